Source: an optimization exercise on an open RTL-to-GDS flow (aim: small area, a short achievable clock period and few clock cycles per item). Production flows keep margins and buffers that such runs may drop.
At most, simulation tests tie the RTL to the original design; equivalence was not proved.
Order is by start time. A run may have started before the one above it ended, and the first run may already hold edits.
Not every run is shown, and edits may drop behaviour that the tests do not exercise.
Only the layout flow was run in run 3; the RTL was not checked for function there.

===== flow/design.v =====
module fp32_mul (
    input  wire [31:0] a,
    input  wire [31:0] b,
    output reg  [31:0] y
);
    wire        sy = a[31] ^ b[31];
    wire [7:0]  ea = a[30:23];
    wire [7:0]  eb = b[30:23];
    wire [22:0] fa = a[22:0];
    wire [22:0] fb = b[22:0];
    wire a_ez = (ea == 8'h00);
    wire b_ez = (eb == 8'h00);
    wire a_em = (ea == 8'hFF);
    wire b_em = (eb == 8'hFF);
    wire a_fz = (fa == 23'd0);
    wire b_fz = (fb == 23'd0);
    wire a_nan  = a_em & ~a_fz;
    wire b_nan  = b_em & ~b_fz;
    wire a_inf  = a_em & a_fz;
    wire b_inf  = b_em & b_fz;
    wire a_zero = a_ez & a_fz;
    wire b_zero = b_ez & b_fz;
    wire [23:0] ma = {~a_ez, fa};
    wire [23:0] mb = {~b_ez, fb};
    function [4:0] lzc24(input [23:0] m);
        integer i;
        begin
            lzc24 = 5'd24;
            for (i = 0; i < 24; i = i + 1)
                if (m[i]) lzc24 = 5'd23 - i[4:0];
        end
    endfunction
    function [4:0] tzc24(input [23:0] m);
        integer i;
        begin
            tzc24 = 5'd24;
            for (i = 23; i >= 0; i = i - 1)
                if (m[i]) tzc24 = i[4:0];
        end
    endfunction
    wire [4:0] lza = lzc24(ma);
    wire [4:0] lzb = lzc24(mb);
    wire [5:0] lzs = lza + lzb;       
    wire [5:0] tzs = tzc24(ma) + tzc24(mb);
    wire [47:0] p = ma * mb;
    wire signed [10:0] E0 = $signed({3'b0, ea}) + $signed({10'b0, a_ez})
                          + $signed({3'b0, eb}) + $signed({10'b0, b_ez})
                          - $signed({5'b0, lzs}) - 11'sd127;
    wire [47:0] q = p << lzs;
    wire        e_pos  = ~E0[10] & (E0 != 0);           
    wire        e_zero = (E0 == 0);
    wire        normal = e_pos | (e_zero & q[47]);
    wire [10:0] nE0 = -E0;
    wire [5:0]  rs  = (E0[10] & (nE0 > 11'd48)) ? 6'd48 : (E0[10] ? nE0[5:0] : 6'd0);
    wire [47:0] qr  = q >> rs;
    wire        st_r = ({1'b0, tzs} + {1'b0, lzs}) < {1'b0, rs};
    wire [47:0] m  = normal ? (q[47] ? q : {q[46:0], 1'b0}) : qr;
    wire [7:0]  ef = normal ? (E0[7:0] + {7'd0, q[47]}) : 8'd0;
    wire        ovf = normal & ((E0 + {10'd0, q[47]}) > 11'sd254);
    wire        guard = m[23];
    wire        stk   = (|m[22:0]) | (~normal & st_r);
    wire        rup   = guard & (stk | m[24]);
    wire [30:0] mag   = {ef, m[46:24]} + {30'd0, rup};
    always @* begin
        if (a_nan | b_nan | (a_inf & b_zero) | (b_inf & a_zero))
            y = 32'h7FC00000;
        else if (a_inf | b_inf | ovf)
            y = {sy, 8'hFF, 23'd0};
        else if (a_zero | b_zero | (a_ez & b_ez))
            y = {sy, 31'd0};
        else
            y = {sy, mag};
    end
endmodule
module fp32_add (
    input  wire [31:0] a,
    input  wire [31:0] b,
    output reg  [31:0] y
);
    wire a_em = (a[30:23] == 8'hFF);
    wire b_em = (b[30:23] == 8'hFF);
    wire a_nan = a_em & (a[22:0] != 0);
    wire b_nan = b_em & (b[22:0] != 0);
    wire a_inf = a_em & (a[22:0] == 0);
    wire b_inf = b_em & (b[22:0] == 0);
    wire        swap = b[30:0] > a[30:0];
    wire [31:0] x    = swap ? b : a;
    wire [31:0] z    = swap ? a : b;
    wire        sx = x[31];
    wire        sub = x[31] ^ z[31];
    wire [7:0]  ex = x[30:23];
    wire [7:0]  ez = z[30:23];
    wire        xn = (ex != 0);
    wire        zn = (ez != 0);
    wire [7:0]  xx = {ex[7:1], ex[0] | ~xn};
    wire [23:0] mx = {xn, x[22:0]};
    wire [23:0] mz = {zn, z[22:0]};
    wire [7:0]  d  = ex - ez - {7'd0, zn ^ xn};
    function [4:0] tzc24(input [23:0] m);
        integer i;
        begin
            tzc24 = 5'd24;
            for (i = 23; i >= 0; i = i - 1)
                if (m[i]) tzc24 = i[4:0];
        end
    endfunction
    wire [4:0]  ds  = (d > 8'd26) ? 5'd27 : d[4:0];
    wire [26:0] mzs = {mz, 3'b000} >> ds;
    wire        st  = (d > 8'd26) ? (mz != 0) : ({1'b0, tzc24(mz)} + 6'd3 < {1'b0, ds});
    wire [26:0] mza = {mzs[26:1], mzs[0] | st};
    wire [27:0] s = sub ? ({1'b0, mx, 3'b000} - {1'b0, mza})
                        : ({1'b0, mx, 3'b000} + {1'b0, mza});
    function [4:0] lzc27(input [26:0] v);
        integer i;
        begin
            lzc27 = 5'd27;
            for (i = 0; i < 27; i = i + 1)
                if (v[i]) lzc27 = 5'd26 - i[4:0];
        end
    endfunction
    wire [4:0]  lz  = lzc27(s[26:0]);
    wire [7:0]  xm1 = xx - 8'd1;
    wire [4:0]  ls  = ({3'b0, lz} <= xm1) ? lz : xm1[4:0];
    wire [26:0] sl  = s[26:0] << ls;
    wire [26:0] sn  = s[27] ? {s[27:2], s[1] | s[0]} : sl;
    wire [8:0]  en  = s[27] ? ({1'b0, xx} + 9'd1) : ({1'b0, xx} - {4'd0, ls});
    wire [7:0]  ef  = sn[26] ? en[7:0] : 8'd0;
    wire        guard = sn[2];
    wire        stk   = sn[1] | sn[0];
    wire        rup   = guard & (stk | sn[3]);
    wire [30:0] mag   = {ef, sn[25:3]} + {30'd0, rup};
    always @* begin
        if (a_nan | b_nan | (a_inf & b_inf & (a[31] != b[31])))
            y = 32'h7FC00000;
        else if (a_inf)
            y = a;
        else if (b_inf)
            y = b;
        else if (s == 28'd0)
            y = {sub ? 1'b0 : sx, 31'd0};
        else if (en >= 9'd255)
            y = {sx, 8'hFF, 23'd0};
        else
            y = {sx, mag};
    end
endmodule
module therm_lane (
    input  wire         clk,
    input  wire         rst,
    input  wire         in_valid,
    output wire         in_ready,
    input  wire [127:0] in_a,       
    input  wire [127:0] in_c,       
    input  wire [127:0] in_theta,   
    input  wire [31:0]  in_p,       
    input  wire [31:0]  in_tref,    
    output wire         out_valid,
    input  wire         out_ready,
    output wire [127:0] out_theta,  
    output wire [31:0]  out_tj      
);
    reg  ov_r;
    wire stall = ov_r & ~out_ready;
    reg  [2:0] cnt;
    wire       issue = ~stall & ((cnt != 3'd0) | in_valid);
    wire [1:0] ik = cnt[2:1];
    reg  [31:0] op_x, op_y;    
    reg         vm;            
    reg  [2:0]  sm;            
    always @(posedge clk) begin
        if (rst) begin
            cnt <= 3'd0;
            vm  <= 1'b0;
        end else if (!stall) begin
            vm <= issue;
            sm <= cnt;
            if (issue) cnt <= cnt + 3'd1;
        end
        if (issue) begin
            op_x <= cnt[0] ? in_c[32*ik +: 32] : in_a[32*ik +: 32];
            op_y <= cnt[0] ? in_p              : in_theta[32*ik +: 32];
        end
    end
    assign in_ready = (cnt == 3'd7);
    wire [31:0] mul_r;
    fp32_mul u_mul (.a(op_x), .b(op_y), .y(mul_r));
    reg  [31:0] p1, p2;        
    reg         vp;
    reg  [2:0]  sp;
    always @(posedge clk) begin
        if (rst)
            vp <= 1'b0;
        else if (!stall) begin
            vp <= vm;
            sp <= sm;
        end
        if (!stall && vm) begin
            p1 <= mul_r;
            p2 <= p1;
        end
    end
    wire        do_th = vp & sp[0];
    reg         do_tj;
    reg  [1:0]  kt;
    reg  [31:0] th_last;
    reg  [127:0] oth;
    reg  [31:0]  otj;
    wire [31:0] add_x = do_th ? p2 : ((kt == 2'd0) ? in_tref : otj);
    wire [31:0] add_y = do_th ? p1 : th_last;
    wire [31:0] add_r;
    fp32_add u_add (.a(add_x), .b(add_y), .y(add_r));
    always @(posedge clk) begin
        if (rst) begin
            do_tj <= 1'b0;
            ov_r  <= 1'b0;
        end else begin
            if (!stall) do_tj <= do_th;
            ov_r <= (!stall & do_tj & (kt == 2'd3)) | stall;
        end
        if (!stall) begin
            if (do_th) begin
                kt      <= sp[2:1];
                th_last <= add_r;
                oth[32*sp[2:1] +: 32] <= add_r;
            end
            if (do_tj)
                otj <= add_r;
        end
    end
    assign out_valid = ov_r;
    assign out_theta = oth;
    assign out_tj    = otj;
endmodule

===== flow/run.sh =====
#!/bin/bash
# synth_recipe.tcl (not shown) runs the flow's synth.tcl, then flattens the netlist and writes it again
# the make line also repeats each setting of config.mk as NAME=value (left out here)
make -C /OpenROAD-flow-scripts/flow DESIGN_CONFIG=/design/flow/config.mk WORK_HOME=/design/flow/orfs CLKGATE_MAP_FILE= SYNTH_SCRIPT=/design/flow/synth_recipe.tcl finish

===== flow/config.mk =====
export PLATFORM = sky130hd
export DESIGN_NAME = therm_lane
export DESIGN_NICKNAME = therm_lane
export VERILOG_FILES = /design/flow/design.v
export SDC_FILE = /design/flow/constraint.sdc
export NUM_CORES = 4
export LEC_CHECK = 0
export ABC_AREA = 1
export CAP_MARGIN = 20
export CORE_MARGIN = 2
export CORE_UTILIZATION = 40
export PLACE_DENSITY = 0.6
export SLEW_MARGIN = 20

===== flow/constraint.sdc =====
create_clock -name core_clock -period 18.0 [get_ports {clk}]
set_input_delay 3.6000 -clock core_clock [delete_from_list [all_inputs] [get_ports {clk}]]
set_output_delay 3.6000 -clock core_clock [all_outputs]
set_load 0.01 [all_outputs]

==> results of run 1 <==
cell usage after synthesis (all sizes together), types with 18 or more instances:
cell type / n
nand3: 413
o211ai: 51
o21bai: 19
buf: 95
or2: 32
o21a: 25
clkbuf: 339
nor4: 31
nand4: 72
nand2: 2172
xnor2: 26
nor2: 883
o21ai: 775
o22ai: 65
a31oi: 90
nor3: 40
ha: 324
mux2i: 21
a21oi: 226
fa: 501
xor2: 82
o31ai: 18
inv: 1305
edfxtp: 328
kinds of logic after synthesis:
group,count (synthesis),synth area share
muxes,21,0.003845
buffers and inverters,1751,0.1245
adders and majority gates,825,0.2576
DFF,335,0.1827
AOI/OAI and AO/OA,1339,0.1385
and+or+nand+nor,3665,0.2749
xor gates and xnor gates,108,0.01792
final cells by class:
class                           count  area (sq um)  share of cell area
Tap cell                         1781          2228             0.03271
Sequential cell                   335          9998              0.1468
Antenna cell                        8         20.02           0.0002939
Multi-Input combinational cell   5958         38550              0.5659
Timing Repair Buffer             1231         10990              0.1613
Timing Repair inverter              1         7.507           0.0001102
Clock buffer                       44          1016             0.01491
Inverter                         1313          4949             0.07264
Clock inverter                     29         371.6            0.005455
registers in the layout, indices dropped and copies added (netlist names):
register,cells
oth,128
op_x,32
op_y,32
otj,32
p1,32
p2,32
th_last,32
cnt,3
sm,3
sp,3
kt,2
do_tj,1
ov_r,1
vm,1
vp,1
path summary, 6_finish.rpt:
kind | to | slack [ns] | depth (start not counted)
hold / removal | sp[0] | 0.42 | 0
setup / recovery | oth[21] | 0.56 | 96
hold reg to reg | sp[0] | 0.42 | 0
setup reg to reg | oth[21] | 1.97 | 98
timing repair:
action / 4_1_cts / 5_1_grt
gates resized for setup: 4 / 198
gates cloned: 0 / 3
hold endpoints to repair: 0 / 0
endpoints found under the setup margin: 25 / 186
pin swaps: 0 / 97
setup buffers: 0 / 45
metal layers:
| metal | share of wire | GRT usage |
|---|---|---|
| met1 | 0.39 | 0.3534 |
| met2 | 0.51 | 0.5461 |
| met3 | 0.052 | 0.02840 |
| met4 | 0.051 | 0.1388 |
| met5 | 0 | 0 |
stage by stage:
step | cells | util | setup TNS [ns] | hold slack (ns)
5_1_grt | 10700 | 0.5023 | -18.83 | 0.4264
3_3_place_gp | 10570 | 0.4838 | -71.10 | 0.4025
2_1_floorplan | 8044 | - | 0 | 0.4003
3_5_place_dp | 10570 | 0.4838 | -96.60 | 0.4075
6_report | 10700 | 0.5023 | 0 | 0.4185
4_1_cts | 10640 | 0.4942 | 0 | 0.4222
critical path, delay by kind of cell:
family	cells	cell delay, ns
buf+inv	21	2.52
compound gates	24	3.47
xor+xnor	4	0.69
fa+ha+maj	7	2.08
simple gates	40	5.29
==> impl_metrics.py, run 1 <==
metrics = {
    "global_route": {
        "gr-total-overflow": 0,
        "grt_pass1_wl_mm": 326.1,
        "grt_start_max_net_pins": 143,
        "grt_use_total": 0.2996,
        "antenna_found_initial": 10,
        "grt_pass1_vias": 56050,
    },
    "yosys": {
        "netlist_top_cells_area": "fa_1 18%, edfxtp_1 18%, nand2_1 15%",
        "synthCells": 8044,
        "syn-num-nets": 9321,
        "ys_async_sr_fraction": 0,
        "synth_ff_type": "edfxtp_1",
        "syn_area_per_cell_sq_um": 6.797,
        "synth_edf_count": 328,
        "synth_top_area_share": 0.1834,
        "ys_seq_area_frac": 0.1827,
        "ys_warn_count": 3,
        "ys_types": 78,
        "yosys.area.top_type": "fa_1",
        "netlist_area_sq_mm": 0.05467,
        "synth-seq-cells": 335,
    },
    "clock_network": {
        "tritoncts": "built",
        "clk_latency_ns": 0.61,
        "cts.sinks": 335,
        "clk_pin_slew_ns": 0.06,
        "hold_buffers": 0,
        "cts_buffers": 40,
        "cts-root-buf": "clkbuf_16",
        "cts_buffer_depth": 3,
        "htreeDepth": 2,
    },
    "sta": {
        "setup_viol": 0,
        "fin_skew_ns": 0.02470,
        "setup_slack_ns": 0.5626,
        "worst_pin_slew_ns": 1.148,
        "period_share": 0.9687,
        "finalHoldViolations": 0,
        "relSlewSlack": 0.2267,
        "fmax_mhz": 57.35,
        "finalCriticalPeriod_ns": 17.44,
        "slew_viol_final": 0,
    },
    "layout": {
        "areaGrowthSynthToFinish_pct": 24.61,
        "nFillCells": 13650,
        "nNetsFinal": 10160,
        "design_area_sq_mm": 0.06813,
        "drive_gt1_frac": 0.1121,
        "mostFrequentLayoutCells": "2122 x nand2_1, 1252 x inv_1, 834 x nor2_1",
        "layout_commonest_cell": "nand2_1",
    },
    "critical_path": {
        "crit_fanout": 10,
        "required_ns": 18.31,
        "slowest_delay_ns": 0.56,
        "cp.arrival_ns": 17.75,
        "reg2reg_from": "sp[0]",
        "startpoint_type": "input port",
        "startpoint": "in_tref[20]",
        "slowest_stage": "or4_4",
        "critPathMostFrequentCell": "nand2_2",
        "worstSetupPathType": "in2reg",
        "crit_path_end_kind": "flop",
    },
    "route": {
        "dr.pass1.iters": 6,
        "wl_per_cell_um": 20.16,
        "avgViaCountPerCell": 5.284,
        "vias": 56540,
        "drtIter0Drc": 4746,
        "final_antenna_net_count": 0,
        "wirelength_mm": 215.7,
        "drc": 0,
    },
    "status": {
        "run_status": "finished clean",
    },
    "die": {
        "start_util": 0.4031,
        "die_area_sq_mm": 0.1397,
        "die_x_um": 373.7,
        "row_count": 135,
        "ios": 614,
        "fp.dieH_um": 373.7,
        "coreArea_sq_mm": 0.1356,
    },
    "placement": {
        "dpl_cell_area_sq_mm": 0.06563,
        "gp_congestion": 0.9967,
        "dp_hpwl_mm": 173.9,
        "port_buffers": 613,
        "place_ws_ns": -0.8738,
    },
    "worst_hold_path": {
        "hp-start": "sm[0]",
        "hold_class": "reg2reg",
    },
    "run": {
        "max_cap_viol_count": 0,
    },
}
Testbench counts, summed over its fixed seeds: cycles 64,032, items 8,000.
Power of run 1 is not shown: default switching activity piles up to over one toggle a cycle in this logic, so the estimate is an artifact.
==> inputs of run 2 (changes only) <==
==> flow/design.v (replaced) <==
module fp32_mul (
    input  wire        clk,
    input  wire        en,
    input  wire [31:0] a,
    input  wire [31:0] b,
    output reg  [31:0] y
);
    wire        sy = a[31] ^ b[31];
    wire [7:0]  ea = a[30:23];
    wire [7:0]  eb = b[30:23];
    wire [22:0] fa = a[22:0];
    wire [22:0] fb = b[22:0];
    wire a_ez = (ea == 8'h00);
    wire b_ez = (eb == 8'h00);
    wire a_em = (ea == 8'hFF);
    wire b_em = (eb == 8'hFF);
    wire a_fz = (fa == 23'd0);
    wire b_fz = (fb == 23'd0);
    wire a_nan  = a_em & ~a_fz;
    wire b_nan  = b_em & ~b_fz;
    wire a_inf  = a_em & a_fz;
    wire b_inf  = b_em & b_fz;
    wire a_zero = a_ez & a_fz;
    wire b_zero = b_ez & b_fz;
    wire [23:0] ma = {~a_ez, fa};
    wire [23:0] mb = {~b_ez, fb};
    function [4:0] lzc24(input [23:0] m);
        integer i;
        begin
            lzc24 = 5'd24;
            for (i = 0; i < 24; i = i + 1)
                if (m[i]) lzc24 = 5'd23 - i[4:0];
        end
    endfunction
    function [4:0] tzc24(input [23:0] m);
        integer i;
        begin
            tzc24 = 5'd24;
            for (i = 23; i >= 0; i = i - 1)
                if (m[i]) tzc24 = i[4:0];
        end
    endfunction
    wire [5:0] lzs = lzc24(ma) + lzc24(mb);
    wire [5:0] tzs = tzc24(ma) + tzc24(mb);
    wire [47:0] p;
    mul24 u_m (.a(ma), .b(mb), .p(p));
    wire signed [10:0] E0 = $signed({3'b0, ea}) + $signed({10'b0, a_ez})
                          + $signed({3'b0, eb}) + $signed({10'b0, b_ez})
                          - $signed({5'b0, lzs}) - 11'sd127;
    wire        e_pos  = ~E0[10] & (E0 != 0);
    wire        e_zero = (E0 == 0);
    wire        e_gt   = ~E0[10] & (E0 > 11'sd254);
    wire        e_eq   = (E0 == 11'sd254);
    wire [10:0] nE0 = -E0;
    wire [6:0]  rs  = (E0[10] & (nE0 > 11'd48)) ? 7'd48 : (E0[10] ? nE0[6:0] : 7'd0);
    wire [7:0]  shw = 8'd24 + {1'b0, rs} - {2'b0, lzs};
    wire [6:0]  sh  = shw[7] ? 7'd0 : shw[6:0];
    wire [7:0]  tzw = {2'b0, tzs};
    wire        st23 = (tzw + 8'd1) < {1'b0, sh};
    wire        st22 = (tzw + 8'd2) < {1'b0, sh};
    wire [1:0]  cls = (a_nan | b_nan | (a_inf & b_zero) | (b_inf & a_zero)) ? 2'd1 :
                      (a_inf | b_inf) ? 2'd2 :
                      (a_zero | b_zero | (a_ez & b_ez)) ? 2'd3 : 2'd0;
    reg [47:0] p_r;
    reg        sy_r, e_pos_r, e_zero_r, e_gt_r, e_eq_r, st23_r, st22_r;
    reg [6:0]  sh_r;
    reg [7:0]  e_r;
    reg [1:0]  cls_r;
    always @(posedge clk) if (en) begin
        p_r <= p; sy_r <= sy; e_pos_r <= e_pos; e_zero_r <= e_zero;
        e_gt_r <= e_gt; e_eq_r <= e_eq; st23_r <= st23; st22_r <= st22;
        sh_r <= sh; e_r <= E0[7:0]; cls_r <= cls;
    end
    wire [71:0] tw = {p_r, 24'd0} >> sh_r;
    wire [25:0] t  = tw[47:22];               
    wire        t47 = t[25];
    wire        normal = e_pos_r | (e_zero_r & t47);
    wire        lsh = normal & ~t47;         
    wire [24:0] m   = lsh ? t[24:0] : t[25:1];    
    wire [7:0]  ef  = normal ? (e_r + {7'd0, t47}) : 8'd0;
    wire        ovf = normal & (e_gt_r | (e_eq_r & t47));
    wire        guard = m[0];
    wire        stk   = lsh ? st22_r : st23_r;
    wire        rup   = guard & (stk | m[1]);
    wire [30:0] mag   = {ef, m[23:1]} + {30'd0, rup};
    always @* begin
        case (cls_r)
            2'd1: y = 32'h7FC00000;
            2'd2: y = {sy_r, 8'hFF, 23'd0};
            2'd3: y = {sy_r, 31'd0};
            default: y = ovf ? {sy_r, 8'hFF, 23'd0} : {sy_r, mag};
        endcase
    end
endmodule
module mul24 (
    input  wire [23:0] a,
    input  wire [23:0] b,
    output wire [47:0] p
);
    wire [26:0] bx = {2'b00, b, 1'b0};
    reg  [47:0] rows [0:12];
    reg  [11:0] neg;
    integer j;
    reg one, two;
    reg [24:0] mg;
    always @* begin
        for (j = 0; j < 12; j = j + 1) begin
            one = bx[2*j+1] ^ bx[2*j];
            two = (bx[2*j+2] & ~bx[2*j+1] & ~bx[2*j]) | (~bx[2*j+2] & bx[2*j+1] & bx[2*j]);
            neg[j] = bx[2*j+2];
            mg = ({25{one}} & {1'b0, a}) | ({25{two}} & {a, 1'b0});
            rows[j] = {22'd0, ~neg[j], mg ^ {25{neg[j]}}} << (2*j);
        end
        rows[12] = {24'd0, a & {24{bx[24]}}} << 24;
    end
    localparam [47:0] K = -(48'h2000000 * 48'h555555);
    wire [47:0] negs = {25'd0, neg[11], 1'b0, neg[10], 1'b0, neg[9], 1'b0, neg[8], 1'b0,
                        neg[7], 1'b0, neg[6], 1'b0, neg[5], 1'b0, neg[4], 1'b0, neg[3], 1'b0,
                        neg[2], 1'b0, neg[1], 1'b0, neg[0]};
    assign p = rows[0] + rows[1] + rows[2] + rows[3] + rows[4] + rows[5] + rows[6]
             + rows[7] + rows[8] + rows[9] + rows[10] + rows[11] + rows[12] + negs + K;
endmodule
module fp32_add (
    input  wire        clk,
    input  wire        en,
    input  wire [31:0] a,
    input  wire [31:0] b,
    output reg  [31:0] y
);
    wire a_em = (a[30:23] == 8'hFF);
    wire b_em = (b[30:23] == 8'hFF);
    wire a_nan = a_em & (a[22:0] != 0);
    wire b_nan = b_em & (b[22:0] != 0);
    wire a_inf = a_em & (a[22:0] == 0);
    wire b_inf = b_em & (b[22:0] == 0);
    wire        swap = b[30:0] > a[30:0];
    wire [31:0] x    = swap ? b : a;
    wire [31:0] z    = swap ? a : b;
    wire        sx = x[31];
    wire        sub = x[31] ^ z[31];
    wire [7:0]  ex = x[30:23];
    wire [7:0]  ez = z[30:23];
    wire        xn = (ex != 0);
    wire        zn = (ez != 0);
    wire [7:0]  xx = {ex[7:1], ex[0] | ~xn};
    wire [23:0] mx = {xn, x[22:0]};
    wire [23:0] mz = {zn, z[22:0]};
    wire [7:0]  d  = ex - ez - {7'd0, zn ^ xn};
    function [4:0] tzc24(input [23:0] m);
        integer i;
        begin
            tzc24 = 5'd24;
            for (i = 23; i >= 0; i = i - 1)
                if (m[i]) tzc24 = i[4:0];
        end
    endfunction
    wire [4:0]  ds  = (d > 8'd26) ? 5'd27 : d[4:0];
    wire [26:0] mzs = {mz, 3'b000} >> ds;
    wire        st  = (d > 8'd26) ? (mz != 0) : ({1'b0, tzc24(mz)} + 6'd3 < {1'b0, ds});
    wire [26:0] mza = {mzs[26:1], mzs[0] | st};
    wire [27:0] s = sub ? ({1'b0, mx, 3'b000} - {1'b0, mza})
                        : ({1'b0, mx, 3'b000} + {1'b0, mza});
    wire [1:0]  cls = (a_nan | b_nan | (a_inf & b_inf & (a[31] != b[31]))) ? 2'd1 :
                      (a_inf | b_inf) ? 2'd2 : 2'd0;
    wire        si  = a_inf ? a[31] : b[31];
    reg [27:0] s_r;
    reg [7:0]  xx_r;
    reg        sx_r, sub_r, si_r;
    reg [1:0]  cls_r;
    always @(posedge clk) if (en) begin
        s_r <= s; xx_r <= xx; sx_r <= sx; sub_r <= sub; si_r <= si; cls_r <= cls;
    end
    function [4:0] lzc27(input [26:0] v);
        integer i;
        begin
            lzc27 = 5'd27;
            for (i = 0; i < 27; i = i + 1)
                if (v[i]) lzc27 = 5'd26 - i[4:0];
        end
    endfunction
    wire [4:0]  lz  = lzc27(s_r[26:0]);
    wire [7:0]  xm1 = xx_r - 8'd1;
    wire [4:0]  ls  = ({3'b0, lz} <= xm1) ? lz : xm1[4:0];
    wire [26:0] sl  = s_r[26:0] << ls;
    wire [26:0] sn  = s_r[27] ? {s_r[27:2], s_r[1] | s_r[0]} : sl;
    wire [8:0]  en_ = s_r[27] ? ({1'b0, xx_r} + 9'd1) : ({1'b0, xx_r} - {4'd0, ls});
    wire [7:0]  ef  = sn[26] ? en_[7:0] : 8'd0;
    wire        guard = sn[2];
    wire        stk   = sn[1] | sn[0];
    wire        rup   = guard & (stk | sn[3]);
    wire [30:0] mag   = {ef, sn[25:3]} + {30'd0, rup};
    always @* begin
        if (cls_r == 2'd1)
            y = 32'h7FC00000;
        else if (cls_r == 2'd2)
            y = {si_r, 8'hFF, 23'd0};
        else if (s_r == 28'd0)
            y = {sub_r ? 1'b0 : sx_r, 31'd0};
        else if (en_ >= 9'd255)
            y = {sx_r, 8'hFF, 23'd0};
        else
            y = {sx_r, mag};
    end
endmodule
module therm_lane (
    input  wire         clk,
    input  wire         rst,
    input  wire         in_valid,
    output wire         in_ready,
    input  wire [127:0] in_a,       
    input  wire [127:0] in_c,       
    input  wire [127:0] in_theta,   
    input  wire [31:0]  in_p,       
    input  wire [31:0]  in_tref,    
    output wire         out_valid,
    input  wire         out_ready,
    output wire [127:0] out_theta,  
    output wire [31:0]  out_tj      
);
    reg  ov_r;        
    reg  ov_first;    
    wire hold   = ov_r & ~ov_first;
    reg  [2:0] cnt;   
    wire run    = ~(hold & (~out_ready | (cnt == 3'd7)));
    reg  [1:0] since7;    
    wire       issue = run & ((cnt != 3'd0) | (in_valid & (since7 != 2'd1)));
    wire [1:0] ik = cnt[2:1];
    reg  [31:0] op_x, op_y;    
    reg  [31:0] tref_r;
    reg         vm, v1, vp;    
    reg  [2:0]  sm, s1, sp;    
    always @(posedge clk) begin
        if (rst) begin
            cnt <= 3'd0;
            since7 <= 2'd2;
            vm  <= 1'b0;
            v1  <= 1'b0;
            vp  <= 1'b0;
        end else if (run) begin
            vm <= issue;
            v1 <= vm;
            vp <= v1;
            if (issue) cnt <= cnt + 3'd1;
            if (issue & (cnt == 3'd7))
                since7 <= 2'd0;
            else if (since7 != 2'd2)
                since7 <= since7 + 2'd1;
        end
        if (run) begin
            sm <= cnt;
            s1 <= sm;
            sp <= s1;
        end
        if (issue) begin
            op_x <= cnt[0] ? in_c[32*ik +: 32] : in_a[32*ik +: 32];
            op_y <= cnt[0] ? in_p              : in_theta[32*ik +: 32];
            if (cnt == 3'd0) tref_r <= in_tref;
        end
    end
    assign in_ready = (cnt == 3'd7) & ~hold;
    wire [31:0] mul_r;
    fp32_mul u_mul (.clk(clk), .en(run), .a(op_x), .b(op_y), .y(mul_r));
    reg  [31:0] p1, p2;
    always @(posedge clk)
        if (run & v1) begin
            p1 <= mul_r;
            p2 <= p1;
        end
    wire        do_th = vp & sp[0];
    reg         do_tj;
    reg  [1:0]  kj;
    reg         a2_th, a2_tj, r_th;
    reg  [1:0]  a2_k, r_k;
    reg  [31:0] r, th_hold;
    reg  [127:0] oth;
    reg  [31:0]  otj;
    wire [31:0] add_x = do_th ? p2 : ((kj == 2'd0) ? tref_r : r);
    wire [31:0] add_y = do_th ? p1 : th_hold;
    wire [31:0] add_r;
    fp32_add u_add (.clk(clk), .en(run), .a(add_x), .b(add_y), .y(add_r));
    wire complete = run & a2_tj & (a2_k == 2'd3);
    always @(posedge clk) begin
        if (rst) begin
            a2_th <= 1'b0;
            a2_tj <= 1'b0;
            r_th  <= 1'b0;
            do_tj <= 1'b0;
            ov_r  <= 1'b0;
            ov_first <= 1'b0;
        end else begin
            if (run) begin
                a2_th <= do_th;
                a2_tj <= do_tj;
                r_th  <= a2_th;
                do_tj <= r_th;
            end
            ov_r     <= complete | (ov_r & ~out_ready);
            ov_first <= complete;
        end
        if (run) begin
            a2_k <= do_th ? sp[2:1] : kj;
            r_k  <= a2_k;
            kj   <= r_k;
            r    <= add_r;
            if (r_th) th_hold <= r;
            if (a2_tj) begin
                otj <= add_r;
                oth[32*a2_k +: 32] <= th_hold;
            end
        end
    end
    assign out_valid = ov_r;
    assign out_theta = oth;
    assign out_tj    = otj;
endmodule
==> impl_metrics.py, run 2 <==
metrics = {
    "critical_path": {
        "r2r_end": "u_add.s_r[25]",
        "cp.arrival_ns": 13.21,
        "critPathMostFrequentCell": "nand2_1",
        "crit_fanout": 92,
        "r2r_cells": 59,
        "slowest_delay_ns": 0.68,
        "worstSetupPathType": "reg2reg",
        "r2r_slack_ns": 5.20,
        "startpoint_type": "flop",
        "crit_path_end_kind": "flop",
        "reg2reg_from": "sp[0]",
        "required_ns": 18.41,
        "slowest_stage": "buf_4",
    },
    "layout": {
        "nFillCells": 13500,
        "nNetsFinal": 8633,
        "mostFrequentLayoutCells": "1293 x nand2_1, 876 x inv_1, 813 x nor2_1",
        "reg_top3": "oth: 128 flops, u_mul.p_r: 48 flops",
        "drive_gt1_frac": 0.05053,
        "layout_commonest_cell": "nand2_1",
        "final_cells": 9423,
        "design_area_sq_mm": 0.06398,
        "largest_register_ffs": 128,
        "areaGrowthSynthToFinish_pct": 17.91,
        "multi_input_area_sq_mm": 0.03346,
        "regArea_sq_mm": 0.01566,
    },
    "clock_network": {
        "cts_buffers": 60,
        "cts_buffer_depth": 3,
        "tritoncts": "built",
        "cts-root-buf": "clkbuf_16",
        "cts.sinks": 526,
        "ctsResizeCount": 0,
        "postCtsSetupRepairBufs": 0,
        "hold_buffers": 0,
        "htreeDepth": 2,
        "clk_pin_slew_ns": 0.06,
        "clk_latency_ns": 0.72,
    },
    "route": {
        "drc": 0,
        "avgViaCountPerCell": 5.473,
        "final_antenna_net_count": 0,
        "drtIter0Drc": 4651,
        "vias": 51570,
        "dr.pass1.iters": 6,
        "wirelength_mm": 210.6,
        "wl_per_cell_um": 22.35,
    },
    "sta": {
        "finalHoldViolations": 0,
        "rsz0062_at_grt": "no",
        "fmax_mhz": 78.12,
        "slew_viol_final": 0,
        "period_share": 0.7111,
        "finalSetupTns_ns": 0,
        "worst_pin_slew_ns": 1.105,
        "setup_viol": 0,
        "fin_skew_ns": 0.07482,
        "finalCriticalPeriod_ns": 12.80,
        "relSlewSlack": 0.2559,
    },
    "global_route": {
        "antenna_found_initial": 5,
        "gr-total-overflow": 0,
        "grt_start_max_net_pins": 143,
        "grt_pass1_vias": 50310,
        "grt_pass1_wl_mm": 312.6,
        "grt_use_total": 0.2964,
    },
    "yosys": {
        "syn_area_per_cell_sq_um": 7.558,
        "ys_async_sr_fraction": 0,
        "syn-num-nets": 8223,
        "netlist_area_sq_mm": 0.05427,
        "ys_warn_count": 5,
        "synth_top_area_share": 0.2833,
        "synth_ff_type": "edfxtp_1",
        "synth-seq-cells": 526,
        "synthCells": 7180,
        "netlist_top_cells_area": "edfxtp_1 28%, fa_1 9.0%, nand2_1 9.0%",
        "yosys.area.top_type": "edfxtp_1",
        "ys_seq_area_frac": 0.2885,
        "ys_top_cells_by_count": "1295 x nand2_1, 880 x inv_1, 816 x nor2_1",
        "synth.most_common_cell": "nand2_1",
        "ys_types": 70,
        "synth_edf_count": 512,
    },
    "die": {
        "fp.dieH_um": 372.3,
        "die_area_sq_mm": 0.1386,
        "row_count": 135,
        "ios": 614,
        "coreArea_sq_mm": 0.1351,
        "start_util": 0.4016,
        "die_x_um": 372.3,
    },
    "worst_hold_path": {
        "hold_class": "reg2reg",
        "holdPathStages": 0,
        "min_to": "s1[2]",
        "hp-start": "sm[2]",
    },
    "placement": {
        "dpl_cell_area_sq_mm": 0.06198,
        "port_buffers": 613,
        "gp_congestion": 1.027,
        "placed_cells": 9309,
        "dp_hpwl_mm": 165.3,
    },
    "run": {
        "max_cap_viol_count": 0,
    },
    "status": {
        "run_status": "finished clean",
    },
}
[run 2: routing by layer]
metal	up-vias	wire length, um	global-route usage
met1	24350	84040	0.3614
li1	24820	-	-
met5	-	23	0
met3	369	13490	0.04195
met4	4	10310	0.1299
met2	2026	102700	0.5187
[run 2: layout make-up]
class	instances	share of cell area
Clock buffer	76	0.02472
Tap cell	1781	0.03483
Clock inverter	35	0.006531
Timing Repair Buffer	736	0.1105
Inverter	942	0.05558
Multi-Input combinational cell	5324	0.5229
Sequential cell	526	0.2448
Antenna cell	3	0.0001173
[run 2: metrics by stage]
| step | setup WS [ns] | hold WS, ns | util |
|---|---|---|---|
| floorplan | 3.605 | 0.4003 | - |
| global placement | 5.440 | 0.4036 | 0.4586 |
| detailed placement | 5.349 | 0.4045 | 0.4586 |
| CTS | 5.238 | 0.4184 | 0.4734 |
| global route | 3.919 | 0.4268 | 0.4735 |
| finish | 5.200 | 0.4174 | 0.4735 |
[run 2: how the worst max path moves through the flow]
| stage | startpoint | end | cells past startpoint |
|---|---|---|---|
| CTS | sp[0] | u_add.s_r[25] | 59 |
| detailed placement | sp[0] | u_add.s_r[25] | 59 |
| floorplan | out_ready | ov_r | 6 |
| global route | sp[0] | u_add.s_r[25] | 59 |
| global placement | sp[0] | u_add.s_r[25] | 59 |
| finish | sp[0] | u_add.s_r[25] | 59 |
[run 2: kinds of logic after synthesis]
kind of cell,after synthesis,share of synthesized area
flip-flops,526,0.2885
multiplexers,20,0.003689
other,1,0.00006910
XOR/XNOR,429,0.06938
buffers and inverters,1330,0.09564
adder cells (fa/ha/maj),591,0.1702
AND/OR/NAND/NOR,2611,0.1986
AO/OA/AOI/OAI,1672,0.1739
[run 2: worst max-delay path: cells and delay by family, from the launching register on]
| family | cells | cell delay, ns |
|---|---|---|
| compound gates | 17 | 3.43 |
| xor+xnor | 2 | 0.38 |
| fa+ha+maj | 5 | 1.58 |
| buf+inv | 8 | 1.73 |
| flops | 1 | 0.38 |
| simple gates | 27 | 4.90 |
Testbench counts for the RTL of run 2, summed over its fixed seeds: cycles 64,064, items 8,000.
Power of run 2 is left out for the same reason.
==> inputs of run 3 (changes only) <==
--- a/flow/design.v
+++ b/flow/design.v
@@ -227,19 +227,17 @@
     wire [1:0] ik = cnt[2:1];
     reg  [31:0] op_x, op_y;    
     reg  [31:0] tref_r;
-    reg         vm, v1, vp;    
-    reg  [2:0]  sm, s1, sp;    
+    reg         vm, v1;        
+    reg  [2:0]  sm, s1;        
     always @(posedge clk) begin
         if (rst) begin
             cnt <= 3'd0;
             since7 <= 2'd2;
             vm  <= 1'b0;
             v1  <= 1'b0;
-            vp  <= 1'b0;
         end else if (run) begin
             vm <= issue;
             v1 <= vm;
-            vp <= v1;
             if (issue) cnt <= cnt + 3'd1;
             if (issue & (cnt == 3'd7))
                 since7 <= 2'd0;
@@ -249,7 +247,6 @@
         if (run) begin
             sm <= cnt;
             s1 <= sm;
-            sp <= s1;
         end
         if (issue) begin
             op_x <= cnt[0] ? in_c[32*ik +: 32] : in_a[32*ik +: 32];
@@ -260,48 +257,54 @@
     assign in_ready = (cnt == 3'd7) & ~hold;
     wire [31:0] mul_r;
     fp32_mul u_mul (.clk(clk), .en(run), .a(op_x), .b(op_y), .y(mul_r));
-    reg  [31:0] p1, p2;
+    reg  [31:0] p1;            
     always @(posedge clk)
-        if (run & v1) begin
+        if (run & v1)
             p1 <= mul_r;
-            p2 <= p1;
-        end
-    wire        do_th = vp & sp[0];
-    reg         do_tj;
-    reg  [1:0]  kj;
-    reg         a2_th, a2_tj, r_th;
-    reg  [1:0]  a2_k, r_k;
-    reg  [31:0] r, th_hold;
+    wire        th_next = v1 & s1[0];    
+    reg         r_th;                    
+    wire        tj_next = r_th;
+    reg  [1:0]  r_k;
+    reg         op_th, op_tj, a2_th, a2_tj;
+    reg  [1:0]  op_k, a2_k;
+    reg  [31:0] ax, ay, r, th_hold;
     reg  [127:0] oth;
     reg  [31:0]  otj;
-    wire [31:0] add_x = do_th ? p2 : ((kj == 2'd0) ? tref_r : r);
-    wire [31:0] add_y = do_th ? p1 : th_hold;
     wire [31:0] add_r;
-    fp32_add u_add (.clk(clk), .en(run), .a(add_x), .b(add_y), .y(add_r));
+    fp32_add u_add (.clk(clk), .en(run), .a(ax), .b(ay), .y(add_r));
     wire complete = run & a2_tj & (a2_k == 2'd3);
     always @(posedge clk) begin
         if (rst) begin
+            op_th <= 1'b0;
+            op_tj <= 1'b0;
             a2_th <= 1'b0;
             a2_tj <= 1'b0;
             r_th  <= 1'b0;
-            do_tj <= 1'b0;
             ov_r  <= 1'b0;
             ov_first <= 1'b0;
         end else begin
             if (run) begin
-                a2_th <= do_th;
-                a2_tj <= do_tj;
+                op_th <= th_next;
+                op_tj <= tj_next;
+                a2_th <= op_th;
+                a2_tj <= op_tj;
                 r_th  <= a2_th;
-                do_tj <= r_th;
             end
             ov_r     <= complete | (ov_r & ~out_ready);
             ov_first <= complete;
         end
         if (run) begin
-            a2_k <= do_th ? sp[2:1] : kj;
+            op_k <= th_next ? s1[2:1] : r_k;
+            a2_k <= op_k;
             r_k  <= a2_k;
-            kj   <= r_k;
             r    <= add_r;
+            if (th_next) begin
+                ax <= p1;
+                ay <= mul_r;
+            end else if (tj_next) begin
+                ax <= (r_k == 2'd0) ? tref_r : add_r;
+                ay <= r;
+            end
             if (r_th) th_hold <= r;
             if (a2_tj) begin
                 otj <= add_r;
==> flow/flow/run.sh (new file) <==
#!/bin/bash
# The standard layout, with timing repair aiming for a setup slack of
# MARGIN ns at the design's clock period, and the smallest buffer on the ports.
set -euo pipefail
MARGIN=10
bash standard.sh SETUP_SLACK_MARGIN=$MARGIN \
    "BUFFER_PORTS_ARGS=-buffer_cell sky130_fd_sc_hd__buf_1" finish > standard.log 2>&1
==> flow/standard.sh (new file) <==
#!/bin/bash
# synth_recipe.tcl (not shown) runs the flow's synth.tcl, then flattens the netlist and writes it again
# the make line also repeats each setting of config.mk as NAME=value (left out here)
make -C /OpenROAD-flow-scripts/flow DESIGN_CONFIG=/design/flow/config.mk WORK_HOME=/design/flow/orfs CLKGATE_MAP_FILE= SYNTH_SCRIPT=/design/flow/synth_recipe.tcl "${@:-finish}"
removed: flow/run.sh
==> impl_metrics.py, run 3 <==
metrics = {
    "yosys": {
        "synthCells": 7363,
        "netlist_top_cells_area": "edfxtp_1 29%, nand2_1 9.6%, fa_1 8.8%",
        "synth-seq-cells": 555,
        "ys_async_sr_fraction": 0,
        "yosys.area.top_type": "edfxtp_1",
        "synth.most_common_cell": "nand2_1",
        "netlist_area_sq_mm": 0.05553,
        "syn_area_per_cell_sq_um": 7.542,
        "ys_seq_area_frac": 0.2976,
        "synth_edf_count": 541,
        "ys_top_cells_by_count": "1420 x nand2_1, 882 x inv_1, 873 x nor2_1",
        "syn-num-nets": 8406,
        "ys_warn_count": 5,
        "ys_types": 71,
        "synth_ff_type": "edfxtp_1",
        "synth_top_area_share": 0.2925,
    },
    "sta": {
        "worst_pin_slew_ns": 1.093,
        "slew_viol_final": 0,
        "rsz0062_at_grt": "yes",
        "setup_slack_ns": 8.989,
        "finalSetupTns_ns": 0,
        "relSlewSlack": 0.2692,
        "finalCriticalPeriod_ns": 9.011,
        "setup_viol": 0,
        "fmax_mhz": 111.0,
        "finalHoldViolations": 0,
        "fin_skew_ns": 0.02865,
        "period_share": 0.5006,
    },
    "clock_network": {
        "tritoncts": "built",
        "hold_buffers": 0,
        "cts_buffer_depth": 3,
        "cts.sinks": 555,
        "cts_buffers": 67,
        "htreeDepth": 3,
        "clk_pin_slew_ns": 0.06,
        "clk_latency_ns": 0.67,
        "cts-root-buf": "clkbuf_16",
    },
    "route": {
        "final_antenna_net_count": 0,
        "wl_per_cell_um": 21.67,
        "vias": 55420,
        "wirelength_mm": 214.7,
        "dr.pass1.iters": 8,
        "drtIter0Drc": 5140,
        "avgViaCountPerCell": 5.595,
        "drc": 0,
    },
    "global_route": {
        "grt_start_max_net_pins": 159,
        "grt_pass1_vias": 52990,
        "antenna_found_initial": 14,
        "grt_use_total": 0.2875,
        "use_met2": 0.5057,
        "met3_usage": 0.03761,
        "groute.layer.met1.usage": 0.3465,
        "gr-total-overflow": 0,
        "top_usage_layer": "met2",
        "grt_pass1_wl_mm": 315.6,
    },
    "layout": {
        "drive_gt1_frac": 0.1202,
        "areaGrowthSynthToFinish_pct": 19.85,
        "final_cells": 9904,
        "design_area_sq_mm": 0.06655,
        "nFillCells": 13520,
        "layout_commonest_cell": "nand2_1",
        "reg_top3": "oth: 128 flops, u_mul.p_r: 48 flops",
        "mostFrequentLayoutCells": "1365 x nand2_1, 842 x nor2_1, 830 x inv_1",
        "largest_register_ffs": 128,
        "nNetsFinal": 9088,
    },
    "critical_path": {
        "worstSetupPathType": "reg2reg",
        "cp.arrival_ns": 9.42,
        "slowest_stage": "fa_1",
        "startpoint_type": "flop",
        "slowest_delay_ns": 0.56,
        "required_ns": 18.41,
        "crit_path_end_kind": "flop",
        "crit_fanout": 5,
        "critPathMostFrequentCell": "nand2_2",
    },
    "die": {
        "die_x_um": 376.6,
        "die_area_sq_mm": 0.1418,
        "coreArea_sq_mm": 0.1377,
        "fp.dieH_um": 376.6,
        "row_count": 136,
        "start_util": 0.4034,
        "ios": 614,
    },
    "run": {
        "max_cap_viol_count": 0,
    },
    "status": {
        "run_status": "finished clean",
    },
    "placement": {
        "gp_congestion": 0.9631,
        "dpl_cell_area_sq_mm": 0.05935,
        "port_buffers": 613,
        "placed_cells": 9486,
        "place_ws_ns": 6.844,
        "dp_hpwl_mm": 159.6,
    },
    "worst_hold_path": {
        "hold_class": "reg2reg",
    },
}
-- run 3: cell types whose count changed after synthesis, moves of 17 or more --
| cell | delta |
|---|---|
| nor2_1 | +57 |
| or2_2 | -43 |
| edfxtp_1 | +29 |
| a21oi_1 | -17 |
| o21ai_0 | -46 |
| nand3_1 | +134 |
| o21ai_1 | -30 |
| nand2_1 | +125 |
-- run 3: cell type report --
class / instances / area (sq um) / share of cell area
Timing Repair inverter: 4 / 25.02 / 0.0003760
Inverter: 938 / 3621 / 0.05441
Tap cell: 1794 / 2245 / 0.03373
Clock inverter: 42 / 484.2 / 0.007276
Multi-Input combinational cell: 5486 / 36210 / 0.5441
Timing Repair Buffer: 993 / 5667 / 0.08514
Clock buffer: 80 / 1735 / 0.02608
Sequential cell: 555 / 16530 / 0.2484
Antenna cell: 12 / 30.03 / 0.0004512
-- run 3: metal layers --
metal  vias to the layer above  share of wire
met4                         2          0.054
li1                      26020              -
met1                     26390           0.38
met5                         -       0.000051
met2                      2485           0.50
met3                       516          0.066
-- run 3: metrics by stage --
stage / util / hold WS [ns]
5_1_grt: 0.4834 / 0.4223
6_report: 0.4835 / 0.4103
2_1_floorplan: - / 0.4003
4_1_cts: 0.4666 / 0.4132
3_3_place_gp: 0.4311 / 0.4026
3_5_place_dp: 0.4311 / 0.4056
-- run 3: worst max-delay path, delay by kind of cell (launching register included) --
kind | cells | cell delay, ns
compound gates | 8 | 0.92
flops | 1 | 0.37
fa+ha+maj | 7 | 3.15
xor+xnor | 3 | 0.42
buf+inv | 15 | 1.61
simple gates | 28 | 2.26
-- run 3: worst paths after layout --
| check | startpoint | endpoint | slack [ns] | depth (start not counted) |
|---|---|---|---|---|
| worst max register to register | op_y[2] | u_mul.p_r[40] | 8.99 | 61 |
| worst min register to register | sm[1] | s1[1] | 0.41 | 0 |
| worst min-delay path | sm[1] | s1[1] | 0.41 | 0 |
| worst max-delay path | op_y[2] | u_mul.p_r[40] | 8.99 | 61 |
-- run 3: cells by family after synthesis --
kind of cell    Yosys count  synth area share
other cells               1        0.00006753
buf+inv                1332           0.09341
mux                      18          0.003244
xor+xnor                434           0.06845
flops                   555            0.2976
simple gates           2865            0.2113
compound gates         1567            0.1597
fa+ha+maj               591            0.1663
-- run 3: timing repair --
item | in CTS | in global routing
gates resized for setup | 317 | 326
endpoints found under the hold margin | 0 | 0
pin swaps | 138 | 224
gates cloned | 17 | 5
setup buffers | 158 | 104
setup endpoints to repair | 71 | 149
Power of run 3 is left out for the same reason.
==> inputs of run 4 (changes only) <==
--- a/flow/design.v
+++ b/flow/design.v
@@ -97,28 +97,977 @@
     input  wire [23:0] b,
     output wire [47:0] p
 );
-    wire [26:0] bx = {2'b00, b, 1'b0};
-    reg  [47:0] rows [0:12];
-    reg  [11:0] neg;
-    integer j;
-    reg one, two;
-    reg [24:0] mg;
-    always @* begin
-        for (j = 0; j < 12; j = j + 1) begin
-            one = bx[2*j+1] ^ bx[2*j];
-            two = (bx[2*j+2] & ~bx[2*j+1] & ~bx[2*j]) | (~bx[2*j+2] & bx[2*j+1] & bx[2*j]);
-            neg[j] = bx[2*j+2];
-            mg = ({25{one}} & {1'b0, a}) | ({25{two}} & {a, 1'b0});
-            rows[j] = {22'd0, ~neg[j], mg ^ {25{neg[j]}}} << (2*j);
-        end
-        rows[12] = {24'd0, a & {24{bx[24]}}} << 24;
-    end
-    localparam [47:0] K = -(48'h2000000 * 48'h555555);
-    wire [47:0] negs = {25'd0, neg[11], 1'b0, neg[10], 1'b0, neg[9], 1'b0, neg[8], 1'b0,
-                        neg[7], 1'b0, neg[6], 1'b0, neg[5], 1'b0, neg[4], 1'b0, neg[3], 1'b0,
-                        neg[2], 1'b0, neg[1], 1'b0, neg[0]};
-    assign p = rows[0] + rows[1] + rows[2] + rows[3] + rows[4] + rows[5] + rows[6]
-             + rows[7] + rows[8] + rows[9] + rows[10] + rows[11] + rows[12] + negs + K;
+    wire one0 = b[0] ^ 1'b0;
+    wire two0 = (b[1] & ~b[0] & ~1'b0) | (~b[1] & b[0] & 1'b0);
+    wire neg0 = b[1];
+    wire pp0_0 = ((one0 & a[0]) | (two0 & 1'b0)) ^ neg0;
+    wire pp0_1 = ((one0 & a[1]) | (two0 & a[0])) ^ neg0;
+    wire pp0_2 = ((one0 & a[2]) | (two0 & a[1])) ^ neg0;
+    wire pp0_3 = ((one0 & a[3]) | (two0 & a[2])) ^ neg0;
+    wire pp0_4 = ((one0 & a[4]) | (two0 & a[3])) ^ neg0;
+    wire pp0_5 = ((one0 & a[5]) | (two0 & a[4])) ^ neg0;
+    wire pp0_6 = ((one0 & a[6]) | (two0 & a[5])) ^ neg0;
+    wire pp0_7 = ((one0 & a[7]) | (two0 & a[6])) ^ neg0;
+    wire pp0_8 = ((one0 & a[8]) | (two0 & a[7])) ^ neg0;
+    wire pp0_9 = ((one0 & a[9]) | (two0 & a[8])) ^ neg0;
+    wire pp0_10 = ((one0 & a[10]) | (two0 & a[9])) ^ neg0;
+    wire pp0_11 = ((one0 & a[11]) | (two0 & a[10])) ^ neg0;
+    wire pp0_12 = ((one0 & a[12]) | (two0 & a[11])) ^ neg0;
+    wire pp0_13 = ((one0 & a[13]) | (two0 & a[12])) ^ neg0;
+    wire pp0_14 = ((one0 & a[14]) | (two0 & a[13])) ^ neg0;
+    wire pp0_15 = ((one0 & a[15]) | (two0 & a[14])) ^ neg0;
+    wire pp0_16 = ((one0 & a[16]) | (two0 & a[15])) ^ neg0;
+    wire pp0_17 = ((one0 & a[17]) | (two0 & a[16])) ^ neg0;
+    wire pp0_18 = ((one0 & a[18]) | (two0 & a[17])) ^ neg0;
+    wire pp0_19 = ((one0 & a[19]) | (two0 & a[18])) ^ neg0;
+    wire pp0_20 = ((one0 & a[20]) | (two0 & a[19])) ^ neg0;
+    wire pp0_21 = ((one0 & a[21]) | (two0 & a[20])) ^ neg0;
+    wire pp0_22 = ((one0 & a[22]) | (two0 & a[21])) ^ neg0;
+    wire pp0_23 = ((one0 & a[23]) | (two0 & a[22])) ^ neg0;
+    wire pp0_24 = ((one0 & 1'b0) | (two0 & a[23])) ^ neg0;
+    wire sn0 = ~neg0;
+    wire one1 = b[2] ^ b[1];
+    wire two1 = (b[3] & ~b[2] & ~b[1]) | (~b[3] & b[2] & b[1]);
+    wire neg1 = b[3];
+    wire pp1_0 = ((one1 & a[0]) | (two1 & 1'b0)) ^ neg1;
+    wire pp1_1 = ((one1 & a[1]) | (two1 & a[0])) ^ neg1;
+    wire pp1_2 = ((one1 & a[2]) | (two1 & a[1])) ^ neg1;
+    wire pp1_3 = ((one1 & a[3]) | (two1 & a[2])) ^ neg1;
+    wire pp1_4 = ((one1 & a[4]) | (two1 & a[3])) ^ neg1;
+    wire pp1_5 = ((one1 & a[5]) | (two1 & a[4])) ^ neg1;
+    wire pp1_6 = ((one1 & a[6]) | (two1 & a[5])) ^ neg1;
+    wire pp1_7 = ((one1 & a[7]) | (two1 & a[6])) ^ neg1;
+    wire pp1_8 = ((one1 & a[8]) | (two1 & a[7])) ^ neg1;
+    wire pp1_9 = ((one1 & a[9]) | (two1 & a[8])) ^ neg1;
+    wire pp1_10 = ((one1 & a[10]) | (two1 & a[9])) ^ neg1;
+    wire pp1_11 = ((one1 & a[11]) | (two1 & a[10])) ^ neg1;
+    wire pp1_12 = ((one1 & a[12]) | (two1 & a[11])) ^ neg1;
+    wire pp1_13 = ((one1 & a[13]) | (two1 & a[12])) ^ neg1;
+    wire pp1_14 = ((one1 & a[14]) | (two1 & a[13])) ^ neg1;
+    wire pp1_15 = ((one1 & a[15]) | (two1 & a[14])) ^ neg1;
+    wire pp1_16 = ((one1 & a[16]) | (two1 & a[15])) ^ neg1;
+    wire pp1_17 = ((one1 & a[17]) | (two1 & a[16])) ^ neg1;
+    wire pp1_18 = ((one1 & a[18]) | (two1 & a[17])) ^ neg1;
+    wire pp1_19 = ((one1 & a[19]) | (two1 & a[18])) ^ neg1;
+    wire pp1_20 = ((one1 & a[20]) | (two1 & a[19])) ^ neg1;
+    wire pp1_21 = ((one1 & a[21]) | (two1 & a[20])) ^ neg1;
+    wire pp1_22 = ((one1 & a[22]) | (two1 & a[21])) ^ neg1;
+    wire pp1_23 = ((one1 & a[23]) | (two1 & a[22])) ^ neg1;
+    wire pp1_24 = ((one1 & 1'b0) | (two1 & a[23])) ^ neg1;
+    wire sn1 = ~neg1;
+    wire one2 = b[4] ^ b[3];
+    wire two2 = (b[5] & ~b[4] & ~b[3]) | (~b[5] & b[4] & b[3]);
+    wire neg2 = b[5];
+    wire pp2_0 = ((one2 & a[0]) | (two2 & 1'b0)) ^ neg2;
+    wire pp2_1 = ((one2 & a[1]) | (two2 & a[0])) ^ neg2;
+    wire pp2_2 = ((one2 & a[2]) | (two2 & a[1])) ^ neg2;
+    wire pp2_3 = ((one2 & a[3]) | (two2 & a[2])) ^ neg2;
+    wire pp2_4 = ((one2 & a[4]) | (two2 & a[3])) ^ neg2;
+    wire pp2_5 = ((one2 & a[5]) | (two2 & a[4])) ^ neg2;
+    wire pp2_6 = ((one2 & a[6]) | (two2 & a[5])) ^ neg2;
+    wire pp2_7 = ((one2 & a[7]) | (two2 & a[6])) ^ neg2;
+    wire pp2_8 = ((one2 & a[8]) | (two2 & a[7])) ^ neg2;
+    wire pp2_9 = ((one2 & a[9]) | (two2 & a[8])) ^ neg2;
+    wire pp2_10 = ((one2 & a[10]) | (two2 & a[9])) ^ neg2;
+    wire pp2_11 = ((one2 & a[11]) | (two2 & a[10])) ^ neg2;
+    wire pp2_12 = ((one2 & a[12]) | (two2 & a[11])) ^ neg2;
+    wire pp2_13 = ((one2 & a[13]) | (two2 & a[12])) ^ neg2;
+    wire pp2_14 = ((one2 & a[14]) | (two2 & a[13])) ^ neg2;
+    wire pp2_15 = ((one2 & a[15]) | (two2 & a[14])) ^ neg2;
+    wire pp2_16 = ((one2 & a[16]) | (two2 & a[15])) ^ neg2;
+    wire pp2_17 = ((one2 & a[17]) | (two2 & a[16])) ^ neg2;
+    wire pp2_18 = ((one2 & a[18]) | (two2 & a[17])) ^ neg2;
+    wire pp2_19 = ((one2 & a[19]) | (two2 & a[18])) ^ neg2;
+    wire pp2_20 = ((one2 & a[20]) | (two2 & a[19])) ^ neg2;
+    wire pp2_21 = ((one2 & a[21]) | (two2 & a[20])) ^ neg2;
+    wire pp2_22 = ((one2 & a[22]) | (two2 & a[21])) ^ neg2;
+    wire pp2_23 = ((one2 & a[23]) | (two2 & a[22])) ^ neg2;
+    wire pp2_24 = ((one2 & 1'b0) | (two2 & a[23])) ^ neg2;
+    wire sn2 = ~neg2;
+    wire one3 = b[6] ^ b[5];
+    wire two3 = (b[7] & ~b[6] & ~b[5]) | (~b[7] & b[6] & b[5]);
+    wire neg3 = b[7];
+    wire pp3_0 = ((one3 & a[0]) | (two3 & 1'b0)) ^ neg3;
+    wire pp3_1 = ((one3 & a[1]) | (two3 & a[0])) ^ neg3;
+    wire pp3_2 = ((one3 & a[2]) | (two3 & a[1])) ^ neg3;
+    wire pp3_3 = ((one3 & a[3]) | (two3 & a[2])) ^ neg3;
+    wire pp3_4 = ((one3 & a[4]) | (two3 & a[3])) ^ neg3;
+    wire pp3_5 = ((one3 & a[5]) | (two3 & a[4])) ^ neg3;
+    wire pp3_6 = ((one3 & a[6]) | (two3 & a[5])) ^ neg3;
+    wire pp3_7 = ((one3 & a[7]) | (two3 & a[6])) ^ neg3;
+    wire pp3_8 = ((one3 & a[8]) | (two3 & a[7])) ^ neg3;
+    wire pp3_9 = ((one3 & a[9]) | (two3 & a[8])) ^ neg3;
+    wire pp3_10 = ((one3 & a[10]) | (two3 & a[9])) ^ neg3;
+    wire pp3_11 = ((one3 & a[11]) | (two3 & a[10])) ^ neg3;
+    wire pp3_12 = ((one3 & a[12]) | (two3 & a[11])) ^ neg3;
+    wire pp3_13 = ((one3 & a[13]) | (two3 & a[12])) ^ neg3;
+    wire pp3_14 = ((one3 & a[14]) | (two3 & a[13])) ^ neg3;
+    wire pp3_15 = ((one3 & a[15]) | (two3 & a[14])) ^ neg3;
+    wire pp3_16 = ((one3 & a[16]) | (two3 & a[15])) ^ neg3;
+    wire pp3_17 = ((one3 & a[17]) | (two3 & a[16])) ^ neg3;
+    wire pp3_18 = ((one3 & a[18]) | (two3 & a[17])) ^ neg3;
+    wire pp3_19 = ((one3 & a[19]) | (two3 & a[18])) ^ neg3;
+    wire pp3_20 = ((one3 & a[20]) | (two3 & a[19])) ^ neg3;
+    wire pp3_21 = ((one3 & a[21]) | (two3 & a[20])) ^ neg3;
+    wire pp3_22 = ((one3 & a[22]) | (two3 & a[21])) ^ neg3;
+    wire pp3_23 = ((one3 & a[23]) | (two3 & a[22])) ^ neg3;
+    wire pp3_24 = ((one3 & 1'b0) | (two3 & a[23])) ^ neg3;
+    wire sn3 = ~neg3;
+    wire one4 = b[8] ^ b[7];
+    wire two4 = (b[9] & ~b[8] & ~b[7]) | (~b[9] & b[8] & b[7]);
+    wire neg4 = b[9];
+    wire pp4_0 = ((one4 & a[0]) | (two4 & 1'b0)) ^ neg4;
+    wire pp4_1 = ((one4 & a[1]) | (two4 & a[0])) ^ neg4;
+    wire pp4_2 = ((one4 & a[2]) | (two4 & a[1])) ^ neg4;
+    wire pp4_3 = ((one4 & a[3]) | (two4 & a[2])) ^ neg4;
+    wire pp4_4 = ((one4 & a[4]) | (two4 & a[3])) ^ neg4;
+    wire pp4_5 = ((one4 & a[5]) | (two4 & a[4])) ^ neg4;
+    wire pp4_6 = ((one4 & a[6]) | (two4 & a[5])) ^ neg4;
+    wire pp4_7 = ((one4 & a[7]) | (two4 & a[6])) ^ neg4;
+    wire pp4_8 = ((one4 & a[8]) | (two4 & a[7])) ^ neg4;
+    wire pp4_9 = ((one4 & a[9]) | (two4 & a[8])) ^ neg4;
+    wire pp4_10 = ((one4 & a[10]) | (two4 & a[9])) ^ neg4;
+    wire pp4_11 = ((one4 & a[11]) | (two4 & a[10])) ^ neg4;
+    wire pp4_12 = ((one4 & a[12]) | (two4 & a[11])) ^ neg4;
+    wire pp4_13 = ((one4 & a[13]) | (two4 & a[12])) ^ neg4;
+    wire pp4_14 = ((one4 & a[14]) | (two4 & a[13])) ^ neg4;
+    wire pp4_15 = ((one4 & a[15]) | (two4 & a[14])) ^ neg4;
+    wire pp4_16 = ((one4 & a[16]) | (two4 & a[15])) ^ neg4;
+    wire pp4_17 = ((one4 & a[17]) | (two4 & a[16])) ^ neg4;
+    wire pp4_18 = ((one4 & a[18]) | (two4 & a[17])) ^ neg4;
+    wire pp4_19 = ((one4 & a[19]) | (two4 & a[18])) ^ neg4;
+    wire pp4_20 = ((one4 & a[20]) | (two4 & a[19])) ^ neg4;
+    wire pp4_21 = ((one4 & a[21]) | (two4 & a[20])) ^ neg4;
+    wire pp4_22 = ((one4 & a[22]) | (two4 & a[21])) ^ neg4;
+    wire pp4_23 = ((one4 & a[23]) | (two4 & a[22])) ^ neg4;
+    wire pp4_24 = ((one4 & 1'b0) | (two4 & a[23])) ^ neg4;
+    wire sn4 = ~neg4;
+    wire one5 = b[10] ^ b[9];
+    wire two5 = (b[11] & ~b[10] & ~b[9]) | (~b[11] & b[10] & b[9]);
+    wire neg5 = b[11];
+    wire pp5_0 = ((one5 & a[0]) | (two5 & 1'b0)) ^ neg5;
+    wire pp5_1 = ((one5 & a[1]) | (two5 & a[0])) ^ neg5;
+    wire pp5_2 = ((one5 & a[2]) | (two5 & a[1])) ^ neg5;
+    wire pp5_3 = ((one5 & a[3]) | (two5 & a[2])) ^ neg5;
+    wire pp5_4 = ((one5 & a[4]) | (two5 & a[3])) ^ neg5;
+    wire pp5_5 = ((one5 & a[5]) | (two5 & a[4])) ^ neg5;
+    wire pp5_6 = ((one5 & a[6]) | (two5 & a[5])) ^ neg5;
+    wire pp5_7 = ((one5 & a[7]) | (two5 & a[6])) ^ neg5;
+    wire pp5_8 = ((one5 & a[8]) | (two5 & a[7])) ^ neg5;
+    wire pp5_9 = ((one5 & a[9]) | (two5 & a[8])) ^ neg5;
+    wire pp5_10 = ((one5 & a[10]) | (two5 & a[9])) ^ neg5;
+    wire pp5_11 = ((one5 & a[11]) | (two5 & a[10])) ^ neg5;
+    wire pp5_12 = ((one5 & a[12]) | (two5 & a[11])) ^ neg5;
+    wire pp5_13 = ((one5 & a[13]) | (two5 & a[12])) ^ neg5;
+    wire pp5_14 = ((one5 & a[14]) | (two5 & a[13])) ^ neg5;
+    wire pp5_15 = ((one5 & a[15]) | (two5 & a[14])) ^ neg5;
+    wire pp5_16 = ((one5 & a[16]) | (two5 & a[15])) ^ neg5;
+    wire pp5_17 = ((one5 & a[17]) | (two5 & a[16])) ^ neg5;
+    wire pp5_18 = ((one5 & a[18]) | (two5 & a[17])) ^ neg5;
+    wire pp5_19 = ((one5 & a[19]) | (two5 & a[18])) ^ neg5;
+    wire pp5_20 = ((one5 & a[20]) | (two5 & a[19])) ^ neg5;
+    wire pp5_21 = ((one5 & a[21]) | (two5 & a[20])) ^ neg5;
+    wire pp5_22 = ((one5 & a[22]) | (two5 & a[21])) ^ neg5;
+    wire pp5_23 = ((one5 & a[23]) | (two5 & a[22])) ^ neg5;
+    wire pp5_24 = ((one5 & 1'b0) | (two5 & a[23])) ^ neg5;
+    wire sn5 = ~neg5;
+    wire one6 = b[12] ^ b[11];
+    wire two6 = (b[13] & ~b[12] & ~b[11]) | (~b[13] & b[12] & b[11]);
+    wire neg6 = b[13];
+    wire pp6_0 = ((one6 & a[0]) | (two6 & 1'b0)) ^ neg6;
+    wire pp6_1 = ((one6 & a[1]) | (two6 & a[0])) ^ neg6;
+    wire pp6_2 = ((one6 & a[2]) | (two6 & a[1])) ^ neg6;
+    wire pp6_3 = ((one6 & a[3]) | (two6 & a[2])) ^ neg6;
+    wire pp6_4 = ((one6 & a[4]) | (two6 & a[3])) ^ neg6;
+    wire pp6_5 = ((one6 & a[5]) | (two6 & a[4])) ^ neg6;
+    wire pp6_6 = ((one6 & a[6]) | (two6 & a[5])) ^ neg6;
+    wire pp6_7 = ((one6 & a[7]) | (two6 & a[6])) ^ neg6;
+    wire pp6_8 = ((one6 & a[8]) | (two6 & a[7])) ^ neg6;
+    wire pp6_9 = ((one6 & a[9]) | (two6 & a[8])) ^ neg6;
+    wire pp6_10 = ((one6 & a[10]) | (two6 & a[9])) ^ neg6;
+    wire pp6_11 = ((one6 & a[11]) | (two6 & a[10])) ^ neg6;
+    wire pp6_12 = ((one6 & a[12]) | (two6 & a[11])) ^ neg6;
+    wire pp6_13 = ((one6 & a[13]) | (two6 & a[12])) ^ neg6;
+    wire pp6_14 = ((one6 & a[14]) | (two6 & a[13])) ^ neg6;
+    wire pp6_15 = ((one6 & a[15]) | (two6 & a[14])) ^ neg6;
+    wire pp6_16 = ((one6 & a[16]) | (two6 & a[15])) ^ neg6;
+    wire pp6_17 = ((one6 & a[17]) | (two6 & a[16])) ^ neg6;
+    wire pp6_18 = ((one6 & a[18]) | (two6 & a[17])) ^ neg6;
+    wire pp6_19 = ((one6 & a[19]) | (two6 & a[18])) ^ neg6;
+    wire pp6_20 = ((one6 & a[20]) | (two6 & a[19])) ^ neg6;
+    wire pp6_21 = ((one6 & a[21]) | (two6 & a[20])) ^ neg6;
+    wire pp6_22 = ((one6 & a[22]) | (two6 & a[21])) ^ neg6;
+    wire pp6_23 = ((one6 & a[23]) | (two6 & a[22])) ^ neg6;
+    wire pp6_24 = ((one6 & 1'b0) | (two6 & a[23])) ^ neg6;
+    wire sn6 = ~neg6;
+    wire one7 = b[14] ^ b[13];
+    wire two7 = (b[15] & ~b[14] & ~b[13]) | (~b[15] & b[14] & b[13]);
+    wire neg7 = b[15];
+    wire pp7_0 = ((one7 & a[0]) | (two7 & 1'b0)) ^ neg7;
+    wire pp7_1 = ((one7 & a[1]) | (two7 & a[0])) ^ neg7;
+    wire pp7_2 = ((one7 & a[2]) | (two7 & a[1])) ^ neg7;
+    wire pp7_3 = ((one7 & a[3]) | (two7 & a[2])) ^ neg7;
+    wire pp7_4 = ((one7 & a[4]) | (two7 & a[3])) ^ neg7;
+    wire pp7_5 = ((one7 & a[5]) | (two7 & a[4])) ^ neg7;
+    wire pp7_6 = ((one7 & a[6]) | (two7 & a[5])) ^ neg7;
+    wire pp7_7 = ((one7 & a[7]) | (two7 & a[6])) ^ neg7;
+    wire pp7_8 = ((one7 & a[8]) | (two7 & a[7])) ^ neg7;
+    wire pp7_9 = ((one7 & a[9]) | (two7 & a[8])) ^ neg7;
+    wire pp7_10 = ((one7 & a[10]) | (two7 & a[9])) ^ neg7;
+    wire pp7_11 = ((one7 & a[11]) | (two7 & a[10])) ^ neg7;
+    wire pp7_12 = ((one7 & a[12]) | (two7 & a[11])) ^ neg7;
+    wire pp7_13 = ((one7 & a[13]) | (two7 & a[12])) ^ neg7;
+    wire pp7_14 = ((one7 & a[14]) | (two7 & a[13])) ^ neg7;
+    wire pp7_15 = ((one7 & a[15]) | (two7 & a[14])) ^ neg7;
+    wire pp7_16 = ((one7 & a[16]) | (two7 & a[15])) ^ neg7;
+    wire pp7_17 = ((one7 & a[17]) | (two7 & a[16])) ^ neg7;
+    wire pp7_18 = ((one7 & a[18]) | (two7 & a[17])) ^ neg7;
+    wire pp7_19 = ((one7 & a[19]) | (two7 & a[18])) ^ neg7;
+    wire pp7_20 = ((one7 & a[20]) | (two7 & a[19])) ^ neg7;
+    wire pp7_21 = ((one7 & a[21]) | (two7 & a[20])) ^ neg7;
+    wire pp7_22 = ((one7 & a[22]) | (two7 & a[21])) ^ neg7;
+    wire pp7_23 = ((one7 & a[23]) | (two7 & a[22])) ^ neg7;
+    wire pp7_24 = ((one7 & 1'b0) | (two7 & a[23])) ^ neg7;
+    wire sn7 = ~neg7;
+    wire one8 = b[16] ^ b[15];
+    wire two8 = (b[17] & ~b[16] & ~b[15]) | (~b[17] & b[16] & b[15]);
+    wire neg8 = b[17];
+    wire pp8_0 = ((one8 & a[0]) | (two8 & 1'b0)) ^ neg8;
+    wire pp8_1 = ((one8 & a[1]) | (two8 & a[0])) ^ neg8;
+    wire pp8_2 = ((one8 & a[2]) | (two8 & a[1])) ^ neg8;
+    wire pp8_3 = ((one8 & a[3]) | (two8 & a[2])) ^ neg8;
+    wire pp8_4 = ((one8 & a[4]) | (two8 & a[3])) ^ neg8;
+    wire pp8_5 = ((one8 & a[5]) | (two8 & a[4])) ^ neg8;
+    wire pp8_6 = ((one8 & a[6]) | (two8 & a[5])) ^ neg8;
+    wire pp8_7 = ((one8 & a[7]) | (two8 & a[6])) ^ neg8;
+    wire pp8_8 = ((one8 & a[8]) | (two8 & a[7])) ^ neg8;
+    wire pp8_9 = ((one8 & a[9]) | (two8 & a[8])) ^ neg8;
+    wire pp8_10 = ((one8 & a[10]) | (two8 & a[9])) ^ neg8;
+    wire pp8_11 = ((one8 & a[11]) | (two8 & a[10])) ^ neg8;
+    wire pp8_12 = ((one8 & a[12]) | (two8 & a[11])) ^ neg8;
+    wire pp8_13 = ((one8 & a[13]) | (two8 & a[12])) ^ neg8;
+    wire pp8_14 = ((one8 & a[14]) | (two8 & a[13])) ^ neg8;
+    wire pp8_15 = ((one8 & a[15]) | (two8 & a[14])) ^ neg8;
+    wire pp8_16 = ((one8 & a[16]) | (two8 & a[15])) ^ neg8;
+    wire pp8_17 = ((one8 & a[17]) | (two8 & a[16])) ^ neg8;
+    wire pp8_18 = ((one8 & a[18]) | (two8 & a[17])) ^ neg8;
+    wire pp8_19 = ((one8 & a[19]) | (two8 & a[18])) ^ neg8;
+    wire pp8_20 = ((one8 & a[20]) | (two8 & a[19])) ^ neg8;
+    wire pp8_21 = ((one8 & a[21]) | (two8 & a[20])) ^ neg8;
+    wire pp8_22 = ((one8 & a[22]) | (two8 & a[21])) ^ neg8;
+    wire pp8_23 = ((one8 & a[23]) | (two8 & a[22])) ^ neg8;
+    wire pp8_24 = ((one8 & 1'b0) | (two8 & a[23])) ^ neg8;
+    wire sn8 = ~neg8;
+    wire one9 = b[18] ^ b[17];
+    wire two9 = (b[19] & ~b[18] & ~b[17]) | (~b[19] & b[18] & b[17]);
+    wire neg9 = b[19];
+    wire pp9_0 = ((one9 & a[0]) | (two9 & 1'b0)) ^ neg9;
+    wire pp9_1 = ((one9 & a[1]) | (two9 & a[0])) ^ neg9;
+    wire pp9_2 = ((one9 & a[2]) | (two9 & a[1])) ^ neg9;
+    wire pp9_3 = ((one9 & a[3]) | (two9 & a[2])) ^ neg9;
+    wire pp9_4 = ((one9 & a[4]) | (two9 & a[3])) ^ neg9;
+    wire pp9_5 = ((one9 & a[5]) | (two9 & a[4])) ^ neg9;
+    wire pp9_6 = ((one9 & a[6]) | (two9 & a[5])) ^ neg9;
+    wire pp9_7 = ((one9 & a[7]) | (two9 & a[6])) ^ neg9;
+    wire pp9_8 = ((one9 & a[8]) | (two9 & a[7])) ^ neg9;
+    wire pp9_9 = ((one9 & a[9]) | (two9 & a[8])) ^ neg9;
+    wire pp9_10 = ((one9 & a[10]) | (two9 & a[9])) ^ neg9;
+    wire pp9_11 = ((one9 & a[11]) | (two9 & a[10])) ^ neg9;
+    wire pp9_12 = ((one9 & a[12]) | (two9 & a[11])) ^ neg9;
+    wire pp9_13 = ((one9 & a[13]) | (two9 & a[12])) ^ neg9;
+    wire pp9_14 = ((one9 & a[14]) | (two9 & a[13])) ^ neg9;
+    wire pp9_15 = ((one9 & a[15]) | (two9 & a[14])) ^ neg9;
+    wire pp9_16 = ((one9 & a[16]) | (two9 & a[15])) ^ neg9;
+    wire pp9_17 = ((one9 & a[17]) | (two9 & a[16])) ^ neg9;
+    wire pp9_18 = ((one9 & a[18]) | (two9 & a[17])) ^ neg9;
+    wire pp9_19 = ((one9 & a[19]) | (two9 & a[18])) ^ neg9;
+    wire pp9_20 = ((one9 & a[20]) | (two9 & a[19])) ^ neg9;
+    wire pp9_21 = ((one9 & a[21]) | (two9 & a[20])) ^ neg9;
+    wire pp9_22 = ((one9 & a[22]) | (two9 & a[21])) ^ neg9;
+    wire pp9_23 = ((one9 & a[23]) | (two9 & a[22])) ^ neg9;
+    wire pp9_24 = ((one9 & 1'b0) | (two9 & a[23])) ^ neg9;
+    wire sn9 = ~neg9;
+    wire one10 = b[20] ^ b[19];
+    wire two10 = (b[21] & ~b[20] & ~b[19]) | (~b[21] & b[20] & b[19]);
+    wire neg10 = b[21];
+    wire pp10_0 = ((one10 & a[0]) | (two10 & 1'b0)) ^ neg10;
+    wire pp10_1 = ((one10 & a[1]) | (two10 & a[0])) ^ neg10;
+    wire pp10_2 = ((one10 & a[2]) | (two10 & a[1])) ^ neg10;
+    wire pp10_3 = ((one10 & a[3]) | (two10 & a[2])) ^ neg10;
+    wire pp10_4 = ((one10 & a[4]) | (two10 & a[3])) ^ neg10;
+    wire pp10_5 = ((one10 & a[5]) | (two10 & a[4])) ^ neg10;
+    wire pp10_6 = ((one10 & a[6]) | (two10 & a[5])) ^ neg10;
+    wire pp10_7 = ((one10 & a[7]) | (two10 & a[6])) ^ neg10;
+    wire pp10_8 = ((one10 & a[8]) | (two10 & a[7])) ^ neg10;
+    wire pp10_9 = ((one10 & a[9]) | (two10 & a[8])) ^ neg10;
+    wire pp10_10 = ((one10 & a[10]) | (two10 & a[9])) ^ neg10;
+    wire pp10_11 = ((one10 & a[11]) | (two10 & a[10])) ^ neg10;
+    wire pp10_12 = ((one10 & a[12]) | (two10 & a[11])) ^ neg10;
+    wire pp10_13 = ((one10 & a[13]) | (two10 & a[12])) ^ neg10;
+    wire pp10_14 = ((one10 & a[14]) | (two10 & a[13])) ^ neg10;
+    wire pp10_15 = ((one10 & a[15]) | (two10 & a[14])) ^ neg10;
+    wire pp10_16 = ((one10 & a[16]) | (two10 & a[15])) ^ neg10;
+    wire pp10_17 = ((one10 & a[17]) | (two10 & a[16])) ^ neg10;
+    wire pp10_18 = ((one10 & a[18]) | (two10 & a[17])) ^ neg10;
+    wire pp10_19 = ((one10 & a[19]) | (two10 & a[18])) ^ neg10;
+    wire pp10_20 = ((one10 & a[20]) | (two10 & a[19])) ^ neg10;
+    wire pp10_21 = ((one10 & a[21]) | (two10 & a[20])) ^ neg10;
+    wire pp10_22 = ((one10 & a[22]) | (two10 & a[21])) ^ neg10;
+    wire pp10_23 = ((one10 & a[23]) | (two10 & a[22])) ^ neg10;
+    wire pp10_24 = ((one10 & 1'b0) | (two10 & a[23])) ^ neg10;
+    wire sn10 = ~neg10;
+    wire one11 = b[22] ^ b[21];
+    wire two11 = (b[23] & ~b[22] & ~b[21]) | (~b[23] & b[22] & b[21]);
+    wire neg11 = b[23];
+    wire pp11_0 = ((one11 & a[0]) | (two11 & 1'b0)) ^ neg11;
+    wire pp11_1 = ((one11 & a[1]) | (two11 & a[0])) ^ neg11;
+    wire pp11_2 = ((one11 & a[2]) | (two11 & a[1])) ^ neg11;
+    wire pp11_3 = ((one11 & a[3]) | (two11 & a[2])) ^ neg11;
+    wire pp11_4 = ((one11 & a[4]) | (two11 & a[3])) ^ neg11;
+    wire pp11_5 = ((one11 & a[5]) | (two11 & a[4])) ^ neg11;
+    wire pp11_6 = ((one11 & a[6]) | (two11 & a[5])) ^ neg11;
+    wire pp11_7 = ((one11 & a[7]) | (two11 & a[6])) ^ neg11;
+    wire pp11_8 = ((one11 & a[8]) | (two11 & a[7])) ^ neg11;
+    wire pp11_9 = ((one11 & a[9]) | (two11 & a[8])) ^ neg11;
+    wire pp11_10 = ((one11 & a[10]) | (two11 & a[9])) ^ neg11;
+    wire pp11_11 = ((one11 & a[11]) | (two11 & a[10])) ^ neg11;
+    wire pp11_12 = ((one11 & a[12]) | (two11 & a[11])) ^ neg11;
+    wire pp11_13 = ((one11 & a[13]) | (two11 & a[12])) ^ neg11;
+    wire pp11_14 = ((one11 & a[14]) | (two11 & a[13])) ^ neg11;
+    wire pp11_15 = ((one11 & a[15]) | (two11 & a[14])) ^ neg11;
+    wire pp11_16 = ((one11 & a[16]) | (two11 & a[15])) ^ neg11;
+    wire pp11_17 = ((one11 & a[17]) | (two11 & a[16])) ^ neg11;
+    wire pp11_18 = ((one11 & a[18]) | (two11 & a[17])) ^ neg11;
+    wire pp11_19 = ((one11 & a[19]) | (two11 & a[18])) ^ neg11;
+    wire pp11_20 = ((one11 & a[20]) | (two11 & a[19])) ^ neg11;
+    wire pp11_21 = ((one11 & a[21]) | (two11 & a[20])) ^ neg11;
+    wire pp11_22 = ((one11 & a[22]) | (two11 & a[21])) ^ neg11;
+    wire pp11_23 = ((one11 & a[23]) | (two11 & a[22])) ^ neg11;
+    wire pp11_24 = ((one11 & 1'b0) | (two11 & a[23])) ^ neg11;
+    wire sn11 = ~neg11;
+    wire pt_0 = a[0] & b[23];
+    wire pt_1 = a[1] & b[23];
+    wire pt_2 = a[2] & b[23];
+    wire pt_3 = a[3] & b[23];
+    wire pt_4 = a[4] & b[23];
+    wire pt_5 = a[5] & b[23];
+    wire pt_6 = a[6] & b[23];
+    wire pt_7 = a[7] & b[23];
+    wire pt_8 = a[8] & b[23];
+    wire pt_9 = a[9] & b[23];
+    wire pt_10 = a[10] & b[23];
+    wire pt_11 = a[11] & b[23];
+    wire pt_12 = a[12] & b[23];
+    wire pt_13 = a[13] & b[23];
+    wire pt_14 = a[14] & b[23];
+    wire pt_15 = a[15] & b[23];
+    wire pt_16 = a[16] & b[23];
+    wire pt_17 = a[17] & b[23];
+    wire pt_18 = a[18] & b[23];
+    wire pt_19 = a[19] & b[23];
+    wire pt_20 = a[20] & b[23];
+    wire pt_21 = a[21] & b[23];
+    wire pt_22 = a[22] & b[23];
+    wire pt_23 = a[23] & b[23];
+    wire s1 = sn0 ^ pp1_23;
+    wire c2 = sn0 & pp1_23;
+    wire s3 = pp1_24 ^ pp2_22;
+    wire c4 = pp1_24 & pp2_22;
+    wire s5 = pp0_16 ^ pp1_14;
+    wire c6 = pp0_16 & pp1_14;
+    wire s7 = pp0_17 ^ pp1_15;
+    wire c8 = pp0_17 & pp1_15;
+    wire s9 = pp0_18 ^ pp1_16 ^ pp2_14;
+    wire c10 = (pp0_18 & pp1_16) | (pp0_18 & pp2_14) | (pp1_16 & pp2_14);
+    wire s11 = pp3_12 ^ pp4_10;
+    wire c12 = pp3_12 & pp4_10;
+    wire s13 = pp0_19 ^ pp1_17 ^ pp2_15;
+    wire c14 = (pp0_19 & pp1_17) | (pp0_19 & pp2_15) | (pp1_17 & pp2_15);
+    wire s15 = pp3_13 ^ pp4_11;
+    wire c16 = pp3_13 & pp4_11;
+    wire s17 = pp0_20 ^ pp1_18 ^ pp2_16;
+    wire c18 = (pp0_20 & pp1_18) | (pp0_20 & pp2_16) | (pp1_18 & pp2_16);
+    wire s19 = pp3_14 ^ pp4_12 ^ pp5_10;
+    wire c20 = (pp3_14 & pp4_12) | (pp3_14 & pp5_10) | (pp4_12 & pp5_10);
+    wire s21 = pp6_8 ^ pp7_6;
+    wire c22 = pp6_8 & pp7_6;
+    wire s23 = pp0_21 ^ pp1_19 ^ pp2_17;
+    wire c24 = (pp0_21 & pp1_19) | (pp0_21 & pp2_17) | (pp1_19 & pp2_17);
+    wire s25 = pp3_15 ^ pp4_13 ^ pp5_11;
+    wire c26 = (pp3_15 & pp4_13) | (pp3_15 & pp5_11) | (pp4_13 & pp5_11);
+    wire s27 = pp6_9 ^ pp7_7;
+    wire c28 = pp6_9 & pp7_7;
+    wire s29 = pp0_22 ^ pp1_20 ^ pp2_18;
+    wire c30 = (pp0_22 & pp1_20) | (pp0_22 & pp2_18) | (pp1_20 & pp2_18);
+    wire s31 = pp3_16 ^ pp4_14 ^ pp5_12;
+    wire c32 = (pp3_16 & pp4_14) | (pp3_16 & pp5_12) | (pp4_14 & pp5_12);
+    wire s33 = pp6_10 ^ pp7_8 ^ pp8_6;
+    wire c34 = (pp6_10 & pp7_8) | (pp6_10 & pp8_6) | (pp7_8 & pp8_6);
+    wire s35 = pp9_4 ^ pp10_2;
+    wire c36 = pp9_4 & pp10_2;
+    wire s37 = pp0_23 ^ pp1_21 ^ pp2_19;
+    wire c38 = (pp0_23 & pp1_21) | (pp0_23 & pp2_19) | (pp1_21 & pp2_19);
+    wire s39 = pp3_17 ^ pp4_15 ^ pp5_13;
+    wire c40 = (pp3_17 & pp4_15) | (pp3_17 & pp5_13) | (pp4_15 & pp5_13);
+    wire s41 = pp6_11 ^ pp7_9 ^ pp8_7;
+    wire c42 = (pp6_11 & pp7_9) | (pp6_11 & pp8_7) | (pp7_9 & pp8_7);
+    wire s43 = pp9_5 ^ pp10_3;
+    wire c44 = pp9_5 & pp10_3;
+    wire s45 = pp0_24 ^ pp1_22 ^ pp2_20;
+    wire c46 = (pp0_24 & pp1_22) | (pp0_24 & pp2_20) | (pp1_22 & pp2_20);
+    wire s47 = pp3_18 ^ pp4_16 ^ pp5_14;
+    wire c48 = (pp3_18 & pp4_16) | (pp3_18 & pp5_14) | (pp4_16 & pp5_14);
+    wire s49 = pp6_12 ^ pp7_10 ^ pp8_8;
+    wire c50 = (pp6_12 & pp7_10) | (pp6_12 & pp8_8) | (pp7_10 & pp8_8);
+    wire s51 = pp9_6 ^ pp10_4 ^ pp11_2;
+    wire c52 = (pp9_6 & pp10_4) | (pp9_6 & pp11_2) | (pp10_4 & pp11_2);
+    wire s53 = pp2_21 ^ pp3_19 ^ pp4_17;
+    wire c54 = (pp2_21 & pp3_19) | (pp2_21 & pp4_17) | (pp3_19 & pp4_17);
+    wire s55 = pp5_15 ^ pp6_13 ^ pp7_11;
+    wire c56 = (pp5_15 & pp6_13) | (pp5_15 & pp7_11) | (pp6_13 & pp7_11);
+    wire s57 = pp8_9 ^ pp9_7 ^ pp10_5;
+    wire c58 = (pp8_9 & pp9_7) | (pp8_9 & pp10_5) | (pp9_7 & pp10_5);
+    wire s59 = pp11_3 ^ pt_1 ^ 1'b1;
+    wire c60 = (pp11_3 & pt_1) | (pp11_3 & 1'b1) | (pt_1 & 1'b1);
+    wire s61 = pp3_20 ^ pp4_18 ^ pp5_16;
+    wire c62 = (pp3_20 & pp4_18) | (pp3_20 & pp5_16) | (pp4_18 & pp5_16);
+    wire s63 = pp6_14 ^ pp7_12 ^ pp8_10;
+    wire c64 = (pp6_14 & pp7_12) | (pp6_14 & pp8_10) | (pp7_12 & pp8_10);
+    wire s65 = pp9_8 ^ pp10_6 ^ pp11_4;
+    wire c66 = (pp9_8 & pp10_6) | (pp9_8 & pp11_4) | (pp10_6 & pp11_4);
+    wire s67 = pt_2 ^ 1'b1 ^ c2;
+    wire c68 = (pt_2 & 1'b1) | (pt_2 & c2) | (1'b1 & c2);
+    wire s69 = sn1 ^ pp2_23 ^ pp3_21;
+    wire c70 = (sn1 & pp2_23) | (sn1 & pp3_21) | (pp2_23 & pp3_21);
+    wire s71 = pp4_19 ^ pp5_17 ^ pp6_15;
+    wire c72 = (pp4_19 & pp5_17) | (pp4_19 & pp6_15) | (pp5_17 & pp6_15);
+    wire s73 = pp7_13 ^ pp8_11 ^ pp9_9;
+    wire c74 = (pp7_13 & pp8_11) | (pp7_13 & pp9_9) | (pp8_11 & pp9_9);
+    wire s75 = pp10_7 ^ pp11_5 ^ pt_3;
+    wire c76 = (pp10_7 & pp11_5) | (pp10_7 & pt_3) | (pp11_5 & pt_3);
+    wire s77 = pp2_24 ^ pp3_22 ^ pp4_20;
+    wire c78 = (pp2_24 & pp3_22) | (pp2_24 & pp4_20) | (pp3_22 & pp4_20);
+    wire s79 = pp5_18 ^ pp6_16 ^ pp7_14;
+    wire c80 = (pp5_18 & pp6_16) | (pp5_18 & pp7_14) | (pp6_16 & pp7_14);
+    wire s81 = pp8_12 ^ pp9_10 ^ pp10_8;
+    wire c82 = (pp8_12 & pp9_10) | (pp8_12 & pp10_8) | (pp9_10 & pp10_8);
+    wire s83 = pp11_6 ^ pt_4;
+    wire c84 = pp11_6 & pt_4;
+    wire s85 = sn2 ^ pp3_23 ^ pp4_21;
+    wire c86 = (sn2 & pp3_23) | (sn2 & pp4_21) | (pp3_23 & pp4_21);
+    wire s87 = pp5_19 ^ pp6_17 ^ pp7_15;
+    wire c88 = (pp5_19 & pp6_17) | (pp5_19 & pp7_15) | (pp6_17 & pp7_15);
+    wire s89 = pp8_13 ^ pp9_11 ^ pp10_9;
+    wire c90 = (pp8_13 & pp9_11) | (pp8_13 & pp10_9) | (pp9_11 & pp10_9);
+    wire s91 = pp3_24 ^ pp4_22 ^ pp5_20;
+    wire c92 = (pp3_24 & pp4_22) | (pp3_24 & pp5_20) | (pp4_22 & pp5_20);
+    wire s93 = pp6_18 ^ pp7_16 ^ pp8_14;
+    wire c94 = (pp6_18 & pp7_16) | (pp6_18 & pp8_14) | (pp7_16 & pp8_14);
+    wire s95 = pp9_12 ^ pp10_10;
+    wire c96 = pp9_12 & pp10_10;
+    wire s97 = sn3 ^ pp4_23 ^ pp5_21;
+    wire c98 = (sn3 & pp4_23) | (sn3 & pp5_21) | (pp4_23 & pp5_21);
+    wire s99 = pp6_19 ^ pp7_17 ^ pp8_15;
+    wire c100 = (pp6_19 & pp7_17) | (pp6_19 & pp8_15) | (pp7_17 & pp8_15);
+    wire s101 = pp4_24 ^ pp5_22 ^ pp6_20;
+    wire c102 = (pp4_24 & pp5_22) | (pp4_24 & pp6_20) | (pp5_22 & pp6_20);
+    wire s103 = pp7_18 ^ pp8_16;
+    wire c104 = pp7_18 & pp8_16;
+    wire s105 = sn4 ^ pp5_23 ^ pp6_21;
+    wire c106 = (sn4 & pp5_23) | (sn4 & pp6_21) | (pp5_23 & pp6_21);
+    wire s107 = pp5_24 ^ pp6_22;
+    wire c108 = pp5_24 & pp6_22;
+    wire s109 = pp0_10 ^ pp1_8;
+    wire c110 = pp0_10 & pp1_8;
+    wire s111 = pp0_11 ^ pp1_9;
+    wire c112 = pp0_11 & pp1_9;
+    wire s113 = pp0_12 ^ pp1_10 ^ pp2_8;
+    wire c114 = (pp0_12 & pp1_10) | (pp0_12 & pp2_8) | (pp1_10 & pp2_8);
+    wire s115 = pp3_6 ^ pp4_4;
+    wire c116 = pp3_6 & pp4_4;
+    wire s117 = pp0_13 ^ pp1_11 ^ pp2_9;
+    wire c118 = (pp0_13 & pp1_11) | (pp0_13 & pp2_9) | (pp1_11 & pp2_9);
+    wire s119 = pp3_7 ^ pp4_5;
+    wire c120 = pp3_7 & pp4_5;
+    wire s121 = pp0_14 ^ pp1_12 ^ pp2_10;
+    wire c122 = (pp0_14 & pp1_12) | (pp0_14 & pp2_10) | (pp1_12 & pp2_10);
+    wire s123 = pp3_8 ^ pp4_6 ^ pp5_4;
+    wire c124 = (pp3_8 & pp4_6) | (pp3_8 & pp5_4) | (pp4_6 & pp5_4);
+    wire s125 = pp6_2 ^ pp7_0;
+    wire c126 = pp6_2 & pp7_0;
+    wire s127 = pp0_15 ^ pp1_13 ^ pp2_11;
+    wire c128 = (pp0_15 & pp1_13) | (pp0_15 & pp2_11) | (pp1_13 & pp2_11);
+    wire s129 = pp3_9 ^ pp4_7 ^ pp5_5;
+    wire c130 = (pp3_9 & pp4_7) | (pp3_9 & pp5_5) | (pp4_7 & pp5_5);
+    wire s131 = pp6_3 ^ pp7_1;
+    wire c132 = pp6_3 & pp7_1;
+    wire s133 = pp2_12 ^ pp3_10 ^ pp4_8;
+    wire c134 = (pp2_12 & pp3_10) | (pp2_12 & pp4_8) | (pp3_10 & pp4_8);
+    wire s135 = pp5_6 ^ pp6_4 ^ pp7_2;
+    wire c136 = (pp5_6 & pp6_4) | (pp5_6 & pp7_2) | (pp6_4 & pp7_2);
+    wire s137 = pp8_0 ^ neg8 ^ s5;
+    wire c138 = (pp8_0 & neg8) | (pp8_0 & s5) | (neg8 & s5);
+    wire s139 = pp2_13 ^ pp3_11 ^ pp4_9;
+    wire c140 = (pp2_13 & pp3_11) | (pp2_13 & pp4_9) | (pp3_11 & pp4_9);
+    wire s141 = pp5_7 ^ pp6_5 ^ pp7_3;
+    wire c142 = (pp5_7 & pp6_5) | (pp5_7 & pp7_3) | (pp6_5 & pp7_3);
+    wire s143 = pp8_1 ^ c6 ^ s7;
+    wire c144 = (pp8_1 & c6) | (pp8_1 & s7) | (c6 & s7);
+    wire s145 = pp5_8 ^ pp6_6 ^ pp7_4;
+    wire c146 = (pp5_8 & pp6_6) | (pp5_8 & pp7_4) | (pp6_6 & pp7_4);
+    wire s147 = pp8_2 ^ pp9_0 ^ neg9;
+    wire c148 = (pp8_2 & pp9_0) | (pp8_2 & neg9) | (pp9_0 & neg9);
+    wire s149 = c8 ^ s9 ^ s11;
+    wire c150 = (c8 & s9) | (c8 & s11) | (s9 & s11);
+    wire s151 = pp5_9 ^ pp6_7 ^ pp7_5;
+    wire c152 = (pp5_9 & pp6_7) | (pp5_9 & pp7_5) | (pp6_7 & pp7_5);
+    wire s153 = pp8_3 ^ pp9_1 ^ c10;
+    wire c154 = (pp8_3 & pp9_1) | (pp8_3 & c10) | (pp9_1 & c10);
+    wire s155 = c12 ^ s13 ^ s15;
+    wire c156 = (c12 & s13) | (c12 & s15) | (s13 & s15);
+    wire s157 = pp8_4 ^ pp9_2 ^ pp10_0;
+    wire c158 = (pp8_4 & pp9_2) | (pp8_4 & pp10_0) | (pp9_2 & pp10_0);
+    wire s159 = neg10 ^ c14 ^ c16;
+    wire c160 = (neg10 & c14) | (neg10 & c16) | (c14 & c16);
+    wire s161 = s17 ^ s19 ^ s21;
+    wire c162 = (s17 & s19) | (s17 & s21) | (s19 & s21);
+    wire s163 = pp8_5 ^ pp9_3 ^ pp10_1;
+    wire c164 = (pp8_5 & pp9_3) | (pp8_5 & pp10_1) | (pp9_3 & pp10_1);
+    wire s165 = c18 ^ c20 ^ c22;
+    wire c166 = (c18 & c20) | (c18 & c22) | (c20 & c22);
+    wire s167 = s23 ^ s25 ^ s27;
+    wire c168 = (s23 & s25) | (s23 & s27) | (s25 & s27);
+    wire s169 = pp11_0 ^ neg11 ^ c24;
+    wire c170 = (pp11_0 & neg11) | (pp11_0 & c24) | (neg11 & c24);
+    wire s171 = c26 ^ c28 ^ s29;
+    wire c172 = (c26 & c28) | (c26 & s29) | (c28 & s29);
+    wire s173 = s31 ^ s33 ^ s35;
+    wire c174 = (s31 & s33) | (s31 & s35) | (s33 & s35);
+    wire s175 = pp11_1 ^ c30 ^ c32;
+    wire c176 = (pp11_1 & c30) | (pp11_1 & c32) | (c30 & c32);
+    wire s177 = c34 ^ c36 ^ s37;
+    wire c178 = (c34 & c36) | (c34 & s37) | (c36 & s37);
+    wire s179 = s39 ^ s41 ^ s43;
+    wire c180 = (s39 & s41) | (s39 & s43) | (s41 & s43);
+    wire s181 = pt_0 ^ c38 ^ c40;
+    wire c182 = (pt_0 & c38) | (pt_0 & c40) | (c38 & c40);
+    wire s183 = c42 ^ c44 ^ s45;
+    wire c184 = (c42 & c44) | (c42 & s45) | (c44 & s45);
+    wire s185 = s47 ^ s49 ^ s51;
+    wire c186 = (s47 & s49) | (s47 & s51) | (s49 & s51);
+    wire s187 = s1 ^ c46 ^ c48;
+    wire c188 = (s1 & c46) | (s1 & c48) | (c46 & c48);
+    wire s189 = c50 ^ c52 ^ s53;
+    wire c190 = (c50 & c52) | (c50 & s53) | (c52 & s53);
+    wire s191 = s55 ^ s57 ^ s59;
+    wire c192 = (s55 & s57) | (s55 & s59) | (s57 & s59);
+    wire s193 = s3 ^ c54 ^ c56;
+    wire c194 = (s3 & c54) | (s3 & c56) | (c54 & c56);
+    wire s195 = c58 ^ c60 ^ s61;
+    wire c196 = (c58 & c60) | (c58 & s61) | (c60 & s61);
+    wire s197 = s63 ^ s65 ^ s67;
+    wire c198 = (s63 & s65) | (s63 & s67) | (s65 & s67);
+    wire s199 = c4 ^ c62 ^ c64;
+    wire c200 = (c4 & c62) | (c4 & c64) | (c62 & c64);
+    wire s201 = c66 ^ c68 ^ s69;
+    wire c202 = (c66 & c68) | (c66 & s69) | (c68 & s69);
+    wire s203 = s71 ^ s73 ^ s75;
+    wire c204 = (s71 & s73) | (s71 & s75) | (s73 & s75);
+    wire s205 = 1'b1 ^ c70 ^ c72;
+    wire c206 = (1'b1 & c70) | (1'b1 & c72) | (c70 & c72);
+    wire s207 = c74 ^ c76 ^ s77;
+    wire c208 = (c74 & c76) | (c74 & s77) | (c76 & s77);
+    wire s209 = s79 ^ s81 ^ s83;
+    wire c210 = (s79 & s81) | (s79 & s83) | (s81 & s83);
+    wire s211 = pp11_7 ^ pt_5 ^ c78;
+    wire c212 = (pp11_7 & pt_5) | (pp11_7 & c78) | (pt_5 & c78);
+    wire s213 = c80 ^ c82 ^ c84;
+    wire c214 = (c80 & c82) | (c80 & c84) | (c82 & c84);
+    wire s215 = s85 ^ s87 ^ s89;
+    wire c216 = (s85 & s87) | (s85 & s89) | (s87 & s89);
+    wire s217 = pp11_8 ^ pt_6 ^ 1'b1;
+    wire c218 = (pp11_8 & pt_6) | (pp11_8 & 1'b1) | (pt_6 & 1'b1);
+    wire s219 = c86 ^ c88 ^ c90;
+    wire c220 = (c86 & c88) | (c86 & c90) | (c88 & c90);
+    wire s221 = s91 ^ s93 ^ s95;
+    wire c222 = (s91 & s93) | (s91 & s95) | (s93 & s95);
+    wire s223 = pp9_13 ^ pp10_11 ^ pp11_9;
+    wire c224 = (pp9_13 & pp10_11) | (pp9_13 & pp11_9) | (pp10_11 & pp11_9);
+    wire s225 = pt_7 ^ c92 ^ c94;
+    wire c226 = (pt_7 & c92) | (pt_7 & c94) | (c92 & c94);
+    wire s227 = c96 ^ s97 ^ s99;
+    wire c228 = (c96 & s97) | (c96 & s99) | (s97 & s99);
+    wire s229 = pp9_14 ^ pp10_12 ^ pp11_10;
+    wire c230 = (pp9_14 & pp10_12) | (pp9_14 & pp11_10) | (pp10_12 & pp11_10);
+    wire s231 = pt_8 ^ 1'b1 ^ c98;
+    wire c232 = (pt_8 & 1'b1) | (pt_8 & c98) | (1'b1 & c98);
+    wire s233 = c100 ^ s101 ^ s103;
+    wire c234 = (c100 & s101) | (c100 & s103) | (s101 & s103);
+    wire s235 = pp7_19 ^ pp8_17 ^ pp9_15;
+    wire c236 = (pp7_19 & pp8_17) | (pp7_19 & pp9_15) | (pp8_17 & pp9_15);
+    wire s237 = pp10_13 ^ pp11_11 ^ pt_9;
+    wire c238 = (pp10_13 & pp11_11) | (pp10_13 & pt_9) | (pp11_11 & pt_9);
+    wire s239 = c102 ^ c104 ^ s105;
+    wire c240 = (c102 & c104) | (c102 & s105) | (c104 & s105);
+    wire s241 = pp7_20 ^ pp8_18 ^ pp9_16;
+    wire c242 = (pp7_20 & pp8_18) | (pp7_20 & pp9_16) | (pp8_18 & pp9_16);
+    wire s243 = pp10_14 ^ pp11_12 ^ pt_10;
+    wire c244 = (pp10_14 & pp11_12) | (pp10_14 & pt_10) | (pp11_12 & pt_10);
+    wire s245 = 1'b1 ^ c106 ^ s107;
+    wire c246 = (1'b1 & c106) | (1'b1 & s107) | (c106 & s107);
+    wire s247 = sn5 ^ pp6_23 ^ pp7_21;
+    wire c248 = (sn5 & pp6_23) | (sn5 & pp7_21) | (pp6_23 & pp7_21);
+    wire s249 = pp8_19 ^ pp9_17 ^ pp10_15;
+    wire c250 = (pp8_19 & pp9_17) | (pp8_19 & pp10_15) | (pp9_17 & pp10_15);
+    wire s251 = pp11_13 ^ pt_11 ^ c108;
+    wire c252 = (pp11_13 & pt_11) | (pp11_13 & c108) | (pt_11 & c108);
+    wire s253 = pp6_24 ^ pp7_22 ^ pp8_20;
+    wire c254 = (pp6_24 & pp7_22) | (pp6_24 & pp8_20) | (pp7_22 & pp8_20);
+    wire s255 = pp9_18 ^ pp10_16 ^ pp11_14;
+    wire c256 = (pp9_18 & pp10_16) | (pp9_18 & pp11_14) | (pp10_16 & pp11_14);
+    wire s257 = pt_12 ^ 1'b1;
+    wire c258 = pt_12 & 1'b1;
+    wire s259 = sn6 ^ pp7_23 ^ pp8_21;
+    wire c260 = (sn6 & pp7_23) | (sn6 & pp8_21) | (pp7_23 & pp8_21);
+    wire s261 = pp9_19 ^ pp10_17 ^ pp11_15;
+    wire c262 = (pp9_19 & pp10_17) | (pp9_19 & pp11_15) | (pp10_17 & pp11_15);
+    wire s263 = pp7_24 ^ pp8_22 ^ pp9_20;
+    wire c264 = (pp7_24 & pp8_22) | (pp7_24 & pp9_20) | (pp8_22 & pp9_20);
+    wire s265 = pp10_18 ^ pp11_16;
+    wire c266 = pp10_18 & pp11_16;
+    wire s267 = sn7 ^ pp8_23 ^ pp9_21;
+    wire c268 = (sn7 & pp8_23) | (sn7 & pp9_21) | (pp8_23 & pp9_21);
+    wire s269 = pp8_24 ^ pp9_22;
+    wire c270 = pp8_24 & pp9_22;
+    wire s271 = pp0_6 ^ pp1_4;
+    wire c272 = pp0_6 & pp1_4;
+    wire s273 = pp0_7 ^ pp1_5;
+    wire c274 = pp0_7 & pp1_5;
+    wire s275 = pp0_8 ^ pp1_6 ^ pp2_4;
+    wire c276 = (pp0_8 & pp1_6) | (pp0_8 & pp2_4) | (pp1_6 & pp2_4);
+    wire s277 = pp3_2 ^ pp4_0;
+    wire c278 = pp3_2 & pp4_0;
+    wire s279 = pp0_9 ^ pp1_7 ^ pp2_5;
+    wire c280 = (pp0_9 & pp1_7) | (pp0_9 & pp2_5) | (pp1_7 & pp2_5);
+    wire s281 = pp3_3 ^ pp4_1;
+    wire c282 = pp3_3 & pp4_1;
+    wire s283 = pp2_6 ^ pp3_4 ^ pp4_2;
+    wire c284 = (pp2_6 & pp3_4) | (pp2_6 & pp4_2) | (pp3_4 & pp4_2);
+    wire s285 = pp5_0 ^ neg5 ^ s109;
+    wire c286 = (pp5_0 & neg5) | (pp5_0 & s109) | (neg5 & s109);
+    wire s287 = pp2_7 ^ pp3_5 ^ pp4_3;
+    wire c288 = (pp2_7 & pp3_5) | (pp2_7 & pp4_3) | (pp3_5 & pp4_3);
+    wire s289 = pp5_1 ^ c110 ^ s111;
+    wire c290 = (pp5_1 & c110) | (pp5_1 & s111) | (c110 & s111);
+    wire s291 = pp5_2 ^ pp6_0 ^ neg6;
+    wire c292 = (pp5_2 & pp6_0) | (pp5_2 & neg6) | (pp6_0 & neg6);
+    wire s293 = c112 ^ s113 ^ s115;
+    wire c294 = (c112 & s113) | (c112 & s115) | (s113 & s115);
+    wire s295 = pp5_3 ^ pp6_1 ^ c114;
+    wire c296 = (pp5_3 & pp6_1) | (pp5_3 & c114) | (pp6_1 & c114);
+    wire s297 = c116 ^ s117 ^ s119;
+    wire c298 = (c116 & s117) | (c116 & s119) | (s117 & s119);
+    wire s299 = neg7 ^ c118 ^ c120;
+    wire c300 = (neg7 & c118) | (neg7 & c120) | (c118 & c120);
+    wire s301 = s121 ^ s123 ^ s125;
+    wire c302 = (s121 & s123) | (s121 & s125) | (s123 & s125);
+    wire s303 = c122 ^ c124 ^ c126;
+    wire c304 = (c122 & c124) | (c122 & c126) | (c124 & c126);
+    wire s305 = s127 ^ s129 ^ s131;
+    wire c306 = (s127 & s129) | (s127 & s131) | (s129 & s131);
+    wire s307 = c128 ^ c130 ^ c132;
+    wire c308 = (c128 & c130) | (c128 & c132) | (c130 & c132);
+    wire s309 = s133 ^ s135 ^ s137;
+    wire c310 = (s133 & s135) | (s133 & s137) | (s135 & s137);
+    wire s311 = c134 ^ c136 ^ c138;
+    wire c312 = (c134 & c136) | (c134 & c138) | (c136 & c138);
+    wire s313 = s139 ^ s141 ^ s143;
+    wire c314 = (s139 & s141) | (s139 & s143) | (s141 & s143);
+    wire s315 = c140 ^ c142 ^ c144;
+    wire c316 = (c140 & c142) | (c140 & c144) | (c142 & c144);
+    wire s317 = s145 ^ s147 ^ s149;
+    wire c318 = (s145 & s147) | (s145 & s149) | (s147 & s149);
+    wire s319 = c146 ^ c148 ^ c150;
+    wire c320 = (c146 & c148) | (c146 & c150) | (c148 & c150);
+    wire s321 = s151 ^ s153 ^ s155;
+    wire c322 = (s151 & s153) | (s151 & s155) | (s153 & s155);
+    wire s323 = c152 ^ c154 ^ c156;
+    wire c324 = (c152 & c154) | (c152 & c156) | (c154 & c156);
+    wire s325 = s157 ^ s159 ^ s161;
+    wire c326 = (s157 & s159) | (s157 & s161) | (s159 & s161);
+    wire s327 = c158 ^ c160 ^ c162;
+    wire c328 = (c158 & c160) | (c158 & c162) | (c160 & c162);
+    wire s329 = s163 ^ s165 ^ s167;
+    wire c330 = (s163 & s165) | (s163 & s167) | (s165 & s167);
+    wire s331 = c164 ^ c166 ^ c168;
+    wire c332 = (c164 & c166) | (c164 & c168) | (c166 & c168);
+    wire s333 = s169 ^ s171 ^ s173;
+    wire c334 = (s169 & s171) | (s169 & s173) | (s171 & s173);
+    wire s335 = c170 ^ c172 ^ c174;
+    wire c336 = (c170 & c172) | (c170 & c174) | (c172 & c174);
+    wire s337 = s175 ^ s177 ^ s179;
+    wire c338 = (s175 & s177) | (s175 & s179) | (s177 & s179);
+    wire s339 = c176 ^ c178 ^ c180;
+    wire c340 = (c176 & c178) | (c176 & c180) | (c178 & c180);
+    wire s341 = s181 ^ s183 ^ s185;
+    wire c342 = (s181 & s183) | (s181 & s185) | (s183 & s185);
+    wire s343 = c182 ^ c184 ^ c186;
+    wire c344 = (c182 & c184) | (c182 & c186) | (c184 & c186);
+    wire s345 = s187 ^ s189 ^ s191;
+    wire c346 = (s187 & s189) | (s187 & s191) | (s189 & s191);
+    wire s347 = c188 ^ c190 ^ c192;
+    wire c348 = (c188 & c190) | (c188 & c192) | (c190 & c192);
+    wire s349 = s193 ^ s195 ^ s197;
+    wire c350 = (s193 & s195) | (s193 & s197) | (s195 & s197);
+    wire s351 = c194 ^ c196 ^ c198;
+    wire c352 = (c194 & c196) | (c194 & c198) | (c196 & c198);
+    wire s353 = s199 ^ s201 ^ s203;
+    wire c354 = (s199 & s201) | (s199 & s203) | (s201 & s203);
+    wire s355 = c200 ^ c202 ^ c204;
+    wire c356 = (c200 & c202) | (c200 & c204) | (c202 & c204);
+    wire s357 = s205 ^ s207 ^ s209;
+    wire c358 = (s205 & s207) | (s205 & s209) | (s207 & s209);
+    wire s359 = c206 ^ c208 ^ c210;
+    wire c360 = (c206 & c208) | (c206 & c210) | (c208 & c210);
+    wire s361 = s211 ^ s213 ^ s215;
+    wire c362 = (s211 & s213) | (s211 & s215) | (s213 & s215);
+    wire s363 = c212 ^ c214 ^ c216;
+    wire c364 = (c212 & c214) | (c212 & c216) | (c214 & c216);
+    wire s365 = s217 ^ s219 ^ s221;
+    wire c366 = (s217 & s219) | (s217 & s221) | (s219 & s221);
+    wire s367 = c218 ^ c220 ^ c222;
+    wire c368 = (c218 & c220) | (c218 & c222) | (c220 & c222);
+    wire s369 = s223 ^ s225 ^ s227;
+    wire c370 = (s223 & s225) | (s223 & s227) | (s225 & s227);
+    wire s371 = c224 ^ c226 ^ c228;
+    wire c372 = (c224 & c226) | (c224 & c228) | (c226 & c228);
+    wire s373 = s229 ^ s231 ^ s233;
+    wire c374 = (s229 & s231) | (s229 & s233) | (s231 & s233);
+    wire s375 = c230 ^ c232 ^ c234;
+    wire c376 = (c230 & c232) | (c230 & c234) | (c232 & c234);
+    wire s377 = s235 ^ s237 ^ s239;
+    wire c378 = (s235 & s237) | (s235 & s239) | (s237 & s239);
+    wire s379 = c236 ^ c238 ^ c240;
+    wire c380 = (c236 & c238) | (c236 & c240) | (c238 & c240);
+    wire s381 = s241 ^ s243 ^ s245;
+    wire c382 = (s241 & s243) | (s241 & s245) | (s243 & s245);
+    wire s383 = c242 ^ c244 ^ c246;
+    wire c384 = (c242 & c244) | (c242 & c246) | (c244 & c246);
+    wire s385 = s247 ^ s249 ^ s251;
+    wire c386 = (s247 & s249) | (s247 & s251) | (s249 & s251);
+    wire s387 = c248 ^ c250 ^ c252;
+    wire c388 = (c248 & c250) | (c248 & c252) | (c250 & c252);
+    wire s389 = s253 ^ s255 ^ s257;
+    wire c390 = (s253 & s255) | (s253 & s257) | (s255 & s257);
+    wire s391 = pt_13 ^ c254 ^ c256;
+    wire c392 = (pt_13 & c254) | (pt_13 & c256) | (c254 & c256);
+    wire s393 = c258 ^ s259 ^ s261;
+    wire c394 = (c258 & s259) | (c258 & s261) | (s259 & s261);
+    wire s395 = pt_14 ^ 1'b1 ^ c260;
+    wire c396 = (pt_14 & 1'b1) | (pt_14 & c260) | (1'b1 & c260);
+    wire s397 = c262 ^ s263 ^ s265;
+    wire c398 = (c262 & s263) | (c262 & s265) | (s263 & s265);
+    wire s399 = pp10_19 ^ pp11_17 ^ pt_15;
+    wire c400 = (pp10_19 & pp11_17) | (pp10_19 & pt_15) | (pp11_17 & pt_15);
+    wire s401 = c264 ^ c266 ^ s267;
+    wire c402 = (c264 & c266) | (c264 & s267) | (c266 & s267);
+    wire s403 = pp10_20 ^ pp11_18 ^ pt_16;
+    wire c404 = (pp10_20 & pp11_18) | (pp10_20 & pt_16) | (pp11_18 & pt_16);
+    wire s405 = 1'b1 ^ c268 ^ s269;
+    wire c406 = (1'b1 & c268) | (1'b1 & s269) | (c268 & s269);
+    wire s407 = sn8 ^ pp9_23 ^ pp10_21;
+    wire c408 = (sn8 & pp9_23) | (sn8 & pp10_21) | (pp9_23 & pp10_21);
+    wire s409 = pp11_19 ^ pt_17 ^ c270;
+    wire c410 = (pp11_19 & pt_17) | (pp11_19 & c270) | (pt_17 & c270);
+    wire s411 = pp9_24 ^ pp10_22 ^ pp11_20;
+    wire c412 = (pp9_24 & pp10_22) | (pp9_24 & pp11_20) | (pp10_22 & pp11_20);
+    wire s413 = pt_18 ^ 1'b1;
+    wire c414 = pt_18 & 1'b1;
+    wire s415 = sn9 ^ pp10_23 ^ pp11_21;
+    wire c416 = (sn9 & pp10_23) | (sn9 & pp11_21) | (pp10_23 & pp11_21);
+    wire s417 = pp10_24 ^ pp11_22;
+    wire c418 = pp10_24 & pp11_22;
+    wire s419 = pp0_4 ^ pp1_2;
+    wire c420 = pp0_4 & pp1_2;
+    wire s421 = pp0_5 ^ pp1_3;
+    wire c422 = pp0_5 & pp1_3;
+    wire s423 = pp2_2 ^ pp3_0 ^ neg3;
+    wire c424 = (pp2_2 & pp3_0) | (pp2_2 & neg3) | (pp3_0 & neg3);
+    wire s425 = pp2_3 ^ pp3_1 ^ c272;
+    wire c426 = (pp2_3 & pp3_1) | (pp2_3 & c272) | (pp3_1 & c272);
+    wire s427 = neg4 ^ c274 ^ s275;
+    wire c428 = (neg4 & c274) | (neg4 & s275) | (c274 & s275);
+    wire s429 = c276 ^ c278 ^ s279;
+    wire c430 = (c276 & c278) | (c276 & s279) | (c278 & s279);
+    wire s431 = c280 ^ c282 ^ s283;
+    wire c432 = (c280 & c282) | (c280 & s283) | (c282 & s283);
+    wire s433 = c284 ^ c286 ^ s287;
+    wire c434 = (c284 & c286) | (c284 & s287) | (c286 & s287);
+    wire s435 = c288 ^ c290 ^ s291;
+    wire c436 = (c288 & c290) | (c288 & s291) | (c290 & s291);
+    wire s437 = c292 ^ c294 ^ s295;
+    wire c438 = (c292 & c294) | (c292 & s295) | (c294 & s295);
+    wire s439 = c296 ^ c298 ^ s299;
+    wire c440 = (c296 & c298) | (c296 & s299) | (c298 & s299);
+    wire s441 = c300 ^ c302 ^ s303;
+    wire c442 = (c300 & c302) | (c300 & s303) | (c302 & s303);
+    wire s443 = c304 ^ c306 ^ s307;
+    wire c444 = (c304 & c306) | (c304 & s307) | (c306 & s307);
+    wire s445 = c308 ^ c310 ^ s311;
+    wire c446 = (c308 & c310) | (c308 & s311) | (c310 & s311);
+    wire s447 = c312 ^ c314 ^ s315;
+    wire c448 = (c312 & c314) | (c312 & s315) | (c314 & s315);
+    wire s449 = c316 ^ c318 ^ s319;
+    wire c450 = (c316 & c318) | (c316 & s319) | (c318 & s319);
+    wire s451 = c320 ^ c322 ^ s323;
+    wire c452 = (c320 & c322) | (c320 & s323) | (c322 & s323);
+    wire s453 = c324 ^ c326 ^ s327;
+    wire c454 = (c324 & c326) | (c324 & s327) | (c326 & s327);
+    wire s455 = c328 ^ c330 ^ s331;
+    wire c456 = (c328 & c330) | (c328 & s331) | (c330 & s331);
+    wire s457 = c332 ^ c334 ^ s335;
+    wire c458 = (c332 & c334) | (c332 & s335) | (c334 & s335);
+    wire s459 = c336 ^ c338 ^ s339;
+    wire c460 = (c336 & c338) | (c336 & s339) | (c338 & s339);
+    wire s461 = c340 ^ c342 ^ s343;
+    wire c462 = (c340 & c342) | (c340 & s343) | (c342 & s343);
+    wire s463 = c344 ^ c346 ^ s347;
+    wire c464 = (c344 & c346) | (c344 & s347) | (c346 & s347);
+    wire s465 = c348 ^ c350 ^ s351;
+    wire c466 = (c348 & c350) | (c348 & s351) | (c350 & s351);
+    wire s467 = c352 ^ c354 ^ s355;
+    wire c468 = (c352 & c354) | (c352 & s355) | (c354 & s355);
+    wire s469 = c356 ^ c358 ^ s359;
+    wire c470 = (c356 & c358) | (c356 & s359) | (c358 & s359);
+    wire s471 = c360 ^ c362 ^ s363;
+    wire c472 = (c360 & c362) | (c360 & s363) | (c362 & s363);
+    wire s473 = c364 ^ c366 ^ s367;
+    wire c474 = (c364 & c366) | (c364 & s367) | (c366 & s367);
+    wire s475 = c368 ^ c370 ^ s371;
+    wire c476 = (c368 & c370) | (c368 & s371) | (c370 & s371);
+    wire s477 = c372 ^ c374 ^ s375;
+    wire c478 = (c372 & c374) | (c372 & s375) | (c374 & s375);
+    wire s479 = c376 ^ c378 ^ s379;
+    wire c480 = (c376 & c378) | (c376 & s379) | (c378 & s379);
+    wire s481 = c380 ^ c382 ^ s383;
+    wire c482 = (c380 & c382) | (c380 & s383) | (c382 & s383);
+    wire s483 = c384 ^ c386 ^ s387;
+    wire c484 = (c384 & c386) | (c384 & s387) | (c386 & s387);
+    wire s485 = c388 ^ c390 ^ s391;
+    wire c486 = (c388 & c390) | (c388 & s391) | (c390 & s391);
+    wire s487 = c392 ^ c394 ^ s395;
+    wire c488 = (c392 & c394) | (c392 & s395) | (c394 & s395);
+    wire s489 = c396 ^ c398 ^ s399;
+    wire c490 = (c396 & c398) | (c396 & s399) | (c398 & s399);
+    wire s491 = c400 ^ c402 ^ s403;
+    wire c492 = (c400 & c402) | (c400 & s403) | (c402 & s403);
+    wire s493 = c404 ^ c406 ^ s407;
+    wire c494 = (c404 & c406) | (c404 & s407) | (c406 & s407);
+    wire s495 = c408 ^ c410 ^ s411;
+    wire c496 = (c408 & c410) | (c408 & s411) | (c410 & s411);
+    wire s497 = pt_19 ^ c412 ^ c414;
+    wire c498 = (pt_19 & c412) | (pt_19 & c414) | (c412 & c414);
+    wire s499 = pt_20 ^ 1'b1 ^ c416;
+    wire c500 = (pt_20 & 1'b1) | (pt_20 & c416) | (1'b1 & c416);
+    wire s501 = sn10 ^ pp11_23 ^ pt_21;
+    wire c502 = (sn10 & pp11_23) | (sn10 & pt_21) | (pp11_23 & pt_21);
+    wire s503 = pp11_24 ^ pt_22;
+    wire c504 = pp11_24 & pt_22;
+    wire s505 = pp0_2 ^ pp1_0;
+    wire c506 = pp0_2 & pp1_0;
+    wire s507 = pp0_3 ^ pp1_1;
+    wire c508 = pp0_3 & pp1_1;
+    wire s509 = pp2_0 ^ neg2 ^ s419;
+    wire c510 = (pp2_0 & neg2) | (pp2_0 & s419) | (neg2 & s419);
+    wire s511 = pp2_1 ^ c420 ^ s421;
+    wire c512 = (pp2_1 & c420) | (pp2_1 & s421) | (c420 & s421);
+    wire s513 = s271 ^ c422 ^ s423;
+    wire c514 = (s271 & c422) | (s271 & s423) | (c422 & s423);
+    wire s515 = s273 ^ c424 ^ s425;
+    wire c516 = (s273 & c424) | (s273 & s425) | (c424 & s425);
+    wire s517 = s277 ^ c426 ^ s427;
+    wire c518 = (s277 & c426) | (s277 & s427) | (c426 & s427);
+    wire s519 = s281 ^ c428 ^ s429;
+    wire c520 = (s281 & c428) | (s281 & s429) | (c428 & s429);
+    wire s521 = s285 ^ c430 ^ s431;
+    wire c522 = (s285 & c430) | (s285 & s431) | (c430 & s431);
+    wire s523 = s289 ^ c432 ^ s433;
+    wire c524 = (s289 & c432) | (s289 & s433) | (c432 & s433);
+    wire s525 = s293 ^ c434 ^ s435;
+    wire c526 = (s293 & c434) | (s293 & s435) | (c434 & s435);
+    wire s527 = s297 ^ c436 ^ s437;
+    wire c528 = (s297 & c436) | (s297 & s437) | (c436 & s437);
+    wire s529 = s301 ^ c438 ^ s439;
+    wire c530 = (s301 & c438) | (s301 & s439) | (c438 & s439);
+    wire s531 = s305 ^ c440 ^ s441;
+    wire c532 = (s305 & c440) | (s305 & s441) | (c440 & s441);
+    wire s533 = s309 ^ c442 ^ s443;
+    wire c534 = (s309 & c442) | (s309 & s443) | (c442 & s443);
+    wire s535 = s313 ^ c444 ^ s445;
+    wire c536 = (s313 & c444) | (s313 & s445) | (c444 & s445);
+    wire s537 = s317 ^ c446 ^ s447;
+    wire c538 = (s317 & c446) | (s317 & s447) | (c446 & s447);
+    wire s539 = s321 ^ c448 ^ s449;
+    wire c540 = (s321 & c448) | (s321 & s449) | (c448 & s449);
+    wire s541 = s325 ^ c450 ^ s451;
+    wire c542 = (s325 & c450) | (s325 & s451) | (c450 & s451);
+    wire s543 = s329 ^ c452 ^ s453;
+    wire c544 = (s329 & c452) | (s329 & s453) | (c452 & s453);
+    wire s545 = s333 ^ c454 ^ s455;
+    wire c546 = (s333 & c454) | (s333 & s455) | (c454 & s455);
+    wire s547 = s337 ^ c456 ^ s457;
+    wire c548 = (s337 & c456) | (s337 & s457) | (c456 & s457);
+    wire s549 = s341 ^ c458 ^ s459;
+    wire c550 = (s341 & c458) | (s341 & s459) | (c458 & s459);
+    wire s551 = s345 ^ c460 ^ s461;
+    wire c552 = (s345 & c460) | (s345 & s461) | (c460 & s461);
+    wire s553 = s349 ^ c462 ^ s463;
+    wire c554 = (s349 & c462) | (s349 & s463) | (c462 & s463);
+    wire s555 = s353 ^ c464 ^ s465;
+    wire c556 = (s353 & c464) | (s353 & s465) | (c464 & s465);
+    wire s557 = s357 ^ c466 ^ s467;
+    wire c558 = (s357 & c466) | (s357 & s467) | (c466 & s467);
+    wire s559 = s361 ^ c468 ^ s469;
+    wire c560 = (s361 & c468) | (s361 & s469) | (c468 & s469);
+    wire s561 = s365 ^ c470 ^ s471;
+    wire c562 = (s365 & c470) | (s365 & s471) | (c470 & s471);
+    wire s563 = s369 ^ c472 ^ s473;
+    wire c564 = (s369 & c472) | (s369 & s473) | (c472 & s473);
+    wire s565 = s373 ^ c474 ^ s475;
+    wire c566 = (s373 & c474) | (s373 & s475) | (c474 & s475);
+    wire s567 = s377 ^ c476 ^ s477;
+    wire c568 = (s377 & c476) | (s377 & s477) | (c476 & s477);
+    wire s569 = s381 ^ c478 ^ s479;
+    wire c570 = (s381 & c478) | (s381 & s479) | (c478 & s479);
+    wire s571 = s385 ^ c480 ^ s481;
+    wire c572 = (s385 & c480) | (s385 & s481) | (c480 & s481);
+    wire s573 = s389 ^ c482 ^ s483;
+    wire c574 = (s389 & c482) | (s389 & s483) | (c482 & s483);
+    wire s575 = s393 ^ c484 ^ s485;
+    wire c576 = (s393 & c484) | (s393 & s485) | (c484 & s485);
+    wire s577 = s397 ^ c486 ^ s487;
+    wire c578 = (s397 & c486) | (s397 & s487) | (c486 & s487);
+    wire s579 = s401 ^ c488 ^ s489;
+    wire c580 = (s401 & c488) | (s401 & s489) | (c488 & s489);
+    wire s581 = s405 ^ c490 ^ s491;
+    wire c582 = (s405 & c490) | (s405 & s491) | (c490 & s491);
+    wire s583 = s409 ^ c492 ^ s493;
+    wire c584 = (s409 & c492) | (s409 & s493) | (c492 & s493);
+    wire s585 = s413 ^ c494 ^ s495;
+    wire c586 = (s413 & c494) | (s413 & s495) | (c494 & s495);
+    wire s587 = s415 ^ c496 ^ s497;
+    wire c588 = (s415 & c496) | (s415 & s497) | (c496 & s497);
+    wire s589 = s417 ^ c498 ^ s499;
+    wire c590 = (s417 & c498) | (s417 & s499) | (c498 & s499);
+    wire s591 = c418 ^ c500 ^ s501;
+    wire c592 = (c418 & c500) | (c418 & s501) | (c500 & s501);
+    wire s593 = 1'b1 ^ c502 ^ s503;
+    wire c594 = (1'b1 & c502) | (1'b1 & s503) | (c502 & s503);
+    wire s595 = sn11 ^ pt_23 ^ c504;
+    wire c596 = (sn11 & pt_23) | (sn11 & c504) | (pt_23 & c504);
+    wire [47:0] sx = {c594, c592, c590, c588, c586, c584, c582, c580, c578, c576, c574, c572, c570, c568, c566, c564, c562, c560, c558, c556, c554, c552, c550, c548, c546, c544, c542, c540, c538, c536, c534, c532, c530, c528, c526, c524, c522, c520, c518, c516, c514, c512, c510, c508, c506, neg1, pp0_1, pp0_0};
+    wire [47:0] sy = {s595, s593, s591, s589, s587, s585, s583, s581, s579, s577, s575, s573, s571, s569, s567, s565, s563, s561, s559, s557, s555, s553, s551, s549, s547, s545, s543, s541, s539, s537, s535, s533, s531, s529, s527, s525, s523, s521, s519, s517, s515, s513, s511, s509, s507, s505, 1'b0, neg0};
+    assign p = sx + sy;
 endmodule
 module fp32_add (
     input  wire        clk,
@@ -226,7 +1175,6 @@
     wire       issue = run & ((cnt != 3'd0) | (in_valid & (since7 != 2'd1)));
     wire [1:0] ik = cnt[2:1];
     reg  [31:0] op_x, op_y;    
-    reg  [31:0] tref_r;
     reg         vm, v1;        
     reg  [2:0]  sm, s1;        
     always @(posedge clk) begin
@@ -251,7 +1199,6 @@
         if (issue) begin
             op_x <= cnt[0] ? in_c[32*ik +: 32] : in_a[32*ik +: 32];
             op_y <= cnt[0] ? in_p              : in_theta[32*ik +: 32];
-            if (cnt == 3'd0) tref_r <= in_tref;
         end
     end
     assign in_ready = (cnt == 3'd7) & ~hold;
@@ -302,7 +1249,7 @@
                 ax <= p1;
                 ay <= mul_r;
             end else if (tj_next) begin
-                ax <= (r_k == 2'd0) ? tref_r : add_r;
+                ax <= (r_k == 2'd0) ? in_tref : add_r;    
                 ay <= r;
             end
             if (r_th) th_hold <= r;
==> flow/flow/run.sh (replaced) <==
#!/bin/bash
# The standard layout, with timing repair aiming for a setup slack of
# MARGIN ns at the design's clock period, and the smallest buffer on the ports.
set -euo pipefail
MARGIN=11
bash standard.sh SETUP_SLACK_MARGIN=$MARGIN \
    "BUFFER_PORTS_ARGS=-buffer_cell sky130_fd_sc_hd__buf_1" finish > standard.log 2>&1
==> impl_metrics.py, run 4 <==
metrics = {
    "layout": {
        "regArea_sq_mm": 0.01557,
        "largest_register_ffs": 128,
        "reg_top3": "oth: 128 flops, u_mul.p_r: 48 flops",
        "multi_input_area_sq_mm": 0.03551,
        "drive_gt1_frac": 0.1359,
        "mostFrequentLayoutCells": "1304 x nand2_1, 915 x inv_1, 813 x nor2_1",
        "nFillCells": 13290,
        "nNetsFinal": 8970,
        "layout_commonest_cell": "nand2_1",
        "areaGrowthSynthToFinish_pct": 20.54,
    },
    "critical_path": {
        "crit_path_end_kind": "flop",
        "startpoint_type": "flop",
        "cp.arrival_ns": 9.20,
        "slowest_stage": "fa_2",
        "crit_fanout": 5,
        "slowest_delay_ns": 0.53,
        "critPathMostFrequentCell": "inv_2",
        "worstSetupPathType": "reg2reg",
        "required_ns": 18.48,
    },
    "global_route": {
        "grt_use_total": 0.2995,
        "grt_start_max_net_pins": 160,
        "gr-total-overflow": 0,
        "grt_pass1_vias": 52820,
        "antenna_found_initial": 14,
        "grt_pass1_wl_mm": 317.5,
    },
    "sta": {
        "finalSetupTns_ns": 0,
        "period_share": 0.4842,
        "relSlewSlack": 0.1528,
        "fin_skew_ns": 0.04218,
        "finalCriticalPeriod_ns": 8.716,
        "slew_viol_final": 0,
        "fmax_mhz": 114.7,
        "setup_viol": 0,
        "worst_pin_slew_ns": 1.257,
        "finalHoldViolations": 0,
        "rsz0062_at_grt": "yes",
    },
    "die": {
        "fp.dieH_um": 371.9,
        "die_area_sq_mm": 0.1383,
        "coreArea_sq_mm": 0.1340,
        "die_x_um": 371.9,
        "row_count": 134,
        "start_util": 0.4041,
        "ios": 614,
    },
    "route": {
        "drc": 0,
        "avgViaCountPerCell": 5.555,
        "wirelength_mm": 218.1,
        "drtIter0Drc": 5045,
        "vias": 54560,
        "final_antenna_net_count": 0,
        "dr.pass1.iters": 7,
        "wl_per_cell_um": 22.21,
    },
    "yosys": {
        "ys_async_sr_fraction": 0,
        "synth_ff_type": "edfxtp_1",
        "syn_area_per_cell_sq_um": 7.391,
        "synth_adder_area_share": 0.1586,
        "yosys-mux-area-fraction": 0.003329,
        "ys_warn_count": 3,
        "ys_seq_area_frac": 0.2876,
        "netlist_area_sq_mm": 0.05413,
        "ys_types": 74,
        "ys_top_cells_by_count": "1386 x nand2_1, 1001 x inv_1, 871 x nor2_1",
        "synth_compound_area_frac": 0.1639,
        "synth-simple-area-share": 0.2167,
        "synth_top_area_share": 0.2824,
        "synth_comb_area_leader": "simple AND/OR/NAND/NOR gates",
        "yosys.area.top_type": "edfxtp_1",
        "synthCells": 7324,
        "synth_edf_count": 509,
        "synth.most_common_cell": "nand2_1",
        "syn-num-nets": 8306,
        "netlist_top_cells_area": "edfxtp_1 28%, fa_1 9.6%, nand2_1 9.6%",
        "synth-seq-cells": 523,
        "synth_xor_area_frac": 0.06664,
    },
    "run": {
        "max_cap_viol_count": 0,
    },
    "placement": {
        "gp_congestion": 0.9864,
        "dp_hpwl_mm": 161.1,
        "port_buffers": 613,
    },
    "clock_network": {
        "cts.sinks": 523,
        "clk_pin_slew_ns": 0.06,
        "htreeDepth": 2,
        "cts_buffer_depth": 3,
        "clk_latency_ns": 0.70,
        "tritoncts": "built",
        "hold_buffers": 0,
        "cts-root-buf": "clkbuf_16",
        "cts_buffers": 59,
    },
    "status": {
        "run_status": "finished clean",
    },
    "worst_hold_path": {
        "hold_class": "reg2reg",
    },
}
-- run 4: timing repair --
action	4_1_cts	5_1_grt
pin swaps	124	183
endpoints found under the setup margin	154	141
resized for setup	354	454
setup buffers	127	123
cloned	24	7
endpoints found under the hold margin	0	0
-- run 4: path summary, 6_finish.rpt --
| kind | start | endpoint | slack [ns] | cells after the start |
|---|---|---|---|---|
| worst max-delay path | op_y[1] | u_mul.st22_r | 9.28 | 56 |
| worst min-delay path | sm[2] | s1[2] | 0.42 | 0 |
| worst max register to register | op_y[1] | u_mul.st22_r | 9.28 | 56 |
| worst min register to register | sm[2] | s1[2] | 0.42 | 0 |
-- run 4: critical path: cells and delay by family, from the launching register on --
kind	cells	cell delay [ns]
AND/OR/NAND/NOR	16	1.75
XOR/XNOR	1	0.16
buffers and inverters	12	0.96
adder cells (fa/ha/maj)	9	3.03
flip-flops	1	0.44
AO/OA/AOI/OAI	18	2.16
-- run 4: per-layer routing --
layer	vias to the layer above	global-route usage	share of wire
met2	2476	0.5116	0.48
met5	-	0	0
met4	0	0.1857	0.073
li1	25610	-	-
met1	25870	0.3505	0.37
met3	607	0.04919	0.074
-- run 4: logic make-up (layout without fill, tap and decap cells) --
group           count (synthesis)  count (layout)
buf+inv                      1441            2148
fa+ha+maj                     530             530
flops                         523             523
compound gates               1565            1565
xor+xnor                      411             411
mux                            18              18
other cells                     1              18
simple gates                 2835            2842
-- run 4: metrics by stage --
stage                     cell area (sq um)  cells  hold WS (ns)    util  setup slack [ns]
after global placement                57840   9413        0.4015  0.4318             6.700
after CTS                             62490   9675        0.4188  0.4665             9.083
final                                 65250   9823        0.4180  0.4871             9.284
after detailed placement              57850   9413        0.4045  0.4318             6.568
after floorplan                       54180   7324        0.4003       -             8.244
after global routing                  65240   9819        0.4224  0.4870             8.797
-- run 4: layout make-up --
class / count / share of cell area
tap: 1768 / 0.03390
timing repair inverter: 10 / 0.001036
clock inverter: 43 / 0.008054
inverter: 1050 / 0.06292
multi-input combinational: 5367 / 0.5443
sequential: 523 / 0.2387
clock buffer: 68 / 0.02315
antenna: 17 / 0.0006520
timing repair buffer: 977 / 0.08735
Testbench counts for the RTL of run 4, summed over its fixed seeds: cycles 64,064, items 8,000.
Power of run 4 is left out for the same reason.
==> inputs of run 5 (changes only) <==
--- a/flow/design.v
+++ b/flow/design.v
@@ -24,37 +24,40 @@
     wire b_zero = b_ez & b_fz;
     wire [23:0] ma = {~a_ez, fa};
     wire [23:0] mb = {~b_ez, fb};
-    function [4:0] lzc24(input [23:0] m);
-        integer i;
+    function [4:0] lzc32(input [31:0] v);
+        reg [31:0] x;
+        reg z16, z8, z4, z2;
         begin
-            lzc24 = 5'd24;
-            for (i = 0; i < 24; i = i + 1)
-                if (m[i]) lzc24 = 5'd23 - i[4:0];
+            z16 = (v[31:16] == 16'd0); x = z16 ? {v[15:0], 16'd0} : v;
+            z8  = (x[31:24] == 8'd0);  x = z8  ? {x[23:0], 8'd0}  : x;
+            z4  = (x[31:28] == 4'd0);  x = z4  ? {x[27:0], 4'd0}  : x;
+            z2  = (x[31:30] == 2'd0);  x = z2  ? {x[29:0], 2'd0}  : x;
+            lzc32 = {z16, z8, z4, z2, ~x[31]};
         end
     endfunction
-    function [4:0] tzc24(input [23:0] m);
+    function [23:0] rev24(input [23:0] m);
         integer i;
-        begin
-            tzc24 = 5'd24;
-            for (i = 23; i >= 0; i = i - 1)
-                if (m[i]) tzc24 = i[4:0];
-        end
+        for (i = 0; i < 24; i = i + 1) rev24[i] = m[23 - i];
     endfunction
-    wire [5:0] lzs = lzc24(ma) + lzc24(mb);
-    wire [5:0] tzs = tzc24(ma) + tzc24(mb);
+    wire [4:0] lza = lzc32({ma, 8'hFF});
+    wire [4:0] lzb = lzc32({mb, 8'hFF});
+    wire [4:0] lzs = a_ez ? lza : lzb;
+    wire [5:0] tzs = lzc32({rev24(ma), 8'hFF}) + lzc32({rev24(mb), 8'hFF});
     wire [47:0] p;
     mul24 u_m (.a(ma), .b(mb), .p(p));
-    wire signed [10:0] E0 = $signed({3'b0, ea}) + $signed({10'b0, a_ez})
-                          + $signed({3'b0, eb}) + $signed({10'b0, b_ez})
-                          - $signed({5'b0, lzs}) - 11'sd127;
-    wire        e_pos  = ~E0[10] & (E0 != 0);
-    wire        e_zero = (E0 == 0);
-    wire        e_gt   = ~E0[10] & (E0 > 11'sd254);
-    wire        e_eq   = (E0 == 11'sd254);
-    wire [10:0] nE0 = -E0;
-    wire [6:0]  rs  = (E0[10] & (nE0 > 11'd48)) ? 7'd48 : (E0[10] ? nE0[6:0] : 7'd0);
-    wire [7:0]  shw = 8'd24 + {1'b0, rs} - {2'b0, lzs};
-    wire [6:0]  sh  = shw[7] ? 7'd0 : shw[6:0];
+    wire signed [10:0] E1 = $signed({3'b0, ea}) + $signed({10'b0, a_ez})
+                          + $signed({3'b0, eb}) + $signed({10'b0, b_ez}) - 11'sd127;
+    wire signed [10:0] lzw = $signed({6'b0, lzs});
+    wire        e_nneg = (E1 >= lzw);                  
+    wire        e_pos  = (E1 > lzw);                   
+    wire        e_zero = (E1 == lzw);
+    wire        e_gt   = (E1 > 11'sd254);
+    wire        e_eq   = (E1 == 11'sd254);
+    wire [7:0]  e0     = E1[7:0] - {3'b0, lzs};
+    wire [6:0]  sh_p = 7'd24 - {2'b0, lzs};
+    wire signed [10:0] shn = 11'sd24 - E1;
+    wire [6:0]  sh_n = (shn > 11'sd127) ? 7'd127 : shn[6:0];
+    wire [6:0]  sh   = e_nneg ? sh_p : sh_n;
     wire [7:0]  tzw = {2'b0, tzs};
     wire        st23 = (tzw + 8'd1) < {1'b0, sh};
     wire        st22 = (tzw + 8'd2) < {1'b0, sh};
@@ -69,7 +72,7 @@
     always @(posedge clk) if (en) begin
         p_r <= p; sy_r <= sy; e_pos_r <= e_pos; e_zero_r <= e_zero;
         e_gt_r <= e_gt; e_eq_r <= e_eq; st23_r <= st23; st22_r <= st22;
-        sh_r <= sh; e_r <= E0[7:0]; cls_r <= cls;
+        sh_r <= sh; e_r <= e0; cls_r <= cls;
     end
     wire [71:0] tw = {p_r, 24'd0} >> sh_r;
     wire [25:0] t  = tw[47:22];               
@@ -1082,30 +1085,44 @@
     wire b_nan = b_em & (b[22:0] != 0);
     wire a_inf = a_em & (a[22:0] == 0);
     wire b_inf = b_em & (b[22:0] == 0);
+    function [4:0] lzc32(input [31:0] v);
+        reg [31:0] x;
+        reg z16, z8, z4, z2;
+        begin
+            z16 = (v[31:16] == 16'd0); x = z16 ? {v[15:0], 16'd0} : v;
+            z8  = (x[31:24] == 8'd0);  x = z8  ? {x[23:0], 8'd0}  : x;
+            z4  = (x[31:28] == 4'd0);  x = z4  ? {x[27:0], 4'd0}  : x;
+            z2  = (x[31:30] == 2'd0);  x = z2  ? {x[29:0], 2'd0}  : x;
+            lzc32 = {z16, z8, z4, z2, ~x[31]};
+        end
+    endfunction
+    function [23:0] rev24(input [23:0] m);
+        integer i;
+        for (i = 0; i < 24; i = i + 1) rev24[i] = m[23 - i];
+    endfunction
     wire        swap = b[30:0] > a[30:0];
     wire [31:0] x    = swap ? b : a;
     wire [31:0] z    = swap ? a : b;
     wire        sx = x[31];
-    wire        sub = x[31] ^ z[31];
-    wire [7:0]  ex = x[30:23];
-    wire [7:0]  ez = z[30:23];
-    wire        xn = (ex != 0);
-    wire        zn = (ez != 0);
-    wire [7:0]  xx = {ex[7:1], ex[0] | ~xn};
+    wire        sub = a[31] ^ b[31];
+    wire        an = (a[30:23] != 0);
+    wire        bn = (b[30:23] != 0);
+    wire        xn = swap ? bn : an;
+    wire        zn = swap ? an : bn;
+    wire [7:0]  xx = swap ? {b[30:24], b[23] | ~bn} : {a[30:24], a[23] | ~an};
     wire [23:0] mx = {xn, x[22:0]};
     wire [23:0] mz = {zn, z[22:0]};
-    wire [7:0]  d  = ex - ez - {7'd0, zn ^ xn};
-    function [4:0] tzc24(input [23:0] m);
-        integer i;
-        begin
-            tzc24 = 5'd24;
-            for (i = 23; i >= 0; i = i - 1)
-                if (m[i]) tzc24 = i[4:0];
-        end
-    endfunction
+    wire [7:0]  ax_ = {a[30:24], a[23] | ~an};
+    wire [7:0]  bx_ = {b[30:24], b[23] | ~bn};
+    wire [7:0]  dab = ax_ - bx_;
+    wire [7:0]  dba = bx_ - ax_;
+    wire [7:0]  d   = swap ? dba : dab;
+    wire [4:0]  tza = lzc32({rev24({an, a[22:0]}), 8'hFF});
+    wire [4:0]  tzb = lzc32({rev24({bn, b[22:0]}), 8'hFF});
+    wire [4:0]  tzz = swap ? tza : tzb;
     wire [4:0]  ds  = (d > 8'd26) ? 5'd27 : d[4:0];
     wire [26:0] mzs = {mz, 3'b000} >> ds;
-    wire        st  = (d > 8'd26) ? (mz != 0) : ({1'b0, tzc24(mz)} + 6'd3 < {1'b0, ds});
+    wire        st  = (d > 8'd26) ? (mz != 0) : ({1'b0, tzz} + 6'd3 < {1'b0, ds});
     wire [26:0] mza = {mzs[26:1], mzs[0] | st};
     wire [27:0] s = sub ? ({1'b0, mx, 3'b000} - {1'b0, mza})
                         : ({1'b0, mx, 3'b000} + {1'b0, mza});
@@ -1119,15 +1136,7 @@
     always @(posedge clk) if (en) begin
         s_r <= s; xx_r <= xx; sx_r <= sx; sub_r <= sub; si_r <= si; cls_r <= cls;
     end
-    function [4:0] lzc27(input [26:0] v);
-        integer i;
-        begin
-            lzc27 = 5'd27;
-            for (i = 0; i < 27; i = i + 1)
-                if (v[i]) lzc27 = 5'd26 - i[4:0];
-        end
-    endfunction
-    wire [4:0]  lz  = lzc27(s_r[26:0]);
+    wire [4:0]  lz  = lzc32({s_r[26:0], 5'b11111});
     wire [7:0]  xm1 = xx_r - 8'd1;
     wire [4:0]  ls  = ({3'b0, lz} <= xm1) ? lz : xm1[4:0];
     wire [26:0] sl  = s_r[26:0] << ls;
==> flow/flow/run.sh (replaced) <==
#!/bin/bash
# The standard layout, with timing repair aiming for a setup slack of
# MARGIN ns at the design's clock period, and the smallest buffer on the ports.
set -euo pipefail
MARGIN=11.5
bash standard.sh SETUP_SLACK_MARGIN=$MARGIN \
    "BUFFER_PORTS_ARGS=-buffer_cell sky130_fd_sc_hd__buf_1" finish > standard.log 2>&1
==> impl_metrics.py, run 5 <==
metrics = {
    "global_route": {
        "grt_start_max_net_pins": 161,
        "gr-total-overflow": 0,
        "antenna_found_initial": 16,
        "grt_use_total": 0.3239,
        "grt_pass1_wl_mm": 346.2,
        "grt_pass1_vias": 54340,
    },
    "critical_path": {
        "crit_path_end_kind": "flop",
        "slowest_stage": "edfxtp_1",
        "cp.arrival_ns": 7.16,
        "required_ns": 18.51,
        "reg2reg_from": "u_add.s_r[18]",
        "r2r_end": "ax[0]",
        "r2r_slack_ns": 11.36,
        "worstSetupPathType": "reg2reg",
        "slowest_delay_ns": 0.42,
        "crit_fanout": 7,
        "critPathMostFrequentCell": "nand2_4",
        "r2r_cells": 44,
        "startpoint_type": "flop",
        "startpoint": "u_add.s_r[18]",
    },
    "yosys": {
        "synth_ff_type": "edfxtp_1",
        "ys_seq_area_frac": 0.2816,
        "ys_types": 69,
        "synthCells": 7616,
        "syn_area_per_cell_sq_um": 7.257,
        "synth-seq-cells": 523,
        "synth.most_common_cell": "nand2_1",
        "synth_edf_count": 509,
        "syn-num-nets": 8586,
        "ys_async_sr_fraction": 0,
        "synth_top_area_share": 0.2766,
        "ys_warn_count": 3,
        "ys_top_cells_by_count": "1415 x nand2_1, 1070 x inv_1, 865 x nor2_1",
        "netlist_area_sq_mm": 0.05527,
        "yosys.area.top_type": "edfxtp_1",
        "netlist_top_cells_area": "edfxtp_1 28%, nand2_1 9.6%, fa_1 9.2%",
    },
    "die": {
        "die_area_sq_mm": 0.1412,
        "start_util": 0.4025,
        "die_x_um": 375.7,
        "fp.dieH_um": 375.7,
        "ios": 614,
        "coreArea_sq_mm": 0.1373,
        "row_count": 136,
    },
    "clock_network": {
        "tritoncts": "built",
        "cts_buffers": 61,
        "clk_latency_ns": 0.71,
        "cts-root-buf": "clkbuf_16",
        "clk_pin_slew_ns": 0.07,
        "cts.sinks": 523,
        "htreeDepth": 2,
        "hold_buffers": 0,
        "cts_buffer_depth": 3,
    },
    "layout": {
        "postLayoutCoreUtil": 0.4833,
        "drive_gt1_frac": 0.1236,
        "largest_register_ffs": 128,
        "layout_commonest_cell": "nand2_1",
        "nFillCells": 13780,
        "areaGrowthSynthToFinish_pct": 20.08,
        "mostFrequentLayoutCells": "1308 x nand2_1, 1013 x inv_1, 807 x nor2_1",
        "nNetsFinal": 9259,
        "reg_top3": "oth: 128 flops, u_mul.p_r: 48 flops",
    },
    "sta": {
        "finalHoldViolations": 0,
        "fin_skew_ns": 0.04678,
        "slew_viol_final": 0,
        "period_share": 0.3690,
        "rsz0062_at_grt": "yes",
        "setup_viol": 0,
        "fmax_mhz": 150.5,
        "finalCriticalPeriod_ns": 6.643,
        "worst_pin_slew_ns": 1.159,
        "finalSetupTns_ns": 0,
        "relSlewSlack": 0.2268,
    },
    "route": {
        "wl_per_cell_um": 23.83,
        "drc": 0,
        "final_antenna_net_count": 0,
        "wirelength_mm": 241.9,
        "dr.pass1.iters": 8,
        "vias": 57750,
        "drtIter0Drc": 6076,
        "avgViaCountPerCell": 5.689,
    },
    "placement": {
        "gp_congestion": 0.9908,
        "dp_hpwl_mm": 181.3,
        "port_buffers": 613,
    },
    "status": {
        "run_status": "finished clean",
    },
    "worst_hold_path": {
        "min_to": "a2_k[1]",
        "hp-start": "op_k[1]",
        "holdPathStages": 0,
        "hold_class": "reg2reg",
    },
    "run": {
        "max_cap_viol_count": 0,
    },
}
-- run 5: cell types whose count changed after synthesis, moves of 18 or more --
cell / previous run / this run
nand3_1: 369 / 475
o21ai_0: 522 / 623
o21ai_1: 120 / 44
inv_1: 1001 / 1070
nand2_1: 1386 / 1415
nand4_1: 45 / 67
nor3_1: 46 / 66
a31oi_1: 100 / 118
-- run 5: how the worst max path moves through the flow --
stage                          endpoint  slack, ns
final                             ax[0]      11.36
after global routing             ax[14]      10.95
after CTS                        ax[10]      11.29
after detailed placement  u_add.s_r[25]       9.55
after global placement    u_add.s_r[25]       9.66
after floorplan                    ov_r       8.24
-- run 5: timing repair --
action                                  in CTS  in global routing
setup buffers                              118                149
pin swaps                                   51                171
endpoints found under the setup margin     163                221
cloned                                      22                  9
gates resized for setup                    235                523
-- run 5: critical path: cells and delay by family, from the launching register on --
family | cells | cell delay (ns)
AND/OR/NAND/NOR | 20 | 2.41
flip-flops | 1 | 0.42
XOR/XNOR | 1 | 0.19
buffers and inverters | 8 | 0.87
AO/OA/AOI/OAI | 12 | 1.87
adder cells (fa/ha/maj) | 3 | 0.66
-- run 5: layout make-up --
cell class | count | area, sq um | share of cell area
Multi-Input combinational cell | 5569 | 36110 | 0.5442
Sequential cell | 523 | 15570 | 0.2347
Timing Repair Buffer | 999 | 5872 | 0.08848
Inverter | 1124 | 4410 | 0.06646
Tap cell | 1794 | 2245 | 0.03382
Clock buffer | 80 | 1628 | 0.02453
Clock inverter | 36 | 396.6 | 0.005977
Timing Repair inverter | 11 | 90.09 | 0.001357
Antenna cell | 15 | 37.54 | 0.0005656
-- run 5: logic make-up after synthesis --
logic type	count (synthesis)	share of synthesized area
flip-flops	523	0.2816
XOR/XNOR	431	0.06830
buffers and inverters	1535	0.1064
AND/OR/NAND/NOR	3005	0.2266
multiplexers	15	0.002717
adder cells (fa/ha/maj)	518	0.1516
AO/OA/AOI/OAI	1589	0.1627
-- run 5: per-stage QoR --
step	cells	hold WS, ns	setup WS, ns	instance area [sq um]
3_3_place_gp	9722	0.4033	9.665	59080
6_report	10150	0.4188	11.36	66360
2_1_floorplan	7616	0.4003	8.244	55320
3_5_place_dp	9722	0.4045	9.546	59080
4_1_cts	9978	0.4187	11.29	63000
5_1_grt	10150	0.4273	10.95	66350
-- run 5: routing by layer --
layer / vias up / track usage / wire (um)
met1: 27370 / 0.3884 / 89290
li1: 26660 / - / -
met3: 805 / 0.04776 / 18900
met4: 2 / 0.2145 / 19200
met2: 2902 / 0.5399 / 114400
met5: - / 0 / 13
Testbench counts for the RTL of run 5, summed over its fixed seeds: cycles 64,064, items 8,000.
Power of run 5 is left out for the same reason.
==> inputs of run 6 (changes only) <==
--- a/flow/design.v
+++ b/flow/design.v
@@ -1124,8 +1124,7 @@
     wire [26:0] mzs = {mz, 3'b000} >> ds;
     wire        st  = (d > 8'd26) ? (mz != 0) : ({1'b0, tzz} + 6'd3 < {1'b0, ds});
     wire [26:0] mza = {mzs[26:1], mzs[0] | st};
-    wire [27:0] s = sub ? ({1'b0, mx, 3'b000} - {1'b0, mza})
-                        : ({1'b0, mx, 3'b000} + {1'b0, mza});
+    wire [27:0] s = {1'b0, mx, 3'b000} + ({1'b0, mza} ^ {28{sub}}) + {27'd0, sub};
     wire [1:0]  cls = (a_nan | b_nan | (a_inf & b_inf & (a[31] != b[31]))) ? 2'd1 :
                       (a_inf | b_inf) ? 2'd2 : 2'd0;
     wire        si  = a_inf ? a[31] : b[31];
@@ -1141,7 +1140,7 @@
     wire [4:0]  ls  = ({3'b0, lz} <= xm1) ? lz : xm1[4:0];
     wire [26:0] sl  = s_r[26:0] << ls;
     wire [26:0] sn  = s_r[27] ? {s_r[27:2], s_r[1] | s_r[0]} : sl;
-    wire [8:0]  en_ = s_r[27] ? ({1'b0, xx_r} + 9'd1) : ({1'b0, xx_r} - {4'd0, ls});
+    wire [8:0]  en_ = {1'b0, xx_r} + (s_r[27] ? 9'd1 : -{4'd0, ls});
     wire [7:0]  ef  = sn[26] ? en_[7:0] : 8'd0;
     wire        guard = sn[2];
     wire        stk   = sn[1] | sn[0];
--- a/flow/config.mk
+++ b/flow/config.mk
@@ -8,6 +8,7 @@
 export ABC_AREA = 1
 export CAP_MARGIN = 20
 export CORE_MARGIN = 2
-export CORE_UTILIZATION = 40
-export PLACE_DENSITY = 0.6
+export CORE_UTILIZATION = 70
+export PLACE_DENSITY = 0.85
 export SLEW_MARGIN = 20
+export TNS_END_PERCENT = 20
==> impl_metrics.py, run 6 <==
metrics = {
    "placement": {
        "port_buffers": 613,
        "placed_cells": 8612,
        "dp_hpwl_mm": 167.5,
        "gp_congestion": 1.183,
    },
    "yosys": {
        "ys_top_cells_by_count": "1381 x nand2_1, 944 x inv_1, 815 x nor2_1",
        "synth_ff_type": "edfxtp_1",
        "syn-num-nets": 8222,
        "synthCells": 7277,
        "ys_warn_count": 3,
        "netlist_top_cells_area": "edfxtp_1 28%, nand2_1 9.6%, fa_1 9.4%",
        "synth_top_area_share": 0.2842,
        "syn_area_per_cell_sq_um": 7.390,
        "synth.most_common_cell": "nand2_1",
        "synth_edf_count": 509,
        "yosys.area.top_type": "edfxtp_1",
        "synth-seq-cells": 523,
        "ys_async_sr_fraction": 0,
        "ys_types": 72,
        "ys_seq_area_frac": 0.2894,
        "netlist_area_sq_mm": 0.05378,
    },
    "global_route": {
        "grt_pass1_wl_mm": 360.2,
        "gr-total-overflow": 9,
        "grt_use_total": 0.6167,
        "grt_pass1_vias": 60730,
        "grt_start_max_net_pins": 162,
    },
    "status": {
        "run_status": "aborted with a tool error",
        "haltStage": "global routing (5_1_grt)",
        "error": "[ERROR GRT-0116] Global routing finished with congestion. Check the congestion regions in the DRC Viewer.",
    },
    "die": {
        "ios": 614,
        "fp.dieH_um": 281.2,
        "start_util": 0.7080,
        "row_count": 101,
        "die_x_um": 281.2,
    },
    "clock_network": {
        "htreeDepth": 2,
        "cts_buffer_depth": 3,
        "cts_buffers": 55,
        "cts.sinks": 523,
        "cts-root-buf": "clkbuf_16",
    },
}
run 6: changes by cell type after synthesis, moves of 20 or more:
cell     change
nor2_1      -50
nor3_1      -20
nand3_1     -58
o31ai_1     +35
inv_1      -126
nand2_1     -34
ha_1        -24
o21ai_0     -35
run 6: how the worst min path moves through the flow:
stage                 start      end  cells after the start
floorplan           op_k[0]  a2_k[0]                      0
global placement      sm[0]    s1[0]                      0
detailed placement  op_k[0]  a2_k[0]                      0
CTS                   sm[0]    s1[0]                      0
run 6: routing by layer:
layer,GRT overflow,track usage
met1,1,0.5988
met2,4,0.8433
met3,1,0.4102
met4,3,0.6118
met5,0,0.1576
run 6: cells by family after synthesis:
| kind of cell | synth area share |
|---|---|
| AOI/OAI and AO/OA | 0.1669 |
| xor gates and xnor gates | 0.07069 |
| adders and majority gates | 0.1499 |
| buffers and inverters | 0.1001 |
| DFF | 0.2894 |
| muxes | 0.003537 |
| and+or+nand+nor | 0.2195 |
run 6: stage by stage:
stage                     utilization  setup slack (ns)  area [sq um]  hold slack (ns)
after CTS                      0.7827             11.31         59440           0.4144
after detailed placement       0.7442             9.921         56520           0.4045
after global placement         0.7442             10.22         56520           0.4013
after floorplan                     -             8.243         53810           0.4003
run 6: repair_timing:
| item | 4_1_cts |
|---|---|
| pin swaps | 20 |
| resized for setup | 116 |
| setup endpoints to repair | 201 |
| setup buffers | 60 |
| hold buffers | 0 |
| cloned | 14 |
Testbench counts for the RTL of run 6, summed over its fixed seeds: cycles 64,064, items 8,000.
==> inputs of run 7 (changes only) <==
--- a/flow/config.mk
+++ b/flow/config.mk
@@ -8,7 +8,7 @@
 export ABC_AREA = 1
 export CAP_MARGIN = 20
 export CORE_MARGIN = 2
-export CORE_UTILIZATION = 70
-export PLACE_DENSITY = 0.85
+export CORE_UTILIZATION = 40
+export PLACE_DENSITY = 0.6
 export SLEW_MARGIN = 20
 export TNS_END_PERCENT = 20
==> impl_metrics.py, run 7 <==
metrics = {
    "status": {
        "run_status": "finished clean",
    },
    "yosys": {
        "synth_comb_area_leader": "simple AND/OR/NAND/NOR gates",
        "ys_seq_area_frac": 0.2894,
        "synth_top_area_share": 0.2842,
        "ys_async_sr_fraction": 0,
        "yosys.area.top_type": "edfxtp_1",
        "yosys-mux-area-fraction": 0.003537,
        "synth-seq-cells": 523,
        "synth_adder_area_share": 0.1499,
        "netlist_area_sq_mm": 0.05378,
        "netlist_top_cells_area": "edfxtp_1 28%, nand2_1 9.6%, fa_1 9.4%",
        "synth_ff_type": "edfxtp_1",
        "synth_edf_count": 509,
        "synth.most_common_cell": "nand2_1",
        "synth-simple-area-share": 0.2195,
        "ys_warn_count": 3,
        "ys_types": 72,
        "syn_area_per_cell_sq_um": 7.390,
        "synth_xor_area_frac": 0.07069,
        "synth_compound_area_frac": 0.1669,
        "syn-num-nets": 8222,
        "synthCells": 7277,
        "ys_top_cells_by_count": "1381 x nand2_1, 944 x inv_1, 815 x nor2_1",
    },
    "route": {
        "wirelength_mm": 225.8,
        "vias": 54990,
        "drc": 0,
        "dr.pass1.iters": 9,
        "wl_per_cell_um": 23.41,
        "final_antenna_net_count": 0,
        "drtIter0Drc": 5720,
        "avgViaCountPerCell": 5.702,
    },
    "die": {
        "coreArea_sq_mm": 0.1335,
        "die_x_um": 370.7,
        "ios": 614,
        "die_area_sq_mm": 0.1374,
        "start_util": 0.4029,
        "fp.dieH_um": 370.7,
        "row_count": 134,
    },
    "layout": {
        "largest_register_ffs": 128,
        "nFillCells": 13690,
        "reg_top3": "oth: 128 flops, u_mul.p_r: 48 flops",
        "multi_input_area_sq_mm": 0.03397,
        "layout_commonest_cell": "nand2_1",
        "regArea_sq_mm": 0.01557,
        "drive_gt1_frac": 0.08524,
        "areaGrowthSynthToFinish_pct": 15.83,
        "mostFrequentLayoutCells": "1324 x nand2_1, 918 x inv_1, 795 x nor2_1",
        "nNetsFinal": 8763,
    },
    "critical_path": {
        "startpoint_type": "flop",
        "required_ns": 18.40,
        "r2r_end": "ax[18]",
        "r2r_cells": 50,
        "slowest_delay_ns": 0.42,
        "slowest_stage": "edfxtp_1",
        "cp.arrival_ns": 7.17,
        "crit_path_end_kind": "flop",
        "reg2reg_from": "u_add.s_r[12]",
        "r2r_slack_ns": 11.23,
        "crit_fanout": 8,
        "worstSetupPathType": "reg2reg",
    },
    "clock_network": {
        "cts_buffer_depth": 3,
        "cts-root-buf": "clkbuf_16",
        "tritoncts": "built",
        "clk_pin_slew_ns": 0.07,
        "cts_buffers": 67,
        "cts.sinks": 523,
        "htreeDepth": 3,
        "hold_buffers": 0,
        "clk_latency_ns": 0.68,
    },
    "sta": {
        "slew_viol_final": 0,
        "fin_skew_ns": 0.03464,
        "finalSetupTns_ns": 0,
        "worst_pin_slew_ns": 1.061,
        "fmax_mhz": 147.7,
        "relSlewSlack": 0.2855,
        "setup_viol": 0,
        "finalCriticalPeriod_ns": 6.772,
        "rsz0062_at_grt": "yes",
        "finalHoldViolations": 0,
        "period_share": 0.3762,
    },
    "worst_hold_path": {
        "hp-start": "sm[0]",
        "min_to": "s1[0]",
        "holdPathStages": 0,
        "hold_class": "reg2reg",
    },
    "global_route": {
        "gr-total-overflow": 0,
        "grt_pass1_vias": 51940,
        "grt_use_total": 0.3163,
        "antenna_found_initial": 10,
        "grt_start_max_net_pins": 147,
        "grt_pass1_wl_mm": 330.6,
    },
    "placement": {
        "dp_hpwl_mm": 169.8,
        "port_buffers": 613,
        "gp_congestion": 1.039,
    },
    "run": {
        "max_cap_viol_count": 0,
    },
}
run 7: how the worst max path moves through the flow:
stage / start / end / cells after the start
6_report: u_add.s_r[12] / ax[18] / 50
5_1_grt: u_add.s_r[22] / ax[14] / 50
4_1_cts: u_add.s_r[26] / ax[16] / 51
3_5_place_dp: u_add.s_r[12] / ax[15] / 47
3_3_place_gp: u_add.s_r[12] / ax[15] / 47
2_1_floorplan: out_ready / ov_r / 6
run 7: through the flow:
stage	worst slack [ns]	instances	area, sq um	utilization	hold WS [ns]
detailed placement	9.309	9362	57540	0.4311	0.4079
global placement	9.405	9362	57540	0.4311	0.4029
CTS	11.39	9559	60800	0.4555	0.4043
global route	10.86	9644	62280	0.4667	0.4192
floorplan	8.243	7277	53810	-	0.4003
finish	11.23	9645	62290	0.4667	0.4084
run 7: per-layer routing:
layer	vias up	GRT usage	wire [um]
li1	25410	-	-
met1	26120	0.4163	92710
met2	2933	0.5132	102800
met3	526	0.05814	19990
met4	6	0.1252	10260
met5	-	0	46
run 7: what timing repair did:
| item | 4_1_cts | 5_1_grt |
|---|---|---|
| endpoints found under the setup margin | 151 | 238 |
| resized for setup | 134 | 229 |
| cloned | 6 | 8 |
| setup buffers | 68 | 73 |
| pin swaps | 56 | 68 |
run 7: worst max-delay path, delay by kind of cell, from the launching register on:
kind	cells	cell delay, ns
buf+inv	12	1.49
compound gates	8	1.27
flops	1	0.42
xor+xnor	1	0.13
fa+ha+maj	3	0.65
simple gates	26	2.52
run 7: cell families (layout without fill, tap and decap cells):
logic type / after synthesis / count (layout)
other cells: 0 / 5
xor+xnor: 434 / 434
simple gates: 2836 / 2844
mux: 19 / 19
flops: 523 / 523
compound gates: 1570 / 1570
fa+ha+maj: 493 / 493
buf+inv: 1402 / 1989
run 7: final cells by class:
| type | instances | share of cell area |
|---|---|---|
| multi-input combinational | 5360 | 0.5453 |
| sequential | 523 | 0.2500 |
| timing repair buffer | 861 | 0.07127 |
| inverter | 1003 | 0.06273 |
| tap | 1768 | 0.03551 |
| clock buffer | 81 | 0.02842 |
| clock inverter | 42 | 0.006207 |
| timing repair inverter | 2 | 0.0002812 |
| antenna | 5 | 0.0002009 |
Power of run 7 is left out for the same reason.
==> inputs of run 8 (changes only) <==
--- a/flow/config.mk
+++ b/flow/config.mk
@@ -8,7 +8,7 @@
 export ABC_AREA = 1
 export CAP_MARGIN = 20
 export CORE_MARGIN = 2
-export CORE_UTILIZATION = 40
-export PLACE_DENSITY = 0.6
+export CORE_UTILIZATION = 50
+export PLACE_DENSITY = 0.68
 export SLEW_MARGIN = 20
-export TNS_END_PERCENT = 20
+export TNS_END_PERCENT = 5
==> impl_metrics.py, run 8 <==
metrics = {
    "sta": {
        "rsz0062_at_grt": "yes",
        "setup_viol": 0,
        "period_share": 0.3874,
        "fin_skew_ns": 0.05847,
        "finalCriticalPeriod_ns": 6.973,
        "fmax_mhz": 143.4,
        "relSlewSlack": 0.2732,
        "slew_viol_final": 0,
        "finalSetupTns_ns": 0,
        "finalHoldViolations": 0,
        "worst_pin_slew_ns": 1.079,
    },
    "worst_hold_path": {
        "hold_class": "reg2reg",
        "hp-start": "op_k[1]",
    },
    "clock_network": {
        "cts_buffer_depth": 3,
        "htreeDepth": 2,
        "cts-root-buf": "clkbuf_16",
        "clk_latency_ns": 0.69,
        "cts_buffers": 58,
        "cts.sinks": 523,
        "tritoncts": "built",
        "clk_pin_slew_ns": 0.07,
    },
    "placement": {
        "dpl_cell_area_sq_mm": 0.05708,
        "placed_cells": 8996,
        "port_buffers": 613,
        "dp_hpwl_mm": 167.4,
        "gp_congestion": 1.051,
    },
    "route": {
        "wl_per_cell_um": 24.10,
        "drc": 0,
        "vias": 56080,
        "wirelength_mm": 224.9,
        "avgViaCountPerCell": 6.009,
        "dr.pass1.iters": 6,
        "final_antenna_net_count": 0,
        "drtIter0Drc": 6516,
    },
    "layout": {
        "regArea_sq_mm": 0.01557,
        "drive_gt1_frac": 0.1012,
        "largest_register_ffs": 128,
        "postLayoutCoreUtil": 0.5864,
        "areaGrowthSynthToFinish_pct": 16.57,
        "nFillCells": 10090,
        "reg_top3": "oth: 128 flops, u_mul.p_r: 48 flops",
        "nNetsFinal": 8824,
        "final_cells": 9332,
        "mostFrequentLayoutCells": "1329 x nand2_1, 906 x inv_1, 779 x nor2_1",
        "design_area_sq_mm": 0.06269,
        "multi_input_area_sq_mm": 0.03434,
        "layout_commonest_cell": "nand2_1",
    },
    "run": {
        "max_cap_viol_count": 0,
    },
    "critical_path": {
        "crit_path_end_kind": "flop",
        "startpoint": "u_add.s_r[19]",
        "critPathMostFrequentCell": "nand2_4",
        "cp.arrival_ns": 7.40,
        "worstSetupPathType": "reg2reg",
        "reg2reg_from": "u_add.s_r[19]",
        "slowest_stage": "edfxtp_1",
        "crit_fanout": 7,
        "required_ns": 18.43,
        "slowest_delay_ns": 0.54,
        "startpoint_type": "flop",
    },
    "yosys": {
        "synth_ff_type": "edfxtp_1",
        "netlist_area_sq_mm": 0.05378,
        "synth.most_common_cell": "nand2_1",
        "ys_types": 72,
        "ys_top_cells_by_count": "1381 x nand2_1, 944 x inv_1, 815 x nor2_1",
        "ys_seq_area_frac": 0.2894,
        "synth_top_area_share": 0.2842,
        "ys_async_sr_fraction": 0,
        "synth-seq-cells": 523,
        "syn-num-nets": 8222,
        "netlist_top_cells_area": "edfxtp_1 28%, nand2_1 9.6%, fa_1 9.4%",
        "synth_edf_count": 509,
        "syn_area_per_cell_sq_um": 7.390,
        "ys_warn_count": 3,
        "yosys.area.top_type": "edfxtp_1",
        "synthCells": 7277,
    },
    "global_route": {
        "grt_use_total": 0.3901,
        "grt_pass1_vias": 53480,
        "grt_pass1_wl_mm": 329.6,
        "antenna_found_initial": 5,
        "gr-total-overflow": 0,
        "grt_start_max_net_pins": 143,
    },
    "die": {
        "die_area_sq_mm": 0.1102,
        "coreArea_sq_mm": 0.1069,
        "fp.dieH_um": 332.0,
        "row_count": 120,
        "start_util": 0.5030,
        "ios": 614,
        "die_x_um": 332.0,
    },
    "status": {
        "run_status": "finished clean",
    },
}
-- run 8: layout make-up --
class	instances	area share
Sequential cell	523	0.2484
Clock inverter	40	0.006826
Antenna cell	3	0.0001198
Tap cell	1403	0.02800
Multi-Input combinational cell	5361	0.5478
Clock buffer	67	0.02385
Timing Repair Buffer	922	0.08108
Timing Repair inverter	10	0.001158
Inverter	1003	0.06267
-- run 8: layer usage --
| metal | part of all wire | global-route usage |
|---|---|---|
| met2 | 0.45 | 0.6321 |
| met5 | 0.000053 | 0 |
| met4 | 0.086 | 0.2665 |
| met3 | 0.099 | 0.07613 |
| met1 | 0.37 | 0.4705 |
-- run 8: final timing paths --
path / to / slack (ns) / cells past startpoint
worst max-delay path: ax[8] / 11.03 / 47
worst min-delay path: a2_k[1] / 0.42 / 0
worst max register to register: ax[8] / 11.03 / 47
worst min register to register: a2_k[1] / 0.42 / 0
-- run 8: critical path: cells and delay by family, from the launching register on --
kind | cells | cell delay (ns)
fa+ha+maj | 2 | 0.48
buf+inv | 10 | 1.32
flops | 1 | 0.54
xor+xnor | 1 | 0.15
simple gates | 25 | 2.67
compound gates | 9 | 1.53
-- run 8: stage by stage --
step / setup slack (ns) / hold WS, ns
floorplan: 8.243 / 0.4003
global placement: 8.809 / 0.4057
detailed placement: 8.842 / 0.4071
CTS: 11.07 / 0.4206
global route: 10.73 / 0.4265
finish: 11.03 / 0.4187
-- run 8: kinds of logic (layout without fill, tap and decap cells) --
kind of cell,Yosys count,count (layout),share of synthesized area
buf+inv,1402,2042,0.1001
fa+ha+maj,493,493,0.1499
flops,523,523,0.2894
simple gates,2836,2844,0.2195
mux,19,19,0.003537
xor+xnor,434,434,0.07069
compound gates,1570,1571,0.1669
other cells,0,3,0
-- run 8: what timing repair did --
| item | CTS | global route |
|---|---|---|
| setup buffers | 105 | 94 |
| pin swaps | 66 | 104 |
| hold buffers | 0 | 0 |
| cloned | 15 | 12 |
| endpoints found under the setup margin | 305 | 285 |
| gates resized for setup | 187 | 299 |
| hold endpoints to repair | 0 | 0 |
Power of run 8 is left out for the same reason.

## port drivers added, routing unchanged
No port has a modelled driver above. Below, the same layouts with a new extraction and two added sets of constraints.
Step 1 (the two cells are an assumption about what drives the block):
set clk [get_ports {clk}]
set_driving_cell -lib_cell sky130_fd_sc_hd__clkbuf_16 $clk
set_driving_cell -lib_cell sky130_fd_sc_hd__buf_2 [delete_from_list [all_inputs] $clk]
Step 2, shift: input delay + t, output delay - t, t = (earliest + latest rising clock arrival at the registers) / 2. This alone moves slack from input paths to output paths.
a / b / c = ideal / step 1 / step 2; a / b = the first two.
| run | t, ns | slack for setup (ns) | hold slack, ns | clock arrival spread, ns |
|---|---|---|---|---|
| run 1 | 0.677 | 0.563 / 0.604 / -0.074 | 0.419 / 0.419 / 0.419 | 0.025 / 0.025 |
| run 2 | 0.766 | 5.200 / 5.200 / 5.200 | 0.417 / 0.417 / 0.417 | 0.076 / 0.076 |
| run 3 | 0.738 | 8.989 / 8.989 / 8.989 | 0.410 / 0.410 / 0.410 | 0.030 / 0.031 |
| run 4 | 0.754 | 9.284 / 9.284 / 9.284 | 0.418 / 0.418 / 0.418 | 0.047 / 0.046 |
| run 5 | 0.764 | 11.357 / 11.357 / 11.093 | 0.419 / 0.419 / 0.419 | 0.048 / 0.049 |
| run 7 | 0.724 | 11.228 / 11.228 / 10.858 | 0.408 / 0.408 / 0.408 | 0.035 / 0.035 |
| run 8 | 0.746 | 11.027 / 11.027 / 10.426 | 0.419 / 0.419 / 0.419 | 0.059 / 0.060 |
With both steps, setup timing fails in run 1, where it was met with ideal ports. For run 1, which loses most, drivers alone change the setup slack by +0.041 ns; drivers and shift together by -0.637 ns.
